Context: an optimization exercise on an open-source flow, tuned for small area, a short achievable clock period and few clock cycles per item. The choices shown serve that exercise and are no tape-out recipe. RTL that was checked went through simulation tests only; none was proved equivalent to the original. Order is by start time. A run may have started before the one above it ended, and the first run may already hold edits. Not every run is shown, and edits may drop behaviour that the tests do not exercise. Function not checked in runs 2 to 4: the RTL went through the layout flow alone. Power figures rest on the tool's default switching activity, not on a simulated workload.

`flow/run.sh`:
```
#!/bin/bash
# synth_recipe.tcl (not shown) runs the flow's synth.tcl, then flattens the netlist and writes it again
# the make line also repeats each setting of config.mk as NAME=value (left out here)
make -C /OpenROAD-flow-scripts/flow DESIGN_CONFIG=/design/flow/config.mk WORK_HOME=/design/flow/orfs CLKGATE_MAP_FILE= SYNTH_SCRIPT=/design/flow/synth_recipe.tcl finish
```
`flow/config.mk`:
```
export PLATFORM = sky130hd
export DESIGN_NAME = sha256_engine
export DESIGN_NICKNAME = sha256_engine
export VERILOG_FILES = /design/flow/design.v
export SDC_FILE = /design/flow/constraint.sdc
export NUM_CORES = 4
export LEC_CHECK = 0
export CAP_MARGIN = 20
export CORE_MARGIN = 2
export CORE_UTILIZATION = 40
export SLEW_MARGIN = 20
```
`flow/constraint.sdc`:
```
create_clock -name core_clock -period 10.0 [get_ports {clk}]
set_input_delay 2.0000 -clock core_clock [delete_from_list [all_inputs] [get_ports {clk}]]
set_output_delay 2.0000 -clock core_clock [all_outputs]
set_load 0.01 [all_outputs]
```
`flow/design.v`:
```
module sha256_engine (
    input  wire         clk,
    input  wire         rst,
    input  wire         in_valid,
    output wire         in_ready,
    input  wire         in_first,
    input  wire [511:0] in_block,
    output reg          out_valid,
    output wire [255:0] out_digest
);
    localparam [255:0] IV = {
        32'h6a09e667, 32'hbb67ae85, 32'h3c6ef372, 32'ha54ff53a,
        32'h510e527f, 32'h9b05688c, 32'h1f83d9ab, 32'h5be0cd19
    };
    reg         busy;
    reg [1:0]   step;        
    reg [5:0]   t;           
    reg [31:0]  w [0:15];    
    reg [31:0]  a, b, c, d, e, f, g, h;
    reg [255:0] hv;          
    assign in_ready   = !busy;
    assign out_digest = hv;
    function [31:0] rotr;
        input [31:0] x;
        input integer n;
        rotr = (x >> n) | (x << (32 - n));
    endfunction
    wire [31:0] s0_w = rotr(w[1], 7) ^ rotr(w[1], 18) ^ (w[1] >> 3);
    wire [31:0] s1_w = rotr(w[14], 17) ^ rotr(w[14], 19) ^ (w[14] >> 10);
    wire [31:0] w_new = w[0] + s0_w + w[9] + s1_w;    
    wire [31:0] bs1 = rotr(e, 6) ^ rotr(e, 11) ^ rotr(e, 25);
    wire [31:0] ch  = (e & f) ^ (~e & g);
    wire [31:0] bs0 = rotr(a, 2) ^ rotr(a, 13) ^ rotr(a, 22);
    wire [31:0] maj = (a & b) ^ (a & c) ^ (b & c);
    wire [31:0] t1  = h + bs1 + ch + k_t + w[0];
    wire [31:0] t2  = bs0 + maj;
    reg [31:0] k_t;
    always @(*) begin
        case (t)
            6'd0:  k_t = 32'h428a2f98; 6'd1:  k_t = 32'h71374491;
            6'd2:  k_t = 32'hb5c0fbcf; 6'd3:  k_t = 32'he9b5dba5;
            6'd4:  k_t = 32'h3956c25b; 6'd5:  k_t = 32'h59f111f1;
            6'd6:  k_t = 32'h923f82a4; 6'd7:  k_t = 32'hab1c5ed5;
            6'd8:  k_t = 32'hd807aa98; 6'd9:  k_t = 32'h12835b01;
            6'd10: k_t = 32'h243185be; 6'd11: k_t = 32'h550c7dc3;
            6'd12: k_t = 32'h72be5d74; 6'd13: k_t = 32'h80deb1fe;
            6'd14: k_t = 32'h9bdc06a7; 6'd15: k_t = 32'hc19bf174;
            6'd16: k_t = 32'he49b69c1; 6'd17: k_t = 32'hefbe4786;
            6'd18: k_t = 32'h0fc19dc6; 6'd19: k_t = 32'h240ca1cc;
            6'd20: k_t = 32'h2de92c6f; 6'd21: k_t = 32'h4a7484aa;
            6'd22: k_t = 32'h5cb0a9dc; 6'd23: k_t = 32'h76f988da;
            6'd24: k_t = 32'h983e5152; 6'd25: k_t = 32'ha831c66d;
            6'd26: k_t = 32'hb00327c8; 6'd27: k_t = 32'hbf597fc7;
            6'd28: k_t = 32'hc6e00bf3; 6'd29: k_t = 32'hd5a79147;
            6'd30: k_t = 32'h06ca6351; 6'd31: k_t = 32'h14292967;
            6'd32: k_t = 32'h27b70a85; 6'd33: k_t = 32'h2e1b2138;
            6'd34: k_t = 32'h4d2c6dfc; 6'd35: k_t = 32'h53380d13;
            6'd36: k_t = 32'h650a7354; 6'd37: k_t = 32'h766a0abb;
            6'd38: k_t = 32'h81c2c92e; 6'd39: k_t = 32'h92722c85;
            6'd40: k_t = 32'ha2bfe8a1; 6'd41: k_t = 32'ha81a664b;
            6'd42: k_t = 32'hc24b8b70; 6'd43: k_t = 32'hc76c51a3;
            6'd44: k_t = 32'hd192e819; 6'd45: k_t = 32'hd6990624;
            6'd46: k_t = 32'hf40e3585; 6'd47: k_t = 32'h106aa070;
            6'd48: k_t = 32'h19a4c116; 6'd49: k_t = 32'h1e376c08;
            6'd50: k_t = 32'h2748774c; 6'd51: k_t = 32'h34b0bcb5;
            6'd52: k_t = 32'h391c0cb3; 6'd53: k_t = 32'h4ed8aa4a;
            6'd54: k_t = 32'h5b9cca4f; 6'd55: k_t = 32'h682e6ff3;
            6'd56: k_t = 32'h748f82ee; 6'd57: k_t = 32'h78a5636f;
            6'd58: k_t = 32'h84c87814; 6'd59: k_t = 32'h8cc70208;
            6'd60: k_t = 32'h90befffa; 6'd61: k_t = 32'ha4506ceb;
            6'd62: k_t = 32'hbef9a3f7; default: k_t = 32'hc67178f2;
        endcase
    end
    integer i;
    always @(posedge clk) begin
        if (rst) begin
            busy      <= 1'b0;
            step      <= 2'd0;
            t         <= 6'd0;
            out_valid <= 1'b0;
        end else begin
            out_valid <= 1'b0;
            if (!busy) begin
                if (in_valid) begin
                    busy <= 1'b1;
                    step <= 2'd0;
                    for (i = 0; i < 16; i = i + 1)
                        w[i] <= in_block[511-32*i -: 32];
                    if (in_first)
                        hv <= IV;
                end
            end else begin
                case (step)
                    2'd0: begin
                        {a, b, c, d, e, f, g, h} <= hv;
                        t    <= 6'd0;
                        step <= 2'd1;
                    end
                    2'd1: begin
                        h <= g;
                        g <= f;
                        f <= e;
                        e <= d + t1;
                        d <= c;
                        c <= b;
                        b <= a;
                        a <= t1 + t2;
                        for (i = 0; i < 15; i = i + 1)
                            w[i] <= w[i+1];
                        w[15] <= w_new;
                        t <= t + 6'd1;
                        if (t == 6'd63)
                            step <= 2'd2;
                    end
                    default: begin
                        hv <= {hv[255:224] + a, hv[223:192] + b,
                               hv[191:160] + c, hv[159:128] + d,
                               hv[127:96]  + e, hv[95:64]   + f,
                               hv[63:32]   + g, hv[31:0]    + h};
                        out_valid <= 1'b1;
                        busy      <= 1'b0;
                        step      <= 2'd0;
                    end
                endcase
            end
        end
    end
endmodule
```
==> notes.md, run 1 <==
- TNS Setup: 0 ps
- Min-Delay Path Class: reg -> reg
- Maximum clock insertion buffer count: 3
- Initial Utilization: 40.3%
- Met3 usage: 7.42%
- Initial antenna violation count: 51
- Final ANT Viol Nets: 0
- WL final: 262000 um
- WS Path Type: reg -> reg
- Hold_buf cts: 0
- Worst path max stage delay: 560 ps
- Area grow syn2layout: 20.6%
- RSZ-0062 raised after global routing: no
- Critical path fanouts, max: 6
- Worst path most repeated cell: fa_1
- GRT Overall Usage: 29.1%
- CTS Root Cell: clkbuf_16
- Period utilization: 83.5%
- Crit-path slowest cell: edfxtp_1
- Top FF cell, synth: edfxtp_1
- Final Slew Violations: 0
- I/O pin count: 774
- Internal reg-to-reg setup slack: 1650 ps
- Most frequent cells after synthesis: edfxtp_1 (1024), nand2_1 (971), mux2_2 (527)
- Final Util: 48.6%
- Mapped Cells: 6345
- NumNets Final: 8107
- Yosys warnings: 2
- Skew-Pair Late Insertion Delay: 830 ps
- Highest clock rate: 120 MHz
- Largest area contributor in the netlist: edfxtp_1
- Core box area: 172000 um^2
- Clock Skew: 47.1 ps
- Most Crowded Layer GR: met2
- Outcome: complete, no violations
- Initial DRC count: 4874
- CP Capture Type: flop
- Postcts setup bufs: 0
- Number of distinct library cells after synthesis: 88
- EDFF count, synth: 1024
- Slew at the pin with the worst max-slew slack: 1260 ps
- Required @ worst endpoint: 10660 ps
- H-tree Lvls: 4
- Syn Area/Cell: 10.9 um^2
- Via count: 52400
- DRC: 0
- Die height: 421 um
- Slew margin rel.: 14.9%
- Hold Violations, Final: 0
- Largest net degree at the start of global routing: 165
- Wire length per cell: 27.8 um
- Finished Layout Cells: 9434
- Worst-path clk slew: 60 ps
- Largest cells by area after synthesis: edfxtp_1 (44%), mux2_2 (8.5%), ha_1 (7.0%)
- Clk sink count: 1066
- Crit start category: flop
- Final GP Congestion: 0.993
- WHS: 521 ps
- Port-buffer cells: 773
- Post_cts resized: 0
- Pwr Density: 314 nW/um^2
- CTS tree: done
- Num CTS Buffers: 131
- Fill cells: 15700
- Critical path arrival: 9020 ps
- GRT overflow: 0
- Sequential area share after synthesis: 45.5%
- Register bit count reported by yosys: 1066
- First-pass GRT wire length: 369000 um
- Power Total: 26.3 mW
- Mapped Area: 69400 um^2
- Final Critical Period: 8350 ps
- Num rows: 152
- DR pass1 iterations: 6
- Final setup fails: 0
- Syn Nets: 7445
- Top-count cell post-synth: edfxtp_1
- Detailed-placement wirelength estimate: 205000 um
- Maxcap violations: 0
- Top cell type's share of synthesized area: 44.3%
- Fraction of layout cells with a size suffix above 1: 11.7%
- Ys async rst share: 0%
- Dpl cells: 9184
- Maximum vdd ir drop: 0.699 mV
- Lkg Pwr: 31.6 nW
- Met1 Usage GRT: 33.4%
- Vias in the first global route: 52100
- Die X: 421 um
- Met2 usage in global routing: 50.6%
- Number of vias per cell: 5.56
- Full die area: 177000 um^2
==> cells by family after synthesis <==
kind of cell | count (synthesis) | share of synthesized area (%)
AO/OA/AOI/OAI | 1265 | 11.8
XOR/XNOR | 553 | 7.02
adder cells (fa/ha/maj) | 607 | 13.0
buffers and inverters | 554 | 3.01
flip-flops | 1066 | 45.5
multiplexers | 541 | 8.75
AND/OR/NAND/NOR | 1759 | 11.0
==> power by group <==
| group | internal (mW) | total, mW | leakage (nW) | switching (mW) |
|---|---|---|---|---|
| combinational | 6.81 | 15.8 | 19.9 | 8.98 |
| clock | 2.73 | 4.78 | 2.03 | 2.05 |
| sequential | 5.33 | 5.71 | 9.73 | 0.384 |
| total | 14.9 | 26.3 | 31.6 | 11.4 |
==> worst paths after layout <==
path	to	start	depth (start not counted)
min	w[5][8]$_DFFE_PP_	w[6][8]$_DFFE_PP_	1
max	a[31]$_DFFE_PP_	e[27]$_DFFE_PP_	32
min reg2reg	w[5][8]$_DFFE_PP_	w[6][8]$_DFFE_PP_	1
max reg2reg	a[31]$_DFFE_PP_	e[27]$_DFFE_PP_	32
==> critical path: cells and delay by family (launching register included) <==
kind,cells,cell delay [ps]
AOI/OAI and AO/OA,15,3040
xor gates and xnor gates,3,730
adders and majority gates,6,2570
buffers and inverters,2,110
DFF,1,560
and+or+nand+nor,6,1180
==> metal layers <==
layer | part of all wire [%] | wire length [um]
met4 | 5.1 | 13400
met5 | 0.20 | 514
met1 | 37 | 97500
met3 | 7.3 | 19200
met2 | 50 | 132000
==> through the flow <==
stage	area [um^2]	setup slack, ps
floorplan	69500	-1350
global placement	79500	1720
detailed placement	79500	1730
CTS	83700	1710
global route	83700	1270
finish	83700	1650
==> sequential cells by signal (all words and copies together) (netlist names), 32 cells and up <==
| register | count |
|---|---|
| e | 32 |
| c | 32 |
| f | 32 |
| k_t | 32 |
| d | 32 |
| hv | 256 |
| h | 32 |
| b | 32 |
| a | 32 |
| w | 512 |
| g | 32 |
==> placed cells by master (no fill, tap or decap), drive strengths merged, types with 60 or more instances in the layout <==
cell,n
nand2b,89
xnor2,381
a21o,175
nand2,971
o21ai,305
nor2,320
edfxtp,1024
clkdlybuf4s50,772
clkbuf,165
a21oi,339
ha,389
fa,195
nor3,91
o21a,60
mux2,527
nand3,77
xor2,170
inv,256
==> layout make-up <==
| class | count | area (um^2) | share of cell area, % |
|---|---|---|---|
| sequential | 1066 | 31600 | 37.7 |
| timing repair buffer | 832 | 8240 | 9.84 |
| clock buffer | 164 | 3410 | 4.08 |
| inverter | 251 | 945 | 1.13 |
| clock inverter | 70 | 790 | 0.943 |
| multi-input combinational | 4725 | 35800 | 42.8 |
| tap | 2310 | 2890 | 3.45 |
| antenna | 16 | 40.0 | 0.0478 |
Testbench counts, summed over its fixed seeds: cycles 52,729, blocks 787.
==> run 2: changes to the inputs <==
==> flow/design.v (replaced) <==
module sha256_engine (
    input  wire         clk,
    input  wire         rst,
    input  wire         in_valid,
    output wire         in_ready,
    input  wire         in_first,
    input  wire [511:0] in_block,
    output reg          out_valid,
    output wire [255:0] out_digest
);
    localparam [31:0] IV0 = 32'h6a09e667, IV1 = 32'hbb67ae85,
                      IV2 = 32'h3c6ef372, IV3 = 32'ha54ff53a,
                      IV4 = 32'h510e527f, IV5 = 32'h9b05688c,
                      IV6 = 32'h1f83d9ab, IV7 = 32'h5be0cd19;
    reg         busy;
    reg  [5:0]  t;           
    reg         cur_first;   
    reg  [31:0] w [0:15];    
    reg  [31:0] a, b, c, d, e, f, g, h;
    reg  [31:0] ha, hb, hc, hd, he, hf, hg, hh;    
    wire last = busy & (t == 6'd63);
    assign in_ready   = ~busy | (t == 6'd63);
    wire acc_first = in_valid & in_first;          
    assign out_digest = {ha, hb, hc, hd, he, hf, hg, hh};
    function [31:0] rotr;
        input [31:0] x;
        input integer n;
        rotr = (x >> n) | (x << (32 - n));
    endfunction
    reg [31:0] k_t;
    always @(*) begin
        case (t)
            6'd0:  k_t = 32'h428a2f98; 6'd1:  k_t = 32'h71374491;
            6'd2:  k_t = 32'hb5c0fbcf; 6'd3:  k_t = 32'he9b5dba5;
            6'd4:  k_t = 32'h3956c25b; 6'd5:  k_t = 32'h59f111f1;
            6'd6:  k_t = 32'h923f82a4; 6'd7:  k_t = 32'hab1c5ed5;
            6'd8:  k_t = 32'hd807aa98; 6'd9:  k_t = 32'h12835b01;
            6'd10: k_t = 32'h243185be; 6'd11: k_t = 32'h550c7dc3;
            6'd12: k_t = 32'h72be5d74; 6'd13: k_t = 32'h80deb1fe;
            6'd14: k_t = 32'h9bdc06a7; 6'd15: k_t = 32'hc19bf174;
            6'd16: k_t = 32'he49b69c1; 6'd17: k_t = 32'hefbe4786;
            6'd18: k_t = 32'h0fc19dc6; 6'd19: k_t = 32'h240ca1cc;
            6'd20: k_t = 32'h2de92c6f; 6'd21: k_t = 32'h4a7484aa;
            6'd22: k_t = 32'h5cb0a9dc; 6'd23: k_t = 32'h76f988da;
            6'd24: k_t = 32'h983e5152; 6'd25: k_t = 32'ha831c66d;
            6'd26: k_t = 32'hb00327c8; 6'd27: k_t = 32'hbf597fc7;
            6'd28: k_t = 32'hc6e00bf3; 6'd29: k_t = 32'hd5a79147;
            6'd30: k_t = 32'h06ca6351; 6'd31: k_t = 32'h14292967;
            6'd32: k_t = 32'h27b70a85; 6'd33: k_t = 32'h2e1b2138;
            6'd34: k_t = 32'h4d2c6dfc; 6'd35: k_t = 32'h53380d13;
            6'd36: k_t = 32'h650a7354; 6'd37: k_t = 32'h766a0abb;
            6'd38: k_t = 32'h81c2c92e; 6'd39: k_t = 32'h92722c85;
            6'd40: k_t = 32'ha2bfe8a1; 6'd41: k_t = 32'ha81a664b;
            6'd42: k_t = 32'hc24b8b70; 6'd43: k_t = 32'hc76c51a3;
            6'd44: k_t = 32'hd192e819; 6'd45: k_t = 32'hd6990624;
            6'd46: k_t = 32'hf40e3585; 6'd47: k_t = 32'h106aa070;
            6'd48: k_t = 32'h19a4c116; 6'd49: k_t = 32'h1e376c08;
            6'd50: k_t = 32'h2748774c; 6'd51: k_t = 32'h34b0bcb5;
            6'd52: k_t = 32'h391c0cb3; 6'd53: k_t = 32'h4ed8aa4a;
            6'd54: k_t = 32'h5b9cca4f; 6'd55: k_t = 32'h682e6ff3;
            6'd56: k_t = 32'h748f82ee; 6'd57: k_t = 32'h78a5636f;
            6'd58: k_t = 32'h84c87814; 6'd59: k_t = 32'h8cc70208;
            6'd60: k_t = 32'h90befffa; 6'd61: k_t = 32'ha4506ceb;
            6'd62: k_t = 32'hbef9a3f7; default: k_t = 32'hc67178f2;
        endcase
    end
    wire [31:0] s0_w  = rotr(w[1], 7) ^ rotr(w[1], 18) ^ (w[1] >> 3);
    wire [31:0] s1_w  = rotr(w[14], 17) ^ rotr(w[14], 19) ^ (w[14] >> 10);
    wire [31:0] w_new = w[0] + s0_w + w[9] + s1_w;
    wire [31:0] base_a = cur_first ? IV0 : ha;
    wire [31:0] base_e = cur_first ? IV4 : he;
    reg  [31:0] iv_a, iv_e;
    always @(*) begin
        case (t[1:0])
            2'd1:    begin iv_a = IV3; iv_e = IV7; end
            2'd2:    begin iv_a = IV2; iv_e = IV6; end
            default: begin iv_a = IV1; iv_e = IV5; end
        endcase
    end
    wire [31:0] sum_a = (cur_first ? iv_a : hd) + a;
    wire [31:0] sum_e = (cur_first ? iv_e : hh) + e;
    wire [31:0] bs1 = rotr(e, 6) ^ rotr(e, 11) ^ rotr(e, 25);
    wire [31:0] ch  = (e & f) ^ (~e & g);
    wire [31:0] bs0 = rotr(a, 2) ^ rotr(a, 13) ^ rotr(a, 22);
    wire [31:0] maj = (a & b) | (a & c) | (b & c);
    wire [31:0] xa = last ? base_a : 32'd0;
    wire [31:0] xe = last ? base_e : 32'd0;
    wire [31:0] s1 = h ^ k_t ^ w[0];
    wire [31:0] c1 = ((h & k_t) | (h & w[0]) | (k_t & w[0])) << 1;
    wire [31:0] s2 = s1 ^ c1 ^ xa;
    wire [31:0] c2 = ((s1 & c1) | (s1 & xa) | (c1 & xa)) << 1;
    wire [31:0] s6 = s1 ^ c1 ^ d;
    wire [31:0] c6 = ((s1 & c1) | (s1 & d) | (c1 & d)) << 1;
    wire [31:0] s7 = s6 ^ c6 ^ xe;
    wire [31:0] c7 = ((s6 & c6) | (s6 & xe) | (c6 & xe)) << 1;
    wire [31:0] s3 = bs1 ^ ch ^ bs0;
    wire [31:0] c3 = ((bs1 & ch) | (bs1 & bs0) | (ch & bs0)) << 1;
    wire [31:0] s4 = maj ^ s2 ^ c2;
    wire [31:0] c4 = ((maj & s2) | (maj & c2) | (s2 & c2)) << 1;
    wire [31:0] s5 = s3 ^ c3 ^ s4;
    wire [31:0] c5 = ((s3 & c3) | (s3 & s4) | (c3 & s4)) << 1;
    wire [31:0] s8 = s5 ^ c5 ^ c4;
    wire [31:0] c8 = ((s5 & c5) | (s5 & c4) | (c5 & c4)) << 1;
    wire [31:0] a_new = s8 + c8;
    wire [31:0] s9  = bs1 ^ ch ^ s7;
    wire [31:0] c9  = ((bs1 & ch) | (bs1 & s7) | (ch & s7)) << 1;
    wire [31:0] s10 = s9 ^ c9 ^ c7;
    wire [31:0] c10 = ((s9 & c9) | (s9 & c7) | (c9 & c7)) << 1;
    wire [31:0] e_new = s10 + c10;
    wire hrot = busy & (t[5:2] == 4'hf) & (t[1:0] != 2'd0);   
    integer i;
    always @(posedge clk) begin
        if (rst) begin
            busy      <= 1'b0;
            out_valid <= 1'b0;
        end else begin
            out_valid <= last;
            if (in_ready)
                busy <= in_valid;
        end
        t <= busy ? t + 6'd1 : 6'd0;
        if (in_ready & in_valid)
            cur_first <= in_first;
        for (i = 0; i < 15; i = i + 1)
            w[i] <= in_ready ? in_block[511-32*i -: 32] : w[i+1];
        w[15] <= in_ready ? in_block[31:0] : w_new;
        if (busy & ~last) begin
            a <= a_new; b <= a; c <= b; d <= c;
            e <= e_new; f <= e; g <= f; h <= g;
        end else if (acc_first) begin
            a <= IV0; b <= IV1; c <= IV2; d <= IV3;
            e <= IV4; f <= IV5; g <= IV6; h <= IV7;
        end else if (last) begin
            a <= a_new; b <= sum_a; c <= hb; d <= hc;
            e <= e_new; f <= sum_e; g <= hf; h <= hg;
        end
        if (hrot) begin
            hb <= sum_a; hc <= hb; hd <= hc;
            hf <= sum_e; hg <= hf; hh <= hg;
        end
        if (last) begin
            ha <= a_new;
            he <= e_new;
        end
    end
endmodule
==> run 2 against run 1 <==
Net effect:
- largest cell class unchanged
- still clean
- critical path depth down 10
- register-to-register slack better by 900 ps
- hold slack worse by 130 ps
- die area down 15%
- clock skew down 7.4 ps
- first-iteration DRC count up 18%
- synthesized cell count down 3.1%
- non-clock buffer count down 4
- clock-buffer cell count down 2
==> notes.md, run 2 <==
- Critical path fanouts, max: 34 (+28)
- Via count: 47400 (-9.6%)
- Full die area: 150000 um^2 (-15%)
- Worst path max stage delay: 790 ps (+230 ps)
- CTS tree: done
- Num rows: 140 (-7.9%)
- GRT Overall Usage: 31.7% (+2.6 points)
- Ys async rst share: 0% (unchanged)
- CP bufs+invs: 6 (+4)
- Crit path max-delay family: adder cells
- Mapped Area: 58600 um^2 (-16%)
- Crit start category: flop
- Register area: 26500 um^2 (-16%)
- Syn Nets: 7214 (-3.1%)
- Worst-path clk slew: 70 ps (about the same)
- Slew at the pin with the worst max-slew slack: 1180 ps (-83.8 ps)
- Critical path arrival: 7980 ps (-1040 ps)
- Clock Skew: 39.7 ps (-7.45 ps)
- EDFF count, synth: 513 (-50%)
- Final Critical Period: 7450 ps (-899 ps)
- First-pass GRT wire length: 339000 um (-8.0%)
- Core box area: 146000 um^2 (-15%)
- Finished Layout Cells: 8811 (-6.6%)
- Met3 WL: 27200 um (+42%)
- Final setup fails: 0 (unchanged)
- Maximum clock insertion buffer count: 3 (unchanged)
- CTS Root Cell: clkbuf_16
- CP Cell Sequence: ha_1 > nand3_1 > buf_4 > clkinv_2 > buf_4 > buf_4 > and3_1 > fa_1 > fa_1 > inv_1 > fa_1 > inv_1 > fa_1 > ha_1 > a21o_1 > a211oi_1 > nor2_1 > a211oi_1 > o31ai_1 > a31oi_1 > xnor2_1 > and2_1
- Maxcap violations: 0 (unchanged)
- GRT overflow: 0 (unchanged)
- Final GP Congestion: 1.02 (+2.4%)
- WL final: 244000 um (-7.1%)
- DRC: 0 (unchanged)
- Largest net degree at the start of global routing: 201 (+22%)
- I/O pin count: 774 (unchanged)
- Hold Violations, Final: 0 (unchanged)
- Routed wl met2: 101000 um (-23%)
- Hold_buf cts: 0 (unchanged)
- Area of the multi-input gates: 29400 um^2 (-18%)
- Port-buffer cells: 773 (unchanged)
- Largest reg by FF count: w
- Skew-Pair Late Insertion Delay: 770 ps (-60 ps)
- Max reg flops: 512 (unchanged)
- Min-Delay Path Class: reg -> reg
- TNS Setup: 0 ps (unchanged)
- Required @ worst endpoint: 10530 ps (-130 ps)
- DR top layer: met5
- Initial DRC count: 5752 (+18%)
- Syn Area/Cell: 9.53 um^2 (-13%)
- Die X: 387 um (-8.0%)
- Most frequent cells in the layout: nand2_1 (1912), clkdlybuf4s50_1 (773), dfxtp_1 (552), edfxtp_1 (513), inv_1 (399)
- Period utilization: 74.5% (-9.0 points)
- Register bit count reported by yosys: 1065 (-0.094%)
- CP Capture Type: flop
- Initial Utilization: 40.3% (-0.073 points)
- Largest area contributor in the netlist: edfxtp_1
- Wire length per cell: 27.6 um (-0.51%)
- Detailed-placement wirelength estimate: 190000 um (-7.0%)
- Postcts setup bufs: 0 (unchanged)
- Final Slew Violations: 0 (unchanged)
- RSZ-0062 raised after global routing: no
- Area grow syn2layout: 22.8%
- Outcome: complete, no violations
- Num CTS Buffers: 119 (-9.2%)
- Most frequent cells after synthesis: nand2_1 (1916), dfxtp_1 (552), edfxtp_1 (513)
- Dpl cells: 8562 (-6.8%)
- Largest cells by area after synthesis: edfxtp_1 (26%), dfxtp_1 (19%), fa_1 (13%)
- Sequential area share after synthesis: 45.1% (-0.36 points)
- Clk sink count: 1065 (-0.094%)
- Final Util: 49.5% (+0.81 points)
- Top cell type's share of synthesized area: 26.3% (-18 points)
- Worst path most repeated cell: fa_1
- NumNets Final: 7831 (-3.4%)
- Yosys warnings: 2 (unchanged)
- Number of distinct library cells after synthesis: 82 (-6.8%)
- Top FF cell, synth: dfxtp_1
- Top-count cell post-synth: nand2_1
- Fraction of layout cells with a size suffix above 1: 4.41% (-7.3 points)
- Vias in the first global route: 44900 (-14%)
- Mapped Cells: 6151 (-3.1%)
- Metal-1 WL: 107000 um (+10%)
- DR pass1 iterations: 6 (unchanged)
- Number of vias per cell: 5.38 (-3.2%)
- Highest clock rate: 134 MHz (+12%)
- H-tree Lvls: 3 (-1)
- Most common cell after layout, fill and taps aside: nand2_1
- Final ANT Viol Nets: 0 (unchanged)
- Slew margin rel.: 19.3% (+4.4 points)
- WS Path Type: reg -> reg
- Die height: 387 um (-8.0%)
- Initial antenna violation count: 35 (-31%)
- Crit-path slowest cell: dfxtp_1
- Fill cells: 13600 (-13%)
- Post_cts resized: 0 (unchanged)
==> run 2: through the flow <==
step,cell area [um^2],setup WS [ps],hold slack (ps)
floorplan,58600,322,392
global placement,67900,2900,394
detailed placement,67900,2740,397
CTS,71900,2710,394
global route,72000,2230,416
finish,72000,2550,391
==> run 2: final cells by class <==
class / count / area share [%]
clock buffer: 162 / 4.63
antenna: 22 / 0.0765
multi-input combinational: 4347 / 40.8
sequential: 1065 / 36.7
clock inverter: 63 / 0.848
inverter: 407 / 2.13
tap: 1917 / 3.33
timing repair buffer: 828 / 11.4
==> run 2: layer usage <==
| metal | up-vias | global-route usage (%) |
|---|---|---|
| met4 | 14 | 10.2 |
| met2 | 2338 | 44.6 |
| li1 | 21400 | - |
| met1 | 23300 | 46.2 |
| met5 | - | 0 |
| met3 | 315 | 9.80 |
==> run 2: tightest hold or removal path, delay by kind of cell (launching register included) <==
kind,cells,cell delay [ps]
simple gates,2,80
flops,1,300
==> run 2: final timing paths <==
check                     from  cells past startpoint  slack [ps]                end
min reg2reg  w[15][21]$_DFF_P_                      2         390  w[14][21]$_DFF_P_
max            t[0]$_SDFF_PN0_                     22        2550    a[31]$_DFFE_PP_
max reg2reg    t[0]$_SDFF_PN0_                     22        2550    a[31]$_DFFE_PP_
min          w[15][21]$_DFF_P_                      2         390  w[14][21]$_DFF_P_
==> run 2: kinds of logic (layout without fill, tap and decap cells) <==
logic type | after synthesis | in the layout | share of synthesized area (%)
compound gates | 856 | 856 | 9.29
xor+xnor | 401 | 401 | 5.99
fa+ha+maj | 577 | 577 | 16.9
buf+inv | 739 | 1460 | 4.87
flops | 1065 | 1065 | 45.1
mux | 39 | 39 | 0.696
other cells | 0 | 22 | 0
simple gates | 2474 | 2474 | 17.1
Power of run 2 is not shown: default switching activity piles up to over one toggle a cycle in this logic, so the estimate is an artifact.
==> run 3: changes to the inputs <==
==> flow/design.v (replaced) <==
module sha256_engine (
    input  wire         clk,
    input  wire         rst,
    input  wire         in_valid,
    output wire         in_ready,
    input  wire         in_first,
    input  wire [511:0] in_block,
    output reg          out_valid,
    output wire [255:0] out_digest
);
    localparam [31:0] IV0 = 32'h6a09e667, IV1 = 32'hbb67ae85,
                      IV2 = 32'h3c6ef372, IV3 = 32'ha54ff53a,
                      IV4 = 32'h510e527f, IV5 = 32'h9b05688c,
                      IV6 = 32'h1f83d9ab, IV7 = 32'h5be0cd19;
    reg         busy;        
    reg         prep;        
    reg         pend;        
    reg         nf;          
    reg         cur_first;   
    reg  [5:0]  t;           
    reg  [31:0] r [1:16];    
    reg  [31:0] a, b, c, d, e, f, g, h;
    reg  [31:0] ha, hb, hc, hd, he, hf, hg, hh;    
    reg  [31:0] pa, pe;      
    reg         pr;          
    reg         is62;        
    reg         is63;        
    wire idle = ~busy & ~prep;
    assign in_ready   = idle | is62;
    assign out_digest = {ha, hb, hc, hd, he, hf, hg, hh};
    function [31:0] rotr;
        input [31:0] x;
        input integer n;
        rotr = (x >> n) | (x << (32 - n));
    endfunction
    wire [5:0] tk = idle ? 6'd0 : t + 6'd2;
    reg [31:0] k_n;
    reg [31:0] kreg;
    always @(*) begin
        case (tk)
            6'd0:  k_n = 32'h428a2f98; 6'd1:  k_n = 32'h71374491;
            6'd2:  k_n = 32'hb5c0fbcf; 6'd3:  k_n = 32'he9b5dba5;
            6'd4:  k_n = 32'h3956c25b; 6'd5:  k_n = 32'h59f111f1;
            6'd6:  k_n = 32'h923f82a4; 6'd7:  k_n = 32'hab1c5ed5;
            6'd8:  k_n = 32'hd807aa98; 6'd9:  k_n = 32'h12835b01;
            6'd10: k_n = 32'h243185be; 6'd11: k_n = 32'h550c7dc3;
            6'd12: k_n = 32'h72be5d74; 6'd13: k_n = 32'h80deb1fe;
            6'd14: k_n = 32'h9bdc06a7; 6'd15: k_n = 32'hc19bf174;
            6'd16: k_n = 32'he49b69c1; 6'd17: k_n = 32'hefbe4786;
            6'd18: k_n = 32'h0fc19dc6; 6'd19: k_n = 32'h240ca1cc;
            6'd20: k_n = 32'h2de92c6f; 6'd21: k_n = 32'h4a7484aa;
            6'd22: k_n = 32'h5cb0a9dc; 6'd23: k_n = 32'h76f988da;
            6'd24: k_n = 32'h983e5152; 6'd25: k_n = 32'ha831c66d;
            6'd26: k_n = 32'hb00327c8; 6'd27: k_n = 32'hbf597fc7;
            6'd28: k_n = 32'hc6e00bf3; 6'd29: k_n = 32'hd5a79147;
            6'd30: k_n = 32'h06ca6351; 6'd31: k_n = 32'h14292967;
            6'd32: k_n = 32'h27b70a85; 6'd33: k_n = 32'h2e1b2138;
            6'd34: k_n = 32'h4d2c6dfc; 6'd35: k_n = 32'h53380d13;
            6'd36: k_n = 32'h650a7354; 6'd37: k_n = 32'h766a0abb;
            6'd38: k_n = 32'h81c2c92e; 6'd39: k_n = 32'h92722c85;
            6'd40: k_n = 32'ha2bfe8a1; 6'd41: k_n = 32'ha81a664b;
            6'd42: k_n = 32'hc24b8b70; 6'd43: k_n = 32'hc76c51a3;
            6'd44: k_n = 32'hd192e819; 6'd45: k_n = 32'hd6990624;
            6'd46: k_n = 32'hf40e3585; 6'd47: k_n = 32'h106aa070;
            6'd48: k_n = 32'h19a4c116; 6'd49: k_n = 32'h1e376c08;
            6'd50: k_n = 32'h2748774c; 6'd51: k_n = 32'h34b0bcb5;
            6'd52: k_n = 32'h391c0cb3; 6'd53: k_n = 32'h4ed8aa4a;
            6'd54: k_n = 32'h5b9cca4f; 6'd55: k_n = 32'h682e6ff3;
            6'd56: k_n = 32'h748f82ee; 6'd57: k_n = 32'h78a5636f;
            6'd58: k_n = 32'h84c87814; 6'd59: k_n = 32'h8cc70208;
            6'd60: k_n = 32'h90befffa; 6'd61: k_n = 32'ha4506ceb;
            6'd62: k_n = 32'hbef9a3f7; default: k_n = 32'hc67178f2;
        endcase
    end
    wire [31:0] s0_w  = rotr(r[2], 7) ^ rotr(r[2], 18) ^ (r[2] >> 3);
    wire [31:0] s1_w  = rotr(r[15], 17) ^ rotr(r[15], 19) ^ (r[15] >> 10);
    wire [31:0] w_new = r[1] + s0_w + r[10] + s1_w;
    reg  [31:0] iv_a, iv_e;
    always @(*) begin
        case (t[1:0])
            2'd1:    begin iv_a = IV3; iv_e = IV7; end
            2'd2:    begin iv_a = IV2; iv_e = IV6; end
            default: begin iv_a = IV1; iv_e = IV5; end
        endcase
    end
    wire [31:0] sum_a = (cur_first ? iv_a : hd) + a;
    wire [31:0] sum_e = (cur_first ? iv_e : hh) + e;
    wire [31:0] h0    = busy ? hg : hh;                   
    wire [31:0] d0    = busy ? hc : hd;                   
    wire [31:0] hn    = ~pr ? g : (nf ? IV7 : h0);
    wire [31:0] dn    = ~pr ? c : (nf ? IV3 : d0);
    wire [31:0] xa    = is62 ? (cur_first ? IV0 : ha) : 32'd0;
    wire [31:0] xe    = is62 ? (cur_first ? IV4 : he) : 32'd0;
    wire [31:0] q_s   = hn ^ kreg ^ r[1];
    wire [31:0] q_c   = ((hn & kreg) | (hn & r[1]) | (kreg & r[1])) << 1;
    wire [31:0] qa_s  = q_s ^ q_c ^ xa;
    wire [31:0] qa_c  = ((q_s & q_c) | (q_s & xa) | (q_c & xa)) << 1;
    wire [31:0] qe_s  = q_s ^ q_c ^ dn;
    wire [31:0] qe_c  = ((q_s & q_c) | (q_s & dn) | (q_c & dn)) << 1;
    wire [31:0] qf_s  = qe_s ^ qe_c ^ xe;
    wire [31:0] qf_c  = ((qe_s & qe_c) | (qe_s & xe) | (qe_c & xe)) << 1;
    wire [31:0] pa_n  = qa_s + qa_c;
    wire [31:0] pe_n  = qf_s + qf_c;
    function [31:0] ksadd;
        input [31:0] x, y;
        reg [31:0] gg, pp, g2, p2;
        integer l, j;
        begin
            gg = x & y;
            pp = x ^ y;
            for (l = 1; l < 32; l = l * 2) begin
                g2 = gg; p2 = pp;
                for (j = l; j < 32; j = j + 1) begin
                    g2[j] = gg[j] | (pp[j] & gg[j-l]);
                    p2[j] = pp[j] & pp[j-l];
                end
                gg = g2; pp = p2;
            end
            ksadd = (x ^ y) ^ {gg[30:0], 1'b0};
        end
    endfunction
    wire [31:0] bs1 = rotr(e, 6) ^ rotr(e, 11) ^ rotr(e, 25);
    wire [31:0] ch  = (e & f) ^ (~e & g);
    wire [31:0] bs0 = rotr(a, 2) ^ rotr(a, 13) ^ rotr(a, 22);
    wire [31:0] maj = (a & b) | (a & c) | (b & c);
    wire [31:0] s1 = pa ^ ch ^ maj;
    wire [31:0] c1 = ((pa & ch) | (pa & maj) | (ch & maj)) << 1;
    wire [31:0] s2 = bs0 ^ bs1 ^ s1;
    wire [31:0] c2 = ((bs0 & bs1) | (bs0 & s1) | (bs1 & s1)) << 1;
    wire [31:0] s3 = c1 ^ s2 ^ c2;
    wire [31:0] c3 = ((c1 & s2) | (c1 & c2) | (s2 & c2)) << 1;
    wire [31:0] a_new = ksadd(s3, c3);
    wire [31:0] s4 = pe ^ ch ^ bs1;
    wire [31:0] c4 = ((pe & ch) | (pe & bs1) | (ch & bs1)) << 1;
    wire [31:0] e_new = ksadd(s4, c4);
    wire hrot   = busy & (t[5:2] == 4'hf) & (t[1:0] != 2'd0);   
    wire run    = busy & ~(is63 & pend & nf);   
    wire set_iv = nf & (prep | (is63 & pend));
    integer i;
    always @(posedge clk) begin
        if (rst) begin
            busy      <= 1'b0;
            prep      <= 1'b0;
            pend      <= 1'b0;
            out_valid <= 1'b0;
            t         <= 6'd63;
            pr        <= 1'b0;
            is62      <= 1'b0;
            is63      <= 1'b0;
        end else begin
            out_valid <= is63;
            pr        <= (idle & in_valid) | is62;
            is62      <= busy & (t == 6'd61) & ~is63;
            is63      <= is62;
            if (idle) begin
                t <= 6'd63;
                if (in_valid) begin
                    prep <= 1'b1;
                    nf   <= in_first;
                end
            end
            if (prep) begin
                prep      <= 1'b0;
                busy      <= 1'b1;
                cur_first <= nf;
                t         <= 6'd0;
            end
            if (busy) begin
                t <= t + 6'd1;
                if (is62 & in_valid) begin
                    pend <= 1'b1;
                    nf   <= in_first;
                end
                if (is63) begin
                    if (pend) begin
                        pend      <= 1'b0;
                        cur_first <= nf;
                    end else begin
                        busy <= 1'b0;
                        t    <= 6'd63;
                    end
                end
            end
        end
        for (i = 1; i < 16; i = i + 1)
            r[i] <= in_ready ? in_block[511-32*(i-1) -: 32] : r[i+1];
        r[16] <= in_ready ? in_block[31:0] : w_new;
        pa <= pa_n;
        kreg <= k_n;
        pe <= pe_n;
        if (run) begin
            a <= a_new;
            e <= e_new;
            if (is63) begin
                b <= sum_a; c <= hb; d <= hc;
                f <= sum_e; g <= hf; h <= hg;
            end else begin
                b <= a; c <= b; d <= c;
                f <= e; g <= f; h <= g;
            end
        end else if (set_iv) begin
            a <= IV0; b <= IV1; c <= IV2; d <= IV3;
            e <= IV4; f <= IV5; g <= IV6; h <= IV7;
        end
        if (hrot) begin
            hb <= sum_a; hc <= hb; hd <= hc;
            hf <= sum_e; hg <= hf; hh <= hg;
        end
        if (is63) begin
            ha <= a_new;
            he <= e_new;
        end
    end
endmodule
==> run 3 against run 2 <==
Net effect:
- routed wire length rose by 4.7%
- critical path type unchanged
- critical path depth fell by 6
- global-route usage fell by 0.15 points
- final area rose by 4.3%
- clock-buffer cell count fell by 6
- still clean on timing, DRC and antenna
- synthesized area rose by 4.7%
- setup slack improved by 970 ps
- sequential cell count rose by 6
- sequential share of layout area fell by 2.2 points
- non-clock buffer count rose by 2
- synthesized cell count rose by 8.0%
- die area rose by 4.6%
==> notes.md, run 3 <==
- Internal reg-to-reg setup slack: 3520 ps (+970 ps)
- TNS Setup: 0 ps (unchanged)
- GRT Overall Usage: 31.6% (-0.15 points)
- Final setup fails: 0 (unchanged)
- RR Endpoint: a[29]$_SDFFCE_PN1P_
- NumNets Final: 8321 (+6.3%)
- RR Startpoint: e[5]$_SDFFCE_PN1P_
- Initial Utilization: 40.3% (+0.072 points)
- GRT overflow: 0 (unchanged)
- RSZ-0062 raised after global routing: no
- Most frequent cells after synthesis: nand2_1 (1739), dfxtp_1 (621), inv_1 (568)
- CP Launch Point: e[5]$_SDFFCE_PN1P_
- Top cell type's share of synthesized area: 22.0% (-4.3 points)
- Post_cts resized: 0 (unchanged)
- Largest area contributor in the netlist: edfxtp_1
- Core box area: 152000 um^2 (+4.5%)
- Outcome: complete, no violations
- H-tree Lvls: 3 (unchanged)
- Final ANT Viol Nets: 0 (unchanged)
- Full die area: 157000 um^2 (+4.6%)
- Worst-path clk slew: 70 ps (about the same)
- Fill cells: 14400 (+5.4%)
- Ys async rst share: 0% (unchanged)
- Syn Area/Cell: 9.23 um^2 (-3.1%)
- Area grow syn2layout: 22.4%
- Slew margin rel.: 15.8% (-3.5 points)
- Number of distinct library cells after synthesis: 78 (-4.9%)
- Initial DRC count: 5590 (-2.8%)
- Clock Skew: 103 ps (+63.4 ps)
- Hold_buf cts: 0 (unchanged)
- Via count: 51200 (+8.0%)
- Final Critical Period: 6480 ps (-973 ps)
- Wire length per cell: 27.1 um (-1.9%)
- Maximum clock insertion buffer count: 3 (unchanged)
- Top FF cell, synth: dfxtp_1
- Largest cells by area after synthesis: edfxtp_1 (22%), dfxtp_1 (20%), nand2_1 (11%)
- DR pass1 iterations: 6 (unchanged)
- Final Instance Area: 75100 um^2 (+4.3%)
- Crit start category: flop
- Top-count cell post-synth: nand2_1
- Max reg flops: 512 (unchanged)
- First-pass GRT wire length: 355000 um (+4.6%)
- Yosys warnings: 2 (unchanged)
- CTS tree: done
- WS Path Type: reg -> reg
- Critical path fanouts, max: 6 (-82%)
- Most common cell after layout, fill and taps aside: nand2_1
- CTS Root Cell: clkbuf_16
- Postcts setup bufs: 0 (unchanged)
- Mapped Area: 61400 um^2 (+4.7%)
- EDFF count, synth: 450 (-12%)
- Mapped Cells: 6645 (+8.0%)
- Largest net degree at the start of global routing: 186 (-7.5%)
- WHS: 401 ps (+9.58 ps)
- Final GP Congestion: 0.993 (-2.4%)
- Num CTS Buffers: 118 (-0.84%)
- Number of vias per cell: 5.44 (+1.2%)
- Final Slew Violations: 0 (unchanged)
- R2r worst-path depth: 16 (-27%)
- Clk sink count: 1071 (+0.56%)
- Maxcap violations: 0 (unchanged)
- Detailed-placement wirelength estimate: 203000 um (+6.7%)
- Num rows: 143 (+2.1%)
- Period utilization: 64.8% (-9.7 points)
- WL final: 255000 um (+4.7%)
- Critical path arrival: 6910 ps (-1070 ps)
- Skew-Pair Late Insertion Delay: 810 ps (+40 ps)
- Hold Violations, Final: 0 (unchanged)
- CP Capture Type: flop
- Area after DPL: 70900 um^2 (+4.4%)
- Register bit count reported by yosys: 1071 (+0.56%)
- Die height: 396 um (+2.3%)
- Most frequent cells in the layout: nand2_1 (1735), clkdlybuf4s50_1 (773), dfxtp_1 (619), inv_1 (568), edfxtp_1 (450)
- Largest reg by FF count: r
- Port-buffer cells: 773 (unchanged)
- Initial antenna violation count: 38 (+8.6%)
- CP endpoint: a[29]$_SDFFCE_PN1P_
- Fraction of layout cells with a size suffix above 1: 4.21% (-0.20 points)
- Highest clock rate: 154 MHz (+15%)
- Required @ worst endpoint: 10430 ps (-100 ps)
- Slew at the pin with the worst max-slew slack: 1250 ps (+73.2 ps)
- Syn Nets: 7711 (+6.9%)
- Sequential area share after synthesis: 42.3% (-2.8 points)
- DRC: 0 (unchanged)
- Min-Delay Path Class: reg -> reg
- Vias in the first global route: 48800 (+8.6%)
- Die X: 396 um (+2.3%)
- I/O pin count: 774 (unchanged)
-- run 3: metal layers --
layer | vias to the layer above | GRT usage, % | share of wire (%)
met3 | 461 | 5.98 | 8.7
met4 | 16 | 13.5 | 4.5
li1 | 23200 | - | -
met5 | - | 0 | 0.045
met1 | 25100 | 42.1 | 41
met2 | 2459 | 50.2 | 46
-- run 3: how the worst min path moves through the flow --
stage | slack [ps] | start | end | cells after the start
CTS | 400 | r[16][20]$_DFF_P_ | r[15][20]$_DFF_P_ | 2
finish | 400 | r[16][20]$_DFF_P_ | r[15][20]$_DFF_P_ | 2
floorplan | 390 | r[11][0]$_DFF_P_ | r[10][0]$_DFF_P_ | 2
detailed placement | 400 | r[4][2]$_DFF_P_ | r[3][2]$_DFF_P_ | 2
global placement | 390 | r[4][10]$_DFF_P_ | r[3][10]$_DFF_P_ | 2
global route | 410 | r[16][20]$_DFF_P_ | r[15][20]$_DFF_P_ | 2
-- run 3: metrics by stage --
stage                     util (%)  worst slack [ps]  instances
after floorplan                  -               281       6645
after global placement        46.6              3730       9165
after detailed placement      46.6              3650       9165
after CTS                     49.3              3620       9389
after global routing          49.4              3250       9401
final                         49.4              3520       9407
-- run 3: critical path: stages (launching register included) --
cell	delay (ps)
edfxtp_1	560
mux2i_1	630
inv_1	150
fa_1	510
inv_1	60
fa_1	440
fa_1	550
inv_1	40
ha_1	330
a2111oi_0	650
nor4_1	230
o2111ai_1	340
nand3_1	250
a311oi_1	800
o21ai_0	220
xor2_1	200
nand2b_1	160
-- run 3: layout make-up --
type / instances / area (um^2) / area share, %
repair buffers: 830 / 8220 / 10.9
flip-flops and latches: 1071 / 26000 / 34.6
clock inverters: 68 / 881 / 1.17
multi-input cells: 4663 / 32100 / 42.7
clock buffers: 156 / 3260 / 4.34
diodes: 18 / 45.0 / 0.0600
inverters: 571 / 2150 / 2.86
well taps: 2030 / 2540 / 3.38
-- run 3: logic make-up (layout without fill, tap and decap cells) --
| family | count (synthesis) | after routing | synth area share (%) |
|---|---|---|---|
| other | 0 | 18 | 0 |
| buffers and inverters | 911 | 1625 | 5.58 |
| XOR/XNOR | 453 | 453 | 6.49 |
| adder cells (fa/ha/maj) | 575 | 575 | 15.4 |
| AND/OR/NAND/NOR | 2368 | 2368 | 15.8 |
| AO/OA/AOI/OAI | 1061 | 1061 | 11.0 |
| flip-flops | 1071 | 1071 | 42.3 |
| multiplexers | 206 | 206 | 3.38 |
Power of run 3 is not shown: the default activity estimate is doubtful for this run.
==> run 4: changes to the inputs <==
--- a/flow/config.mk
+++ b/flow/config.mk
@@ -7,5 +7,6 @@
 export LEC_CHECK = 0
 export CAP_MARGIN = 20
 export CORE_MARGIN = 2
-export CORE_UTILIZATION = 40
+export CORE_UTILIZATION = 60
+export SETUP_SLACK_MARGIN = 5
 export SLEW_MARGIN = 20
==> run 4 against run 3 <==
Net effect:
- via count increased by 5.4%
- setup slack improved by 1200 ps
- first-iteration DRC count increased by 39%
- clock skew decreased by 49 ps
- hold slack got worse by 6.9 ps
- register-to-register slack improved by 1200 ps
- critical path type unchanged
- core utilization increased by 26 points
==> notes.md, run 4 <==
- Initial DRC count: 7760 (+39%)
- Hold_buf cts: 0 (unchanged)
- GRT overflow: 0 (unchanged)
- Largest net degree at the start of global routing: 228 (+23%)
- Initial Utilization: 60.4% (+20 points)
- DRC: 0 (unchanged)
- Initial antenna violation count: 45 (+18%)
- Largest cells by area after synthesis: edfxtp_1 (22%), dfxtp_1 (20%), nand2_1 (11%)
- DR pass1 iterations: 6 (unchanged)
- Crit-path slowest cell: o21ai_0
- Die height: 324 um (-18%)
- Mapped Area: 61400 um^2 (unchanged)
- Wire length per cell: 26.9 um (-0.76%)
- Largest area contributor in the netlist: edfxtp_1
- Required @ worst endpoint: 10520 ps (+90 ps)
- CP bufs+invs: 7 (+4)
- Num rows: 117 (-18%)
- H-tree Lvls: 3 (unchanged)
- Top cell type's share of synthesized area: 22.0% (unchanged)
- Final setup fails: 0 (unchanged)
- Number of distinct library cells after synthesis: 78 (unchanged)
- Full die area: 105000 um^2 (-33%)
- Number of vias per cell: 6.07 (+11%)
- Crit path max-delay family: buffers and inverters
- Core box area: 102000 um^2 (-33%)
- Most frequent cells in the layout: nand2_1 (1733), clkdlybuf4s50_1 (772), dfxtp_1 (610), inv_1 (554), edfxtp_1 (450)
- Ys async rst share: 0% (unchanged)
- Period utilization: 52.9% (-12 points)
- Clock Skew: 54.5 ps (-48.6 ps)
- Maximum clock insertion buffer count: 3 (unchanged)
- Port-buffer cells: 773 (unchanged)
- Most common cell after layout, fill and taps aside: nand2_1
- Num CTS Buffers: 111 (-5.9%)
- Final ANT Viol Nets: 0 (unchanged)
- Hold Violations, Final: 0 (unchanged)
- Worst path max stage delay: 1060 ps (+260 ps)
- Top FF cell, synth: dfxtp_1
- Vias in the first global route: 49900 (+2.3%)
- Top-count cell post-synth: nand2_1
- First-pass GRT wire length: 330000 um (-7.1%)
- CP Capture Type: flop
- CTS Root Cell: clkbuf_16
- Skew-Pair Late Insertion Delay: 750 ps (-60 ps)
- Syn Nets: 7711 (unchanged)
- Syn Area/Cell: 9.23 um^2 (unchanged)
- Critical path fanouts, max: 20 (+14)
- I/O pin count: 774 (unchanged)
- Slew at the pin with the worst max-slew slack: 1340 ps (+93.5 ps)
- Outcome: complete, no violations
- Register bit count reported by yosys: 1071 (unchanged)
- EDFF count, synth: 450 (unchanged)
- Worst-path clk slew: 60 ps (about the same)
- Most frequent cells after synthesis: nand2_1 (1739), dfxtp_1 (621), inv_1 (568)
- Max reg flops: 512 (unchanged)
- GRT Overall Usage: 43.4% (+12 points)
- Final GP Congestion: 1.05 (+5.4%)
- Via count: 54000 (+5.4%)
- WS Path Type: reg -> reg
- Final Slew Violations: 0 (unchanged)
- Largest reg by FF count: r
- Fraction of layout cells with a size suffix above 1: 8.44% (+4.2 points)
- CTS tree: done
- Final Critical Period: 5290 ps (-1190 ps)
- RSZ-0062 raised after global routing: yes
- Detailed-placement wirelength estimate: 178000 um (-12%)
- Yosys warnings: 2 (unchanged)
- WL final: 239000 um (-6.2%)
- Maxcap violations: 0 (unchanged)
- Crit start category: flop
- CP Cell Sequence: buf_12 > buf_4 > buf_16 > buf_16 > or2_2 > nand2_1 > buf_4 > clkinv_1 > ha_1 > buf_4 > nor2_1 > o21ai_0 > o2111ai_1 > o21ai_0 > o21ai_0
- Die X: 324 um (-18%)
- Critical path arrival: 5810 ps (-1100 ps)
- Mapped Cells: 6645 (unchanged)
- Area grow syn2layout: 24.9%
- Clk sink count: 1071 (unchanged)
- Highest clock rate: 189 MHz (+23%)
- Slew margin rel.: 9.53% (-6.3 points)
- TNS Setup: 0 ps (unchanged)
- Sequential area share after synthesis: 42.3% (unchanged)
- NumNets Final: 8465 (+1.7%)
- Min-Delay Path Class: reg -> reg
## run 4: cell count changes in the layout (fill, tap and decap cells not counted), moves of 17 or more
cell,change
buf_4,+129
mux2i_1,-29
ha_1,-24
ha_4,+21
a21oi_1,-18
mux2i_4,+17
## run 4: final cells by class
cell class / instances / area (um^2)
Antenna cell: 29 / 72.6
Clock buffer: 147 / 3090
Clock inverter: 63 / 682
Inverter: 571 / 2170
Sequential cell: 1071 / 26000
Timing Repair Buffer: 980 / 9630
Fill cell: 7096 / 25000
Multi-Input combinational cell: 4663 / 33300
Timing Repair inverter: 1 / 8.76
Tap cell: 1368 / 1710
## run 4: metal layers
metal / part of all wire (%) / wire length, um / global-route usage (%)
met5: 0.067 / 161 / 0
met4: 5.2 / 12400 / 18.7
met3: 15 / 36000 / 16.2
met2: 42 / 101000 / 61.4
met1: 38 / 90100 / 59.4
## run 4: cell families (layout without fill, tap and decap cells)
group | count (synthesis) | count (layout) | share of synthesized area [%]
multiplexers | 206 | 206 | 3.38
XOR/XNOR | 453 | 453 | 6.49
adder cells (fa/ha/maj) | 575 | 575 | 15.4
buffers and inverters | 911 | 1762 | 5.58
AO/OA/AOI/OAI | 1061 | 1061 | 11.0
flip-flops | 1071 | 1071 | 42.3
AND/OR/NAND/NOR | 2368 | 2368 | 15.8
other | 0 | 29 | 0
## run 4: metrics by stage
stage | cell area (um^2) | hold slack, ps | utilization (%) | worst slack, ps | instances
after detailed placement | 70100 | 399 | 69.0 | 4020 | 8503
after floorplan | 61400 | 392 | - | 5000 | 6645
after CTS | 75000 | 399 | 73.9 | 4940 | 8771
after global routing | 76600 | 426 | 75.4 | 4780 | 8892
after global placement | 70100 | 394 | 69.0 | 4140 | 8503
final | 76600 | 394 | 75.4 | 4710 | 8893
## run 4: worst reg2reg max path, delay by kind of cell, from the launching register on
kind	cells	cell delay (ps)
buffers and inverters	7	1790
AO/OA/AOI/OAI	4	1600
AND/OR/NAND/NOR	3	900
adder cells (fa/ha/maj)	1	430
flip-flops	1	350
## run 4: what timing repair did
action / CTS / global route
gates resized for setup: 142 / 140
pin swaps: 22 / 44
gates cloned: 2 / 3
setup buffers: 56 / 90
hold endpoints to repair: 0 / 0
setup endpoints to repair: 126 / 70
## run 4: path summary, 6_finish.rpt
kind                          from          endpoint  slack, ps  cells after the start
setup / recovery   busy$_SDFF_PP0_   kreg[0]$_DFF_P_       4710                     15
hold / removal    r[11][6]$_DFF_P_  r[10][6]$_DFF_P_        390                      2
setup reg to reg   busy$_SDFF_PP0_   kreg[0]$_DFF_P_       4710                     15
hold reg to reg   r[11][6]$_DFF_P_  r[10][6]$_DFF_P_        390                      2
Power of run 4 is not shown: the default activity estimate is doubtful for this run.
==> run 5: changes to the inputs <==
==> flow/design.v (replaced) <==
module sha256_engine (
    input  wire         clk,
    input  wire         rst,
    input  wire         in_valid,
    output wire         in_ready,
    input  wire         in_first,
    input  wire [511:0] in_block,
    output reg          out_valid,
    output wire [255:0] out_digest
);
    localparam [31:0] IV0 = 32'h6a09e667, IV1 = 32'hbb67ae85,
                      IV2 = 32'h3c6ef372, IV3 = 32'ha54ff53a,
                      IV4 = 32'h510e527f, IV5 = 32'h9b05688c,
                      IV6 = 32'h1f83d9ab, IV7 = 32'h5be0cd19;
    reg         busy;        
    reg         pend;        
    reg         nf;          
    reg         cur_first;   
    reg  [5:0]  t;           
    reg         is62, is63;
    reg  [31:0] r [1:16];    
    reg  [31:0] a, b, c, d, e, f, g, h;
    reg  [31:0] hr [0:7];    
    reg  [31:0] pa, pe;      
    reg  [31:0] kw;          
    assign in_ready   = is62;
    assign out_digest = {hr[3], hr[2], hr[1], hr[0], hr[7], hr[6], hr[5], hr[4]};
    function [31:0] rotr;
        input [31:0] x;
        input integer n;
        rotr = (x >> n) | (x << (32 - n));
    endfunction
    function [31:0] ksadd;
        input [31:0] x, y;
        reg [31:0] gg, pp, g2, p2;
        integer l, j;
        begin
            gg = x & y;
            pp = x ^ y;
            for (l = 1; l < 32; l = l * 2) begin
                g2 = gg; p2 = pp;
                for (j = l; j < 32; j = j + 1) begin
                    g2[j] = gg[j] | (pp[j] & gg[j-l]);
                    p2[j] = pp[j] & pp[j-l];
                end
                gg = g2; pp = p2;
            end
            ksadd = (x ^ y) ^ {gg[30:0], 1'b0};
        end
    endfunction
    function [31:0] bkadd;
        input [31:0] x, y;
        reg [31:0] gg, pp;
        integer l, j;
        begin
            gg = x & y;
            pp = x ^ y;
            for (l = 1; l < 32; l = l * 2)
                for (j = 2*l - 1; j < 32; j = j + 2*l) begin
                    gg[j] = gg[j] | (pp[j] & gg[j-l]);
                    pp[j] = pp[j] & pp[j-l];
                end
            for (l = 8; l >= 1; l = l / 2)
                for (j = 3*l - 1; j < 32; j = j + 2*l) begin
                    gg[j] = gg[j] | (pp[j] & gg[j-l]);
                    pp[j] = pp[j] & pp[j-l];
                end
            bkadd = (x ^ y) ^ {gg[30:0], 1'b0};
        end
    endfunction
    wire [5:0] tk = t + 6'd2;
    reg [31:0] k_n;
    always @(*) begin
        case (tk)
            6'd0:  k_n = 32'h428a2f98; 6'd1:  k_n = 32'h71374491;
            6'd2:  k_n = 32'hb5c0fbcf; 6'd3:  k_n = 32'he9b5dba5;
            6'd4:  k_n = 32'h3956c25b; 6'd5:  k_n = 32'h59f111f1;
            6'd6:  k_n = 32'h923f82a4; 6'd7:  k_n = 32'hab1c5ed5;
            6'd8:  k_n = 32'hd807aa98; 6'd9:  k_n = 32'h12835b01;
            6'd10: k_n = 32'h243185be; 6'd11: k_n = 32'h550c7dc3;
            6'd12: k_n = 32'h72be5d74; 6'd13: k_n = 32'h80deb1fe;
            6'd14: k_n = 32'h9bdc06a7; 6'd15: k_n = 32'hc19bf174;
            6'd16: k_n = 32'he49b69c1; 6'd17: k_n = 32'hefbe4786;
            6'd18: k_n = 32'h0fc19dc6; 6'd19: k_n = 32'h240ca1cc;
            6'd20: k_n = 32'h2de92c6f; 6'd21: k_n = 32'h4a7484aa;
            6'd22: k_n = 32'h5cb0a9dc; 6'd23: k_n = 32'h76f988da;
            6'd24: k_n = 32'h983e5152; 6'd25: k_n = 32'ha831c66d;
            6'd26: k_n = 32'hb00327c8; 6'd27: k_n = 32'hbf597fc7;
            6'd28: k_n = 32'hc6e00bf3; 6'd29: k_n = 32'hd5a79147;
            6'd30: k_n = 32'h06ca6351; 6'd31: k_n = 32'h14292967;
            6'd32: k_n = 32'h27b70a85; 6'd33: k_n = 32'h2e1b2138;
            6'd34: k_n = 32'h4d2c6dfc; 6'd35: k_n = 32'h53380d13;
            6'd36: k_n = 32'h650a7354; 6'd37: k_n = 32'h766a0abb;
            6'd38: k_n = 32'h81c2c92e; 6'd39: k_n = 32'h92722c85;
            6'd40: k_n = 32'ha2bfe8a1; 6'd41: k_n = 32'ha81a664b;
            6'd42: k_n = 32'hc24b8b70; 6'd43: k_n = 32'hc76c51a3;
            6'd44: k_n = 32'hd192e819; 6'd45: k_n = 32'hd6990624;
            6'd46: k_n = 32'hf40e3585; 6'd47: k_n = 32'h106aa070;
            6'd48: k_n = 32'h19a4c116; 6'd49: k_n = 32'h1e376c08;
            6'd50: k_n = 32'h2748774c; 6'd51: k_n = 32'h34b0bcb5;
            6'd52: k_n = 32'h391c0cb3; 6'd53: k_n = 32'h4ed8aa4a;
            6'd54: k_n = 32'h5b9cca4f; 6'd55: k_n = 32'h682e6ff3;
            6'd56: k_n = 32'h748f82ee; 6'd57: k_n = 32'h78a5636f;
            6'd58: k_n = 32'h84c87814; 6'd59: k_n = 32'h8cc70208;
            6'd60: k_n = 32'h90befffa; 6'd61: k_n = 32'ha4506ceb;
            6'd62: k_n = 32'hbef9a3f7; default: k_n = 32'hc67178f2;
        endcase
    end
    wire [31:0] s0_w  = rotr(r[2], 7) ^ rotr(r[2], 18) ^ (r[2] >> 3);
    wire [31:0] s1_w  = rotr(r[15], 17) ^ rotr(r[15], 19) ^ (r[15] >> 10);
    wire [31:0] w1_s  = r[1] ^ s0_w ^ r[10];
    wire [31:0] w1_c  = ((r[1] & s0_w) | (r[1] & r[10]) | (s0_w & r[10])) << 1;
    wire [31:0] w2_s  = w1_s ^ w1_c ^ s1_w;
    wire [31:0] w2_c  = ((w1_s & w1_c) | (w1_s & s1_w) | (w1_c & s1_w)) << 1;
    wire [31:0] w_new = bkadd(w2_s, w2_c);
    reg  [31:0] iv_a, iv_e;
    always @(*) begin
        case (t[1:0])
            2'd1:    begin iv_a = IV3; iv_e = IV7; end
            2'd2:    begin iv_a = IV2; iv_e = IV6; end
            default: begin iv_a = IV1; iv_e = IV5; end
        endcase
    end
    wire        use_iv = cur_first & busy;
    wire [31:0] sum_a = bkadd(use_iv ? iv_a : hr[3], busy ? a : 32'd0);
    wire [31:0] sum_e = bkadd(use_iv ? iv_e : hr[7], busy ? e : 32'd0);
    wire [31:0] bs1 = rotr(e, 6) ^ rotr(e, 11) ^ rotr(e, 25);
    wire [31:0] ch  = (e & f) ^ (~e & g);
    wire [31:0] bs0 = rotr(a, 2) ^ rotr(a, 13) ^ rotr(a, 22);
    wire [31:0] maj = (a & b) | (a & c) | (b & c);
    wire [31:0] s1 = pa ^ ch ^ maj;
    wire [31:0] c1 = ((pa & ch) | (pa & maj) | (ch & maj)) << 1;
    wire [31:0] s2 = bs0 ^ bs1 ^ s1;
    wire [31:0] c2 = ((bs0 & bs1) | (bs0 & s1) | (bs1 & s1)) << 1;
    wire [31:0] s3 = c1 ^ s2 ^ c2;
    wire [31:0] c3 = ((c1 & s2) | (c1 & c2) | (s2 & c2)) << 1;
    wire [31:0] a_new = ksadd(s3, c3);
    wire [31:0] s4 = pe ^ ch ^ bs1;
    wire [31:0] c4 = ((pe & ch) | (pe & bs1) | (ch & bs1)) << 1;
    wire [31:0] e_new = ksadd(s4, c4);
    wire        ld   = is63 & (nf | ~busy);
    wire [31:0] a_n  = ld ? (nf ? IV0 : hr[4]) : a_new;
    wire [31:0] e_n  = ld ? (nf ? IV4 : hr[0]) : e_new;
    wire [31:0] b_n  = is63 ? (nf ? IV1 : sum_a) : a;
    wire [31:0] c_n  = is63 ? (nf ? IV2 : hr[2]) : b;
    wire [31:0] d_n  = is63 ? (nf ? IV3 : hr[1]) : c;
    wire [31:0] f_n  = is63 ? (nf ? IV5 : sum_e) : e;
    wire [31:0] g_n  = is63 ? (nf ? IV6 : hr[6]) : f;
    wire [31:0] h_n  = is63 ? (nf ? IV7 : hr[5]) : g;
    wire [31:0] xa    = is62 ? (cur_first ? IV0 : hr[5]) : 32'd0;
    wire [31:0] xe    = is62 ? (cur_first ? IV4 : hr[1]) : 32'd0;
    wire [31:0] qa_s  = h_n ^ kw ^ xa;
    wire [31:0] qa_c  = ((h_n & kw) | (h_n & xa) | (kw & xa)) << 1;
    wire [31:0] qe_s  = h_n ^ kw ^ d_n;
    wire [31:0] qe_c  = ((h_n & kw) | (h_n & d_n) | (kw & d_n)) << 1;
    wire [31:0] qf_s  = qe_s ^ qe_c ^ xe;
    wire [31:0] qf_c  = ((qe_s & qe_c) | (qe_s & xe) | (qe_c & xe)) << 1;
    wire [31:0] pa_n  = ksadd(qa_s, qa_c);
    wire [31:0] pe_n  = ksadd(qf_s, qf_c);
    wire wr_sum = busy & (t[5:2] == 4'hf) & (t[1:0] != 2'd0);   
    wire wr_ae  = busy & is63;
    wire [31:0] r1_n = in_ready ? in_block[511:480] : r[2];
    wire [31:0] kw_n = ksadd(k_n, r1_n);
    integer i;
    always @(posedge clk) begin
        if (rst) begin
            busy      <= 1'b0;
            pend      <= 1'b0;
            out_valid <= 1'b0;
            t         <= 6'd61;
            is62      <= 1'b0;
            is63      <= 1'b0;
        end else begin
            out_valid <= busy & is63;
            is62      <= (t == 6'd61);
            is63      <= is62;
            t[2:0]    <= t[2:0] + 3'd1;
            if (busy | pend)
                t[5:3] <= t[5:3] + {2'b00, &t[2:0]};
            else
                t[5:3] <= 3'd7;
            if (is62) begin
                pend <= in_valid;
                nf   <= in_first;
            end
            if (is63) begin
                busy      <= pend;
                pend      <= 1'b0;
                cur_first <= nf;
            end
        end
        for (i = 1; i < 16; i = i + 1)
            r[i] <= in_ready ? in_block[511-32*(i-1) -: 32] : r[i+1];
        r[16] <= in_ready ? in_block[31:0] : w_new;
        kw   <= kw_n;
        pa   <= pa_n;
        pe   <= pe_n;
        a <= a_n; b <= b_n; c <= c_n; d <= d_n;
        e <= e_n; f <= f_n; g <= g_n; h <= h_n;
        hr[0] <= hr[1];
        hr[1] <= hr[2];
        hr[2] <= wr_sum ? sum_a : hr[3];
        hr[3] <= wr_ae ? a_new : hr[4];
        hr[4] <= hr[5];
        hr[5] <= hr[6];
        hr[6] <= wr_sum ? sum_e : hr[7];
        hr[7] <= wr_ae ? e_new : hr[0];
    end
endmodule
==> flow/flow/run.sh (new file) <==
#!/bin/bash
# Layout flow: the standard ORFS flow, with smaller port buffers and a
# tighter setup target for timing repair. Each make run logs to its own file.
set -euo pipefail
bash standard.sh synth > make_synth.log 2>&1
bash standard.sh \
    BUFFER_PORTS_ARGS="-buffer_cell sky130_fd_sc_hd__buf_1" \
    SETUP_SLACK_MARGIN=5 \
    finish > make_finish.log 2>&1
==> flow/standard.sh (new file) <==
#!/bin/bash
# synth_recipe.tcl (not shown) runs the flow's synth.tcl, then flattens the netlist and writes it again
# the make line also repeats each setting of config.mk as NAME=value (left out here)
make -C /OpenROAD-flow-scripts/flow DESIGN_CONFIG=/design/flow/config.mk WORK_HOME=/design/flow/orfs CLKGATE_MAP_FILE= SYNTH_SCRIPT=/design/flow/synth_recipe.tcl "${@:-finish}"
--- a/flow/config.mk
+++ b/flow/config.mk
@@ -8,5 +8,5 @@
 export CAP_MARGIN = 20
 export CORE_MARGIN = 2
 export CORE_UTILIZATION = 60
-export SETUP_SLACK_MARGIN = 5
+export CTS_CLUSTER_SIZE = 30
 export SLEW_MARGIN = 20
removed: flow/run.sh
==> run 5 against run 4 <==
Net effect:
- highest routed layer unchanged
- critical path depth stayed put
- critical path type unchanged
- synthesized area is 5.2% lower
- global-route usage is 0.65 points higher
- maximum frequency is 6.2% higher
- via count is 11% lower
- first-iteration DRC count is 37% lower
- sequential share of layout area is 1.9 points lower
- clock-buffer cell count is 10 lower
- die area is 5.1% lower
- hold slack worse by 26 ps
- setup slack better by 310 ps
==> notes.md, run 5 <==
- Largest net degree at the start of global routing: 206 (-9.6%)
- Crit path max-delay family: compound AO/OA/AOI/OAI gates
- CTS Root Cell: clkbuf_16
- Syn Nets: 7082 (-8.2%)
- DR top layer: met5
- Syn Area/Cell: 9.73 um^2 (+5.4%)
- Critical path depth in cells: 15 (unchanged)
- Detailed-placement wirelength estimate: 172000 um (-3.2%)
- Slew at the pin with the worst max-slew slack: 1130 ps (-213 ps)
- Post-synthesis mux area share: 10.4% (+7.0 points)
- Simple-Gate Fraction of Synth Area: 8.58% (-7.3 points)
- Wire length per cell: 27.9 um (+3.5%)
- CP Capture Type: flop
- Routed wl met2: 101000 um (about the same)
- Largest family of logic cells by synthesized area: adder cells
- DR pass1 iterations: 8 (+2)
- Hold Violations, Final: 0 (unchanged)
- Via count: 48000 (-11%)
- Hold_buf cts: 0 (unchanged)
- XOR/XNOR Fraction of Synth Area: 6.46% (-0.034 points)
- Largest cells by area after synthesis: dfxtp_1 (37%), fa_1 (11%), mux2_2 (9.6%)
- Largest regs: r: 512 flops, hr: 256 flops
- Required @ worst endpoint: 10590 ps (+70 ps)
- Clock Skew: 58.3 ps (+3.79 ps)
- First-pass GRT wire length: 317000 um (-3.9%)
- Slew margin rel.: 24.4% (+15 points)
- Metal-1 WL: 81400 um (-9.7%)
- WS Path Type: reg -> reg
- CTS tree: done
- Critical path fanouts, max: 7 (-65%)
- Worst path max stage delay: 620 ps (-440 ps)
- Initial antenna violation count: 42 (-6.7%)
- Largest area contributor in the netlist: dfxtp_1
- Final Slew Violations: 0 (unchanged)
- Hold path cells: 0 (-2)
- I/O pin count: 774 (unchanged)
- Maximum clock insertion buffer count: 3 (unchanged)
- RSZ-0062 raised after global routing: yes
- Port-buffer cells: 773 (unchanged)
- Worst-path clk slew: 60 ps (about the same)
- Ys async rst share: 0% (unchanged)
- Initial Utilization: 60.3% (about the same)
- Sequential area share after synthesis: 36.8% (-5.5 points)
- Most common cell after layout, fill and taps aside: dfxtp_1
- Post-synthesis compound-gate area fraction: 14.6% (+3.6 points)
- Mapped Cells: 5980 (-10%)
- Yosys warnings: 3 (+1)
- Crit-path slowest cell: dfxtp_1
- Number of vias per cell: 5.96 (-1.8%)
- Fill cells: 7470 (+5.3%)
- Worst path most repeated cell: fa_1
- Met3 WL: 21600 um (-40%)
- Die height: 315 um (-2.6%)
- CP Cell Sequence: a21o_1 > o21ai_0 > fa_1 > fa_1 > fa_1 > inv_1 > ha_1 > a21o_1 > a221o_1 > a31o_2 > o2111ai_4 > nand2_4 > a311oi_4 > o21a_1 > o211ai_1
- Clk sink count: 1069 (-0.19%)
- Register bit count reported by yosys: 1069 (-0.19%)
- CP bufs+invs: 1 (-6)
- Final Critical Period: 4980 ps (-311 ps)
- EDFF count, synth: 2 (-99.6%)
- Final ANT Viol Nets: 0 (unchanged)
- Largest reg by FF count: r
- Highest clock rate: 201 MHz (+6.2%)
- Min-Delay Path Class: reg -> reg
- H-tree Lvls: 3 (unchanged)
- Fraction of layout cells with a size suffix above 1: 14.4% (+6.0 points)
- GRT overflow: 0 (unchanged)
- Number of distinct library cells after synthesis: 101 (+29%)
- Mapped Area: 58200 um^2 (-5.2%)
- Critical path arrival: 5570 ps (-240 ps)
- Area grow syn2layout: 15.5%
- Crit start category: flop
- Initial DRC count: 4898 (-37%)
- Vias in the first global route: 47500 (-4.8%)
- Period utilization: 49.8% (-3.1 points)
- Die X: 315 um (-2.6%)
- Top cell type's share of synthesized area: 36.7% (+15 points)
- Num CTS Buffers: 107 (-3.6%)
- Post-synthesis adder-cell area fraction: 16.9% (+1.4 points)
- Final GP Congestion: 1.07 (+2.6%)
- R2r worst-path depth: 15 (unchanged)
- TNS Setup: 0 ps (unchanged)
- Most frequent cells after synthesis: dfxtp_1 (1067), inv_1 (649), nand2_1 (520)
- Most frequent cells in the layout: dfxtp_1 (1023), buf_1 (773), inv_1 (647), nand2_1 (516), mux2_2 (496)
- DRC: 0 (unchanged)
- Outcome: complete, no violations
- Core box area: 96400 um^2 (-5.1%)
- Skew-Pair Late Insertion Delay: 740 ps (about the same)
- Final setup fails: 0 (unchanged)
- WL final: 224000 um (-6.4%)
- Maxcap violations: 0 (unchanged)
- Full die area: 99500 um^2 (-5.1%)
- GRT Overall Usage: 44.0% (+0.65 points)
- Num rows: 114 (-2.6%)
- NumNets Final: 7748 (-8.5%)
- Max reg flops: 512 (unchanged)
- Top-count cell post-synth: dfxtp_1
- Top FF cell, synth: dfxtp_1
-- run 5: changes by cell type in the layout (fill, tap and decap cells not counted), sizes merged, moves of 31 or more --
| cell | delta |
|---|---|
| inv | +79 |
| dfxtp | +446 |
| o21ai | +90 |
| o22a | +91 |
| xor2 | +34 |
| nor2 | -42 |
| buf | +664 |
| clkdlybuf4s50 | -772 |
| edfxtp | -448 |
| a21o | +31 |
| mux2 | +486 |
| mux2i | -154 |
| xnor2 | -58 |
| nand2 | -1218 |
-- run 5: layout make-up --
type / instances / area, um^2 / area share [%]
Multi-Input combinational cell: 3946 / 33700 / 50.2
Sequential cell: 1069 / 21500 / 32.0
Timing Repair Buffer: 871 / 4000 / 5.95
Clock buffer: 137 / 2950 / 4.39
Inverter: 651 / 2450 / 3.65
Tap cell: 1276 / 1600 / 2.38
Clock inverter: 64 / 902 / 1.34
Antenna cell: 33 / 82.6 / 0.123
-- run 5: layer usage --
| metal | track usage (%) | vias up |
|---|---|---|
| met3 | 11.0 | 775 |
| met4 | 32.8 | 24 |
| met5 | 0 | - |
| met2 | 69.5 | 2696 |
| met1 | 52.1 | 23000 |
| li1 | - | 21500 |
-- run 5: repair_timing --
action / in CTS / in global routing
pin swaps: 15 / 22
setup buffers: 20 / 18
endpoints found under the hold margin: 0 / 0
cloned: 5 / 1
setup endpoints to repair: 136 / 69
gates resized for setup: 80 / 104
-- run 5: worst reg2reg max path: cells and delay by family (launching register included) --
kind	cells	cell delay, ps
flip-flops	1	620
adder cells (fa/ha/maj)	4	1900
AO/OA/AOI/OAI	9	2180
buffers and inverters	1	50
AND/OR/NAND/NOR	1	110
-- run 5: kinds of logic (layout without fill, tap and decap cells) --
| group | count (synthesis) | in the layout |
|---|---|---|
| DFF | 1069 | 1069 |
| muxes | 540 | 540 |
| other | 0 | 33 |
| and+or+nand+nor | 1104 | 1106 |
| xor gates and xnor gates | 428 | 428 |
| AOI/OAI and AO/OA | 1284 | 1284 |
| adders and majority gates | 588 | 588 |
| buffers and inverters | 967 | 1723 |
-- run 5: per-stage QoR --
stage	cells	instance area (um^2)	hold slack (ps)	utilization [%]	setup WS, ps
2_1_floorplan	5980	58200	393	-	5040
5_1_grt	8026	67200	377	69.7	4930
6_report	8047	67200	368	69.7	5020
3_3_place_gp	7768	62100	357	64.4	4180
4_1_cts	7994	66600	373	69.0	4910
3_5_place_dp	7768	62100	366	64.4	4180
-- run 5: worst paths after layout --
check / end / slack [ps] / start
hold / removal: hr[5][19]$_DFF_P_ / 370 / hr[6][19]$_DFF_P_
hold reg to reg: hr[5][19]$_DFF_P_ / 370 / hr[6][19]$_DFF_P_
setup reg to reg: hr[3][30]$_DFF_P_ / 5020 / a[6]$_DFF_P_
setup / recovery: hr[3][30]$_DFF_P_ / 5020 / a[6]$_DFF_P_
Testbench counts for the RTL of run 5, summed over its fixed seeds: cycles 50,384, blocks 787.
Power of run 5 is left out: the tool's default activity adds up to more than one toggle a clock period on the data nets, which glitch-free logic cannot reach.
==> run 6: changes to the inputs <==
--- a/flow/config.mk
+++ b/flow/config.mk
@@ -7,6 +7,7 @@
 export LEC_CHECK = 0
 export CAP_MARGIN = 20
 export CORE_MARGIN = 2
-export CORE_UTILIZATION = 60
-export CTS_CLUSTER_SIZE = 30
+export CORE_UTILIZATION = 65
+export CTS_BUF_LIST = sky130_fd_sc_hd__clkbuf_8
+export CTS_CLUSTER_SIZE = 40
 export SLEW_MARGIN = 20
==> run 6 against run 5 <==
Net effect:
- sequential share of layout area grew 0.21 points
- synthesized cell count stayed put
- highest routed layer unchanged
- setup slack worse by 74 ps
- still clean on timing, DRC and antenna
==> notes.md, run 6 <==
- Final setup fails: 0 (unchanged)
- Clock Skew: 50.9 ps (-7.41 ps)
- Most frequent cells in the layout: dfxtp_1 (1027), buf_1 (773), inv_1 (689), nand2_1 (515), mux2_2 (496)
- Core box area: 88500 um^2 (-8.2%)
- EDFF count, synth: 2 (unchanged)
- Port-buffer cells: 773 (unchanged)
- RR Startpoint: r[2][30]$_DFF_P_
- I/O pin count: 774 (unchanged)
- Finished Layout Cells: 8034 (-0.16%)
- Wire length per cell: 30.2 um (+8.3%)
- Hold_buf cts: 0 (unchanged)
- Register bit count reported by yosys: 1069 (unchanged)
- Initial antenna violation count: 50 (+19%)
- Ys async rst share: 0% (unchanged)
- Vias in the first global route: 50600 (+6.6%)
- Fraction of layout cells with a size suffix above 1: 15.1% (+0.69 points)
- CP Cell Sequence: xor2_1 > xnor2_1 > fa_1 > fa_1 > inv_1 > ha_1 > nand4_1 > inv_1 > a22o_1 > a31oi_4 > buf_4 > nand2b_1 > fa_1 > mux2_2
- RSZ-0062 raised after global routing: yes
- DRC: 0 (unchanged)
- CP Capture Type: flop
- Crit-path slowest cell: xnor2_1
- Largest net degree at the start of global routing: 210 (+1.9%)
- Largest reg by FF count: r
- Top FF cell, synth: dfxtp_1
- Area grow syn2layout: 14.7%
- CTS tree: done
- Critical path arrival: 5810 ps (+240 ps)
- Sequential area share after synthesis: 36.8% (unchanged)
- Skew-Pair Late Insertion Delay: 920 ps (+180 ps)
- Clk sink count: 1069 (unchanged)
- Yosys warnings: 3 (unchanged)
- Top cell type's share of synthesized area: 36.7% (unchanged)
- Dpl cells: 7651 (-1.5%)
- GRT Overall Usage: 51.4% (+7.4 points)
- Worst Hold Launch: hr[2][10]$_DFF_P_
- Slew at the pin with the worst max-slew slack: 1290 ps (+156 ps)
- Mapped Cells: 5980 (unchanged)
- Largest area contributor in the netlist: dfxtp_1
- CP bufs+invs: 3 (+2)
- DR pass1 iterations: 8 (unchanged)
- H-tree Lvls: 4 (+1)
- Hold Violations, Final: 0 (unchanged)
- Maximum clock insertion buffer count: 3 (unchanged)
- Hold path cells: 0 (unchanged)
- Most Crowded Layer GR: met2
- First-pass GRT wire length: 336000 um (+6.2%)
- Number of distinct library cells after synthesis: 101 (unchanged)
- Final Critical Period: 5050 ps (+74.4 ps)
- Num rows: 109 (-4.4%)
- Final Slew Violations: 0 (unchanged)
- R2r worst-path depth: 14 (-1)
- NumNets Final: 7791 (+0.55%)
- WS Path Type: reg -> reg
- Detailed-placement wirelength estimate: 177000 um (+2.6%)
- CTS Root Cell: clkbuf_8
- Full die area: 91900 um^2 (-7.6%)
- Die X: 303 um (-3.9%)
- Syn Area/Cell: 9.73 um^2 (unchanged)
- Met2 usage in global routing: 78.1% (+8.6 points)
- Final ANT Viol Nets: 0 (unchanged)
- Slew margin rel.: 13.7% (-11 points)
- Final Util: 75.4% (+5.7 points)
- Period utilization: 50.5% (+0.74 points)
- Die height: 303 um (-3.9%)
- Initial DRC count: 6384 (+30%)
- Number of vias per cell: 6.36 (+6.6%)
- Min-Delay Path Class: reg -> reg
- TNS Setup: 0 ps (unchanged)
- Via count: 51100 (+6.5%)
- Met3 usage: 18.4% (+7.4 points)
- Outcome: complete, no violations
- Worst path most repeated cell: fa_1
- Syn Nets: 7082 (unchanged)
- Required @ worst endpoint: 10760 ps (+170 ps)
- Top-count cell post-synth: dfxtp_1
- Crit start category: flop
- Largest cells by area after synthesis: dfxtp_1 (37%), fa_1 (11%), mux2_2 (9.6%)
- Met1 Usage GRT: 55.9% (+3.8 points)
- Max reg flops: 512 (unchanged)
- Largest regs: r: 512 flops, hr: 256 flops
- Fill cells: 5838 (-22%)
- Endpoint, Worst Hold: hr[1][10]$_DFF_P_
- Most frequent cells after synthesis: dfxtp_1 (1067), inv_1 (649), nand2_1 (520)
- Critical path fanouts, max: 4 (-3)
- Num CTS Buffers: 168 (+57%)
- WL final: 242000 um (+8.1%)
- Worst path max stage delay: 850 ps (+230 ps)
- Highest clock rate: 198 MHz (-1.5%)
- Worst-path clk slew: 70 ps (about the same)
- Crit path max-delay family: adder cells
- RR Endpoint: r[16][28]$_DFF_P_
- Most common cell after layout, fill and taps aside: dfxtp_1
- Mapped Area: 58200 um^2 (unchanged)
- Internal reg-to-reg setup slack: 4950 ps (-70 ps)
- Maxcap violations: 0 (unchanged)
- GRT overflow: 0 (unchanged)
- Initial Utilization: 65.7% (+5.4 points)
- Final GP Congestion: 1.11 (+3.2%)
## run 6: timing repair
| item | in CTS | in global routing |
|---|---|---|
| setup buffers | 10 | 15 |
| gates cloned | 5 | 3 |
| pin swaps | 3 | 25 |
| setup endpoints to repair | 161 | 91 |
| gates resized for setup | 63 | 121 |
## run 6: logic make-up (layout without fill, tap and decap cells)
group / Yosys count / count (layout) / synth area share, %
adder cells (fa/ha/maj): 588 / 588 / 16.9
buffers and inverters: 967 / 1812 / 6.27
AND/OR/NAND/NOR: 1104 / 1107 / 8.58
multiplexers: 540 / 540 / 10.4
XOR/XNOR: 428 / 429 / 6.46
flip-flops: 1069 / 1069 / 36.8
AO/OA/AOI/OAI: 1284 / 1284 / 14.6
other: 0 / 40 / 0
## run 6: cell type report
type	instances	area, um^2	share of cell area [%]
Multi-Input combinational cell	3948	33700	50.5
Sequential cell	1069	21500	32.2
Timing Repair Buffer	851	3820	5.73
Clock buffer	206	2840	4.25
Inverter	651	2450	3.68
Tap cell	1165	1460	2.18
Clock inverter	104	846	1.27
Antenna cell	40	100	0.150
## run 6: routing by layer
layer / vias up / share of wire [%]
met2: 3887 / 43
met1: 24200 / 32
met3: 1359 / 13
met4: 30 / 11
li1: 21600 / -
met5: - / 0.11
## run 6: worst register-to-register path, stage by stage, from the launching register on
cell	delay (ps)
dfxtp_1	610
xor2_1	170
xnor2_1	850
fa_1	590
fa_1	510
inv_1	50
ha_1	360
nand4_1	130
inv_1	90
a22o_1	250
a31oi_4	200
buf_4	150
nand2b_1	80
fa_1	570
mux2_2	310
## run 6: stage by stage
stage               cell area, um^2  hold slack, ps  setup WS [ps]
CTS                           66000             365           5000
global route                  66700             374           4940
finish                        66700             365           4950
floorplan                     58200             393           5040
detailed placement            61900             366           4110
global placement              61900             361           4090
## run 6: worst max-delay path by stage
| stage | slack (ps) | from | cells past startpoint | to |
|---|---|---|---|---|
| after detailed placement | 4110 | t[2]$_SDFF_PP1_ | 18 | kw[25]$_DFF_P_ |
| after global routing | 4940 | r[2][21]$_DFF_P_ | 19 | r[16][31]$_DFF_P_ |
| after CTS | 5000 | cur_first$_DFFE_PP_ | 20 | b[30]$_DFF_P_ |
| final | 4950 | r[2][30]$_DFF_P_ | 14 | r[16][28]$_DFF_P_ |
| after floorplan | 5040 | is63$_SDFF_PP0_ | 19 | pe[31]$_DFF_P_ |
| after global placement | 4090 | t[2]$_SDFF_PP1_ | 18 | kw[25]$_DFF_P_ |
Power of run 6 is left out for the same reason.
==> run 7: changes to the inputs <==
--- a/flow/flow/run.sh
+++ b/flow/flow/run.sh
@@ -5,5 +5,5 @@
 bash standard.sh synth > make_synth.log 2>&1
 bash standard.sh \
     BUFFER_PORTS_ARGS="-buffer_cell sky130_fd_sc_hd__buf_1" \
-    SETUP_SLACK_MARGIN=5 \
+    SETUP_SLACK_MARGIN=6 \
     finish > make_finish.log 2>&1
--- a/flow/config.mk
+++ b/flow/config.mk
@@ -7,7 +7,6 @@
 export LEC_CHECK = 0
 export CAP_MARGIN = 20
 export CORE_MARGIN = 2
-export CORE_UTILIZATION = 65
-export CTS_BUF_LIST = sky130_fd_sc_hd__clkbuf_8
-export CTS_CLUSTER_SIZE = 40
+export CORE_UTILIZATION = 60
+export CTS_CLUSTER_SIZE = 30
 export SLEW_MARGIN = 20
==> run 7 against run 6 <==
Net effect:
- the layout now fails its checks (max-capacitance violations, max-slew violations)
- non-clock buffer count is 381 higher
- maximum frequency fell by 7.0%
- register-to-register slack worse by 380 ps
- hold slack better by 9.9 ps
- highest routed layer unchanged
- final cell count rose by 4.5%
==> notes.md, run 7 <==
- Area grow syn2layout: 29.5%
- Internal reg-to-reg setup slack: 4570 ps (-380 ps)
- Number of distinct library cells after synthesis: 101 (unchanged)
- Clk sink count: 1069 (unchanged)
- Critical path arrival: 6070 ps (+260 ps)
- Num rows: 114 (+4.6%)
- Worst-path clk slew: 70 ps (about the same)
- Full die area: 99500 um^2 (+8.2%)
- CP Capture Type: flop
- Syn Area/Cell: 9.73 um^2 (unchanged)
- Number of vias per cell: 6.20 (-2.5%)
- CTS Root Cell: clkbuf_16
- Outcome: failed layout checks
- Top cell type's share of synthesized area: 36.7% (unchanged)
- Critical path fanouts, max: 12 (+8)
- Sequential area share after synthesis: 36.8% (unchanged)
- Largest cells by area after synthesis: dfxtp_1 (37%), fa_1 (11%), mux2_2 (9.6%)
- RR Startpoint: t[1]$_SDFF_PP0_
- Dpl cells: 7762 (+1.5%)
- H-tree Lvls: 3 (-1)
- Hold path cells: 0 (unchanged)
- Worst path max stage delay: 1280 ps (+430 ps)
- RSZ-0062 raised after global routing: yes
- Most common cell after layout, fill and taps aside: dfxtp_1
- Slew margin rel.: -4.60% (-18 points)
- Skew-Pair Late Insertion Delay: 760 ps (-160 ps)
- TNS Setup: 0 ps (unchanged)
- Syn Nets: 7082 (unchanged)
- Yosys warnings: 3 (unchanged)
- Largest reg by FF count: r
- Required @ worst endpoint: 10640 ps (-120 ps)
- Die X: 315 um (+4.0%)
- Maxcap violations: 1 (+1)
- I/O pin count: 774 (unchanged)
- Largest net degree at the start of global routing: 215 (+2.4%)
- Register bit count reported by yosys: 1069 (unchanged)
- WL final: 247000 um (+2.1%)
- CTS tree: done
- CP bufs+invs: 4 (+1)
- Via count: 52100 (+1.9%)
- Slew at the pin with the worst max-slew slack: 1540 ps (+259 ps)
- EDFF count, synth: 2 (unchanged)
- Mapped Area: 58200 um^2 (unchanged)
- Worst Hold Launch: hr[6][9]$_DFF_P_
- Wire length per cell: 29.5 um (-2.3%)
- Die height: 315 um (+4.0%)
- WS Path Type: reg -> reg
- Crit start category: flop
- Largest regs: r: 512 flops, hr: 256 flops
- Finished Layout Cells: 8397 (+4.5%)
- Final GP Congestion: 1.05 (-4.8%)
- Clock Skew: 36.7 ps (-14.2 ps)
- Num CTS Buffers: 108 (-36%)
- Maximum clock insertion buffer count: 3 (unchanged)
- Highest clock rate: 184 MHz (-7.0%)
- Port-buffer cells: 773 (unchanged)
- CP Launch Point: t[1]$_SDFF_PP0_
- Vias in the first global route: 50300 (-0.65%)
- Max reg flops: 512 (unchanged)
- Largest area contributor in the netlist: dfxtp_1
- Initial Utilization: 60.3% (-5.4 points)
- GRT overflow: 0 (unchanged)
- NumNets Final: 8109 (+4.1%)
- Final ANT Viol Nets: 0 (unchanged)
- Most frequent cells after synthesis: dfxtp_1 (1067), inv_1 (649), nand2_1 (520)
- Most frequent cells in the layout: dfxtp_1 (962), buf_1 (773), inv_1 (618), nand2_1 (482), mux2_2 (477)
- DR pass1 iterations: 8 (unchanged)
- Mapped Cells: 5980 (unchanged)
- Initial DRC count: 5642 (-12%)
- Crit-path slowest cell: o311ai_1
- Period utilization: 54.3% (+3.8 points)
- First-pass GRT wire length: 336000 um (about the same)
- RR Endpoint: kw[30]$_DFF_P_
- Hold Violations, Final: 0 (unchanged)
- Endpoint, Worst Hold: hr[5][9]$_DFF_P_
- Fraction of layout cells with a size suffix above 1: 27.6% (+13 points)
- Core box area: 96400 um^2 (+8.9%)
- Final setup fails: 0 (unchanged)
- Initial antenna violation count: 39 (-22%)
- GRT Overall Usage: 46.7% (-4.7 points)
- Final Critical Period: 5430 ps (+383 ps)
- Top FF cell, synth: dfxtp_1
- Failing Checks: max-capacitance violations, max-slew violations
- Final Slew Violations: 2 (+2)
- R2r worst-path depth: 17 (+3)
- CP Cell Sequence: clkinvlp_4 > buf_12 > buf_6 > ha_4 > bufbuf_16 > nor2b_2 > o311ai_1 > a31oi_1 > ha_1 > o21ai_0 > nand2b_1 > o311a_1 > a21boi_4 > nand3_2 > and4b_1 > or3_1 > o311ai_2
- Critical path depth in cells: 17 (+3)
- Top-count cell post-synth: dfxtp_1
- DRC: 0 (unchanged)
- Crit path max-delay family: compound AO/OA/AOI/OAI gates
- Ys async rst share: 0% (unchanged)
- Detailed-placement wirelength estimate: 172000 um (-3.0%)
- Min-Delay Path Class: reg -> reg
run 7: area by class of cell:
type / count / area [um^2]
Inverter: 651 / 2480
Timing Repair Buffer: 1232 / 7930
Antenna cell: 32 / 80.1
Clock buffer: 147 / 3050
Sequential cell: 1069 / 21700
Fill cell: 6181 / 21100
Clock inverter: 45 / 656
Tap cell: 1276 / 1600
Multi-Input combinational cell: 3945 / 37900
run 7: layer usage:
metal  part of all wire (%)  GRT usage, %  up-vias
met5                  0.039             0        -
met4                     10          37.0       16
met3                     12          13.2     1193
met2                     44          72.8     3853
met1                     34          54.1    24800
li1                       -             -    22200
run 7: worst register-to-register path: stages, from the launching register on:
cell,delay [ps]
dfxtp_4,380
clkinvlp_4,140
buf_12,150
buf_6,110
ha_4,330
bufbuf_16,340
nor2b_2,140
o311ai_1,1280
a31oi_1,330
ha_1,480
o21ai_0,150
nand2b_1,180
o311a_1,200
a21boi_4,350
nand3_2,140
and4b_1,250
or3_1,320
o311ai_2,70
run 7: worst max path at each step:
stage,to
5_1_grt,kw[30]$_DFF_P_
4_1_cts,r[16][31]$_DFF_P_
6_report,kw[30]$_DFF_P_
2_1_floorplan,hr[3][30]$_DFF_P_
3_3_place_gp,kw[25]$_DFF_P_
3_5_place_dp,kw[25]$_DFF_P_
run 7: logic make-up after synthesis:
logic type               count (synthesis)  synth area share, %
XOR/XNOR                               428                 6.46
AO/OA/AOI/OAI                         1284                 14.6
flip-flops                            1069                 36.8
buffers and inverters                  967                 6.27
adder cells (fa/ha/maj)                588                 16.9
multiplexers                           540                 10.4
AND/OR/NAND/NOR                       1104                 8.58
run 7: what timing repair did:
action	4_1_cts	5_1_grt
hold endpoints to repair	0	0
setup buffers	225	157
cloned	21	8
pin swaps	250	325
endpoints found under the setup margin	290	228
gates resized for setup	718	536
hold buffers	0	0
run 7: through the flow:
step / util [%] / hold slack (ps) / instance area [um^2] / worst slack (ps)
global placement: 64.9 / 363 / 62600 / 4290
finish: 78.1 / 375 / 75400 / 4570
global route: 78.1 / 388 / 75300 / 4790
CTS: 74.3 / 378 / 71600 / 5300
detailed placement: 64.9 / 363 / 62600 / 4260
floorplan: - / 393 / 59100 / 5780
Power of run 7 is left out for the same reason.
==> run 8: changes to the inputs <==
--- a/flow/design.v
+++ b/flow/design.v
@@ -22,7 +22,7 @@
     reg  [31:0] a, b, c, d, e, f, g, h;
     reg  [31:0] hr [0:7];    
     reg  [31:0] pa, pe;      
-    reg  [31:0] kw;          
+    reg  [31:0] kreg;        
     assign in_ready   = is62;
     assign out_digest = {hr[3], hr[2], hr[1], hr[0], hr[7], hr[6], hr[5], hr[4]};
     function [31:0] rotr;
@@ -149,18 +149,18 @@
     wire [31:0] h_n  = is63 ? (nf ? IV7 : hr[5]) : g;
     wire [31:0] xa    = is62 ? (cur_first ? IV0 : hr[5]) : 32'd0;
     wire [31:0] xe    = is62 ? (cur_first ? IV4 : hr[1]) : 32'd0;
-    wire [31:0] qa_s  = h_n ^ kw ^ xa;
-    wire [31:0] qa_c  = ((h_n & kw) | (h_n & xa) | (kw & xa)) << 1;
-    wire [31:0] qe_s  = h_n ^ kw ^ d_n;
-    wire [31:0] qe_c  = ((h_n & kw) | (h_n & d_n) | (kw & d_n)) << 1;
+    wire [31:0] q_s   = h_n ^ kreg ^ r[1];
+    wire [31:0] q_c   = ((h_n & kreg) | (h_n & r[1]) | (kreg & r[1])) << 1;
+    wire [31:0] qa_s  = q_s ^ q_c ^ xa;
+    wire [31:0] qa_c  = ((q_s & q_c) | (q_s & xa) | (q_c & xa)) << 1;
+    wire [31:0] qe_s  = q_s ^ q_c ^ d_n;
+    wire [31:0] qe_c  = ((q_s & q_c) | (q_s & d_n) | (q_c & d_n)) << 1;
     wire [31:0] qf_s  = qe_s ^ qe_c ^ xe;
     wire [31:0] qf_c  = ((qe_s & qe_c) | (qe_s & xe) | (qe_c & xe)) << 1;
     wire [31:0] pa_n  = ksadd(qa_s, qa_c);
     wire [31:0] pe_n  = ksadd(qf_s, qf_c);
     wire wr_sum = busy & (t[5:2] == 4'hf) & (t[1:0] != 2'd0);   
     wire wr_ae  = busy & is63;
-    wire [31:0] r1_n = in_ready ? in_block[511:480] : r[2];
-    wire [31:0] kw_n = ksadd(k_n, r1_n);
     integer i;
     always @(posedge clk) begin
         if (rst) begin
@@ -192,7 +192,7 @@
         for (i = 1; i < 16; i = i + 1)
             r[i] <= in_ready ? in_block[511-32*(i-1) -: 32] : r[i+1];
         r[16] <= in_ready ? in_block[31:0] : w_new;
-        kw   <= kw_n;
+        kreg <= k_n;
         pa   <= pa_n;
         pe   <= pe_n;
         a <= a_n; b <= b_n; c <= c_n; d <= d_n;
--- a/flow/flow/run.sh
+++ b/flow/flow/run.sh
@@ -5,5 +5,5 @@
 bash standard.sh synth > make_synth.log 2>&1
 bash standard.sh \
     BUFFER_PORTS_ARGS="-buffer_cell sky130_fd_sc_hd__buf_1" \
-    SETUP_SLACK_MARGIN=6 \
+    SETUP_SLACK_MARGIN=5 \
     finish > make_finish.log 2>&1
==> run 8 against run 7 <==
Net effect:
- now clean on timing, DRC and antenna
- sequential share of layout area is 3.6 points higher
- highest routed layer unchanged
- maximum frequency grew 8.1%
- final cell count fell by 5.8%
- global-route usage decreased by 2.3 points
- clock skew is 3.6 ps lower
- hold slack better by 14 ps
- die area is 2.0% lower
- synthesized cell count fell by 2.6%
==> notes.md, run 8 <==
- Via count: 47400 (-9.0%)
- WS Path Type: reg -> reg
- H-tree Lvls: 3 (unchanged)
- Num CTS Buffers: 110 (+1.9%)
- Register bit count reported by yosys: 1069 (unchanged)
- Highest clock rate: 199 MHz (+8.1%)
- Yosys warnings: 3 (unchanged)
- WL final: 224000 um (-9.3%)
- Syn Nets: 6923 (-2.2%)
- Maxcap violations: 0 (-1)
- Top FF cell, synth: dfxtp_1
- Final Util: 70.3% (-7.9 points)
- Largest cells by area after synthesis: dfxtp_1 (37%), fa_1 (13%), mux2_2 (9.7%)
- Detailed-placement wirelength estimate: 172000 um (+0.42%)
- Most frequent cells after synthesis: dfxtp_1 (1067), inv_1 (681), nand2_1 (524)
- RSZ-0062 raised after global routing: yes
- Hold Violations, Final: 0 (unchanged)
- DRC: 0 (unchanged)
- Final ANT Viol Nets: 0 (unchanged)
- Final Critical Period: 5030 ps (-405 ps)
- Largest regs: r: 512 flops, hr: 256 flops
- CP Capture Type: flop
- Period utilization: 50.3% (-4.1 points)
- Maximum clock insertion buffer count: 3 (unchanged)
- Slew margin rel.: 22.4% (+27 points)
- Full die area: 97500 um^2 (-2.0%)
- Dpl cells: 7593 (-2.2%)
- Most common cell after layout, fill and taps aside: dfxtp_1
- Critical path fanouts, max: 3 (-9)
- Clock Skew: 33.1 ps (-3.59 ps)
- Max reg flops: 512 (unchanged)
- Mapped Area: 57000 um^2 (-2.1%)
- Number of distinct library cells after synthesis: 77 (-24%)
- Finished Layout Cells: 7910 (-5.8%)
- Core box area: 94600 um^2 (-1.9%)
- Final Slew Violations: 0 (-2)
- Fill cells: 7255 (+17%)
- Area of the multi-input gates: 32700 um^2 (-14%)
- Crit start category: flop
- Skew-Pair Late Insertion Delay: 740 ps (-20 ps)
- Worst-path clk slew: 70 ps (about the same)
- Largest area contributor in the netlist: dfxtp_1
- Initial Utilization: 60.2% (-0.10 points)
- EDFF count, synth: 2 (unchanged)
- Fraction of layout cells with a size suffix above 1: 15.6% (-12 points)
- First-pass GRT wire length: 313000 um (-6.8%)
- Clk sink count: 1069 (unchanged)
- Slew at the pin with the worst max-slew slack: 1160 ps (-389 ps)
- TNS Setup: 0 ps (unchanged)
- Number of vias per cell: 5.99 (-3.4%)
- Initial antenna violation count: 30 (-23%)
- Port-buffer cells: 773 (unchanged)
- Wire length per cell: 28.4 um (-3.7%)
- Final GP Congestion: 1.05 (-0.85%)
- Num rows: 113 (-0.88%)
- Largest net degree at the start of global routing: 146 (-32%)
- Most frequent cells in the layout: dfxtp_1 (1014), buf_1 (773), inv_1 (675), nand2_1 (521), mux2_2 (493)
- Outcome: complete, no violations
- Die X: 312 um (-1.0%)
- GRT overflow: 0 (unchanged)
- Critical path arrival: 5650 ps (-420 ps)
- Required @ worst endpoint: 10620 ps (-20 ps)
- DR pass1 iterations: 6 (-2)
- Syn Area/Cell: 9.79 um^2 (+0.58%)
- Final setup fails: 0 (unchanged)
- Min-Delay Path Class: reg -> reg
- Area grow syn2layout: 16.7%
- NumNets Final: 7629 (-5.9%)
- Ys async rst share: 0% (unchanged)
- Die height: 312 um (-1.0%)
- CTS tree: done
- Top-count cell post-synth: dfxtp_1
- Register area: 21500 um^2 (-0.68%)
- Mapped Cells: 5822 (-2.6%)
- Sequential area share after synthesis: 37.6% (+0.78 points)
- I/O pin count: 774 (unchanged)
- Initial DRC count: 4832 (-14%)
- Largest reg by FF count: r
- GRT Overall Usage: 44.4% (-2.3 points)
- Top cell type's share of synthesized area: 37.5% (+0.78 points)
- Vias in the first global route: 46700 (-7.2%)
- CTS Root Cell: clkbuf_16
- WHS: 389 ps (+14.0 ps)
- Internal reg-to-reg setup slack: 4970 ps (+410 ps)
[run 8: cell types whose count changed after synthesis, sizes merged, moves of 17 or more]
cell,delta
nand4,+19
o22a,+18
inv,+32
o21ai,-17
fa,+28
a211oi,-21
a21oi,-33
ha,-29
[run 8: worst max-delay path, cell delays in order (launching register included)]
cell and delay, ps:
dfxtp_4 370, mux2i_4 280, fa_1 480, fa_1 480, fa_1 530, inv_1 50
ha_2 170, inv_1 70, fa_2 230, nor2b_4 50, o31a_1 280, o31a_1 320
o211a_4 280, o2111a_2 290, buf_4 150, nor4b_4 270, o31ai_2 120, xor2_1 200
mux2_2 300
[run 8: kinds of logic after synthesis]
group / synth area share [%]
AO/OA/AOI/OAI: 13.1
XOR/XNOR: 6.42
adder cells (fa/ha/maj): 17.6
buffers and inverters: 6.60
flip-flops: 37.6
multiplexers: 10.6
AND/OR/NAND/NOR: 8.08
[run 8: worst paths after layout]
kind                          start                 to  depth (start not counted)
setup / recovery       e[2]$_DFF_P_  hr[3][30]$_DFF_P_                         18
setup reg to reg       e[2]$_DFF_P_  hr[3][30]$_DFF_P_                         18
hold / removal    hr[2][16]$_DFF_P_  hr[1][16]$_DFF_P_                          0
hold reg to reg   hr[2][16]$_DFF_P_  hr[1][16]$_DFF_P_                          0
[run 8: metal layers]
metal	vias to the layer above	global-route usage [%]	part of all wire (%)
met5	-	0	0.052
met3	747	11.0	9.9
met1	22900	54.1	37
met4	18	31.1	8.6
met2	2919	69.1	45
li1	20800	-	-
[run 8: cell type report]
type                    instances  share of cell area, %
flip-flops and latches       1069                   32.4
clock inverters                50                  0.843
repair buffers                911                   6.32
diodes                         24                 0.0903
clock buffers                 155                   4.85
well taps                    1265                   2.38
multi-input cells            3753                   49.2
inverters                     683                   3.87
[run 8: metrics by stage]
step,area (um^2),setup WS (ps)
3_5_place_dp,60800,3650
5_1_grt,66500,4870
4_1_cts,65500,4930
3_3_place_gp,60800,3780
2_1_floorplan,57100,5020
6_report,66500,4970
[run 8: repair_timing]
action / 4_1_cts / 5_1_grt
setup buffers: 35 / 46
endpoints found under the hold margin: 0 / 0
gates cloned: 3 / 4
gates resized for setup: 134 / 135
pin swaps: 27 / 57
setup endpoints to repair: 171 / 58
hold buffers: 0 / 0
Testbench counts for the RTL of run 8, summed over its fixed seeds: cycles 50,384, blocks 787.
Power of run 8 is left out for the same reason.
==> run 9: changes to the inputs <==
--- a/flow/design.v
+++ b/flow/design.v
@@ -22,7 +22,7 @@
     reg  [31:0] a, b, c, d, e, f, g, h;
     reg  [31:0] hr [0:7];    
     reg  [31:0] pa, pe;      
-    reg  [31:0] kreg;        
+    reg  [31:0] kw;          
     assign in_ready   = is62;
     assign out_digest = {hr[3], hr[2], hr[1], hr[0], hr[7], hr[6], hr[5], hr[4]};
     function [31:0] rotr;
@@ -149,18 +149,18 @@
     wire [31:0] h_n  = is63 ? (nf ? IV7 : hr[5]) : g;
     wire [31:0] xa    = is62 ? (cur_first ? IV0 : hr[5]) : 32'd0;
     wire [31:0] xe    = is62 ? (cur_first ? IV4 : hr[1]) : 32'd0;
-    wire [31:0] q_s   = h_n ^ kreg ^ r[1];
-    wire [31:0] q_c   = ((h_n & kreg) | (h_n & r[1]) | (kreg & r[1])) << 1;
-    wire [31:0] qa_s  = q_s ^ q_c ^ xa;
-    wire [31:0] qa_c  = ((q_s & q_c) | (q_s & xa) | (q_c & xa)) << 1;
-    wire [31:0] qe_s  = q_s ^ q_c ^ d_n;
-    wire [31:0] qe_c  = ((q_s & q_c) | (q_s & d_n) | (q_c & d_n)) << 1;
+    wire [31:0] qa_s  = h_n ^ kw ^ xa;
+    wire [31:0] qa_c  = ((h_n & kw) | (h_n & xa) | (kw & xa)) << 1;
+    wire [31:0] qe_s  = h_n ^ kw ^ d_n;
+    wire [31:0] qe_c  = ((h_n & kw) | (h_n & d_n) | (kw & d_n)) << 1;
     wire [31:0] qf_s  = qe_s ^ qe_c ^ xe;
     wire [31:0] qf_c  = ((qe_s & qe_c) | (qe_s & xe) | (qe_c & xe)) << 1;
     wire [31:0] pa_n  = ksadd(qa_s, qa_c);
     wire [31:0] pe_n  = ksadd(qf_s, qf_c);
     wire wr_sum = busy & (t[5:2] == 4'hf) & (t[1:0] != 2'd0);   
     wire wr_ae  = busy & is63;
+    wire [31:0] r1_n = in_ready ? in_block[511:480] : r[2];
+    wire [31:0] kw_n = ksadd(k_n, r1_n);
     integer i;
     always @(posedge clk) begin
         if (rst) begin
@@ -192,7 +192,7 @@
         for (i = 1; i < 16; i = i + 1)
             r[i] <= in_ready ? in_block[511-32*(i-1) -: 32] : r[i+1];
         r[16] <= in_ready ? in_block[31:0] : w_new;
-        kreg <= k_n;
+        kw   <= kw_n;
         pa   <= pa_n;
         pe   <= pe_n;
         a <= a_n; b <= b_n; c <= c_n; d <= d_n;
--- a/flow/config.mk
+++ b/flow/config.mk
@@ -7,6 +7,7 @@
 export LEC_CHECK = 0
 export CAP_MARGIN = 20
 export CORE_MARGIN = 2
-export CORE_UTILIZATION = 60
-export CTS_CLUSTER_SIZE = 30
+export CORE_UTILIZATION = 70
+export CTS_CLUSTER_DIAMETER = 100
+export CTS_CLUSTER_SIZE = 20
 export SLEW_MARGIN = 20
==> run 9 against run 8 <==
Net effect:
- final cell count down 1.8%
- synthesized area is 2.1% higher
- via count is 11% higher
- clock skew fell by 3.5 ps
- sequential cell count is the same
- critical path type unchanged
- core utilization rose by 9.1 points
- non-clock buffer count fell by 27
- highest routed layer unchanged
- still clean on timing, DRC and antenna
==> notes.md, run 9 <==
- Fraction of layout cells with a size suffix above 1: 13.4% (-2.2 points)
- NumNets Final: 7720 (+1.2%)
- Top cell type's share of synthesized area: 36.7% (-0.78 points)
- Yosys warnings: 3 (unchanged)
- I/O pin count: 774 (unchanged)
- Register bit count reported by yosys: 1069 (unchanged)
- Final Util: 79.4% (+9.1 points)
- GRT overflow: 0 (unchanged)
- Vias in the first global route: 51400 (+10%)
- Maximum clock insertion buffer count: 3 (unchanged)
- CTS Root Cell: clkbuf_16
- Ys async rst share: 0% (unchanged)
- First-pass GRT wire length: 344000 um (+9.9%)
- Syn Nets: 7082 (+2.3%)
- Port-buffer cells: 773 (unchanged)
- Detailed-placement wirelength estimate: 179000 um (+4.1%)
- Area grow syn2layout: 12.2%
- Crit start category: flop
- Initial DRC count: 7384 (+53%)
- Largest area contributor in the netlist: dfxtp_1
- Largest regs: r: 512 flops, hr: 256 flops
- Dpl cells: 7559 (-0.45%)
- Hold_buf cts: 0 (unchanged)
- GRT Overall Usage: 56.0% (+12 points)
- Initial antenna violation count: 67 (+120%)
- Final Slew Violations: 0 (unchanged)
- Hold path cells: 0 (unchanged)
- EDFF count, synth: 2 (unchanged)
- Wire length per cell: 32.1 um (+13%)
- Largest reg by FF count: r
- Outcome: complete, no violations
- Clock Skew: 29.6 ps (-3.51 ps)
- Min-Delay Path Class: reg -> reg
- Number of vias per cell: 6.77 (+13%)
- Die X: 292 um (-6.4%)
- Area of the multi-input gates: 33700 um^2 (+3.0%)
- R2r worst-path depth: 18 (unchanged)
- Die height: 292 um (-6.4%)
- Full die area: 85400 um^2 (-12%)
- Fill cells: 4844 (-33%)
- Finished Layout Cells: 7766 (-1.8%)
- WS Path Type: reg -> reg
- Final ANT Viol Nets: 0 (unchanged)
- Slew margin rel.: 24.0% (+1.6 points)
- Period utilization: 52.6% (+2.3 points)
- Most frequent cells after synthesis: dfxtp_1 (1067), inv_1 (649), nand2_1 (520)
- DRC: 0 (unchanged)
- WL final: 249000 um (+11%)
- Mapped Cells: 5980 (+2.7%)
- Core box area: 82200 um^2 (-13%)
- DR pass1 iterations: 9 (+3)
- Hold Violations, Final: 0 (unchanged)
- Final GP Congestion: 1.11 (+6.5%)
- Most frequent cells in the layout: dfxtp_1 (1023), buf_1 (773), inv_1 (647), nand2_1 (517), mux2_2 (496)
- Num rows: 105 (-7.1%)
- Final setup fails: 0 (unchanged)
- Max reg flops: 512 (unchanged)
- Slew at the pin with the worst max-slew slack: 1140 ps (-15.1 ps)
- Via count: 52600 (+11%)
- Critical path arrival: 5800 ps (+150 ps)
- CTS tree: done
- Clk sink count: 1069 (unchanged)
- Largest net degree at the start of global routing: 135 (-7.5%)
- Internal reg-to-reg setup slack: 4740 ps (-230 ps)
- Number of distinct library cells after synthesis: 101 (+31%)
- H-tree Lvls: 3 (unchanged)
- Syn Area/Cell: 9.73 um^2 (-0.58%)
- TNS Setup: 0 ps (unchanged)
- Maxcap violations: 0 (unchanged)
- Top FF cell, synth: dfxtp_1
- Worst-path clk slew: 90 ps (+20 ps)
- Critical path fanouts, max: 3 (unchanged)
- Num CTS Buffers: 66 (-40%)
- Required @ worst endpoint: 10530 ps (-90 ps)
- RSZ-0062 raised after global routing: yes
- Mapped Area: 58200 um^2 (+2.1%)
- Final Critical Period: 5260 ps (+234 ps)
- Sequential area share after synthesis: 36.8% (-0.78 points)
- Top-count cell post-synth: dfxtp_1
- Skew-Pair Late Insertion Delay: 690 ps (-50 ps)
- Register area: 21500 um^2 (-0.13%)
- Highest clock rate: 190 MHz (-4.4%)
- Initial Utilization: 70.8% (+11 points)
- CP Capture Type: flop
- Largest cells by area after synthesis: dfxtp_1 (37%), fa_1 (11%), mux2_2 (9.6%)
- Most common cell after layout, fill and taps aside: dfxtp_1
[run 9: cell type report]
type	count	share of cell area, %
antenna	61	0.234
clock buffer	70	2.58
clock inverter	15	0.383
inverter	651	3.76
multi-input combinational	3945	51.7
sequential	1069	33.0
tap	1070	2.05
timing repair buffer	884	6.36
timing repair inverter	1	0.0115
[run 9: final timing paths]
| kind | start | end |
|---|---|---|
| worst min register to register | hr[6][19]$_DFF_P_ | hr[5][19]$_DFF_P_ |
| worst min-delay path | hr[6][19]$_DFF_P_ | hr[5][19]$_DFF_P_ |
| worst max register to register | r[2][0]$_DFF_P_ | r[16][31]$_DFF_P_ |
| worst max-delay path | r[2][0]$_DFF_P_ | r[16][31]$_DFF_P_ |
[run 9: logic make-up (layout without fill, tap and decap cells)]
| kind of cell | after synthesis | count (layout) | share of synthesized area, % |
|---|---|---|---|
| adders and majority gates | 588 | 588 | 16.9 |
| and+or+nand+nor | 1104 | 1105 | 8.58 |
| AOI/OAI and AO/OA | 1284 | 1284 | 14.6 |
| muxes | 540 | 540 | 10.4 |
| buffers and inverters | 967 | 1621 | 6.27 |
| DFF | 1069 | 1069 | 36.8 |
| other | 0 | 61 | 0 |
| xor gates and xnor gates | 428 | 428 | 6.46 |
[run 9: worst max-delay path, stage by stage (launching register included)]
cell	delay (ps)
dfxtp_1	820
xnor2_1	260
fa_1	510
fa_1	610
inv_1	100
ha_1	320
inv_1	100
nor2_1	60
o21ai_0	220
a21oi_1	180
nor4_4	340
a21oi_4	150
a31oi_4	230
a211oi_2	120
fa_1	480
xnor2_2	150
xnor2_1	200
xnor2_1	160
o21ai_0	100
[run 9: per-layer routing]
layer	track usage, %	vias to the layer above	share of wire (%)	wire [um]
li1	-	21400	-	-
met1	58.8	24400	30	75300
met4	54.7	30	13	32900
met5	0.397	-	0.071	178
met2	82.8	4927	42	104000
met3	24.9	1889	15	37200
[run 9: what timing repair did]
item / in CTS / in global routing
setup buffers: 24 / 27
cloned: 3 / 6
endpoints found under the setup margin: 186 / 128
pin swaps: 17 / 24
resized for setup: 81 / 140
[run 9: metrics by stage]
| stage | setup slack, ps | hold slack (ps) | cell area (um^2) |
|---|---|---|---|
| 6_report | 4740 | 374 | 65300 |
| 4_1_cts | 5000 | 370 | 64200 |
| 2_1_floorplan | 5040 | 393 | 58200 |
| 5_1_grt | 4640 | 378 | 65200 |
| 3_5_place_dp | 3840 | 361 | 61800 |
| 3_3_place_gp | 3890 | 354 | 61800 |
Testbench counts for the RTL of run 9, summed over its fixed seeds: cycles 50,384, blocks 787.
Power of run 9 is left out for the same reason.
==> run 10: changes to the inputs <==
--- a/flow/config.mk
+++ b/flow/config.mk
@@ -8,6 +8,6 @@
 export CAP_MARGIN = 20
 export CORE_MARGIN = 2
 export CORE_UTILIZATION = 70
-export CTS_CLUSTER_DIAMETER = 100
-export CTS_CLUSTER_SIZE = 20
+export CTS_CLUSTER_DIAMETER = 80
+export CTS_CLUSTER_SIZE = 25
 export SLEW_MARGIN = 20
==> run 10 against run 9 <==
Net effect:
- clock skew is 57 ps higher
- largest cell class unchanged
- still clean
- sequential share of layout area rose by 0.19 points
- maximum frequency is 1.1% higher
- via count shrank 1.7%
==> notes.md, run 10 <==
- RR Endpoint: r[16][31]$_DFF_P_
- Largest net degree at the start of global routing: 135 (unchanged)
- WS Path Type: reg -> reg
- Min-Delay Path Class: reg -> reg
- Port-buffer cells: 773 (unchanged)
- Area grow syn2layout: 11.6%
- Maxcap violations: 0 (unchanged)
- Endpoint, Worst Hold: hr[5][19]$_DFF_P_
- Max reg flops: 512 (unchanged)
- Register area: 21500 um^2 (about the same)
- Top FF cell, synth: dfxtp_1
- Area of the multi-input gates: 33700 um^2 (about the same)
- Syn Area/Cell: 9.73 um^2 (unchanged)
- Highest clock rate: 192 MHz (+1.1%)
- Final GP Congestion: 1.11 (unchanged)
- I/O pin count: 774 (unchanged)
- Most common cell after layout, fill and taps aside: dfxtp_1
- Syn Nets: 7082 (unchanged)
- Final Slew Violations: 0 (unchanged)
- Worst-path clk slew: 100 ps (about the same)
- Post-synthesis compound-gate area fraction: 14.6% (unchanged)
- Die height: 292 um (unchanged)
- Yosys warnings: 3 (unchanged)
- Pre-CTS setup slack: 3840 ps (unchanged)
- First-pass GRT wire length: 340000 um (-1.3%)
- Final Critical Period: 5200 ps (-58.7 ps)
- Most frequent cells after synthesis: dfxtp_1 (1067), inv_1 (649), nand2_1 (520)
- EDFF count, synth: 2 (unchanged)
- Num rows: 105 (unchanged)
- Ys async rst share: 0% (unchanged)
- WL final: 243000 um (-2.4%)
- Most frequent cells in the layout: dfxtp_1 (1023), buf_1 (773), inv_1 (646), nand2_1 (517), mux2_2 (496)
- Largest reg by FF count: r
- Post-synthesis mux area share: 10.4% (unchanged)
- CP Launch Point: r[2][20]$_DFF_P_
- Sequential area share after synthesis: 36.8% (unchanged)
- XOR/XNOR Fraction of Synth Area: 6.46% (unchanged)
- Full die area: 85400 um^2 (unchanged)
- Hold path cells: 0 (unchanged)
- Skew-Pair Late Insertion Delay: 720 ps (+30 ps)
- Period utilization: 52.0% (-0.59 points)
- R2r worst-path depth: 20 (+2)
- Clock Skew: 86.5 ps (+56.9 ps)
- Hold Violations, Final: 0 (unchanged)
- Number of distinct library cells after synthesis: 101 (unchanged)
- CTS Root Cell: clkbuf_16
- Outcome: complete, no violations
- GRT Overall Usage: 55.2% (-0.81 points)
- Critical path fanouts, max: 4 (+1)
- NumNets Final: 7710 (-0.13%)
- Fill cells: 4912 (+1.4%)
- Worst Hold Launch: hr[6][19]$_DFF_P_
- Number of vias per cell: 6.67 (-1.5%)
- Final setup fails: 0 (unchanged)
- Slew at the pin with the worst max-slew slack: 1160 ps (+15.4 ps)
- RR Startpoint: r[2][20]$_DFF_P_
- Initial Utilization: 70.8% (unchanged)
- Num CTS Buffers: 53 (-20%)
- Dpl cells: 7559 (unchanged)
- Final Instance Area: 64900 um^2 (-0.58%)
- TNS Setup: 0 ps (unchanged)
- Initial DRC count: 6525 (-12%)
- Crit start category: flop
- Area after DPL: 61800 um^2 (unchanged)
- Via count: 51700 (-1.7%)
- DRC: 0 (unchanged)
- Required @ worst endpoint: 10520 ps (about the same)
- Top cell type's share of synthesized area: 36.7% (unchanged)
- Finished Layout Cells: 7746 (-0.26%)
- CTS tree: done
- Register bit count reported by yosys: 1069 (unchanged)
- Largest cells by area after synthesis: dfxtp_1 (37%), fa_1 (11%), mux2_2 (9.6%)
- Simple-Gate Fraction of Synth Area: 8.58% (unchanged)
- Mapped Area: 58200 um^2 (unchanged)
- Post-synthesis adder-cell area fraction: 16.9% (unchanged)
- Top-count cell post-synth: dfxtp_1
- Critical path arrival: 5720 ps (-80 ps)
- H-tree Lvls: 2 (-1)
- Fraction of layout cells with a size suffix above 1: 13.4% (-0.085 points)
- Final ANT Viol Nets: 0 (unchanged)
- Worst setup margin: 4800 ps (+58.7 ps)
- Die X: 292 um (unchanged)
- Initial antenna violation count: 70 (+4.5%)
- Largest regs: r: 512 flops, hr: 256 flops
- CP Capture Type: flop
- Wire length per cell: 31.4 um (-2.1%)
- Clk sink count: 1069 (unchanged)
- GRT overflow: 0 (unchanged)
- Mapped Cells: 5980 (unchanged)
- Slew margin rel.: 21.7% (-2.2 points)
- Detailed-placement wirelength estimate: 179000 um (unchanged)
- Maximum clock insertion buffer count: 3 (unchanged)
- Internal reg-to-reg setup slack: 4800 ps (+60 ps)
- RSZ-0062 raised after global routing: yes
- Core box area: 82200 um^2 (unchanged)
- Largest area contributor in the netlist: dfxtp_1
- Largest family of logic cells by synthesized area: adder cells
- DR pass1 iterations: 9 (unchanged)
- Vias in the first global route: 51100 (-0.64%)
[run 10: cell counts after synthesis]
No cell type changed its count.
[run 10: how the worst max path moves through the flow]
| stage | endpoint | slack (ps) | cells past startpoint |
|---|---|---|---|
| 6_report | r[16][31]$_DFF_P_ | 4800 | 20 |
| 2_1_floorplan | pe[31]$_DFF_P_ | 5040 | 19 |
| 5_1_grt | r[16][31]$_DFF_P_ | 4820 | 19 |
| 3_5_place_dp | f[30]$_DFF_P_ | 3840 | 21 |
| 4_1_cts | a[24]$_DFF_P_ | 5000 | 18 |
| 3_3_place_gp | f[30]$_DFF_P_ | 3890 | 21 |
[run 10: timing repair]
action                     CTS  global route
gates cloned                 3             4
setup endpoints to repair  186           116
pin swaps                   16            28
resized for setup           90           136
hold buffers                 0             0
setup buffers               23            33
[run 10: worst max-delay path, stage by stage (launching register included)]
cell	delay [ps]
dfxtp_4	390
buf_4	170
xor2_1	180
xnor2_1	210
fa_1	470
fa_1	510
inv_1	60
ha_1	370
a21oi_1	220
nor2_1	80
o21ai_0	280
a21oi_1	250
nor4_4	310
a21oi_4	150
a31oi_4	230
a211oi_4	120
fa_2	380
xnor2_2	140
xnor2_1	210
xnor2_1	150
o21ai_0	90
[run 10: layout make-up]
class / count / share of cell area [%]
Antenna cell: 51 / 0.197
Multi-Input combinational cell: 3945 / 52.0
Timing Repair inverter: 1 / 0.0116
Clock inverter: 16 / 0.401
Inverter: 651 / 3.79
Tap cell: 1070 / 2.06
Timing Repair Buffer: 887 / 6.38
Clock buffer: 56 / 2.06
Sequential cell: 1069 / 33.1
[run 10: routing by layer]
metal / share of wire [%] / vias to the layer above / global-route usage, %
li1: - / 21300 / -
met1: 30 / 24000 / 58.2
met2: 42 / 4577 / 82.5
met3: 15 / 1663 / 23.2
met4: 13 / 36 / 53.6
met5: 0.098 / - / 0
[run 10: stage by stage]
step,utilization (%),hold slack (ps)
floorplan,-,393
global placement,75.1,354
detailed placement,75.1,361
CTS,77.7,375
global route,78.8,389
finish,78.9,382
[run 10: logic make-up after synthesis]
logic type,after synthesis
adders and majority gates,588
xor gates and xnor gates,428
DFF,1069
muxes,540
and+or+nand+nor,1104
buffers and inverters,967
AOI/OAI and AO/OA,1284
Power of run 10 is left out for the same reason.
==> run 11: changes to the inputs <==
--- a/flow/design.v
+++ b/flow/design.v
@@ -22,7 +22,7 @@
     reg  [31:0] a, b, c, d, e, f, g, h;
     reg  [31:0] hr [0:7];    
     reg  [31:0] pa, pe;      
-    reg  [31:0] kw;          
+    reg  [31:0] kreg;        
     assign in_ready   = is62;
     assign out_digest = {hr[3], hr[2], hr[1], hr[0], hr[7], hr[6], hr[5], hr[4]};
     function [31:0] rotr;
@@ -149,18 +149,18 @@
     wire [31:0] h_n  = is63 ? (nf ? IV7 : hr[5]) : g;
     wire [31:0] xa    = is62 ? (cur_first ? IV0 : hr[5]) : 32'd0;
     wire [31:0] xe    = is62 ? (cur_first ? IV4 : hr[1]) : 32'd0;
-    wire [31:0] qa_s  = h_n ^ kw ^ xa;
-    wire [31:0] qa_c  = ((h_n & kw) | (h_n & xa) | (kw & xa)) << 1;
-    wire [31:0] qe_s  = h_n ^ kw ^ d_n;
-    wire [31:0] qe_c  = ((h_n & kw) | (h_n & d_n) | (kw & d_n)) << 1;
+    wire [31:0] q_s   = h_n ^ kreg ^ r[1];
+    wire [31:0] q_c   = ((h_n & kreg) | (h_n & r[1]) | (kreg & r[1])) << 1;
+    wire [31:0] qa_s  = q_s ^ q_c ^ xa;
+    wire [31:0] qa_c  = ((q_s & q_c) | (q_s & xa) | (q_c & xa)) << 1;
+    wire [31:0] qe_s  = q_s ^ q_c ^ d_n;
+    wire [31:0] qe_c  = ((q_s & q_c) | (q_s & d_n) | (q_c & d_n)) << 1;
     wire [31:0] qf_s  = qe_s ^ qe_c ^ xe;
     wire [31:0] qf_c  = ((qe_s & qe_c) | (qe_s & xe) | (qe_c & xe)) << 1;
     wire [31:0] pa_n  = ksadd(qa_s, qa_c);
     wire [31:0] pe_n  = ksadd(qf_s, qf_c);
     wire wr_sum = busy & (t[5:2] == 4'hf) & (t[1:0] != 2'd0);   
     wire wr_ae  = busy & is63;
-    wire [31:0] r1_n = in_ready ? in_block[511:480] : r[2];
-    wire [31:0] kw_n = ksadd(k_n, r1_n);
     integer i;
     always @(posedge clk) begin
         if (rst) begin
@@ -192,7 +192,7 @@
         for (i = 1; i < 16; i = i + 1)
             r[i] <= in_ready ? in_block[511-32*(i-1) -: 32] : r[i+1];
         r[16] <= in_ready ? in_block[31:0] : w_new;
-        kw   <= kw_n;
+        kreg <= k_n;
         pa   <= pa_n;
         pe   <= pe_n;
         a <= a_n; b <= b_n; c <= c_n; d <= d_n;
--- a/flow/config.mk
+++ b/flow/config.mk
@@ -7,7 +7,7 @@
 export LEC_CHECK = 0
 export CAP_MARGIN = 20
 export CORE_MARGIN = 2
-export CORE_UTILIZATION = 70
+export CORE_UTILIZATION = 65
 export CTS_CLUSTER_DIAMETER = 80
 export CTS_CLUSTER_SIZE = 25
 export SLEW_MARGIN = 20
==> run 11 against run 10 <==
Net effect:
- synthesized area is 2.1% lower
- maximum frequency is 1.4% higher
- die area is 5.4% higher
- routed wire length is 9.9% lower
- synthesized cell count is 2.6% lower
- clock-buffer cell count is 3 higher
- first-iteration DRC count is 15% lower
- hold slack better by 15 ps
- still clean
- sequential share of layout area is 0.48 points higher
- critical path depth is 4 higher
- core utilization is 5.2 points lower
==> notes.md, run 11 <==
- Top-count cell post-synth: dfxtp_1
- Final Critical Period: 5140 ps (-69.6 ps)
- Final Slew Violations: 0 (unchanged)
- Skew-Pair Late Insertion Delay: 710 ps (about the same)
- GRT Overall Usage: 47.1% (-8.1 points)
- Most frequent cells in the layout: dfxtp_1 (1016), buf_1 (773), inv_1 (674), nand2_1 (520), mux2_2 (493)
- Full die area: 90000 um^2 (+5.4%)
- Slew at the pin with the worst max-slew slack: 1340 ps (+188 ps)
- Simple-Gate Fraction of Synth Area: 8.08% (-0.49 points)
- Sequential area share after synthesis: 37.6% (+0.78 points)
- Wire length per cell: 28.6 um (-8.9%)
- Port-buffer cells: 773 (unchanged)
- WL final: 219000 um (-9.9%)
- DR pass1 iterations: 8 (-1)
- Fraction of layout cells with a size suffix above 1: 13.9% (+0.55 points)
- Top cell type's share of synthesized area: 37.5% (+0.78 points)
- Post-synthesis mux area share: 10.6% (+0.21 points)
- Clk sink count: 1069 (unchanged)
- CTS tree: done
- Maximum clock insertion buffer count: 3 (unchanged)
- Post-synthesis adder-cell area fraction: 17.6% (+0.74 points)
- Number of vias per cell: 6.21 (-6.9%)
- Register bit count reported by yosys: 1069 (unchanged)
- First-pass GRT wire length: 307000 um (-9.8%)
- Largest family of logic cells by synthesized area: adder cells
- Fill cells: 6325 (+29%)
- Final setup fails: 0 (unchanged)
- Die height: 300 um (+2.7%)
- Maxcap violations: 0 (unchanged)
- Initial DRC count: 5549 (-15%)
- Yosys warnings: 3 (unchanged)
- Ys async rst share: 0% (unchanged)
- Vias in the first global route: 46600 (-8.8%)
- Number of distinct library cells after synthesis: 77 (-24%)
- Internal reg-to-reg setup slack: 4860 ps (+70 ps)
- Outcome: complete, no violations
- Post-synthesis compound-gate area fraction: 13.1% (-1.5 points)
- Die X: 300 um (+2.7%)
- Most frequent cells after synthesis: dfxtp_1 (1067), inv_1 (681), nand2_1 (524)
- Mapped Area: 57000 um^2 (-2.1%)
- Area of the multi-input gates: 32700 um^2 (-3.0%)
- EDFF count, synth: 2 (unchanged)
- Syn Nets: 6923 (-2.2%)
- Initial Utilization: 65.6% (-5.2 points)
- Hold_buf cts: 0 (unchanged)
- Final GP Congestion: 1.05 (-5.5%)
- Largest regs: r: 512 flops, hr: 256 flops
- Period utilization: 51.4% (-0.70 points)
- GRT overflow: 0 (unchanged)
- Mapped Cells: 5822 (-2.6%)
- Max reg flops: 512 (unchanged)
- CP Capture Type: flop
- Final ANT Viol Nets: 0 (unchanged)
- Num CTS Buffers: 54 (+1.9%)
- Num rows: 108 (+2.9%)
- TNS Setup: 0 ps (unchanged)
- Core box area: 86900 um^2 (+5.7%)
- Largest net degree at the start of global routing: 199 (+47%)
- Crit start category: flop
- XOR/XNOR Fraction of Synth Area: 6.42% (-0.030 points)
- CTS Root Cell: clkbuf_16
- Required @ worst endpoint: 10610 ps (+90 ps)
- Clock Skew: 44.1 ps (-42.3 ps)
- Hold Violations, Final: 0 (unchanged)
- NumNets Final: 7559 (-2.0%)
- Largest area contributor in the netlist: dfxtp_1
- Detailed-placement wirelength estimate: 168000 um (-6.1%)
- Critical path fanouts, max: 6 (+2)
- WS Path Type: reg -> reg
- Largest reg by FF count: r
- H-tree Lvls: 2 (unchanged)
- Register area: 21500 um^2 (+0.12%)
- RSZ-0062 raised after global routing: yes
- Min-Delay Path Class: reg -> reg
- Area grow syn2layout: 12.5%
- Initial antenna violation count: 28 (-60%)
- Syn Area/Cell: 9.79 um^2 (+0.58%)
- Top FF cell, synth: dfxtp_1
- Worst-path clk slew: 110 ps (about the same)
- Slew margin rel.: 10.4% (-11 points)
- Critical path arrival: 5740 ps (+20 ps)
- Via count: 47600 (-8.0%)
- Most common cell after layout, fill and taps aside: dfxtp_1
- Largest cells by area after synthesis: dfxtp_1 (37%), fa_1 (13%), mux2_2 (9.7%)
- I/O pin count: 774 (unchanged)
- Highest clock rate: 195 MHz (+1.4%)
- DRC: 0 (unchanged)
## run 11: cell count changes in the layout (fill, tap and decap cells not counted), moves of 25 or more
cell and delta:
a21oi_1 -29, fa_1 +26, ha_1 -35, inv_1 +28, diode_2 -25
## run 11: cell families after synthesis
group | after synthesis
AOI/OAI and AO/OA | 1162
DFF | 1069
and+or+nand+nor | 1046
buffers and inverters | 1002
adders and majority gates | 589
muxes | 536
xor gates and xnor gates | 418
## run 11: final timing paths
path	from	end	depth (start not counted)
hold / removal	hr[2][30]$_DFF_P_	hr[1][30]$_DFF_P_	0
hold reg to reg	hr[2][30]$_DFF_P_	hr[1][30]$_DFF_P_	0
setup reg to reg	nf$_DFFE_PP_	pe[29]$_DFF_P_	24
setup / recovery	nf$_DFFE_PP_	pe[29]$_DFF_P_	24
## run 11: area by class of cell
| cell class | instances | area share (%) |
|---|---|---|
| Sequential cell | 1069 | 33.6 |
| Tap cell | 1155 | 2.26 |
| Multi-Input combinational cell | 3755 | 51.1 |
| Antenna cell | 26 | 0.102 |
| Clock inverter | 16 | 0.303 |
| Inverter | 683 | 4.01 |
| Timing Repair Buffer | 895 | 6.43 |
| Clock buffer | 59 | 2.20 |
## run 11: timing repair
| item | in CTS | in global routing |
|---|---|---|
| gates cloned | 5 | 3 |
| setup endpoints to repair | 176 | 60 |
| pin swaps | 30 | 63 |
| gates resized for setup | 122 | 139 |
| setup buffers | 40 | 31 |
## run 11: per-stage QoR
step                setup WS, ps  area [um^2]  util, %  instances  hold slack, ps
floorplan                   5020        57100        -       5822             393
global route                4690        64100     73.7       7650             402
detailed placement          3470        60600     69.8       7478             382
CTS                         4910        63200     72.7       7598             397
finish                      4860        64100     73.7       7658             397
global placement            3610        60600     69.8       7478             381
## run 11: routing by layer
| metal | global-route usage [%] | wire [um] | part of all wire, % | vias to the layer above |
|---|---|---|---|---|
| met3 | 11.1 | 24400 | 11 | 884 |
| met2 | 71.7 | 95400 | 44 | 3370 |
| met5 | 0 | 95 | 0.043 | - |
| met1 | 56.9 | 77200 | 35 | 22700 |
| li1 | - | - | - | 20600 |
| met4 | 38.9 | 22200 | 10 | 12 |
## run 11: worst max-delay path, stage by stage, from the launching register on
cell	delay, ps
edfxtp_1	430
buf_6	150
nor2b_4	130
buf_12	140
nand2_4	50
o21ai_4	80
fa_1	480
fa_1	540
inv_2	40
fa_1	460
inv_2	80
ha_4	130
inv_2	30
fa_2	350
nor2b_2	140
o21ai_2	90
a21boi_2	230
o211ai_1	110
buf_4	170
o31ai_4	260
buf_12	150
a221o_1	200
a31oi_4	140
o21a_1	200
o311ai_1	250
Testbench counts for the RTL of run 11, summed over its fixed seeds: cycles 50,384, blocks 787.
Power of run 11 is left out for the same reason.
==> run 12: changes to the inputs <==
--- a/flow/design.v
+++ b/flow/design.v
@@ -22,7 +22,7 @@
     reg  [31:0] a, b, c, d, e, f, g, h;
     reg  [31:0] hr [0:7];    
     reg  [31:0] pa, pe;      
-    reg  [31:0] kreg;        
+    reg  [31:0] kw;          
     assign in_ready   = is62;
     assign out_digest = {hr[3], hr[2], hr[1], hr[0], hr[7], hr[6], hr[5], hr[4]};
     function [31:0] rotr;
@@ -149,18 +149,18 @@
     wire [31:0] h_n  = is63 ? (nf ? IV7 : hr[5]) : g;
     wire [31:0] xa    = is62 ? (cur_first ? IV0 : hr[5]) : 32'd0;
     wire [31:0] xe    = is62 ? (cur_first ? IV4 : hr[1]) : 32'd0;
-    wire [31:0] q_s   = h_n ^ kreg ^ r[1];
-    wire [31:0] q_c   = ((h_n & kreg) | (h_n & r[1]) | (kreg & r[1])) << 1;
-    wire [31:0] qa_s  = q_s ^ q_c ^ xa;
-    wire [31:0] qa_c  = ((q_s & q_c) | (q_s & xa) | (q_c & xa)) << 1;
-    wire [31:0] qe_s  = q_s ^ q_c ^ d_n;
-    wire [31:0] qe_c  = ((q_s & q_c) | (q_s & d_n) | (q_c & d_n)) << 1;
+    wire [31:0] qa_s  = h_n ^ kw ^ xa;
+    wire [31:0] qa_c  = ((h_n & kw) | (h_n & xa) | (kw & xa)) << 1;
+    wire [31:0] qe_s  = h_n ^ kw ^ d_n;
+    wire [31:0] qe_c  = ((h_n & kw) | (h_n & d_n) | (kw & d_n)) << 1;
     wire [31:0] qf_s  = qe_s ^ qe_c ^ xe;
     wire [31:0] qf_c  = ((qe_s & qe_c) | (qe_s & xe) | (qe_c & xe)) << 1;
     wire [31:0] pa_n  = ksadd(qa_s, qa_c);
     wire [31:0] pe_n  = ksadd(qf_s, qf_c);
     wire wr_sum = busy & (t[5:2] == 4'hf) & (t[1:0] != 2'd0);   
     wire wr_ae  = busy & is63;
+    wire [31:0] r1_n = in_ready ? in_block[511:480] : r[2];
+    wire [31:0] kw_n = ksadd(k_n, r1_n);
     integer i;
     always @(posedge clk) begin
         if (rst) begin
@@ -192,7 +192,7 @@
         for (i = 1; i < 16; i = i + 1)
             r[i] <= in_ready ? in_block[511-32*(i-1) -: 32] : r[i+1];
         r[16] <= in_ready ? in_block[31:0] : w_new;
-        kreg <= k_n;
+        kw   <= kw_n;
         pa   <= pa_n;
         pe   <= pe_n;
         a <= a_n; b <= b_n; c <= c_n; d <= d_n;
==> run 12 against run 11 <==
Net effect:
- maximum frequency up 2.0%
- die area up 2.1%
- synthesized cell count up 2.7%
- routed wire length up 5.0%
- synthesized area up 2.1%
- core utilization down 0.56 points
- hold slack worse by 21 ps
- global-route usage up 1.3 points
- still clean on timing, DRC and antenna
==> notes.md, run 12 <==
- DR pass1 iterations: 6 (-2)
- Area grow syn2layout: 11.3%
- Num CTS Buffers: 53 (-1.9%)
- Largest regs: r: 512 flops, hr: 256 flops
- CTS tree: done
- NumNets Final: 7695 (+1.8%)
- WHS: 376 ps (-20.9 ps)
- Max reg flops: 512 (unchanged)
- CP bufs+invs: 3 (-4)
- GRT Overall Usage: 48.4% (+1.3 points)
- Required @ worst endpoint: 10590 ps (-20 ps)
- Largest net degree at the start of global routing: 210 (+5.5%)
- DRC: 0 (unchanged)
- Syn Nets: 7082 (+2.3%)
- WL final: 230000 um (+5.0%)
- Initial antenna violation count: 48 (+71%)
- H-tree Lvls: 2 (unchanged)
- Final Critical Period: 5040 ps (-98.5 ps)
- Number of distinct library cells after synthesis: 101 (+31%)
- Hold_buf cts: 0 (unchanged)
- Via count: 49200 (+3.6%)
- Final Slew Violations: 0 (unchanged)
- Slew margin rel.: 15.0% (+4.6 points)
- First-pass GRT wire length: 319000 um (+3.9%)
- Top cell type's share of synthesized area: 36.7% (-0.78 points)
- Largest reg by FF count: r
- TNS Setup: 0 ps (unchanged)
- Number of vias per cell: 6.31 (+1.6%)
- Maximum clock insertion buffer count: 3 (unchanged)
- Slew at the pin with the worst max-slew slack: 1270 ps (-73.6 ps)
- Initial DRC count: 6046 (+9.0%)
- RSZ-0062 raised after global routing: yes
- Fraction of layout cells with a size suffix above 1: 12.8% (-1.1 points)
- Crit start category: flop
- Skew-Pair Late Insertion Delay: 760 ps (+50 ps)
- Register bit count reported by yosys: 1069 (unchanged)
- Mapped Area: 58200 um^2 (+2.1%)
- Period utilization: 50.4% (-0.99 points)
- CP Capture Type: flop
- Num rows: 109 (+0.93%)
- Initial Utilization: 65.7% (+0.16 points)
- Yosys warnings: 3 (unchanged)
- Vias in the first global route: 48100 (+3.3%)
- CTS Root Cell: clkbuf_16
- Final GP Congestion: 1.11 (+5.3%)
- Most frequent cells after synthesis: dfxtp_1 (1067), inv_1 (649), nand2_1 (520)
- Mapped Cells: 5980 (+2.7%)
- I/O pin count: 774 (unchanged)
- Critical path fanouts, max: 24 (+18)
- Clk sink count: 1069 (unchanged)
- Largest cells by area after synthesis: dfxtp_1 (37%), fa_1 (11%), mux2_2 (9.6%)
- Hold Violations, Final: 0 (unchanged)
- Full die area: 91900 um^2 (+2.1%)
- GRT overflow: 0 (unchanged)
- EDFF count, synth: 2 (unchanged)
- Core box area: 88500 um^2 (+1.9%)
- Outcome: complete, no violations
- Ys async rst share: 0% (unchanged)
- Final setup fails: 0 (unchanged)
- Largest area contributor in the netlist: dfxtp_1
- Top FF cell, synth: dfxtp_1
- Top-count cell post-synth: dfxtp_1
- Sequential area share after synthesis: 36.8% (-0.78 points)
- Min-Delay Path Class: reg -> reg
- CP Cell Sequence: buf_12 > clkinvlp_4 > buf_4 > ha_4 > nor2_1 > nor2_1 > o211ai_1 > nand3_1 > o21ai_0 > ha_1 > and4_1 > and4_1 > o311a_1 > a21boi_4 > nand3_1 > and4b_1 > or3_1 > o311ai_1
- Crit path max-delay family: simple AND/OR/NAND/NOR gates
- Worst-path clk slew: 110 ps (about the same)
- Highest clock rate: 199 MHz (+2.0%)
- Area after DPL: 61900 um^2 (+2.0%)
- Die height: 303 um (+1.0%)
- Final Instance Area: 64800 um^2 (+1.1%)
- Most common cell after layout, fill and taps aside: dfxtp_1
- Syn Area/Cell: 9.73 um^2 (-0.58%)
- Die X: 303 um (+1.0%)
- Crit-path slowest cell: nor2_1
- Port-buffer cells: 773 (unchanged)
- Wire length per cell: 29.5 um (+3.0%)
- Final ANT Viol Nets: 0 (unchanged)
- Maxcap violations: 0 (unchanged)
- Fill cells: 6272 (-0.84%)
- Worst path max stage delay: 980 ps (+440 ps)
- Most frequent cells in the layout: dfxtp_1 (1031), buf_1 (773), inv_1 (646), nand2_1 (515), mux2_2 (496)
- Critical path arrival: 5630 ps (-110 ps)
- Clock Skew: 74.6 ps (+30.5 ps)
- WS Path Type: reg -> reg
- Detailed-placement wirelength estimate: 177000 um (+5.1%)
## run 12: cell count changes after synthesis, moves of 10 or more
cell	change
a211oi_1	+17
a21oi_1	+29
and2_1	+15
fa_1	-28
ha_1	+29
inv_1	-32
nand2b_1	+10
nand4_1	-19
nor2b_1	+12
o21a_1	+13
o21ai_1	+12
o22a_1	-18
## run 12: logic make-up (layout without fill, tap and decap cells)
logic type               Yosys count  in the layout  share of synthesized area, %
flip-flops                      1069           1069                          36.8
AND/OR/NAND/NOR                 1104           1107                          8.58
multiplexers                     540            540                          10.4
XOR/XNOR                         428            429                          6.46
AO/OA/AOI/OAI                   1284           1284                          14.6
other                              0             33                             0
buffers and inverters            967           1592                          6.27
adder cells (fa/ha/maj)          588            588                          16.9
## run 12: worst paths after layout
path                            slack (ps)                 to              start  cells past startpoint
worst max-delay path                  4960     kw[30]$_DFF_P_    t[1]$_SDFF_PP0_                     18
worst min-delay path                   380  hr[1][20]$_DFF_P_  hr[2][20]$_DFF_P_                      0
worst max register to register        4960     kw[30]$_DFF_P_    t[1]$_SDFF_PP0_                     18
worst min register to register         380  hr[1][20]$_DFF_P_  hr[2][20]$_DFF_P_                      0
## run 12: through the flow
| stage | utilization, % | cells | setup slack (ps) |
|---|---|---|---|
| 2_1_floorplan | - | 5980 | 5040 |
| 3_3_place_gp | 69.9 | 7650 | 4090 |
| 3_5_place_dp | 69.9 | 7651 | 4110 |
| 4_1_cts | 72.2 | 7738 | 5000 |
| 5_1_grt | 73.1 | 7786 | 4740 |
| 6_report | 73.2 | 7807 | 4960 |
## run 12: repair_timing
action                     in CTS  in global routing
pin swaps                       3                 21
setup buffers                  11                 31
setup endpoints to repair     156                 95
gates resized for setup        67                109
hold endpoints to repair        0                  0
gates cloned                    5                  4
## run 12: area by class of cell
cell class / instances / area, um^2 / area share [%]
clock inverter: 15 / 235 / 0.363
timing repair buffer: 870 / 4020 / 6.21
multi-input combinational: 3948 / 33700 / 52.0
inverter: 651 / 2450 / 3.79
sequential: 1069 / 21500 / 33.2
tap: 1165 / 1460 / 2.25
antenna: 33 / 82.6 / 0.127
clock buffer: 56 / 1350 / 2.08
## run 12: routing by layer
metal / share of wire (%) / wire (um) / vias to the layer above / track usage, %
met4: 11 / 24700 / 28 / 42.8
li1: - / - / 21300 / -
met3: 11 / 25700 / 1059 / 13.2
met5: 0.075 / 172 / - / 0
met1: 34 / 77500 / 23500 / 54.8
met2: 44 / 102000 / 3384 / 75.5
Testbench counts for the RTL of run 12, summed over its fixed seeds: cycles 50,384, blocks 787.
Power of run 12 is left out for the same reason.
==> run 13: changes to the inputs <==
--- a/flow/flow/run.sh
+++ b/flow/flow/run.sh
@@ -5,5 +5,5 @@
 bash standard.sh synth > make_synth.log 2>&1
 bash standard.sh \
     BUFFER_PORTS_ARGS="-buffer_cell sky130_fd_sc_hd__buf_1" \
-    SETUP_SLACK_MARGIN=5 \
+    SETUP_SLACK_MARGIN=5.4 \
     finish > make_finish.log 2>&1
==> run 13 against run 12 <==
Net effect:
- still clean
- clock skew shrank 21 ps
- synthesized area is the same
- sequential share of layout area shrank 0.71 points
- critical path depth shrank 1
- final cell count grew 1.1%
- via count grew 0.61%
- maximum frequency grew 0.55%
- register-to-register slack gained 30 ps
- critical path type unchanged
==> notes.md, run 13 <==
- CP Capture Type: flop
- DRC: 0 (unchanged)
- Endpoint, Worst Hold: hr[5][19]$_DFF_P_
- EDFF count, synth: 2 (unchanged)
- Clock Skew: 53.6 ps (-21.0 ps)
- Largest reg by FF count: r
- Largest cells by area after synthesis: dfxtp_1 (37%), fa_1 (11%), mux2_2 (9.6%)
- Top FF cell, synth: dfxtp_1
- Syn Nets: 7082 (unchanged)
- Syn Area/Cell: 9.73 um^2 (unchanged)
- Required @ worst endpoint: 10580 ps (about the same)
- Die X: 303 um (unchanged)
- CTS tree: done
- Core box area: 88500 um^2 (unchanged)
- RR Endpoint: r[16][31]$_DFF_P_
- Detailed-placement wirelength estimate: 173000 um (-2.3%)
- Final ANT Viol Nets: 0 (unchanged)
- Via count: 49500 (+0.61%)
- Vias in the first global route: 47800 (-0.69%)
- Mapped Cells: 5980 (unchanged)
- Initial antenna violation count: 45 (-6.3%)
- Register bit count reported by yosys: 1069 (unchanged)
- Initial Utilization: 65.7% (unchanged)
- Ys async rst share: 0% (unchanged)
- Worst-path clk slew: 90 ps (-20 ps)
- Fraction of layout cells with a size suffix above 1: 16.3% (+3.5 points)
- First-pass GRT wire length: 316000 um (-0.83%)
- Num rows: 109 (unchanged)
- H-tree Lvls: 2 (unchanged)
- Number of distinct library cells after synthesis: 101 (unchanged)
- NumNets Final: 7780 (+1.1%)
- Min-Delay Path Class: reg -> reg
- Worst Hold Launch: hr[6][19]$_DFF_P_
- RR Startpoint: r[15][28]$_DFF_P_
- Clk sink count: 1069 (unchanged)
- Full die area: 91900 um^2 (unchanged)
- TNS Setup: 0 ps (unchanged)
- I/O pin count: 774 (unchanged)
- R2r worst-path depth: 17 (-1)
- Maxcap violations: 0 (unchanged)
- Most common cell after layout, fill and taps aside: dfxtp_1
- Maximum clock insertion buffer count: 3 (unchanged)
- Port-buffer cells: 773 (unchanged)
- Largest net degree at the start of global routing: 118 (-44%)
- Top cell type's share of synthesized area: 36.7% (unchanged)
- Internal reg-to-reg setup slack: 4990 ps (+30 ps)
- GRT overflow: 0 (unchanged)
- Die height: 303 um (unchanged)
- Initial DRC count: 5931 (-1.9%)
- Largest regs: r: 512 flops, hr: 256 flops
- Slew at the pin with the worst max-slew slack: 1330 ps (+63.0 ps)
- Max reg flops: 512 (unchanged)
- Most frequent cells in the layout: dfxtp_1 (983), buf_1 (773), inv_1 (643), nand2_1 (513), mux2_2 (496)
- DR pass1 iterations: 9 (+3)
- Critical path arrival: 5590 ps (-40 ps)
- Fill cells: 6048 (-3.6%)
- Highest clock rate: 200 MHz (+0.55%)
- Yosys warnings: 3 (unchanged)
- Area grow syn2layout: 14.4%
- RSZ-0062 raised after global routing: yes
- Largest area contributor in the netlist: dfxtp_1
- Critical path fanouts, max: 4 (-83%)
- Skew-Pair Late Insertion Delay: 760 ps (about the same)
- CTS Root Cell: clkbuf_16
- Num CTS Buffers: 54 (+1.9%)
- Period utilization: 50.1% (-0.28 points)
- Final Slew Violations: 0 (unchanged)
- WS Path Type: reg -> reg
- Final setup fails: 0 (unchanged)
- GRT Overall Usage: 47.9% (-0.55 points)
- Slew margin rel.: 10.5% (-4.5 points)
- Crit start category: flop
- Number of vias per cell: 6.28 (-0.48%)
- Most frequent cells after synthesis: dfxtp_1 (1067), inv_1 (649), nand2_1 (520)
- Wire length per cell: 29.1 um (-1.4%)
- Outcome: complete, no violations
- Mapped Area: 58200 um^2 (unchanged)
- WL final: 229000 um (-0.35%)
- Hold Violations, Final: 0 (unchanged)
- Final Critical Period: 5010 ps (-27.5 ps)
- Top-count cell post-synth: dfxtp_1
- Final GP Congestion: 1.06 (-4.0%)
- Sequential area share after synthesis: 36.8% (unchanged)
- Hold path cells: 0 (unchanged)
## run 13: cell types whose count changed in the layout (fill, tap and decap cells not counted), sizes merged
cell / previous run / this run
buf: 864 / 947
clkbuf: 60 / 63
clkinv: 7 / 10
diode: 33 / 30
bufbuf: 2 / 4
bufinv: 0 / 1
clkinvlp: 2 / 3
inv: 657 / 656
nand2b: 49 / 48
nor2b: 50 / 49
xnor2: 251 / 250
## run 13: through the flow
step           utilization (%)  cell area, um^2  instances  hold WS, ps  setup slack, ps
2_1_floorplan                -            58200       5980          393             5320
3_3_place_gp              69.9            61900       7653          355             3820
4_1_cts                   73.4            65000       7789          377             5250
6_report                  75.2            66600       7893          380             4990
3_5_place_dp              69.9            61900       7653          360             3760
5_1_grt                   75.2            66500       7877          388             4890
## run 13: repair_timing
item                                    in CTS  in global routing
hold endpoints to repair                     0                  0
cloned                                       5                  4
pin swaps                                   57                 80
setup buffers                               55                 69
endpoints found under the setup margin     247                117
gates resized for setup                    243                201
hold buffers                                 0                  0
## run 13: area by class of cell
class / instances / area (um^2) / share of cell area (%)
Multi-Input combinational cell: 3945 / 34500 / 51.9
Sequential cell: 1069 / 21600 / 32.5
Timing Repair Buffer: 957 / 4770 / 7.17
Inverter: 651 / 2470 / 3.70
Tap cell: 1165 / 1460 / 2.19
Clock buffer: 57 / 1370 / 2.06
Clock inverter: 19 / 277 / 0.415
Antenna cell: 30 / 75.1 / 0.113
## run 13: routing by layer
layer  vias up  global-route usage, %  routed length (um)
met2      3462                   73.5               99000
met5         -                      0                 197
met1     23500                   54.8               77200
met3      1091                   13.8               27400
met4        30                   41.9               25600
li1      21500                      -                   -
## run 13: how the worst max path moves through the flow
| stage | startpoint | end | slack [ps] |
|---|---|---|---|
| 2_1_floorplan | is63$_SDFF_PP0_ | pe[31]$_DFF_P_ | 5320 |
| 3_3_place_gp | t[1]$_SDFF_PP0_ | kw[31]$_DFF_P_ | 3820 |
| 5_1_grt | r[15][21]$_DFF_P_ | r[16][31]$_DFF_P_ | 4890 |
| 4_1_cts | nf$_DFFE_PP_ | pe[31]$_DFF_P_ | 5250 |
| 6_report | r[15][28]$_DFF_P_ | r[16][31]$_DFF_P_ | 4990 |
| 3_5_place_dp | t[1]$_SDFF_PP0_ | kw[24]$_DFF_P_ | 3760 |
## run 13: logic make-up after synthesis
group	synth area share, %
DFF	36.8
muxes	10.4
buffers and inverters	6.27
AOI/OAI and AO/OA	14.6
xor gates and xnor gates	6.46
adders and majority gates	16.9
and+or+nand+nor	8.58
## run 13: worst max-delay path, cell delays in order (launching register included)
cell	delay, ps
dfxtp_1	570
xor2_1	150
xnor2_1	1040
fa_1	580
inv_1	70
ha_1	270
a21oi_1	150
o21ai_0	110
a31o_4	240
nand4_1	170
a21oi_2	130
a31oi_4	180
a211oi_2	110
fa_2	380
xnor2_2	150
xnor2_1	160
xnor2_1	280
o21ai_1	90
Power of run 13 is left out for the same reason.
==> run 14: changes to the inputs <==
--- a/flow/flow/run.sh
+++ b/flow/flow/run.sh
@@ -5,5 +5,5 @@
 bash standard.sh synth > make_synth.log 2>&1
 bash standard.sh \
     BUFFER_PORTS_ARGS="-buffer_cell sky130_fd_sc_hd__buf_1" \
-    SETUP_SLACK_MARGIN=5.4 \
+    SETUP_SLACK_MARGIN=4.6 \
     finish > make_finish.log 2>&1
==> run 14 against run 13 <==
Net effect:
- still clean
- core utilization fell by 3.0 points
- routed wire length decreased by 0.76%
- die area unchanged
- setup slack got worse by 280 ps
- non-clock buffer count down 121
- first-iteration DRC count up 3.5%
- highest routed layer unchanged
==> notes.md, run 14 <==
- Outcome: complete, no violations
- Vias in the first global route: 48000 (+0.35%)
- First-pass GRT wire length: 318000 um (+0.57%)
- R2r worst-path depth: 13 (-4)
- CTS Root Cell: clkbuf_16
- Syn Area/Cell: 9.73 um^2 (unchanged)
- Wire length per cell: 29.3 um (+0.92%)
- RR Startpoint: e[31]$_DFF_P_
- Via count: 48800 (-1.5%)
- Max reg flops: 512 (unchanged)
- Final ANT Viol Nets: 0 (unchanged)
- Register bit count reported by yosys: 1069 (unchanged)
- WS Path Type: reg -> reg
- Met3 usage: 13.1% (-0.72 points)
- Period utilization: 52.9% (+2.8 points)
- Hold_buf cts: 0 (unchanged)
- Final GP Congestion: 1.11 (+4.2%)
- Mapped Cells: 5980 (unchanged)
- Critical path arrival: 5940 ps (+350 ps)
- Largest cells by area after synthesis: dfxtp_1 (37%), fa_1 (11%), mux2_2 (9.6%)
- Met2 usage in global routing: 75.1% (+1.6 points)
- Skew-Pair Late Insertion Delay: 760 ps (about the same)
- Num rows: 109 (unchanged)
- CP bufs+invs: 1 (unchanged)
- Yosys warnings: 3 (unchanged)
- Syn Nets: 7082 (unchanged)
- RR Endpoint: hr[3][27]$_DFF_P_
- Top-count cell post-synth: dfxtp_1
- Die X: 303 um (unchanged)
- Slew at the pin with the worst max-slew slack: 1320 ps (-10.5 ps)
- EDFF count, synth: 2 (unchanged)
- Fraction of layout cells with a size suffix above 1: 11.3% (-5.0 points)
- Maxcap violations: 0 (unchanged)
- Ys async rst share: 0% (unchanged)
- Largest area contributor in the netlist: dfxtp_1
- Clock Skew: 71.3 ps (+17.7 ps)
- Internal reg-to-reg setup slack: 4710 ps (-280 ps)
- Core box area: 88500 um^2 (unchanged)
- RSZ-0062 raised after global routing: yes
- CP Capture Type: flop
- Fill cells: 6390 (+5.7%)
- Initial DRC count: 6141 (+3.5%)
- CP Cell Sequence: xor2_1 > xnor2_1 > fa_1 > fa_1 > inv_1 > ha_1 > o21a_1 > a21oi_1 > a31oi_4 > a221oi_4 > o21ai_2 > xor2_1 > mux2_2
- Most frequent cells after synthesis: dfxtp_1 (1067), inv_1 (649), nand2_1 (520)
- Slew margin rel.: 11.8% (+1.3 points)
- Most frequent cells in the layout: dfxtp_1 (1057), buf_1 (773), inv_1 (647), nand2_1 (517), mux2_2 (496)
- Number of distinct library cells after synthesis: 101 (unchanged)
- CTS tree: done
- CP endpoint: hr[3][27]$_DFF_P_
- Required @ worst endpoint: 10650 ps (+70 ps)
- Hold Violations, Final: 0 (unchanged)
- WHS: 376 ps (-3.55 ps)
- TNS Setup: 0 ps (unchanged)
- Number of vias per cell: 6.29 (+0.15%)
- DRC: 0 (unchanged)
- Clk sink count: 1069 (unchanged)
- Die height: 303 um (unchanged)
- Initial antenna violation count: 40 (-11%)
- Worst path max stage delay: 780 ps (-260 ps)
- Critical path fanouts, max: 8 (+4)
- Top FF cell, synth: dfxtp_1
- Largest regs: r: 512 flops, hr: 256 flops
- Final Slew Violations: 0 (unchanged)
- Most common cell after layout, fill and taps aside: dfxtp_1
- Top cell type's share of synthesized area: 36.7% (unchanged)
- GRT overflow: 0 (unchanged)
- Full die area: 91900 um^2 (unchanged)
- CP Launch Point: e[31]$_DFF_P_
- Highest clock rate: 189 MHz (-5.3%)
- Detailed-placement wirelength estimate: 177000 um (+2.4%)
- NumNets Final: 7660 (-1.5%)
- WL final: 228000 um (-0.76%)
- Critical path depth in cells: 13 (-4)
- Final setup fails: 0 (unchanged)
- Initial Utilization: 65.7% (unchanged)
- Largest reg by FF count: r
- Largest net degree at the start of global routing: 210 (+78%)
- Port-buffer cells: 773 (unchanged)
- I/O pin count: 774 (unchanged)
- Final Critical Period: 5290 ps (+280 ps)
- Maximum clock insertion buffer count: 3 (unchanged)
- Area grow syn2layout: 9.83%
- DR pass1 iterations: 6 (-3)
- Crit path max-delay family: compound AO/OA/AOI/OAI gates
- Mapped Area: 58200 um^2 (unchanged)
- Num CTS Buffers: 53 (-1.9%)
- Crit-path slowest cell: dfxtp_1
- Sequential area share after synthesis: 36.8% (unchanged)
- Min-Delay Path Class: reg -> reg
- Most Crowded Layer GR: met2
- H-tree Lvls: 2 (unchanged)
- Met1 Usage GRT: 54.8% (about the same)
- Crit start category: flop
- Worst-path clk slew: 110 ps (+20 ps)
- GRT Overall Usage: 48.3% (+0.39 points)
[run 14: cell counts after synthesis]
Identical to the previous run, type by type.
[run 14: cell families after synthesis]
logic type               after synthesis  synth area share, %
AO/OA/AOI/OAI                       1284                 14.6
flip-flops                          1069                 36.8
adder cells (fa/ha/maj)              588                 16.9
buffers and inverters                967                 6.27
AND/OR/NAND/NOR                     1104                 8.58
XOR/XNOR                             428                 6.46
multiplexers                         540                 10.4
[run 14: what timing repair did]
item                                    in CTS  in global routing
setup buffers                                6                  5
pin swaps                                    0                  3
endpoints found under the setup margin      47                 61
cloned                                       4                  0
gates resized for setup                     14                 34
[run 14: worst min path at each step]
stage | to | slack, ps | cells past startpoint | from
after CTS | hr[5][29]$_DFF_P_ | 380 | 0 | hr[6][29]$_DFF_P_
final | hr[1][20]$_DFF_P_ | 380 | 0 | hr[2][20]$_DFF_P_
after global routing | hr[5][29]$_DFF_P_ | 390 | 0 | hr[6][29]$_DFF_P_
after floorplan | hr[1][0]$_DFF_P_ | 390 | 0 | hr[2][0]$_DFF_P_
after global placement | hr[5][19]$_DFF_P_ | 360 | 0 | hr[6][19]$_DFF_P_
after detailed placement | hr[5][29]$_DFF_P_ | 370 | 0 | hr[6][29]$_DFF_P_
[run 14: layer usage]
| layer | up-vias | part of all wire (%) | wire length, um |
|---|---|---|---|
| met3 | 1009 | 11 | 25000 |
| met2 | 3182 | 44 | 100000 |
| li1 | 21200 | - | - |
| met4 | 24 | 11 | 24400 |
| met1 | 23400 | 34 | 77800 |
| met5 | - | 0.094 | 213 |
[run 14: stage by stage]
stage / util, % / std cells / cell area, um^2 / setup WS [ps]
final: 72.2 / 7762 / 63900 / 4710
after global routing: 72.2 / 7750 / 63900 / 4540
after CTS: 71.9 / 7732 / 63700 / 4580
after detailed placement: 69.9 / 7651 / 61900 / 4110
after global placement: 69.9 / 7650 / 61900 / 4090
after floorplan: - / 5980 / 58200 / 5040
[run 14: layout make-up]
type	count	area, um^2	share of cell area [%]
multi-input cells	3947	33400	52.3
clock buffers	56	1350	2.11
repair buffers	836	3520	5.51
inverters	651	2450	3.83
diodes	23	57.6	0.0901
flip-flops and latches	1069	21400	33.5
clock inverters	15	235	0.368
well taps	1165	1460	2.28
Power of run 14 is left out for the same reason.

==> what the ideal ports hide <==
The flow's constraints put no driver on any port. The routed layouts listed below were extracted and timed again, unchanged, in two steps.
Step 1 sets driving cells, clkbuf_16 on the clock port and buf_2 on the other inputs (assumed; they add their load-dependent delay and slew).
Step 2 also shifts input and output timing later by t, the mid clock arrival at the registers, as if the neighbouring blocks saw the same clock.
Slacks: ideal / step 1 / step 2; pairs: ideal / step 1.
run	t, ns	setup slack, ns	worst setup path at the end
run 1	0.903	1.647 / 1.647 / 1.647	register to register
run 2	0.839	2.546 / 2.546 / 2.546	register to register
run 3	0.839	3.519 / 3.519 / 3.519	register to register
run 4	0.804	4.712 / 4.712 / 4.712	register to register
run 5	0.791	5.023 / 5.023 / 4.934	input to register
run 6	0.964	4.948 / 4.948 / 4.870	input to register
run 7	0.820	4.565 / 4.565 / 4.565	register to register
run 8	0.793	4.970 / 4.970 / 4.970	register to register
run 9	0.754	4.737 / 4.737 / 4.737	register to register
run 10	0.755	4.795 / 4.795 / 4.795	register to register
run 11	0.769	4.865 / 4.865 / 4.865	register to register
run 12	0.799	4.963 / 4.963 / 4.963	register to register
run 13	0.815	4.991 / 4.991 / 4.991	register to register
run 14	0.800	4.711 / 4.711 / 4.711	register to register
For run 5, which loses most, drivers alone change the setup slack by 0.000 ns; drivers and shift together by -0.089 ns.
